What follows belongs to an exercise in optimizing a design on an open flow for small area, a short achievable clock period and few clock cycles per item; a production flow would make more cautious choices.
RTL that was checked went through simulation tests only; none was proved equivalent to the original.
Runs are listed by start time; runs that overlapped did not see each other's results, and the first one shown may already differ from the original design.
Some runs may be left out. An edit can pass the tests and still lose a function that they never use.
Only the layout flow was run in run 2; the RTL was not checked for function there.

==> design.v <==
module fpu_norm_round (
    input  wire               sign,
    input  wire signed [13:0] exp,
    input  wire        [47:0] sig,
    input  wire               sticky,
    output reg         [31:0] result,
    output reg                overflow,    
    output reg                underflow    
);
    reg        [5:0]  lz;
    reg        [47:0] norm;
    reg signed [13:0] e_n;
    reg        [13:0] rshift;
    reg        [47:0] den;
    reg               den_st;
    reg        [23:0] kept;
    reg               guard;
    reg               st;
    reg        [7:0]  e_field;
    reg        [31:0] rounded;
    reg               inexact;
    integer           i;
    always @* begin
        lz = 6'd48;
        for (i = 0; i < 48; i = i + 1)
            if (sig[i]) lz = 6'd47 - i[5:0];
        norm = sig << lz;
        e_n  = exp + 14'sd1 - $signed({8'd0, lz});
        if (e_n < 14'sd1) begin
            rshift = 14'd1 - e_n;
            if (rshift > 14'd48) begin
                den    = 48'd0;
                den_st = |norm;
            end else begin
                den    = norm >> rshift;
                den_st = |(norm & ((48'd1 << rshift) - 48'd1));
            end
            e_field = 8'd0;
        end else begin
            rshift  = 14'd0;
            den     = norm;
            den_st  = 1'b0;
            e_field = (e_n > 14'sd254) ? 8'd255 : e_n[7:0];
        end
        kept  = den[47:24];
        guard = den[23];
        st    = (|den[22:0]) | den_st | sticky;
        inexact = guard | st;
        rounded = {1'b0, e_field, kept[22:0]} + {31'd0, guard & (st | kept[0])};
        overflow  = 1'b0;
        underflow = 1'b0;
        if (sig == 48'd0 && !sticky) begin
            result = {sign, 31'd0};
        end else if (e_field == 8'd255 || rounded[31:23] >= 9'd255) begin
            result   = {sign, 8'hFF, 23'd0};
            overflow = 1'b1;
        end else begin
            result    = {sign, rounded[30:0]};
            underflow = inexact && (rounded[30:23] == 8'd0);
        end
    end
endmodule
module lane_fpu (
    input  wire        clk,
    input  wire        rst,         
    input  wire        in_valid,
    output wire        in_ready,
    input  wire [3:0]  in_op,
    input  wire [31:0] in_wa,
    input  wire [31:0] in_wb,
    output reg         out_valid,
    output reg  [31:0] out_wa,
    output reg  [5:0]  out_arith
);
    localparam [3:0] OP_FADD   = 4'h0, OP_FSUB = 4'h1, OP_FMUL  = 4'h2,
                     OP_FDIV   = 4'h3, OP_FSQRT = 4'h4, OP_FABS = 4'h5,
                     OP_FNEG   = 4'h6, OP_ITOF = 4'h7, OP_FTOI  = 4'h8,
                     OP_FTRUNC = 4'h9, OP_FMIN = 4'hA, OP_FMAX  = 4'hB;
    localparam [1:0] S_IDLE = 2'd0, S_EXEC = 2'd1, S_ITER = 2'd2, S_FIN = 2'd3;
    localparam [31:0] QNAN = 32'h7FC0_0000;
    localparam [5:0] F_OV = 6'b000001, F_FOV = 6'b000100, F_FUF = 6'b001000,
                     F_FNAN = 6'b010000, F_FDIV0 = 6'b100000;
    reg [1:0]  state;
    reg [3:0]  op_r;
    reg [31:0] a_r;        
    reg [31:0] b_r;        
    reg [4:0]         cnt;
    reg [26:0]        quo;        
    reg [29:0]        rem;        
    reg [23:0]        divisor;
    reg [51:0]        radicand;   
    reg               res_sign;
    reg signed [13:0] res_exp;
    assign in_ready = (state == S_IDLE);
    wire        sa = a_r[31];
    wire        sb = b_r[31];
    wire [7:0]  ea = a_r[30:23];
    wire [7:0]  eb = b_r[30:23];
    wire [22:0] fa = a_r[22:0];
    wire [22:0] fb = b_r[22:0];
    wire a_nan  = (ea == 8'hFF) && (fa != 23'd0);
    wire b_nan  = (eb == 8'hFF) && (fb != 23'd0);
    wire a_snan = a_nan && !fa[22];
    wire b_snan = b_nan && !fb[22];
    wire a_inf  = (ea == 8'hFF) && (fa == 23'd0);
    wire b_inf  = (eb == 8'hFF) && (fb == 23'd0);
    wire a_zero = (a_r[30:0] == 31'd0);
    wire b_zero = (b_r[30:0] == 31'd0);
    wire [23:0] siga = {ea != 8'd0, fa};
    wire [23:0] sigb = {eb != 8'd0, fb};
    wire [7:0]  ea_eff = (ea == 8'd0) ? 8'd1 : ea;
    wire [7:0]  eb_eff = (eb == 8'd0) ? 8'd1 : eb;
    reg [4:0]  lza, lzb;
    reg [23:0] siga_n, sigb_n;
    integer    i;
    always @* begin
        lza = 5'd24;
        lzb = 5'd24;
        for (i = 0; i < 24; i = i + 1) begin
            if (siga[i]) lza = 5'd23 - i[4:0];
            if (sigb[i]) lzb = 5'd23 - i[4:0];
        end
        siga_n = siga << lza;
        sigb_n = sigb << lzb;
    end
    wire signed [13:0] ea_n = $signed({6'd0, ea_eff}) - $signed({9'd0, lza});
    wire signed [13:0] eb_n = $signed({6'd0, eb_eff}) - $signed({9'd0, lzb});
    reg               nr_sign;
    reg signed [13:0] nr_exp;
    reg        [47:0] nr_sig;
    reg               nr_sticky;
    wire       [31:0] nr_result;
    wire              nr_ovf, nr_unf;
    fpu_norm_round u_round (
        .sign      (nr_sign),
        .exp       (nr_exp),
        .sig       (nr_sig),
        .sticky    (nr_sticky),
        .result    (nr_result),
        .overflow  (nr_ovf),
        .underflow (nr_unf)
    );
    wire        sa_eff   = sa ^ (op_r == OP_FSUB);
    wire        a_bigger = (a_r[30:0] > b_r[30:0]);
    wire        big_s    = a_bigger ? sa_eff : sb;
    wire [23:0] big_sig  = a_bigger ? siga : sigb;
    wire [23:0] sml_sig  = a_bigger ? sigb : siga;
    wire [7:0]  big_e    = a_bigger ? ea_eff : eb_eff;
    wire [7:0]  sml_e    = a_bigger ? eb_eff : ea_eff;
    wire [7:0]  ediff    = big_e - sml_e;
    wire        eff_sub  = sa_eff ^ sb;
    reg  [47:0] add_sml;
    reg         add_st;
    reg  [47:0] add_sum;
    always @* begin
        if (ediff >= 8'd48) begin
            add_sml = 48'd0;
            add_st  = (sml_sig != 24'd0);
        end else begin
            add_sml = {1'b0, sml_sig, 23'd0} >> ediff;
            add_st  = |({1'b0, sml_sig, 23'd0} & ((48'd1 << ediff) - 48'd1));
        end
        if (eff_sub)
            add_sum = {1'b0, big_sig, 23'd0} - add_sml - {47'd0, add_st};
        else
            add_sum = {1'b0, big_sig, 23'd0} + add_sml;
    end
    wire add_zero = (add_sum == 48'd0) && !add_st;
    wire [47:0] mul_prod = siga * sigb;
    wire [31:0] itof_mag = a_r[31] ? (~a_r + 32'd1) : a_r;
    wire [31:0] siga32 = {8'd0, siga};
    reg  [7:0]  ftoi_sh;
    reg  [31:0] ftoi_int;
    reg         ftoi_g, ftoi_st;
    reg  [31:0] ftoi_mag;
    always @* begin
        ftoi_int = 32'd0;
        ftoi_g   = 1'b0;
        ftoi_st  = 1'b0;
        ftoi_sh  = 8'd0;
        if (ea >= 8'd150) begin
            ftoi_sh  = ea - 8'd150;
            ftoi_int = {8'd0, siga} << ftoi_sh[2:0];    
        end else begin
            ftoi_sh = 8'd150 - ea;
            if (ftoi_sh > 8'd32) begin
                ftoi_st = (siga != 24'd0);
            end else begin
                ftoi_int = {8'd0, siga} >> ftoi_sh;
                ftoi_g   = siga32[ftoi_sh - 8'd1];
                ftoi_st  = |({8'd0, siga} & ((32'd1 << (ftoi_sh - 8'd1)) - 32'd1));
            end
        end
        if (op_r == OP_FTOI)
            ftoi_mag = ftoi_int + {31'd0, ftoi_g & (ftoi_st | ftoi_int[0])};
        else
            ftoi_mag = ftoi_int;
    end
    wire [31:0] key_a = sa ? {1'b0, ~a_r[30:0]} : {1'b1, a_r[30:0]};
    wire [31:0] key_b = sb ? {1'b0, ~b_r[30:0]} : {1'b1, b_r[30:0]};
    reg [31:0] res;
    reg [5:0]  flags;
    reg        go_iter;    
    always @* begin
        nr_sign   = 1'b0;
        nr_exp    = 14'sd0;
        nr_sig    = 48'd0;
        nr_sticky = 1'b0;
        res       = 32'd0;
        flags     = 6'd0;
        go_iter   = 1'b0;
        if (state == S_FIN) begin
            nr_sign   = res_sign;
            nr_exp    = res_exp;
            nr_sticky = (rem != 30'd0);
            if (op_r == OP_FDIV)
                nr_sig = {1'b0, quo, 20'd0};
            else
                nr_sig = {1'b0, quo[25:0], 21'd0};
            res   = nr_result;
            flags = (nr_ovf ? F_FOV : 6'd0) | (nr_unf ? F_FUF : 6'd0);
        end else begin
            case (op_r)
                OP_FADD, OP_FSUB: begin
                    if (a_nan || b_nan) begin
                        res   = QNAN;
                        flags = (a_snan || b_snan) ? F_FNAN : 6'd0;
                    end else if (a_inf && b_inf && eff_sub) begin
                        res   = QNAN;
                        flags = F_FNAN;
                    end else if (b_inf) begin
                        res = b_r;
                    end else if (a_inf) begin
                        res = {sa_eff, 8'hFF, 23'd0};
                    end else begin
                        nr_sign   = add_zero ? (sb & ~eff_sub) : big_s;
                        nr_exp    = {6'd0, big_e};
                        nr_sig    = add_sum;
                        nr_sticky = add_st;
                        res       = nr_result;
                        flags     = (nr_ovf ? F_FOV : 6'd0) | (nr_unf ? F_FUF : 6'd0);
                    end
                end
                OP_FMUL: begin
                    if (a_nan || b_nan) begin
                        res   = QNAN;
                        flags = (a_snan || b_snan) ? F_FNAN : 6'd0;
                    end else if ((a_inf && b_zero) || (b_inf && a_zero)) begin
                        res   = QNAN;
                        flags = F_FNAN;
                    end else if (a_inf || b_inf) begin
                        res = {sa ^ sb, 8'hFF, 23'd0};
                    end else begin
                        nr_sign = sa ^ sb;
                        nr_exp  = $signed({6'd0, ea_eff}) + $signed({6'd0, eb_eff}) - 14'sd127;
                        nr_sig  = mul_prod;
                        res     = nr_result;
                        flags   = (nr_ovf ? F_FOV : 6'd0) | (nr_unf ? F_FUF : 6'd0);
                    end
                end
                OP_FDIV: begin
                    if (a_nan || b_nan) begin
                        res   = QNAN;
                        flags = (a_snan || b_snan) ? F_FNAN : 6'd0;
                    end else if ((a_zero && b_zero) || (a_inf && b_inf)) begin
                        res   = QNAN;
                        flags = F_FNAN;
                    end else if (b_inf) begin
                        res = {sa ^ sb, 8'hFF, 23'd0};
                    end else if (a_zero) begin
                        res   = {sa ^ sb, 8'hFF, 23'd0};
                        flags = F_FDIV0;
                    end else if (a_inf || b_zero) begin
                        res = {sa ^ sb, 31'd0};
                    end else begin
                        go_iter = 1'b1;
                    end
                end
                OP_FSQRT: begin
                    if (a_nan) begin
                        res   = QNAN;
                        flags = a_snan ? F_FNAN : 6'd0;
                    end else if (a_zero) begin
                        res = a_r;
                    end else if (sa) begin
                        res   = QNAN;
                        flags = F_FNAN;
                    end else if (a_inf) begin
                        res = a_r;
                    end else begin
                        go_iter = 1'b1;
                    end
                end
                OP_FABS: res = {1'b0, a_r[30:0]};
                OP_FNEG: res = {~a_r[31], a_r[30:0]};
                OP_ITOF: begin
                    nr_sign = a_r[31];
                    nr_exp  = 14'sd158;
                    nr_sig  = {1'b0, itof_mag, 15'd0};
                    res     = nr_result;
                end
                OP_FTOI, OP_FTRUNC: begin
                    if (a_nan) begin
                        res   = 32'd0;
                        flags = F_FNAN;
                    end else if (ea >= 8'd158) begin
                        if (a_r == 32'hCF00_0000) begin
                            res = 32'h8000_0000;
                        end else begin
                            res   = sa ? 32'h8000_0000 : 32'h7FFF_FFFF;
                            flags = F_OV;
                        end
                    end else begin
                        res = sa ? (~ftoi_mag + 32'd1) : ftoi_mag;
                    end
                end
                OP_FMIN, OP_FMAX: begin
                    if (a_nan && b_nan) begin
                        res   = QNAN;
                        flags = (a_snan || b_snan) ? F_FNAN : 6'd0;
                    end else if (b_nan) begin
                        res   = a_r;
                        flags = b_snan ? F_FNAN : 6'd0;
                    end else if (a_nan) begin
                        res   = b_r;
                        flags = a_snan ? F_FNAN : 6'd0;
                    end else if (op_r == OP_FMIN) begin
                        res = (key_b < key_a) ? b_r : a_r;
                    end else begin
                        res = (key_b > key_a) ? b_r : a_r;
                    end
                end
                default: begin
                    res   = 32'd0;
                    flags = 6'd0;
                end
            endcase
        end
    end
    wire signed [13:0] sq_u   = ea_n - 14'sd127;
    wire               sq_odd = sq_u[0];
    wire [24:0]        sq_m   = sq_odd ? {siga_n, 1'b0} : {1'b0, siga_n};
    wire signed [13:0] sq_u2  = (sq_odd ? (sq_u - 14'sd1) : sq_u) >>> 1;
    wire [29:0] div_rem_sh = rem;                                    
    wire        div_take   = (div_rem_sh >= {6'd0, divisor});
    wire [29:0] div_rem_nx = div_take ? (div_rem_sh - {6'd0, divisor}) : div_rem_sh;
    wire [29:0] sq_rem_sh = {rem[27:0], radicand[51:50]};
    wire [29:0] sq_trial  = {1'b0, quo[26:0], 2'b01};
    wire        sq_take   = (sq_rem_sh >= sq_trial);
    always @(posedge clk) begin
        if (rst) begin
            state     <= S_IDLE;
            out_valid <= 1'b0;
            out_wa    <= 32'd0;
            out_arith <= 6'd0;
        end else begin
            out_valid <= 1'b0;
            case (state)
                S_IDLE: begin
                    if (in_valid) begin
                        op_r  <= in_op;
                        a_r   <= in_wa;
                        b_r   <= in_wb;
                        state <= S_EXEC;
                    end
                end
                S_EXEC: begin
                    if (go_iter) begin
                        state <= S_ITER;
                        quo   <= 27'd0;
                        if (op_r == OP_FDIV) begin
                            res_sign <= sa ^ sb;
                            res_exp  <= eb_n - ea_n + 14'sd127;
                            divisor  <= siga_n;
                            rem      <= {6'd0, sigb_n};
                            cnt      <= 5'd26;
                        end else begin
                            res_sign <= 1'b0;
                            res_exp  <= sq_u2 + 14'sd127;
                            rem      <= 30'd0;
                            radicand <= {sq_m, 27'd0};
                            cnt      <= 5'd25;
                        end
                    end else begin
                        out_valid <= 1'b1;
                        out_wa    <= res;
                        out_arith <= flags;
                        state     <= S_IDLE;
                    end
                end
                S_ITER: begin
                    if (op_r == OP_FDIV) begin
                        quo <= {quo[25:0], div_take};
                        rem <= {div_rem_nx[28:0], 1'b0};
                    end else begin
                        quo      <= {quo[25:0], sq_take};
                        rem      <= sq_take ? (sq_rem_sh - sq_trial) : sq_rem_sh;
                        radicand <= {radicand[49:0], 2'b00};
                    end
                    if (cnt == 5'd0)
                        state <= S_FIN;
                    else
                        cnt <= cnt - 5'd1;
                end
                S_FIN: begin
                    out_valid <= 1'b1;
                    out_wa    <= res;
                    out_arith <= flags;
                    state     <= S_IDLE;
                end
            endcase
        end
    end
endmodule
==> run.sh <==
#!/bin/bash
# synth_recipe.tcl (not shown) runs the flow's synth.tcl, then flattens the netlist and writes it again
# the make line also repeats each setting of config.mk as NAME=value (left out here)
make -C /OpenROAD-flow-scripts/flow DESIGN_CONFIG=/design/flow/config.mk WORK_HOME=/design/flow/orfs CLKGATE_MAP_FILE= SYNTH_SCRIPT=/design/flow/synth_recipe.tcl finish
==> config.mk <==
export PLATFORM = sky130hd
export DESIGN_NAME = lane_fpu
export DESIGN_NICKNAME = lane_fpu
export VERILOG_FILES = /design/flow/design.v
export SDC_FILE = /design/flow/constraint.sdc
export NUM_CORES = 4
export LEC_CHECK = 0
export CAP_MARGIN = 20
export CORE_MARGIN = 2
export CORE_UTILIZATION = 30
export SLEW_MARGIN = 20
==> constraint.sdc <==
create_clock -name core_clock -period 22.0 [get_ports {clk}]
set_input_delay 4.4000 -clock core_clock [delete_from_list [all_inputs] [get_ports {clk}]]
set_output_delay 4.4000 -clock core_clock [all_outputs]
set_load 0.01 [all_outputs]
==> reports/metrics.yaml, run 1 <==
synth_nets: 10400
netlist_instances: 9366
yosysTopAreaCell: "fa_1"
fin_crit_ns: 20.95
synth_edf_count: 194
ys_seq_area_share_pct: 9.54
drtIter0Drc: 11600
cts-resized-gates: 0
synth-async-reset-ratio_pct: 0
maxCapViolCount: 0
coreArea_mm2: 0.230
nFillCells: 24600
remaining_drc_errors: 0
tightest_slew_ns: 1.29
clk_path_buf_depth: 3
routed_wl_um: 427000
critical_path_class: "reg2reg"
insertion_delay_ns: 0.70
hold_path_class: "reg2reg"
dp_hpwl_um: 328000
clockRootBuffer: "clkbuf_16"
cts_hold_buf: 0
via_per_inst: 6.43
grt_pass1_vias: 76000
initial_core_util_pct: 30.2
grt_overflow: 0
hold_violations: 0
cts_tree: "built"
worstSetupStartpointType: "register"
final_antenna_net_count: 0
synth_area_leaders: "fa_1, ha_1, edfxtp_1"
yosysWarnings: 2
syn_avg_cell_area_um2: 7.41
arrival_ns: 21.47
rsz0062_at_grt: "no"
critPathSlowestCell: "edfxtp_1"
run_status: "timing/DRC/antenna clean"
die_x_um: 485
rows: 176
dr.pass1.iters: 11
fin_crit_sh_pct: 95.2
ys_types: 133
clkSlewWorstSetupHoldPaths_ns: 0.06
grtUsageTotal_pct: 35.0
gp_congestion: 1.14
tns_ns: 0
wl_per_cell_um: 34.5
die_y_um: 485
grt_start_max_net_pins: 63
ys_ff_latch: 234
cpLargestDelayFamily: "compound AO/OA/AOI/OAI gates"
max_stage_delay_ns: 0.77
port-buffer-count: 109
multi_input_area_mm2: 0.0573
slew_violations: 0
crit_fanout: 24
finalNetCount: 10300
cts_setup_buffers: 0
io_pins: 111
crit_buf_inv: 9
path_common_cell: "a21oi_1"
syn_area_mm2: 0.0694
end_kind: "register"
antenna_found_initial: 42
cts_made_buffers: 35
finalSetupViolCount: 0
fmax_ghz: 0.0477
crit_required_ns: 22.52
seq_area_mm2: 0.00663
slew_headroom_pct: 12.4
synth_top_area_share_pct: 14.0
cts_sinks: 234
die_area_mm2: 0.235
syn_to_final_growth_pct: 10.1
layout-drive-gt1-share_pct: 8.37
vias: 79500
grt_pass1_wl_um: 594000
clock_skew_ns: 0.0672
htree_levels: 2
synthFlopType: "edfxtp_1"
## routing by layer
metal  vias to the layer above  global-route usage, %  wire length (um)
li1                      33300                      -                 -
met1                     39400                   46.3            174000
met2                      5531                   49.6            171000
met3                      1307                   10.1             48800
met4                        30                   21.8             32800
met5                         -                      0               473
## placed cells by master, fill, tap and decap left out, types with 44 or more instances in the layout
cell type        synthesis  final
nand3_1                226    225
inv_1                  845    842
nand2b_1                87     87
nand4_1                109    109
o211ai_1               113    113
o31ai_1                 71     67
xor2_1                 127    124
edfxtp_1               194    194
a22oi_1                 86     86
o21ai_0                556    551
o22ai_1                 98     96
or3_1                   87     87
and2_1                 434    433
a21o_1                 136    136
nand2_1                803    801
nor3_1                 231    225
xnor2_1                253    249
ha_1                   496    490
o221ai_1                44     44
clkdlybuf4s50_1          0    109
o21a_1                  85     84
mux2_2                  53     53
nor2b_1                 70     70
a31oi_1                 96     95
nor2_1                 855    852
a211oi_1               130    126
a221oi_1                44     44
buf_4                    8    416
a21oi_1                647    645
fa_1                   487    487
mux2i_1                233    233
and3_1                  58     57
nor4_1                  84     81
## path summary, 6_finish.rpt
check | start | to | slack (ns) | cells past startpoint
worst max-delay path | b_r[28] | out_wa[3] | 1.05 | 78
worst min register to register | out_wa[29] | out_wa[29] | 0.50 | 2
worst max register to register | b_r[28] | out_wa[3] | 1.05 | 78
worst min-delay path | out_wa[29] | out_wa[29] | 0.50 | 2
## cells in the mapped netlist, types with 53 or more instances
cell and count:
o21ai_0 556, nor4_1 84, a22oi_1 86, xor2_1 127, clkbuf_1 505, edfxtp_1 194, mux2i_1 233, and2_1 434
a21o_1 136, o21a_1 85, a21oi_1 647, a31oi_1 96, o31ai_1 71, o211ai_1 113, mux2_2 53, nor2_1 855
o22ai_1 98, nand3_1 226, nand2b_1 87, or3_1 87, ha_1 496, nand4_1 109, xnor2_1 253, buf_1 73
inv_1 845, nor2b_1 70, and3_1 58, a211oi_1 130, nor3_1 231, nand2_1 803, fa_1 487
## state kept, by name (all words and copies together), names as in the netlist, named ones only
signal	flops
radicand	25
rem	30
divisor	24
out_wa	32
quo	27
a_r	32
res_exp	14
op_r	4
cnt	5
state	1
out_arith	5
res_sign	1
out_valid	1
b_r	32
## cell families (layout without fill, tap and decap cells)
group,after synthesis,count (layout),share of synthesized area (%)
simple gates,3211,3211,22.6
compound gates,2723,2723,26.4
buf+inv,1516,1466,8.44
fa+ha+maj,983,983,23.0
xor+xnor,381,381,4.83
mux,316,316,5.15
flops,234,234,9.54
other cells,2,22,0.0108
## worst reg2reg max path, delay by kind of cell, from the launching register on
| kind | cells | cell delay, ns |
|---|---|---|
| fa+ha+maj | 7 | 1.84 |
| simple gates | 23 | 7.61 |
| flops | 1 | 0.77 |
| buf+inv | 9 | 1.59 |
| xor+xnor | 1 | 0.33 |
| mux | 2 | 0.45 |
| compound gates | 36 | 8.18 |
## through the flow
| stage | instance area [um2] | util [%] | setup slack [ns] | std cells | hold WS [ns] |
|---|---|---|---|---|---|
| floorplan | 69400 | - | 1.86 | 9366 | 0.469 |
| global placement | 75200 | 32.7 | 1.99 | 12300 | 0.485 |
| detailed placement | 75200 | 32.7 | 1.92 | 12300 | 0.487 |
| CTS | 76300 | 33.2 | 1.80 | 12300 | 0.495 |
| global route | 76400 | 33.2 | 0.176 | 12300 | 0.525 |
| finish | 76500 | 33.2 | 1.05 | 12400 | 0.503 |
## layout make-up
type / instances / share of cell area, %
timing repair buffer: 530 / 5.58
clock buffer: 40 / 1.17
sequential: 234 / 8.67
multi-input combinational: 7616 / 75.0
clock inverter: 23 / 0.303
inverter: 873 / 4.29
tap: 3026 / 4.95
antenna: 20 / 0.0655
Testbench counts, summed over its fixed seeds: cycles 99,255, items 24,000.
Power of run 1 is not shown: default switching activity piles up to over one toggle a cycle in this logic, so the estimate is an artifact.
==> run 2, diff against run 1 <==
==> design.v (replaced) <==
module fpu_norm_round (
    input  wire               sign,
    input  wire signed [9:0]  exp,
    input  wire        [31:0] sig,
    input  wire               sticky,
    output reg         [31:0] result,
    output reg                overflow,    
    output reg                underflow    
);
    wire        lim  = (exp[9:5] == 5'd0);
    wire [31:0] mark = lim ? (32'h8000_0000 >> exp[4:0]) : 32'd0;
    wire [31:0] x    = sig | mark;
    wire [15:0] z2;    
    wire [15:0] p2;    
    genvar g;
    generate
        for (g = 0; g < 16; g = g + 1) begin : l2
            assign z2[g] = !(x[2*g+1] | x[2*g]);
            assign p2[g] = !x[2*g+1];
        end
    endgenerate
    wire [7:0]  z4;
    wire [15:0] p4;
    generate
        for (g = 0; g < 8; g = g + 1) begin : l4
            assign z4[g] = z2[2*g+1] & z2[2*g];
            assign p4[2*g+1:2*g] = z2[2*g+1] ? {1'b1, p2[2*g]} : {1'b0, p2[2*g+1]};
        end
    endgenerate
    wire [3:0]  z8;
    wire [11:0] p8;
    generate
        for (g = 0; g < 4; g = g + 1) begin : l8
            assign z8[g] = z4[2*g+1] & z4[2*g];
            assign p8[3*g+2:3*g] = z4[2*g+1] ? {1'b1, p4[4*g+1:4*g]} : {1'b0, p4[4*g+3:4*g+2]};
        end
    endgenerate
    wire [1:0]  z16;
    wire [7:0]  p16;
    generate
        for (g = 0; g < 2; g = g + 1) begin : l16
            assign z16[g] = z8[2*g+1] & z8[2*g];
            assign p16[4*g+3:4*g] = z8[2*g+1] ? {1'b1, p8[6*g+2:6*g]} : {1'b0, p8[6*g+5:6*g+3]};
        end
    endgenerate
    wire [4:0]  lz = z16[1] ? {1'b1, p16[3:0]} : {1'b0, p16[7:4]};
    wire [31:0] norm = sig << lz;
    wire signed [9:0] e_n = exp + 10'sd1 - $signed({5'd0, lz});
    wire [23:0] kept  = norm[31:8];
    wire        guard = norm[7];
    wire        st    = (|norm[6:0]) | sticky;
    wire        big   = norm[31] && (e_n >= 10'sd255);
    wire [7:0]  e_field = norm[31] ? e_n[7:0] : 8'd0;
    wire [30:0] rounded = {e_field, kept[22:0]} + {30'd0, guard & (st | kept[0])};
    always @* begin
        overflow  = 1'b0;
        underflow = 1'b0;
        if (big || rounded[30:23] == 8'hFF) begin
            result   = {sign, 8'hFF, 23'd0};
            overflow = 1'b1;
        end else begin
            result    = {sign, rounded};
            underflow = (guard | st) && (rounded[30:23] == 8'd0);
        end
    end
endmodule
module lane_fpu (
    input  wire        clk,
    input  wire        rst,         
    input  wire        in_valid,
    output wire        in_ready,
    input  wire [3:0]  in_op,
    input  wire [31:0] in_wa,
    input  wire [31:0] in_wb,
    output reg         out_valid,
    output reg  [31:0] out_wa,
    output reg  [5:0]  out_arith
);
    localparam [3:0] OP_FADD   = 4'h0, OP_FSUB = 4'h1, OP_FMUL  = 4'h2,
                     OP_FDIV   = 4'h3, OP_FSQRT = 4'h4, OP_FABS = 4'h5,
                     OP_FNEG   = 4'h6, OP_ITOF = 4'h7, OP_FTOI  = 4'h8,
                     OP_FTRUNC = 4'h9, OP_FMIN = 4'hA, OP_FMAX  = 4'hB;
    localparam [2:0] Q_IDLE = 3'd0, Q_NORM = 3'd1, Q_ITER = 3'd2,
                     Q_INJ  = 3'd3, Q_MUL  = 3'd4;
    reg  [2:0]        sq_state;
    reg               sq_sqrt;      
    reg               sq_mul;       
    reg               sq_sign;
    reg signed [9:0]  sq_e;
    reg  [24:0]       sq_d;         
    reg  [28:0]       sq_r;         
    reg  [27:0]       sq_q;         
    reg  [2:0]        sq_cnt;
    reg               dn1;
    wire signed [9:0] sq_e_half = (sq_e >>> 1) + 10'sd127;
    wire signed [9:0] inj_exp   = sq_sqrt ? sq_e_half : sq_e;
    wire              inj_dn    = inj_exp < 10'sd1;
    reg        v0, slow0;
    reg [3:0]  op0;
    reg [31:0] a0, b0;
    assign in_ready = !slow0 && !dn1 &&
                      ((sq_state == Q_IDLE) ||
                       ((sq_state == Q_INJ || sq_state == Q_MUL) && !inj_dn));
    wire in_a_small = (in_wa[30:29] == 2'b00) && (in_wa[28:0] != 29'd0);
    wire in_b_small = (in_wb[30:29] == 2'b00) && (in_wb[28:0] != 29'd0);
    wire in_slow = (in_op == OP_FDIV) || (in_op == OP_FSQRT) ||
                   ((in_op == OP_FMUL) && (in_a_small || in_b_small));
    always @(posedge clk) begin
        a0  <= in_wa;
        b0  <= in_wb;
        op0 <= in_op;
        if (rst) begin
            v0    <= 1'b0;
            slow0 <= 1'b0;
        end else begin
            v0    <= in_valid && in_ready;
            slow0 <= in_valid && in_ready && in_slow;
        end
    end
    wire        sa = a0[31];
    wire        sb = b0[31];
    wire [7:0]  ea = a0[30:23];
    wire [7:0]  eb = b0[30:23];
    wire [22:0] fa = a0[22:0];
    wire [22:0] fb = b0[22:0];
    wire a_ez = (ea == 8'd0), b_ez = (eb == 8'd0);
    wire a_em = (ea == 8'hFF), b_em = (eb == 8'hFF);
    wire a_fz = (fa == 23'd0), b_fz = (fb == 23'd0);
    wire a_zero = a_ez && a_fz, b_zero = b_ez && b_fz;
    wire a_inf  = a_em && a_fz, b_inf  = b_em && b_fz;
    wire a_nan  = a_em && !a_fz, b_nan = b_em && !b_fz;
    wire a_snan = a_nan && !fa[22], b_snan = b_nan && !fb[22];
    wire a_small = (a0[30:29] == 2'b00) && (a0[28:0] != 29'd0);
    wire b_small = (b0[30:29] == 2'b00) && (b0[28:0] != 29'd0);
    wire [23:0] siga = {!a_ez, fa};
    wire [23:0] sigb = {!b_ez, fb};
    wire [7:0]  ea_eff = {ea[7:1], ea[0] | a_ez};
    wire [7:0]  eb_eff = {eb[7:1], eb[0] | b_ez};
    wire is_add  = (op0 == OP_FADD) || (op0 == OP_FSUB);
    wire is_mul  = (op0 == OP_FMUL);
    wire is_div  = (op0 == OP_FDIV);
    wire is_sqrt = (op0 == OP_FSQRT);
    wire is_itof = (op0 == OP_ITOF);
    wire is_cvt  = (op0 == OP_FTOI) || (op0 == OP_FTRUNC);
    wire is_mm   = (op0 == OP_FMIN) || (op0 == OP_FMAX);
    wire mag_gt = a0[30:0] > b0[30:0];
    wire mag_eq = a0[30:0] == b0[30:0];
    wire        sa_eff  = sa ^ op0[0];
    wire        eff_sub = sa_eff ^ sb;
    wire        a_big   = mag_gt && !is_cvt;
    wire [23:0] big_sig = a_big ? siga : sigb;
    wire [23:0] sml_sig = a_big ? sigb : siga;
    wire [7:0]  big_e   = a_big ? ea_eff : eb_eff;
    wire [7:0]  d_ab    = ea_eff - eb_eff;
    wire [7:0]  d_ba    = eb_eff - ea_eff;
    wire [7:0]  d_cvt   = 8'd157 - ea;
    wire [7:0]  sh_amt  = is_cvt ? d_cvt : (a_big ? d_ab : d_ba);
    wire        big_s   = a_big ? sa_eff : sb;
    wire        sh_all = (sh_amt[7:5] != 3'd0);
    wire [31:0] shx0 = {sml_sig, 8'd0};
    wire [31:0] shx1 = sh_amt[0] ? {1'b0,  shx0[31:1]}  : shx0;
    wire        sst1 = sh_amt[0] & shx0[0];
    wire [31:0] shx2 = sh_amt[1] ? {2'b0,  shx1[31:2]}  : shx1;
    wire        sst2 = sh_amt[1] & (|shx1[1:0]);
    wire [31:0] shx3 = sh_amt[2] ? {4'b0,  shx2[31:4]}  : shx2;
    wire        sst3 = sh_amt[2] & (|shx2[3:0]);
    wire [31:0] shx4 = sh_amt[3] ? {8'b0,  shx3[31:8]}  : shx3;
    wire        sst4 = sh_amt[3] & (|shx3[7:0]);
    wire [31:0] shx5 = sh_amt[4] ? {16'b0, shx4[31:16]} : shx4;
    wire        sst5 = sh_amt[4] & (|shx4[15:0]);
    wire [31:0] shy  = sh_all ? 32'd0 : shx5;
    wire        sh_st = sh_all ? (sml_sig != 24'd0) : (sst1 | sst2 | sst3 | sst4 | sst5);
    wire [32:0] add_a = {1'b0, big_sig, 8'd0};
    wire [32:0] add_b = {1'b0, shy} ^ {33{eff_sub}};
    wire [32:0] add_sum = add_a + add_b + {32'd0, eff_sub & !sh_st};
    wire        mul_seq = (sq_state == Q_MUL);
    wire [23:0] mul_x   = mul_seq ? sq_d[23:0] : siga;
    wire [23:0] mul_y   = mul_seq ? sq_r[23:0] : sigb;
    wire [47:0] mul_p   = mul_x * mul_y;
    wire [9:0]  mul_e   = {2'b00, ea_eff} + {2'b00, eb_eff} - 10'd127;
    wire [31:0] itof_mag = (a0 ^ {32{sa}}) + {31'd0, sa};
    wire        cvt_g   = shy[0];
    wire        cvt_rnd = (op0 == OP_FTOI) && cvt_g && (sh_st || shy[1]);
    wire [31:0] cvt_res = ({1'b0, shy[31:1]} ^ {32{sa}}) + {31'd0, sa ^ cvt_rnd};
    wire b_lt_a = (sb && !sa) || (!sb && !sa && mag_gt) || (sb && sa && !mag_gt && !mag_eq);
    wire b_gt_a = (!sb && sa) || (!sb && !sa && !mag_gt && !mag_eq) || (sb && sa && mag_gt);
    reg        k_pass;     
    reg  [2:0] k_src;      
    reg        k_sign;
    reg  [9:0] k_exp;
    reg        k_ov, k_nan, k_dz;
    reg        go_seq;
    reg  [1:0] pv_sel;     
    reg        pv_s;       
    reg        pv_e;       
    reg        pv_q;       
    reg        pv_m;       
    always @* begin
        k_pass = 1'b1;
        k_src  = 3'd4;
        k_sign = 1'b0;
        k_exp  = 10'd0;
        k_ov   = 1'b0;
        k_nan  = 1'b0;
        k_dz   = 1'b0;
        go_seq = 1'b0;
        pv_sel = 2'd0;
        pv_s   = 1'b0;
        pv_e   = 1'b0;
        pv_q   = 1'b0;
        pv_m   = 1'b0;
        case (op0)
            OP_FADD, OP_FSUB: begin
                if (a_nan || b_nan) begin
                    pv_e = 1'b1; pv_q = 1'b1;
                    k_nan = a_snan || b_snan;
                end else if (a_inf && b_inf && eff_sub) begin
                    pv_e = 1'b1; pv_q = 1'b1;
                    k_nan = 1'b1;
                end else if (b_inf) begin
                    pv_sel = 2'd2;
                end else if (a_inf) begin
                    pv_s = sa_eff; pv_e = 1'b1;
                end else begin
                    k_pass = 1'b0;
                    k_src  = 3'd0;
                    k_sign = (eff_sub && mag_eq) ? 1'b0 : big_s;
                    k_exp  = {2'b00, big_e};
                end
            end
            OP_FMUL: begin
                if (a_nan || b_nan) begin
                    pv_e = 1'b1; pv_q = 1'b1;
                    k_nan = a_snan || b_snan;
                end else if ((a_inf && b_zero) || (b_inf && a_zero)) begin
                    pv_e = 1'b1; pv_q = 1'b1;
                    k_nan = 1'b1;
                end else if (a_inf || b_inf) begin
                    pv_s = sa ^ sb; pv_e = 1'b1;
                end else if (a_zero || b_zero) begin
                    pv_s = sa ^ sb;
                end else if (a_small || b_small) begin
                    go_seq = 1'b1;
                end else begin
                    k_pass = 1'b0;
                    k_src  = 3'd1;
                    k_sign = sa ^ sb;
                    k_exp  = mul_e;
                end
            end
            OP_FDIV: begin
                if (a_nan || b_nan) begin
                    pv_e = 1'b1; pv_q = 1'b1;
                    k_nan = a_snan || b_snan;
                end else if ((a_zero && b_zero) || (a_inf && b_inf)) begin
                    pv_e = 1'b1; pv_q = 1'b1;
                    k_nan = 1'b1;
                end else if (b_inf) begin
                    pv_s = sa ^ sb; pv_e = 1'b1;
                end else if (a_zero) begin
                    pv_s = sa ^ sb; pv_e = 1'b1;
                    k_dz = 1'b1;
                end else if (a_inf || b_zero) begin
                    pv_s = sa ^ sb;
                end else begin
                    go_seq = 1'b1;
                end
            end
            OP_FSQRT: begin
                if (a_nan) begin
                    pv_e = 1'b1; pv_q = 1'b1;
                    k_nan = a_snan;
                end else if (a_zero) begin
                    pv_sel = 2'd1; pv_s = sa;
                end else if (sa) begin
                    pv_e = 1'b1; pv_q = 1'b1;
                    k_nan = 1'b1;
                end else if (a_inf) begin
                    pv_sel = 2'd1; pv_s = sa;
                end else begin
                    go_seq = 1'b1;
                end
            end
            OP_FABS: begin
                pv_sel = 2'd1; pv_s = 1'b0;
            end
            OP_FNEG: begin
                pv_sel = 2'd1; pv_s = !sa;
            end
            OP_ITOF: begin
                k_pass = 1'b0;
                k_src  = 3'd2;
                k_sign = sa;
                k_exp  = 10'd157;
            end
            OP_FTOI, OP_FTRUNC: begin
                if (a_nan) begin
                    k_nan = 1'b1;
                end else if (ea >= 8'd158) begin
                    if (a0 == 32'hCF00_0000) begin
                        pv_s = 1'b1;
                    end else begin
                        pv_s = sa; pv_e = !sa; pv_q = !sa; pv_m = !sa;
                        k_ov = 1'b1;
                    end
                end else begin
                    k_src = 3'd3;
                end
            end
            OP_FMIN, OP_FMAX: begin
                if (a_nan && b_nan) begin
                    pv_e = 1'b1; pv_q = 1'b1;
                    k_nan = a_snan || b_snan;
                end else if (b_nan) begin
                    pv_sel = 2'd1; pv_s = sa;
                    k_nan = b_snan;
                end else if (a_nan) begin
                    pv_sel = 2'd2;
                    k_nan = a_snan;
                end else if (op0[0] ? b_gt_a : b_lt_a) begin
                    pv_sel = 2'd2;
                end else begin
                    pv_sel = 2'd1; pv_s = sa;
                end
            end
            default: begin
                pv_sel = 2'd1; pv_s = sa;
            end
        endcase
    end
    wire [31:0] pv_const = {pv_s, {8{pv_e}}, pv_q, {22{pv_m}}};
    wire [31:0] pass_val = (pv_sel == 2'd1) ? {pv_s, a0[30:0]} :
                           (pv_sel == 2'd2) ? b0 : pv_const;
    reg  [31:0] e1_sig;
    reg         e1_st;
    always @* begin
        case (k_src)
            3'd0:    begin e1_sig = add_sum[32:1];  e1_st = add_sum[0] | sh_st; end
            3'd1:    begin e1_sig = mul_p[47:16];   e1_st = |mul_p[15:0];      end
            3'd2:    begin e1_sig = itof_mag;       e1_st = 1'b0;              end
            3'd3:    begin e1_sig = cvt_res;        e1_st = 1'b0;              end
            default: begin e1_sig = pass_val;       e1_st = 1'b0;              end
        endcase
    end
    reg [28:0] st_r [0:4];
    reg [27:0] st_q [0:4];
    reg [24:0] st_d [0:4];
    reg [29:0] it_x, it_y, it_s;
    reg [30:0] it_t;
    integer    j;
    always @* begin
        st_r[0] = sq_r;
        st_q[0] = sq_q;
        st_d[0] = sq_d;
        for (j = 0; j < 4; j = j + 1) begin
            if (sq_sqrt) begin
                it_x = {st_r[j][27:0], st_d[j][24:23]};
                it_y = {st_q[j][26:0], 2'b01};
            end else begin
                it_x = {1'b0, st_r[j]};
                it_y = {5'd0, st_d[j]};
            end
            it_t = {1'b0, it_x} - {1'b0, it_y};
            it_s = it_t[30] ? it_x : it_t[29:0];
            st_q[j+1] = {st_q[j][26:0], !it_t[30]};
            if (sq_sqrt) begin
                st_r[j+1] = it_s[28:0];
                st_d[j+1] = {st_d[j][22:0], 2'b00};
            end else begin
                st_r[j+1] = {it_s[27:0], 1'b0};
                st_d[j+1] = st_d[j];
            end
        end
    end
    wire d_norm = sq_sqrt ? (!sq_d[24] && (!sq_d[23] || sq_e[0])) : !sq_d[23];
    wire r_norm = !sq_sqrt && !sq_r[23];
    wire seq_out = (sq_state == Q_INJ) || (sq_state == Q_MUL);
    always @(posedge clk) begin
        if (rst) begin
            sq_state <= Q_IDLE;
        end else begin
            case (sq_state)
                Q_IDLE: begin
                    if (v0 && go_seq) begin
                        sq_sqrt <= is_sqrt;
                        sq_mul  <= is_mul;
                        sq_sign <= is_sqrt ? 1'b0 : (sa ^ sb);
                        sq_d    <= {1'b0, siga};
                        sq_r    <= {5'd0, sigb};
                        sq_q    <= 28'd0;
                        sq_cnt  <= 3'd0;
                        if (is_div)
                            sq_e <= $signed({2'b00, eb_eff}) - $signed({2'b00, ea_eff}) + 10'sd127;
                        else if (is_mul)
                            sq_e <= $signed(mul_e);
                        else
                            sq_e <= $signed({2'b00, ea_eff}) - 10'sd127;
                        sq_state <= Q_NORM;
                    end
                end
                Q_NORM: begin
                    if (d_norm || r_norm) begin
                        if (d_norm) sq_d <= {sq_d[23:0], 1'b0};
                        if (r_norm) sq_r <= {sq_r[27:0], 1'b0};
                        if (sq_mul)
                            sq_e <= sq_e - {9'd0, d_norm} - {9'd0, r_norm};
                        else if (sq_sqrt)
                            sq_e <= sq_e - {9'd0, d_norm};
                        else
                            sq_e <= sq_e + {9'd0, d_norm} - {9'd0, r_norm};
                    end else begin
                        if (sq_mul) begin
                            sq_state <= Q_MUL;
                        end else begin
                            sq_state <= Q_ITER;
                            if (sq_sqrt) sq_r <= 29'd0;
                        end
                    end
                end
                Q_ITER: begin
                    sq_r   <= st_r[4];
                    sq_q   <= st_q[4];
                    sq_d   <= st_d[4];
                    sq_cnt <= sq_cnt + 3'd1;
                    if (sq_cnt == 3'd6) sq_state <= Q_INJ;
                end
                default: begin     
                    sq_state <= Q_IDLE;
                end
            endcase
        end
    end
    reg               v1, pass1, sign1, ov1, nan1, dz1, st1;
    reg signed [9:0]  exp1;
    reg        [31:0] sig1;
    wire dn_flush = exp1 <= -10'sd26;
    always @(posedge clk) begin
        if (rst) begin
            v1  <= 1'b0;
            dn1 <= 1'b0;
        end else if (dn1) begin
            if (dn_flush) begin
                sig1 <= 32'd0;
                st1  <= st1 | (sig1 != 32'd0);
                exp1 <= 10'sd1;
                dn1  <= 1'b0;
            end else begin
                sig1 <= {1'b0, sig1[31:1]};
                st1  <= st1 | sig1[0];
                exp1 <= exp1 + 10'sd1;
                dn1  <= exp1 < 10'sd0;
            end
        end else if (seq_out) begin
            v1    <= 1'b1;
            pass1 <= 1'b0;
            sign1 <= sq_sign;
            ov1   <= 1'b0;
            nan1  <= 1'b0;
            dz1   <= 1'b0;
            exp1  <= inj_exp;
            dn1   <= inj_dn;
            if (sq_mul) begin
                sig1 <= mul_p[47:16];
                st1  <= |mul_p[15:0];
            end else begin
                sig1 <= {1'b0, sq_q, 3'd0};
                st1  <= (sq_r != 29'd0);
            end
        end else begin
            v1    <= v0 && !go_seq;
            pass1 <= k_pass;
            sign1 <= k_sign;
            ov1   <= k_ov;
            nan1  <= k_nan;
            dz1   <= k_dz;
            exp1  <= $signed(k_exp);
            sig1  <= e1_sig;
            st1   <= e1_st;
        end
    end
    wire        fpu_ovf, fpu_unf;
    wire [31:0] fpu_res;
    fpu_norm_round u_round (
        .sign      (sign1),
        .exp       (exp1),
        .sig       (sig1),
        .sticky    (st1),
        .result    (fpu_res),
        .overflow  (fpu_ovf),
        .underflow (fpu_unf)
    );
    always @(posedge clk) begin
        if (rst) begin
            out_valid <= 1'b0;
        end else begin
            out_valid <= v1 && !dn1;
        end
        out_wa    <= pass1 ? sig1 : fpu_res;
        out_arith <= {dz1, nan1, !pass1 & fpu_unf, !pass1 & fpu_ovf, 1'b0, ov1};
    end
endmodule
==> run 2 against run 1 <==
Wire length fell by 41%. Still clean. Synthesized area fell by 22%. First-iteration DRC count fell by 46%.
==> reports/metrics.yaml, run 2 <==
crit_fanout: 71  # +200%
worstSetupStartpointType: "register"
dr.pass1.iters: 6  # -5
final_cell_mix: "nand2_1, inv_1, nor2_1, a21oi_1, fa_1"
syn_to_final_growth_pct: 10.1  # about the same
syn_avg_cell_area_um2: 7.83  # +5.7%
via_per_inst: 5.83  # -9.5%
ys_ff_latch: 259  # +11%
grt_pass1_vias: 52400  # -31%
yosysWarnings: 5  # +3
dp_hpwl_um: 201000  # -39%
gp_congestion: 1.02  # -10%
initial_core_util_pct: 30.1  # -0.059 points
fmax_ghz: 0.0572  # +20%
tightest_slew_ns: 1.21  # -0.0809 ns
synthFlopType: "edfxtp_1"
critical_path_class: "reg2reg"
grt_start_max_net_pins: 151  # +140%
synth_area_leaders: "fa_1, ha_1, edfxtp_1"
htree_levels: 1  # -1
antenna_found_initial: 13  # -69%
cts_setup_buffers: 0  # unchanged
cts-resized-gates: 0  # unchanged
fin_crit_sh_pct: 79.5  # -16 points
hold_violations: 0  # unchanged
cts_sinks: 259  # +11%
arrival_ns: 17.89  # -3.58 ns
die_y_um: 429  # -12%
die_x_um: 429  # -12%
max_stage_delay_ns: 0.74  # -0.03 ns
grt_overflow: 0  # unchanged
synth-async-reset-ratio_pct: 0  # unchanged
crit_required_ns: 22.41  # -0.11 ns
ys_seq_area_share_pct: 12.3  # +2.7 points
clkSlewWorstSetupHoldPaths_ns: 0.07  # about the same
vias: 54100  # -32%
ys_types: 120  # -9.8%
rows: 156  # -11%
hold_path_class: "reg2reg"
layout_commonest_cell: "nand2_1"
critPathSlowestCell: "buf_4"
grt_pass1_wl_um: 368000  # -38%
coreArea_mm2: 0.180  # -22%
rsz0062_at_grt: "no"
netlist_instances: 6926  # -26%
port-buffer-count: 109  # unchanged
run_status: "timing/DRC/antenna clean"
slew_violations: 0  # unchanged
end_kind: "register"
syn_area_mm2: 0.0542  # -22%
cts_made_buffers: 31  # -11%
clk_path_buf_depth: 3  # unchanged
cts_hold_buf: 0  # unchanged
post-synth-top-count-cell: "nand2_1"
cts_tree: "built"
clock_skew_ns: 0.0322  # -0.0350 ns
routed_wl_um: 253000  # -41%
synth_common_cells: "nand2_1, inv_1, nor2_1"
synth_edf_count: 146  # -25%
finalNetCount: 7875  # -24%
drtIter0Drc: 6188  # -46%
grtUsageTotal_pct: 26.7  # -8.3 points
maxCapViolCount: 0  # unchanged
clockRootBuffer: "clkbuf_16"
remaining_drc_errors: 0  # unchanged
finalSetupViolCount: 0  # unchanged
yosysTopAreaCell: "fa_1"
layout-drive-gt1-share_pct: 6.42  # -2.0 points
io_pins: 111  # unchanged
fin_crit_ns: 17.48  # -3.46 ns
tns_ns: 0  # unchanged
insertion_delay_ns: 0.69  # about the same
synth_top_area_share_pct: 18.1  # +4.1 points
synth_nets: 7910  # -24%
final_antenna_net_count: 0  # unchanged
slew_headroom_pct: 18.7  # +6.3 points
wl_per_cell_um: 27.2  # -21%
path_common_cell: "a21oi_1"
die_area_mm2: 0.184  # -22%
-- run 2: changes by cell type after synthesis, sizes merged, moves of 74 or more --
cell,before,now
and2,438,71
o21ai,594,304
nor2,856,639
clkbuf,505,299
inv,859,662
nand2,804,937
a21oi,653,521
nand3,226,114
nor3,233,127
o22ai,100,21
ha,496,422
-- run 2: stage by stage --
step	cell area [um2]	setup slack [ns]	utilization (%)	std cells	hold slack (ns)
4_1_cts	59700	4.92	33.1	9285	0.351
6_report	59700	4.52	33.1	9291	0.346
3_3_place_gp	58600	4.99	32.5	9227	0.329
2_1_floorplan	54200	2.59	-	6926	0.323
5_1_grt	59700	3.18	33.1	9286	0.361
3_5_place_dp	58600	4.98	32.5	9227	0.334
-- run 2: per-layer routing --
metal / wire, um / GRT usage, %
met1: 106000 / 36.2
met2: 111000 / 41.4
met3: 21800 / 4.37
met4: 13300 / 11.9
met5: 47 / 0
-- run 2: cell type report --
class                           count  area [um2]
Clock inverter                     19         193
Clock buffer                       39         900
Inverter                          668        2510
Antenna cell                        5        12.5
Sequential cell                   259        6650
Tap cell                         2370        2970
Fill cell                       19100      120000
Timing Repair Buffer              313        2640
Multi-Input combinational cell   5618       43900
-- run 2: final timing paths --
path / start / slack (ns) / depth (start not counted) / end
hold reg to reg: ov1 / 0.35 / 0 / out_arith[0]
setup reg to reg: sq_sqrt / 4.52 / 67 / sq_r[24]
setup / recovery: sq_sqrt / 4.52 / 67 / sq_r[24]
hold / removal: ov1 / 0.35 / 0 / out_arith[0]
-- run 2: logic make-up (layout without fill, tap and decap cells) --
kind of cell | after synthesis | count (layout) | share of synthesized area (%)
compound gates | 1676 | 1676 | 20.6
xor+xnor | 427 | 427 | 6.96
fa+ha+maj | 913 | 913 | 27.9
buf+inv | 1049 | 1039 | 7.41
flops | 259 | 259 | 12.3
mux | 302 | 302 | 5.83
other cells | 1 | 6 | 0.00691
simple gates | 2299 | 2299 | 19.0
-- run 2: worst max-delay path: cells and delay by family, from the launching register on --
kind,cells,cell delay (ns)
AOI/OAI and AO/OA,35,7.73
and+or+nand+nor,19,4.22
buffers and inverters,6,2.05
adders and majority gates,4,1.52
muxes,3,1.00
DFF,1,0.49
Power of run 2 is not shown: the default activity estimate is doubtful for this run.
==> run 3, diff against run 2 <==
--- a/design.v
+++ b/design.v
@@ -90,11 +90,11 @@
     reg  [24:0]       sq_d;         
     reg  [28:0]       sq_r;         
     reg  [27:0]       sq_q;         
-    reg  [2:0]        sq_cnt;
+    reg  [3:0]        sq_cnt;
     reg               dn1;
     wire signed [9:0] sq_e_half = (sq_e >>> 1) + 10'sd127;
     wire signed [9:0] inj_exp   = sq_sqrt ? sq_e_half : sq_e;
-    wire              inj_dn    = inj_exp < 10'sd1;
+    reg               inj_dn;       
     reg        v0, slow0;
     reg [3:0]  op0;
     reg [31:0] a0, b0;
@@ -342,9 +342,9 @@
             default: begin e1_sig = pass_val;       e1_st = 1'b0;              end
         endcase
     end
-    reg [28:0] st_r [0:4];
-    reg [27:0] st_q [0:4];
-    reg [24:0] st_d [0:4];
+    reg [28:0] st_r [0:2];
+    reg [27:0] st_q [0:2];
+    reg [24:0] st_d [0:2];
     reg [29:0] it_x, it_y, it_s;
     reg [30:0] it_t;
     integer    j;
@@ -352,7 +352,7 @@
         st_r[0] = sq_r;
         st_q[0] = sq_q;
         st_d[0] = sq_d;
-        for (j = 0; j < 4; j = j + 1) begin
+        for (j = 0; j < 2; j = j + 1) begin
             if (sq_sqrt) begin
                 it_x = {st_r[j][27:0], st_d[j][24:23]};
                 it_y = {st_q[j][26:0], 2'b01};
@@ -375,61 +375,61 @@
     wire d_norm = sq_sqrt ? (!sq_d[24] && (!sq_d[23] || sq_e[0])) : !sq_d[23];
     wire r_norm = !sq_sqrt && !sq_r[23];
     wire seq_out = (sq_state == Q_INJ) || (sq_state == Q_MUL);
+    wire ld_norm = is_div ? (a_ez || b_ez) :
+                   is_sqrt ? (a_ez || !ea_eff[0]) : (a_ez || b_ez);
+    wire signed [9:0] ld_e = is_div ? ($signed({2'b00, eb_eff}) - $signed({2'b00, ea_eff}) + 10'sd127) :
+                             is_mul ? $signed(mul_e) : ($signed({2'b00, ea_eff}) - 10'sd127);
     always @(posedge clk) begin
         if (rst) begin
             sq_state <= Q_IDLE;
         end else begin
             case (sq_state)
-                Q_IDLE: begin
-                    if (v0 && go_seq) begin
-                        sq_sqrt <= is_sqrt;
-                        sq_mul  <= is_mul;
-                        sq_sign <= is_sqrt ? 1'b0 : (sa ^ sb);
-                        sq_d    <= {1'b0, siga};
-                        sq_r    <= {5'd0, sigb};
-                        sq_q    <= 28'd0;
-                        sq_cnt  <= 3'd0;
-                        if (is_div)
-                            sq_e <= $signed({2'b00, eb_eff}) - $signed({2'b00, ea_eff}) + 10'sd127;
-                        else if (is_mul)
-                            sq_e <= $signed(mul_e);
-                        else
-                            sq_e <= $signed({2'b00, ea_eff}) - 10'sd127;
-                        sq_state <= Q_NORM;
-                    end
-                end
-                Q_NORM: begin
-                    if (d_norm || r_norm) begin
-                        if (d_norm) sq_d <= {sq_d[23:0], 1'b0};
-                        if (r_norm) sq_r <= {sq_r[27:0], 1'b0};
-                        if (sq_mul)
-                            sq_e <= sq_e - {9'd0, d_norm} - {9'd0, r_norm};
-                        else if (sq_sqrt)
-                            sq_e <= sq_e - {9'd0, d_norm};
-                        else
-                            sq_e <= sq_e + {9'd0, d_norm} - {9'd0, r_norm};
-                    end else begin
-                        if (sq_mul) begin
-                            sq_state <= Q_MUL;
-                        end else begin
-                            sq_state <= Q_ITER;
-                            if (sq_sqrt) sq_r <= 29'd0;
-                        end
-                    end
-                end
-                Q_ITER: begin
-                    sq_r   <= st_r[4];
-                    sq_q   <= st_q[4];
-                    sq_d   <= st_d[4];
-                    sq_cnt <= sq_cnt + 3'd1;
-                    if (sq_cnt == 3'd6) sq_state <= Q_INJ;
-                end
-                default: begin     
+                Q_IDLE:
+                    if (v0 && go_seq)
+                        sq_state <= ld_norm ? Q_NORM : (is_mul ? Q_MUL : Q_ITER);
+                Q_NORM:
+                    if (!(d_norm || r_norm))
+                        sq_state <= sq_mul ? Q_MUL : Q_ITER;
+                Q_ITER:
+                    if (sq_cnt == 4'd13) sq_state <= Q_INJ;
+                default:     
                     sq_state <= Q_IDLE;
-                end
             endcase
         end
     end
+    always @(posedge clk) begin
+        case (sq_state)
+            Q_IDLE: begin
+                sq_sqrt <= is_sqrt;
+                sq_mul  <= is_mul;
+                sq_sign <= is_sqrt ? 1'b0 : (sa ^ sb);
+                sq_d    <= {1'b0, siga};
+                sq_r    <= is_sqrt ? 29'd0 : {5'd0, sigb};
+                sq_q    <= 28'd0;
+                sq_cnt  <= 4'd0;
+                sq_e    <= ld_e;
+                inj_dn  <= !is_sqrt && (ld_e < 10'sd1);
+            end
+            Q_NORM: begin
+                if (d_norm) sq_d <= {sq_d[23:0], 1'b0};
+                if (r_norm) sq_r <= {sq_r[27:0], 1'b0};
+                if (sq_mul)
+                    sq_e <= sq_e - {9'd0, d_norm} - {9'd0, r_norm};
+                else if (sq_sqrt)
+                    sq_e <= sq_e - {9'd0, d_norm};
+                else
+                    sq_e <= sq_e + {9'd0, d_norm} - {9'd0, r_norm};
+                inj_dn <= !sq_sqrt && (sq_e < 10'sd1);
+            end
+            Q_ITER: begin
+                sq_r   <= st_r[2];
+                sq_q   <= st_q[2];
+                sq_d   <= st_d[2];
+                sq_cnt <= sq_cnt + 4'd1;
+            end
+            default: ;
+        endcase
+    end
     reg               v1, pass1, sign1, ov1, nan1, dz1, st1;
     reg signed [9:0]  exp1;
     reg        [31:0] sig1;
@@ -439,26 +439,32 @@
             v1  <= 1'b0;
             dn1 <= 1'b0;
         end else if (dn1) begin
+            dn1 <= !dn_flush && (exp1 < 10'sd0);
+        end else if (seq_out) begin
+            v1  <= 1'b1;
+            dn1 <= inj_dn;
+        end else begin
+            v1  <= v0 && !go_seq;
+        end
+    end
+    always @(posedge clk) begin
+        if (dn1) begin
             if (dn_flush) begin
                 sig1 <= 32'd0;
                 st1  <= st1 | (sig1 != 32'd0);
                 exp1 <= 10'sd1;
-                dn1  <= 1'b0;
             end else begin
                 sig1 <= {1'b0, sig1[31:1]};
                 st1  <= st1 | sig1[0];
                 exp1 <= exp1 + 10'sd1;
-                dn1  <= exp1 < 10'sd0;
             end
         end else if (seq_out) begin
-            v1    <= 1'b1;
             pass1 <= 1'b0;
             sign1 <= sq_sign;
             ov1   <= 1'b0;
             nan1  <= 1'b0;
             dz1   <= 1'b0;
             exp1  <= inj_exp;
-            dn1   <= inj_dn;
             if (sq_mul) begin
                 sig1 <= mul_p[47:16];
                 st1  <= |mul_p[15:0];
@@ -467,7 +473,6 @@
                 st1  <= (sq_r != 29'd0);
             end
         end else begin
-            v1    <= v0 && !go_seq;
             pass1 <= k_pass;
             sign1 <= k_sign;
             ov1   <= k_ov;
==> run 3 against run 2 <==
Clock-buffer cell count increased by 6. Via count decreased by 9.3%. Register-to-register slack improved by 5.2 ns. Final area decreased by 8.6%. Critical path depth decreased by 31. Non-clock buffer count decreased by 55. Worst setup slack improved by 5.2 ns. Clock skew decreased by 0.0063 ns. Wire length decreased by 14%. Synthesized cell count decreased by 8.7%. Largest cell class unchanged. Global-route usage decreased by 1.8 points. Synthesized area decreased by 8.3%.
==> reports/metrics.yaml, run 3 <==
routed_wl_um: 217000  # -14%
grt_overflow: 0  # unchanged
arrival_ns: 12.73  # -5.16 ns
path_common_cell: "fa_1"
post-synth-top-count-cell: "nand2_1"
tightest_slew_ns: 1.14  # -0.0742 ns
hold_ws_ns: 0.339  # -0.00747 ns
synth_top_area_share_pct: 19.7  # +1.6 points
wl_per_cell_um: 25.6  # -5.7%
cts_setup_buffers: 0  # unchanged
dp_hpwl_um: 171000  # -15%
yosysTopAreaCell: "fa_1"
crit_required_ns: 22.49  # +0.08 ns
ys_types: 96  # -20%
syn_to_final_growth_pct: 9.77
cts_made_buffers: 37  # +19%
clk_path_buf_depth: 3  # unchanged
drtIter0Drc: 6084  # -1.7%
crit_buf_inv: 6  # unchanged
dr.pass1.iters: 6  # unchanged
finalSetupViolCount: 0  # unchanged
final_antenna_net_count: 0  # unchanged
grtUsageTotal_pct: 24.9  # -1.8 points
rsz0062_at_grt: "no"
slew_headroom_pct: 23.2  # +4.4 points
ys_seq_area_share_pct: 12.6  # +0.36 points
syn_avg_cell_area_um2: 7.86  # +0.41%
max_stage_delay_ns: 0.78  # +0.04 ns
synthFlopType: "dfxtp_1"
clock_skew_ns: 0.0259  # -0.00633 ns
hold_violations: 0  # unchanged
yosysWarnings: 5  # unchanged
rows: 149  # -4.5%
whs_path_depth: 0  # unchanged
fmax_ghz: 0.0817  # +43%
cts-resized-gates: 0  # unchanged
via_per_inst: 5.81  # -0.28%
final_cell_mix: "nand2_1, inv_1, nor2_1, fa_1, a21oi_1"
r2r.worst_path.cells: 36  # -46%
crit_fanout: 65  # -8.5%
synth_common_cells: "nand2_1, inv_1, nor2_1"
layout-drive-gt1-share_pct: 6.25  # -0.17 points
netlist_instances: 6325  # -8.7%
tns_ns: 0  # unchanged
critical_path_class: "reg2reg"
io_pins: 111  # unchanged
grt_start_max_net_pins: 159  # +5.3%
cts_sinks: 261  # +0.77%
synth_area_leaders: "fa_1, ha_1, edfxtp_1"
die_area_mm2: 0.169  # -8.2%
synth_nets: 7253  # -8.3%
vias: 49100  # -9.3%
synth-async-reset-ratio_pct: 0  # unchanged
coreArea_mm2: 0.165  # -8.5%
syn_area_mm2: 0.0497  # -8.3%
nFillCells: 17400  # -8.6%
maxCapViolCount: 0  # unchanged
cts_tree: "built"
htree_levels: 2  # +1
remaining_drc_errors: 0  # unchanged
die_y_um: 411  # -4.2%
fin_crit_sh_pct: 55.6  # -24 points
cpLargestDelayFamily: "compound AO/OA/AOI/OAI gates"
finalNetCount: 7158  # -9.1%
run_status: "timing/DRC/antenna clean"
initial_core_util_pct: 30.2  # +0.073 points
slew_violations: 0  # unchanged
gp_congestion: 1.01  # -0.98%
critPathSlowestCell: "a21oi_1"
fin_crit_ns: 12.24  # -5.24 ns
worstSetupStartpointType: "register"
grt_pass1_wl_um: 318000  # -13%
cts_hold_buf: 0  # unchanged
clockRootBuffer: "clkbuf_16"
grt_pass1_vias: 47600  # -9.1%
ys_ff_latch: 261  # +0.77%
hold_path_class: "reg2reg"
die_x_um: 411  # -4.2%
port-buffer-count: 109  # unchanged
worst-path-stages: 36  # -46%
antenna_found_initial: 7  # -6
synth_edf_count: 105  # -28%
end_kind: "register"
layout_commonest_cell: "nand2_1"
insertion_delay_ns: 0.62  # -0.07 ns
clkSlewWorstSetupHoldPaths_ns: 0.06  # about the same
==> run 3: stage by stage <==
step | utilization [%] | setup WS (ns) | area, um2 | instances
after detailed placement | 32.4 | 9.88 | 53400 | 8380
after CTS | 33.1 | 9.83 | 54600 | 8446
final | 33.1 | 9.76 | 54600 | 8449
after floorplan | - | 11.54 | 49700 | 6325
after global routing | 33.1 | 8.99 | 54600 | 8446
after global placement | 32.4 | 10.06 | 53400 | 8378
==> run 3: worst reg2reg max path, delay by kind of cell, from the launching register on <==
| family | cells | cell delay (ns) |
|---|---|---|
| AOI/OAI and AO/OA | 16 | 5.45 |
| adders and majority gates | 8 | 3.50 |
| and+or+nand+nor | 5 | 1.36 |
| buffers and inverters | 6 | 1.09 |
| DFF | 1 | 0.60 |
| xor gates and xnor gates | 1 | 0.16 |
==> run 3: layer usage <==
layer,GRT usage [%],vias to the layer above,routed length (um),share of wire (%)
met1,34.1,24200,91100,42
met2,37.4,2712,92000,42
met4,11.8,12,11900,5.5
li1,-,21700,-,-
met5,0,-,76,0.035
met3,4.89,514,21500,9.9
==> run 3: final timing paths <==
check,start,end,slack [ns]
worst max-delay path,sq_state[2],sig1[30],9.76
worst min-delay path,nan1,out_arith[4],0.34
worst max register to register,sq_state[2],sig1[30],9.76
worst min register to register,nan1,out_arith[4],0.34
==> run 3: cells by family after synthesis <==
logic type	after synthesis	share of synthesized area [%]
muxes	239	5.48
buffers and inverters	1092	8.45
other	1	0.00754
and+or+nand+nor	2045	18.5
adders and majority gates	857	28.9
DFF	261	12.6
xor gates and xnor gates	325	5.72
AOI/OAI and AO/OA	1505	20.3
==> run 3: area by class of cell <==
cell class / count / area (um2) / share of cell area, %
Timing Repair Buffer: 258 / 2230 / 4.08
Clock inverter: 21 / 200 / 0.367
Clock buffer: 45 / 1010 / 1.85
Sequential cell: 261 / 6280 / 11.5
Antenna cell: 3 / 7.51 / 0.0137
Multi-Input combinational cell: 4972 / 39500 / 72.4
Tap cell: 2189 / 2740 / 5.02
Inverter: 700 / 2630 / 4.82
Testbench counts for the RTL of run 3, summed over its fixed seeds: cycles 52,509, items 24,000.
Power of run 3 is left out: the tool's default activity adds up to more than one toggle a clock period on the data nets, which glitch-free logic cannot reach.
==> run 4, diff against run 3 <==
--- a/design.v
+++ b/design.v
@@ -89,8 +89,11 @@
     reg signed [9:0]  sq_e;
     reg  [24:0]       sq_d;         
     reg  [28:0]       sq_r;         
-    reg  [27:0]       sq_q;         
+    reg  [29:0]       sq_q;         
+    reg  [29:0]       sq_qm;        
+    reg  [27:0]       sq_c;         
     reg  [3:0]        sq_cnt;
+    localparam integer KD = 3, CD = 9, ND = KD * CD;
     reg               dn1;
     wire signed [9:0] sq_e_half = (sq_e >>> 1) + 10'sd127;
     wire signed [9:0] inj_exp   = sq_sqrt ? sq_e_half : sq_e;
@@ -105,9 +108,10 @@
     wire in_b_small = (in_wb[30:29] == 2'b00) && (in_wb[28:0] != 29'd0);
     wire in_slow = (in_op == OP_FDIV) || (in_op == OP_FSQRT) ||
                    ((in_op == OP_FMUL) && (in_a_small || in_b_small));
+    wire mul_ld;
     always @(posedge clk) begin
-        a0  <= in_wa;
-        b0  <= in_wb;
+        a0  <= mul_ld ? {9'd1, sq_d[22:0]} : in_wa;
+        b0  <= mul_ld ? {9'd1, sq_r[22:0]} : in_wb;
         op0 <= in_op;
         if (rst) begin
             v0    <= 1'b0;
@@ -173,10 +177,10 @@
     wire [32:0] add_a = {1'b0, big_sig, 8'd0};
     wire [32:0] add_b = {1'b0, shy} ^ {33{eff_sub}};
     wire [32:0] add_sum = add_a + add_b + {32'd0, eff_sub & !sh_st};
-    wire        mul_seq = (sq_state == Q_MUL);
-    wire [23:0] mul_x   = mul_seq ? sq_d[23:0] : siga;
-    wire [23:0] mul_y   = mul_seq ? sq_r[23:0] : sigb;
-    wire [47:0] mul_p   = mul_x * mul_y;
+    wire [23:0] mul_x   = siga;
+    wire [23:0] mul_y   = sigb;
+    wire [47:0] mul_p;
+    fpu_mul24 u_mul (.x(mul_x), .y(mul_y), .p(mul_p));
     wire [9:0]  mul_e   = {2'b00, ea_eff} + {2'b00, eb_eff} - 10'd127;
     wire [31:0] itof_mag = (a0 ^ {32{sa}}) + {31'd0, sa};
     wire        cvt_g   = shy[0];
@@ -350,33 +354,59 @@
     integer    j;
     always @* begin
         st_r[0] = sq_r;
-        st_q[0] = sq_q;
+        st_q[0] = sq_q[27:0];
         st_d[0] = sq_d;
         for (j = 0; j < 2; j = j + 1) begin
-            if (sq_sqrt) begin
-                it_x = {st_r[j][27:0], st_d[j][24:23]};
-                it_y = {st_q[j][26:0], 2'b01};
-            end else begin
-                it_x = {1'b0, st_r[j]};
-                it_y = {5'd0, st_d[j]};
-            end
+            it_x = {st_r[j][27:0], st_d[j][24:23]};
+            it_y = {st_q[j][26:0], 2'b01};
             it_t = {1'b0, it_x} - {1'b0, it_y};
             it_s = it_t[30] ? it_x : it_t[29:0];
             st_q[j+1] = {st_q[j][26:0], !it_t[30]};
-            if (sq_sqrt) begin
-                st_r[j+1] = it_s[28:0];
-                st_d[j+1] = {st_d[j][22:0], 2'b00};
-            end else begin
-                st_r[j+1] = {it_s[27:0], 1'b0};
-                st_d[j+1] = st_d[j];
-            end
+            st_r[j+1] = it_s[28:0];
+            st_d[j+1] = {st_d[j][22:0], 2'b00};
         end
     end
+    wire [27:0] dvd = {3'b000, sq_d[23:0], 1'b0};
+    reg  [27:0] dv_s [0:KD];
+    reg  [27:0] dv_c [0:KD];
+    reg  [29:0] dv_q [0:KD];
+    reg  [29:0] dv_m [0:KD];
+    reg  [27:0] dys, dyc, dfv, dsum, dcar;
+    reg  [3:0]  dest;
+    reg         dpos, dzero;
+    integer     k;
+    always @* begin
+        dv_s[0] = sq_r[27:0];
+        dv_c[0] = sq_c;
+        dv_q[0] = sq_q;
+        dv_m[0] = sq_qm;
+        for (k = 0; k < KD; k = k + 1) begin
+            dys   = {dv_s[k][26:0], 1'b0};
+            dyc   = {dv_c[k][26:0], 1'b0};
+            dest  = dys[27:24] + dyc[27:24];
+            dpos  = !dest[3];
+            dzero = (dest == 4'b1111);
+            dfv   = dpos ? ~dvd : (dzero ? 28'd0 : dvd);
+            dsum  = dys ^ dyc ^ dfv;
+            dcar  = (dys & dyc) | (dys & dfv) | (dyc & dfv);
+            dv_s[k+1] = dsum;
+            dv_c[k+1] = {dcar[26:0], dpos};
+            dv_q[k+1] = dpos  ? {dv_q[k][28:0], 1'b1} :
+                        dzero ? {dv_q[k][28:0], 1'b0} : {dv_m[k][28:0], 1'b1};
+            dv_m[k+1] = dpos  ? {dv_q[k][28:0], 1'b0} :
+                        dzero ? {dv_m[k][28:0], 1'b1} : {dv_m[k][28:0], 1'b0};
+        end
+    end
+    wire [27:0] dw   = sq_r[27:0] + sq_c;
+    wire        dneg = dw[27];
+    wire [29:0] dqf  = dneg ? sq_qm : sq_q;
+    wire        dst  = dneg ? (dw != (28'd0 - dvd)) : (dw != 28'd0);
     wire d_norm = sq_sqrt ? (!sq_d[24] && (!sq_d[23] || sq_e[0])) : !sq_d[23];
     wire r_norm = !sq_sqrt && !sq_r[23];
+    assign mul_ld = (sq_state == Q_NORM) && sq_mul && !(d_norm || r_norm);
     wire seq_out = (sq_state == Q_INJ) || (sq_state == Q_MUL);
     wire ld_norm = is_div ? (a_ez || b_ez) :
-                   is_sqrt ? (a_ez || !ea_eff[0]) : (a_ez || b_ez);
+                   is_sqrt ? (a_ez || !ea_eff[0]) : 1'b1;
     wire signed [9:0] ld_e = is_div ? ($signed({2'b00, eb_eff}) - $signed({2'b00, ea_eff}) + 10'sd127) :
                              is_mul ? $signed(mul_e) : ($signed({2'b00, ea_eff}) - 10'sd127);
     always @(posedge clk) begin
@@ -391,7 +421,7 @@
                     if (!(d_norm || r_norm))
                         sq_state <= sq_mul ? Q_MUL : Q_ITER;
                 Q_ITER:
-                    if (sq_cnt == 4'd13) sq_state <= Q_INJ;
+                    if (sq_cnt == (sq_sqrt ? 4'd13 : CD - 1)) sq_state <= Q_INJ;
                 default:     
                     sq_state <= Q_IDLE;
             endcase
@@ -405,7 +435,9 @@
                 sq_sign <= is_sqrt ? 1'b0 : (sa ^ sb);
                 sq_d    <= {1'b0, siga};
                 sq_r    <= is_sqrt ? 29'd0 : {5'd0, sigb};
-                sq_q    <= 28'd0;
+                sq_q    <= 30'd0;
+                sq_qm   <= {30{1'b1}};
+                sq_c    <= 28'd0;
                 sq_cnt  <= 4'd0;
                 sq_e    <= ld_e;
                 inj_dn  <= !is_sqrt && (ld_e < 10'sd1);
@@ -422,9 +454,16 @@
                 inj_dn <= !sq_sqrt && (sq_e < 10'sd1);
             end
             Q_ITER: begin
-                sq_r   <= st_r[2];
-                sq_q   <= st_q[2];
-                sq_d   <= st_d[2];
+                if (sq_sqrt) begin
+                    sq_r <= st_r[2];
+                    sq_q <= {2'b00, st_q[2]};
+                    sq_d <= st_d[2];
+                end else begin
+                    sq_r  <= {1'b0, dv_s[KD]};
+                    sq_c  <= dv_c[KD];
+                    sq_q  <= dv_q[KD];
+                    sq_qm <= dv_m[KD];
+                end
                 sq_cnt <= sq_cnt + 4'd1;
             end
             default: ;
@@ -468,9 +507,12 @@
             if (sq_mul) begin
                 sig1 <= mul_p[47:16];
                 st1  <= |mul_p[15:0];
-            end else begin
-                sig1 <= {1'b0, sq_q, 3'd0};
+            end else if (sq_sqrt) begin
+                sig1 <= {1'b0, sq_q[27:0], 3'd0};
                 st1  <= (sq_r != 29'd0);
+            end else begin
+                sig1 <= {1'b0, dqf[ND-1:0], {(31-ND){1'b0}}};
+                st1  <= dst;
             end
         end else begin
             pass1 <= k_pass;
@@ -504,3 +546,26 @@
         out_arith <= {dz1, nan1, !pass1 & fpu_unf, !pass1 & fpu_ovf, 1'b0, ov1};
     end
 endmodule
+module fpu_mul24 (
+    input  wire [23:0] x,
+    input  wire [23:0] y,
+    output wire [47:0] p
+);
+    wire [26:0] yy = {2'b00, y, 1'b0};
+    reg  [47:0] acc;
+    reg  [24:0] m;
+    reg         one, two, neg;
+    integer     i;
+    always @* begin
+        acc = 48'h0 - 48'd187649973288960;     
+        for (i = 0; i < 13; i = i + 1) begin
+            one = yy[2*i+1] ^ yy[2*i];
+            two = (yy[2*i+2] & ~yy[2*i+1] & ~yy[2*i]) | (~yy[2*i+2] & yy[2*i+1] & yy[2*i]);
+            neg = yy[2*i+2] & ~(yy[2*i+1] & yy[2*i]);
+            m   = one ? {1'b0, x} : (two ? {x, 1'b0} : 25'd0);
+            m   = m ^ {25{neg}};
+            acc = acc + ({22'd0, ~neg, m} << (2*i)) + ({47'd0, neg} << (2*i));
+        end
+    end
+    assign p = acc;
+endmodule
==> run 4 against run 3 <==
Worst setup slack improved by 2.1 ns. Synthesized area rose by 9.5%. Wire length rose by 12%. Final cell count rose by 7.0%. Sequential cell count rose by 54. Critical path type unchanged. Synthesized cell count rose by 7.3%. Register-to-register slack improved by 2.1 ns. Critical path depth fell by 6. Worst hold slack improved by 0.0026 ns.
==> reports/metrics.yaml, run 4 <==
grt_pass1_vias: 52300  # +9.7%
yosysTopAreaCell: "fa_1"
netlist_instances: 6789  # +7.3%
insertion_delay_ns: 0.66  # +0.04 ns
multi_input_area_mm2: 0.0427  # +8.2%
grtUsageTotal_pct: 25.3  # +0.47 points
synth-compound-area-share_pct: 23.8  # +3.6 points
clkSlewWorstSetupHoldPaths_ns: 0.07  # about the same
synthFlopType: "edfxtp_1"
clock_skew_ns: 0.0604  # +0.0345 ns
met2_wirelength_um: 110000  # +19%
end_kind: "register"
final_cell_mix: "nand2_1, inv_1, xnor2_1, nor2_1, ha_1"
rsz0062_at_grt: "no"
cts-resized-gates: 0  # unchanged
run_status: "timing/DRC/antenna clean"
layout_commonest_cell: "nand2_1"
final_antenna_net_count: 0  # unchanged
finalNetCount: 7448  # +4.1%
grt_overflow: 0  # unchanged
finalSetupViolCount: 0  # unchanged
antenna_found_initial: 17  # +10
cts_hold_buf: 0  # unchanged
crit_fanout: 15  # -77%
yosys.area_share.simple_pct: 15.8  # -2.7 points
crit_required_ns: 22.57  # +0.08 ns
remaining_drc_errors: 0  # unchanged
synthMuxAreaShare_pct: 5.93  # +0.45 points
initial_core_util_pct: 30.2  # about the same
vias: 54300  # +11%
tightest_slew_ns: 1.44  # +0.299 ns
fin_crit_ns: 10.13  # -2.11 ns
fin_crit_sh_pct: 46.0  # -9.6 points
die_y_um: 430  # +4.6%
cts_made_buffers: 43  # +16%
synth_top_area_share_pct: 12.2  # -7.5 points
layout-drive-gt1-share_pct: 6.95  # +0.70 points
worstSetupStartpointType: "register"
wl_per_cell_um: 26.9  # +5.1%
hold_violations: 0  # unchanged
synth_area_leaders: "fa_1, ha_1, edfxtp_1"
wl_met1_um: 93600  # +2.8%
die_x_um: 430  # +4.6%
clk_path_buf_depth: 3  # unchanged
final_area_mm2: 0.0598  # +9.4%
post-synth-top-count-cell: "nand2_1"
grt_start_max_net_pins: 76  # -52%
maxCapViolCount: 0  # unchanged
slew_headroom_pct: 3.81  # -19 points
place_area_mm2: 0.0581  # +8.9%
synth_xor_area_share_pct: 10.8  # +5.0 points
yosysWarnings: 10  # +5
crit_buf_inv: 6  # unchanged
cts_setup_buffers: 0  # unchanged
dr_wl_met3_um: 22600  # +5.1%
dp_hpwl_um: 184000  # +7.6%
rows: 156  # +4.7%
dr.pass1.iters: 10  # +4
critPathSlowestCell: "clkinv_1"
hold_path_class: "reg2reg"
htree_levels: 2  # unchanged
slew_violations: 0  # unchanged
syn_avg_cell_area_um2: 8.02  # +2.0%
tns_ns: 0  # unchanged
synth_common_cells: "nand2_1, xnor2_1, inv_1"
synth-async-reset-ratio_pct: 0  # unchanged
max_stage_delay_ns: 0.82  # +0.04 ns
cts_sinks: 315  # +21%
port-buffer-count: 109  # unchanged
coreArea_mm2: 0.181  # +9.6%
synth_fa_ha_area_share_pct: 21.8  # -7.1 points
ys_ff_latch: 315  # +21%
critical_path_class: "reg2reg"
clockRootBuffer: "clkbuf_16"
routed_wl_um: 243000  # +12%
syn_to_final_growth_pct: 9.72  # about the same
arrival_ns: 10.70  # -2.03 ns
drtIter0Drc: 6622  # +8.8%
cpLargestDelayFamily: "adder cells"
synth_comb_area_leader: "compound AO/OA/AOI/OAI gates"
io_pins: 111  # unchanged
cts_tree: "built"
die_area_mm2: 0.185  # +9.4%
via_per_inst: 6.01  # +3.4%
synth_edf_count: 159  # +51%
gp_congestion: 1.03  # +1.6%
seq_area_mm2: 0.00791  # +26%
nFillCells: 18800  # +8.0%
routed.top_layer: "met5"
ys_types: 112  # +17%
syn_area_mm2: 0.0545  # +9.5%
grt_pass1_wl_um: 354000  # +11%
synth_nets: 7610  # +4.9%
ys_seq_area_share_pct: 14.5  # +1.9 points
fmax_ghz: 0.0987  # +21%
[run 4: cell count changes in the layout (fill, tap and decap cells not counted), sizes merged, moves of 51 or more]
| cell | change |
|---|---|
| nand2 | -274 |
| xnor2 | +269 |
| a22oi | +250 |
| inv | -181 |
| fa | -158 |
| nor2 | -124 |
| o21ai | +100 |
| mux2i | +84 |
| xor2 | +72 |
| edfxtp | +54 |
| buf | +51 |
| ha | +51 |
[run 4: logic make-up after synthesis]
family	Yosys count
AO/OA/AOI/OAI	1919
XOR/XNOR	667
adder cells (fa/ha/maj)	750
buffers and inverters	1036
flip-flops	315
multiplexers	311
other	1
AND/OR/NAND/NOR	1790
[run 4: worst paths after layout]
check	startpoint	to	slack, ns	cells past startpoint
worst max-delay path	b0[11]	sig1[30]	11.87	30
worst min-delay path	dz1	out_arith[5]	0.34	0
worst min register to register	dz1	out_arith[5]	0.34	0
worst max register to register	b0[11]	sig1[30]	11.87	30
[run 4: final cells by class]
class / instances / area share (%)
multi-input cells: 5438 / 71.5
flip-flops and latches: 315 / 13.2
well taps: 2370 / 4.96
repair buffers: 309 / 4.36
inverters: 520 / 3.27
clock buffers: 56 / 2.09
clock inverters: 24 / 0.540
diodes: 5 / 0.0209
[run 4: routing by layer]
metal | GRT usage, % | up-vias
met3 | 5.46 | 753
met5 | 0 | -
met1 | 31.3 | 26500
met2 | 40.3 | 3001
met4 | 15.6 | 10
li1 | - | 24000
[run 4: metrics by stage]
step	hold slack, ns	util, %	cells	worst slack, ns
2_1_floorplan	0.323	-	6789	13.15
3_3_place_gp	0.328	32.2	8949	12.02
3_5_place_dp	0.329	32.2	8951	11.90
4_1_cts	0.344	33.1	9031	11.83
5_1_grt	0.351	33.1	9033	11.62
6_report	0.341	33.1	9037	11.87
[run 4: worst reg2reg max path: cells and delay by family, from the launching register on]
| family | cells | cell delay (ns) |
|---|---|---|
| buffers and inverters | 6 | 1.34 |
| and+or+nand+nor | 4 | 0.55 |
| xor gates and xnor gates | 2 | 1.03 |
| AOI/OAI and AO/OA | 10 | 3.18 |
| adders and majority gates | 8 | 3.22 |
| DFF | 1 | 0.72 |
Testbench counts for the RTL of run 4, summed over its fixed seeds: cycles 45,984, items 24,000.
Power of run 4 is left out for the same reason.
==> run 5, diff against run 4 <==
--- a/design.v
+++ b/design.v
@@ -87,13 +87,14 @@
     reg               sq_mul;       
     reg               sq_sign;
     reg signed [9:0]  sq_e;
+    localparam integer KD = 3, CD = 9;
+    localparam integer FR = KD * CD + 1, WW = FR + 3, QW = FR + 2;
     reg  [24:0]       sq_d;         
-    reg  [28:0]       sq_r;         
-    reg  [29:0]       sq_q;         
-    reg  [29:0]       sq_qm;        
-    reg  [27:0]       sq_c;         
+    reg  [WW-1:0]     sq_r;         
+    reg  [WW-1:0]     sq_c;         
+    reg  [QW-1:0]     sq_q;         
+    reg  [QW-1:0]     sq_qm;        
     reg  [3:0]        sq_cnt;
-    localparam integer KD = 3, CD = 9, ND = KD * CD;
     reg               dn1;
     wire signed [9:0] sq_e_half = (sq_e >>> 1) + 10'sd127;
     wire signed [9:0] inj_exp   = sq_sqrt ? sq_e_half : sq_e;
@@ -111,7 +112,7 @@
     wire mul_ld;
     always @(posedge clk) begin
         a0  <= mul_ld ? {9'd1, sq_d[22:0]} : in_wa;
-        b0  <= mul_ld ? {9'd1, sq_r[22:0]} : in_wb;
+        b0  <= mul_ld ? {9'd1, sq_r[FR-3:FR-25]} : in_wb;
         op0 <= in_op;
         if (rst) begin
             v0    <= 1'b0;
@@ -346,63 +347,56 @@
             default: begin e1_sig = pass_val;       e1_st = 1'b0;              end
         endcase
     end
-    reg [28:0] st_r [0:2];
-    reg [27:0] st_q [0:2];
-    reg [24:0] st_d [0:2];
-    reg [29:0] it_x, it_y, it_s;
-    reg [30:0] it_t;
-    integer    j;
+    wire [WW-1:0] dvd = {{(WW-FR+23){1'b0}}, sq_d[23:0]} << (FR - 24);
+    reg  [WW-1:0] dv_s [0:KD];
+    reg  [WW-1:0] dv_c [0:KD];
+    reg  [QW-1:0] dv_q [0:KD];
+    reg  [QW-1:0] dv_m [0:KD];
+    reg  [QW-1:0] dv_o [0:KD];
+    reg  [WW-1:0] dys, dyc, dfp, dfn, dfv, dsum, dcar;
+    reg  [3:0]    dest;
+    reg           dpos, dzero;
+    integer       k;
     always @* begin
-        st_r[0] = sq_r;
-        st_q[0] = sq_q[27:0];
-        st_d[0] = sq_d;
-        for (j = 0; j < 2; j = j + 1) begin
-            it_x = {st_r[j][27:0], st_d[j][24:23]};
-            it_y = {st_q[j][26:0], 2'b01};
-            it_t = {1'b0, it_x} - {1'b0, it_y};
-            it_s = it_t[30] ? it_x : it_t[29:0];
-            st_q[j+1] = {st_q[j][26:0], !it_t[30]};
-            st_r[j+1] = it_s[28:0];
-            st_d[j+1] = {st_d[j][22:0], 2'b00};
-        end
-    end
-    wire [27:0] dvd = {3'b000, sq_d[23:0], 1'b0};
-    reg  [27:0] dv_s [0:KD];
-    reg  [27:0] dv_c [0:KD];
-    reg  [29:0] dv_q [0:KD];
-    reg  [29:0] dv_m [0:KD];
-    reg  [27:0] dys, dyc, dfv, dsum, dcar;
-    reg  [3:0]  dest;
-    reg         dpos, dzero;
-    integer     k;
-    always @* begin
-        dv_s[0] = sq_r[27:0];
+        dv_s[0] = sq_r;
         dv_c[0] = sq_c;
         dv_q[0] = sq_q;
         dv_m[0] = sq_qm;
+        dv_o[0] = {QW{1'b0}};
+        for (k = 0; k < CD; k = k + 1)
+            if (sq_cnt == k) dv_o[0][FR - 1 - KD * k] = 1'b1;
         for (k = 0; k < KD; k = k + 1) begin
-            dys   = {dv_s[k][26:0], 1'b0};
-            dyc   = {dv_c[k][26:0], 1'b0};
-            dest  = dys[27:24] + dyc[27:24];
+            dys   = {dv_s[k][WW-2:0], 1'b0};
+            dyc   = {dv_c[k][WW-2:0], 1'b0};
+            dest  = dys[WW-1:WW-4] + dyc[WW-1:WW-4];
             dpos  = !dest[3];
             dzero = (dest == 4'b1111);
-            dfv   = dpos ? ~dvd : (dzero ? 28'd0 : dvd);
+            if (sq_sqrt) begin
+                dfp = {1'b0, dv_q[k]} | {2'b0, dv_o[k][QW-1:1]};
+                dfn = {1'b0, dv_m[k]} | {1'b0, dv_o[k]} | {2'b0, dv_o[k][QW-1:1]};
+            end else begin
+                dfp = dvd;
+                dfn = dvd;
+            end
+            dfv   = dpos ? ~dfp : (dzero ? {WW{1'b0}} : dfn);
             dsum  = dys ^ dyc ^ dfv;
             dcar  = (dys & dyc) | (dys & dfv) | (dyc & dfv);
             dv_s[k+1] = dsum;
-            dv_c[k+1] = {dcar[26:0], dpos};
-            dv_q[k+1] = dpos  ? {dv_q[k][28:0], 1'b1} :
-                        dzero ? {dv_q[k][28:0], 1'b0} : {dv_m[k][28:0], 1'b1};
-            dv_m[k+1] = dpos  ? {dv_q[k][28:0], 1'b0} :
-                        dzero ? {dv_m[k][28:0], 1'b1} : {dv_m[k][28:0], 1'b0};
+            dv_c[k+1] = {dcar[WW-2:0], dpos};
+            dv_q[k+1] = dpos  ? (dv_q[k] | dv_o[k]) :
+                        dzero ? dv_q[k] : (dv_m[k] | dv_o[k]);
+            dv_m[k+1] = dpos  ? dv_q[k] :
+                        dzero ? (dv_m[k] | dv_o[k]) : dv_m[k];
+            dv_o[k+1] = {1'b0, dv_o[k][QW-1:1]};
         end
     end
-    wire [27:0] dw   = sq_r[27:0] + sq_c;
-    wire        dneg = dw[27];
-    wire [29:0] dqf  = dneg ? sq_qm : sq_q;
-    wire        dst  = dneg ? (dw != (28'd0 - dvd)) : (dw != 28'd0);
+    wire [WW-1:0] dw   = sq_r + sq_c;
+    wire          dneg = dw[WW-1];
+    wire [QW-1:0] dqf  = dneg ? sq_qm : sq_q;
+    wire [WW-1:0] dcor = sq_sqrt ? {1'b0, sq_qm[QW-1:1], 1'b1} : dvd;
+    wire          dst  = dneg ? (dw != ({WW{1'b0}} - dcor)) : (dw != {WW{1'b0}});
     wire d_norm = sq_sqrt ? (!sq_d[24] && (!sq_d[23] || sq_e[0])) : !sq_d[23];
-    wire r_norm = !sq_sqrt && !sq_r[23];
+    wire r_norm = !sq_sqrt && !sq_r[FR-2];
     assign mul_ld = (sq_state == Q_NORM) && sq_mul && !(d_norm || r_norm);
     wire seq_out = (sq_state == Q_INJ) || (sq_state == Q_MUL);
     wire ld_norm = is_div ? (a_ez || b_ez) :
@@ -421,7 +415,7 @@
                     if (!(d_norm || r_norm))
                         sq_state <= sq_mul ? Q_MUL : Q_ITER;
                 Q_ITER:
-                    if (sq_cnt == (sq_sqrt ? 4'd13 : CD - 1)) sq_state <= Q_INJ;
+                    if (sq_cnt == CD - 1) sq_state <= Q_INJ;
                 default:     
                     sq_state <= Q_IDLE;
             endcase
@@ -434,17 +428,19 @@
                 sq_mul  <= is_mul;
                 sq_sign <= is_sqrt ? 1'b0 : (sa ^ sb);
                 sq_d    <= {1'b0, siga};
-                sq_r    <= is_sqrt ? 29'd0 : {5'd0, sigb};
-                sq_q    <= 30'd0;
-                sq_qm   <= {30{1'b1}};
-                sq_c    <= 28'd0;
+                sq_r    <= is_sqrt ? ({{(WW-24){1'b0}}, siga} << (FR - 26)) :
+                                     ({{(WW-24){1'b0}}, sigb} << (FR - 25));
+                sq_c    <= is_sqrt ? ({WW{1'b1}} << (FR - 1)) : {WW{1'b0}};
+                sq_q    <= is_sqrt ? ({{(QW-1){1'b0}}, 1'b1} << FR) : {QW{1'b0}};
+                sq_qm   <= is_sqrt ? {QW{1'b0}} : ({QW{1'b1}} << FR);
                 sq_cnt  <= 4'd0;
                 sq_e    <= ld_e;
                 inj_dn  <= !is_sqrt && (ld_e < 10'sd1);
             end
             Q_NORM: begin
                 if (d_norm) sq_d <= {sq_d[23:0], 1'b0};
-                if (r_norm) sq_r <= {sq_r[27:0], 1'b0};
+                if (r_norm) sq_r <= {sq_r[WW-2:0], 1'b0};
+                else if (sq_sqrt) sq_r <= {{(WW-25){1'b0}}, sq_d} << (FR - 26);
                 if (sq_mul)
                     sq_e <= sq_e - {9'd0, d_norm} - {9'd0, r_norm};
                 else if (sq_sqrt)
@@ -454,16 +450,10 @@
                 inj_dn <= !sq_sqrt && (sq_e < 10'sd1);
             end
             Q_ITER: begin
-                if (sq_sqrt) begin
-                    sq_r <= st_r[2];
-                    sq_q <= {2'b00, st_q[2]};
-                    sq_d <= st_d[2];
-                end else begin
-                    sq_r  <= {1'b0, dv_s[KD]};
-                    sq_c  <= dv_c[KD];
-                    sq_q  <= dv_q[KD];
-                    sq_qm <= dv_m[KD];
-                end
+                sq_r  <= dv_s[KD];
+                sq_c  <= dv_c[KD];
+                sq_q  <= dv_q[KD];
+                sq_qm <= dv_m[KD];
                 sq_cnt <= sq_cnt + 4'd1;
             end
             default: ;
@@ -507,11 +497,8 @@
             if (sq_mul) begin
                 sig1 <= mul_p[47:16];
                 st1  <= |mul_p[15:0];
-            end else if (sq_sqrt) begin
-                sig1 <= {1'b0, sq_q[27:0], 3'd0};
-                st1  <= (sq_r != 29'd0);
             end else begin
-                sig1 <= {1'b0, dqf[ND-1:0], {(31-ND){1'b0}}};
+                sig1 <= {1'b0, dqf[FR-1:FR-28], 3'd0};
                 st1  <= dst;
             end
         end else begin
==> flow/run.sh (new file) <==
#!/bin/bash
# Layout flow: the standard layout (standard.sh: the standard synthesis,
# floorplan, placement, CTS, routing and finish, unchanged), with ORFS's
# repair_timing asked to reach 14 ns of setup slack at the design's 22 ns
# clock (SETUP_SLACK_MARGIN), so that it keeps speeding up paths that
# already meet the clock. Constraints and clock are the design's.
# All output goes to standard.log here; ORFS keeps each step's log in orfs/logs.
set -o pipefail
export SETUP_SLACK_MARGIN=14
bash standard.sh > standard.log 2>&1
==> standard.sh (new file) <==
#!/bin/bash
# synth_recipe.tcl (not shown) runs the flow's synth.tcl, then flattens the netlist and writes it again
# the make line also repeats each setting of config.mk as NAME=value (left out here)
make -C /OpenROAD-flow-scripts/flow DESIGN_CONFIG=/design/flow/config.mk WORK_HOME=/design/flow/orfs CLKGATE_MAP_FILE= SYNTH_SCRIPT=/design/flow/synth_recipe.tcl "${@:-finish}"
--- a/config.mk
+++ b/config.mk
@@ -7,5 +7,5 @@
 export LEC_CHECK = 0
 export CAP_MARGIN = 20
 export CORE_MARGIN = 2
-export CORE_UTILIZATION = 30
+export CORE_UTILIZATION = 45
 export SLEW_MARGIN = 20
removed: run.sh
==> run 5 against run 4 <==
Non-clock buffer count grew 204. Register-to-register slack gained 2.0 ns. Largest cell class unchanged. Highest routed layer unchanged. Clock-buffer cell count grew 2. Global-route usage grew 16 points. Critical endpoint is now sig1[29]. Worst setup slack gained 2.0 ns. First-iteration DRC count grew 28%. Utilization grew 20 points. Die area shrank 32%. Sequential share of layout area shrank 0.44 points. Still clean. Via count grew 9.4%. Fmax grew 24%. Sequential cell count grew 10.
==> reports/metrics.yaml, run 5 <==
ys_types: 111  # -0.89%
crit_required_ns: 22.47  # -0.10 ns
coreArea_mm2: 0.123  # -32%
worstSetupStartpointType: "register"
synth_nets: 7751  # +1.9%
via_per_inst: 6.89  # +15%
synthFlopType: "edfxtp_1"
fmax_ghz: 0.123  # +24%
layout_setup_ws_ns: 13.85  # +1.98 ns
slew_headroom_pct: 16.6  # +13 points
slew_violations: 0  # unchanged
cts_tree: "built"
die_x_um: 356  # -17%
hold_path_class: "reg2reg"
initial_core_util_pct: 45.2  # +15 points
critical_path_class: "reg2reg"
rsz0062_at_grt: "yes"
synth_area_leaders: "fa_1, edfxtp_1, ha_1"
dp_hpwl_um: 188000  # +2.2%
final_cell_mix: "nand2_1, nor2_1, xnor2_1, a21oi_1, inv_1"
nFillCells: 11600  # -39%
port-buffer-count: 109  # unchanged
crit_fanout: 8  # -7
finalNetCount: 7726  # +3.7%
synth_top_area_share_pct: 12.2  # about the same
routed_wl_um: 272000  # +12%
grt_start_max_net_pins: 143  # +88%
yosysTopAreaCell: "fa_1"
htree_levels: 2  # unchanged
synth_common_cells: "nand2_1, nor2_1, xnor2_1"
dr.pass1.iters: 8  # -2
grtUsageTotal_pct: 41.2  # +16 points
cts_hold_buf: 0  # unchanged
io_pins: 111  # unchanged
layout_commonest_cell: "nand2_1"
path_common_cell: "fa_1"
yosysWarnings: 8  # -2
crit_start: "b0[18]"
cpLargestDelayFamily: "adder cells"
rows: 129  # -17%
grt_pass1_vias: 56000  # +7.1%
netlist_instances: 6974  # +2.7%
tns_ns: 0  # unchanged
hold_start: "ov1"
r2r_slack_ns: 13.85  # +1.98 ns
preCtsSetupSlack_ns: 11.22  # -0.681 ns
max_stage_delay_ns: 0.53  # -0.29 ns
hold_violations: 0  # unchanged
remaining_drc_errors: 0  # unchanged
fin_crit_ns: 8.15  # -1.98 ns
drtIter0Drc: 8469  # +28%
end_kind: "register"
clockRootBuffer: "clkbuf_16"
crit_buf_inv: 5  # -1
cts_sinks: 325  # +3.2%
clock_skew_ns: 0.0436  # -0.0168 ns
grt_overflow: 0  # unchanged
ys_ff_latch: 325  # +3.2%
antenna_found_initial: 17  # unchanged
run_status: "timing/DRC/antenna clean"
fin_crit_sh_pct: 37.0  # -9.0 points
cts_made_buffers: 41  # -4.7%
wl_per_cell_um: 31.5  # +17%
final_area_mm2: 0.0650  # +8.9%
final_antenna_net_count: 0  # unchanged
syn_area_mm2: 0.0557  # +2.3%
clk_path_buf_depth: 3  # unchanged
synth-async-reset-ratio_pct: 0  # unchanged
die_area_mm2: 0.127  # -32%
layout-drive-gt1-share_pct: 14.8  # +7.8 points
maxCapViolCount: 0  # unchanged
syn_to_final_growth_pct: 16.7
finalSetupViolCount: 0  # unchanged
fin_util_pct: 52.7  # +20 points
place_area_mm2: 0.0584  # +0.36%
insertion_delay_ns: 0.62  # -0.04 ns
gp_congestion: 1.07  # +4.0%
ys_seq_area_share_pct: 14.7  # +0.21 points
syn_avg_cell_area_um2: 7.99  # -0.40%
critPathSlowestCell: "fa_1"
arrival_ns: 8.62  # -2.08 ns
die_y_um: 356  # -17%
synth_edf_count: 169  # +6.3%
vias: 59400  # +9.4%
grt_pass1_wl_um: 389000  # +9.7%
post-synth-top-count-cell: "nand2_1"
tightest_slew_ns: 1.24  # -0.200 ns
timing.rr.start: "b0[18]"
clkSlewWorstSetupHoldPaths_ns: 0.06  # about the same
[run 5: cell count changes in the layout (fill, tap and decap cells not counted), sizes merged, moves of 53 or more]
cell	change
nor2	+78
nand2	+78
buf	+174
inv	-148
mux2i	+53
a211oi	+63
[run 5: final cells by class]
type / count / area (um2) / area share, %
repair buffers: 513 / 5540 / 8.52
diodes: 7 / 17.5 / 0.0269
flip-flops and latches: 325 / 8320 / 12.8
clock buffers: 58 / 1250 / 1.92
clock inverters: 18 / 174 / 0.267
well taps: 1637 / 2050 / 3.15
multi-input cells: 5685 / 46200 / 71.0
inverters: 383 / 1510 / 2.32
[run 5: cells by family (layout without fill, tap and decap cells)]
family | after synthesis | count (layout) | synth area share, %
AND/OR/NAND/NOR | 1952 | 1954 | 16.6
multiplexers | 388 | 388 | 7.28
adder cells (fa/ha/maj) | 706 | 706 | 20.4
flip-flops | 325 | 325 | 14.7
XOR/XNOR | 646 | 646 | 10.2
AO/OA/AOI/OAI | 1989 | 1990 | 24.1
other | 1 | 8 | 0.00673
buffers and inverters | 967 | 972 | 6.73
[run 5: path summary, 6_finish.rpt]
| kind | to | depth (start not counted) |
|---|---|---|
| worst max register to register | sig1[29] | 31 |
| worst min register to register | out_arith[0] | 0 |
| worst max-delay path | sig1[29] | 31 |
| worst min-delay path | out_arith[0] | 0 |
[run 5: timing repair]
item,4_1_cts,5_1_grt
gates resized for setup,372,199
setup buffers,130,69
setup endpoints to repair,178,108
cloned,26,5
pin swaps,105,123
[run 5: stage by stage]
stage | hold WS [ns] | std cells
after detailed placement | 0.327 | 8312
after CTS | 0.340 | 8544
after floorplan | 0.323 | 6974
after global placement | 0.331 | 8312
after global routing | 0.363 | 8619
final | 0.339 | 8626
[run 5: routing by layer]
metal	up-vias	track usage, %	share of wire [%]
met5	-	0	0.059
met4	22	25.2	7.4
met3	1047	13.4	13
met2	4422	60.2	42
met1	28700	52.4	38
li1	25200	-	-
Testbench counts for the RTL of run 5, summed over its fixed seeds: cycles 43,259, items 24,000.
Power of run 5 is left out for the same reason.
==> run 6, diff against run 5 <==
--- a/design.v
+++ b/design.v
@@ -1,13 +1,13 @@
 module fpu_norm_round (
     input  wire               sign,
     input  wire signed [9:0]  exp,
+    input  wire               lim,         
     input  wire        [31:0] sig,
     input  wire               sticky,
     output reg         [31:0] result,
     output reg                overflow,    
     output reg                underflow    
 );
-    wire        lim  = (exp[9:5] == 5'd0);
     wire [31:0] mark = lim ? (32'h8000_0000 >> exp[4:0]) : 32'd0;
     wire [31:0] x    = sig | mark;
     wire [15:0] z2;    
@@ -95,11 +95,13 @@
     reg  [QW-1:0]     sq_q;         
     reg  [QW-1:0]     sq_qm;        
     reg  [3:0]        sq_cnt;
+    reg               sq_pre;       
     reg               dn1;
     wire signed [9:0] sq_e_half = (sq_e >>> 1) + 10'sd127;
     wire signed [9:0] inj_exp   = sq_sqrt ? sq_e_half : sq_e;
     reg               inj_dn;       
     reg        v0, slow0;
+    reg        a_nz0, b_nz0;    
     reg [3:0]  op0;
     reg [31:0] a0, b0;
     assign in_ready = !slow0 && !dn1 &&
@@ -114,6 +116,8 @@
         a0  <= mul_ld ? {9'd1, sq_d[22:0]} : in_wa;
         b0  <= mul_ld ? {9'd1, sq_r[FR-3:FR-25]} : in_wb;
         op0 <= in_op;
+        a_nz0 <= mul_ld || (in_wa[30:23] != 8'd0);
+        b_nz0 <= mul_ld || (in_wb[30:23] != 8'd0);
         if (rst) begin
             v0    <= 1'b0;
             slow0 <= 1'b0;
@@ -128,7 +132,7 @@
     wire [7:0]  eb = b0[30:23];
     wire [22:0] fa = a0[22:0];
     wire [22:0] fb = b0[22:0];
-    wire a_ez = (ea == 8'd0), b_ez = (eb == 8'd0);
+    wire a_ez = !a_nz0, b_ez = !b_nz0;
     wire a_em = (ea == 8'hFF), b_em = (eb == 8'hFF);
     wire a_fz = (fa == 23'd0), b_fz = (fb == 23'd0);
     wire a_zero = a_ez && a_fz, b_zero = b_ez && b_fz;
@@ -365,6 +369,7 @@
         dv_o[0] = {QW{1'b0}};
         for (k = 0; k < CD; k = k + 1)
             if (sq_cnt == k) dv_o[0][FR - 1 - KD * k] = 1'b1;
+        if (sq_pre) dv_o[0] = {1'b0, dv_o[0][QW-1:1]};
         for (k = 0; k < KD; k = k + 1) begin
             dys   = {dv_s[k][WW-2:0], 1'b0};
             dyc   = {dv_c[k][WW-2:0], 1'b0};
@@ -400,9 +405,14 @@
     assign mul_ld = (sq_state == Q_NORM) && sq_mul && !(d_norm || r_norm);
     wire seq_out = (sq_state == Q_INJ) || (sq_state == Q_MUL);
     wire ld_norm = is_div ? (a_ez || b_ez) :
-                   is_sqrt ? (a_ez || !ea_eff[0]) : 1'b1;
+                   is_sqrt ? a_ez : 1'b1;
+    wire              dv_pre = is_div && !ld_norm;
+    wire              dv_ge  = (fb >= fa);
+    wire [24:0]       dv_x   = dv_ge ? {1'b0, sigb} : {sigb, 1'b0};
+    wire signed [9:0] ld_e2;
     wire signed [9:0] ld_e = is_div ? ($signed({2'b00, eb_eff}) - $signed({2'b00, ea_eff}) + 10'sd127) :
                              is_mul ? $signed(mul_e) : ($signed({2'b00, ea_eff}) - 10'sd127);
+    assign ld_e2 = ld_e - {9'd0, (dv_pre && !dv_ge) || (is_sqrt && !ea_eff[0])};
     always @(posedge clk) begin
         if (rst) begin
             sq_state <= Q_IDLE;
@@ -415,7 +425,7 @@
                     if (!(d_norm || r_norm))
                         sq_state <= sq_mul ? Q_MUL : Q_ITER;
                 Q_ITER:
-                    if (sq_cnt == CD - 1) sq_state <= Q_INJ;
+                    if (sq_cnt == (sq_pre ? CD - 2 : CD - 1)) sq_state <= Q_INJ;
                 default:     
                     sq_state <= Q_IDLE;
             endcase
@@ -428,14 +438,26 @@
                 sq_mul  <= is_mul;
                 sq_sign <= is_sqrt ? 1'b0 : (sa ^ sb);
                 sq_d    <= {1'b0, siga};
-                sq_r    <= is_sqrt ? ({{(WW-24){1'b0}}, siga} << (FR - 26)) :
-                                     ({{(WW-24){1'b0}}, sigb} << (FR - 25));
-                sq_c    <= is_sqrt ? ({WW{1'b1}} << (FR - 1)) : {WW{1'b0}};
-                sq_q    <= is_sqrt ? ({{(QW-1){1'b0}}, 1'b1} << FR) : {QW{1'b0}};
-                sq_qm   <= is_sqrt ? {QW{1'b0}} : ({QW{1'b1}} << FR);
+                sq_pre  <= dv_pre;
+                if (is_sqrt) begin
+                    sq_r  <= {{(WW-24){1'b0}}, siga} << (ea_eff[0] ? FR - 26 : FR - 25);
+                    sq_c  <= {WW{1'b1}} << (FR - 1);
+                    sq_q  <= {{(QW-1){1'b0}}, 1'b1} << FR;
+                    sq_qm <= {QW{1'b0}};
+                end else if (dv_pre) begin
+                    sq_r  <= ({{(WW-25){1'b0}}, dv_x} << (FR - 24)) | {{(WW-1){1'b0}}, 1'b1};
+                    sq_c  <= ~({{(WW-24){1'b0}}, siga} << (FR - 24));
+                    sq_q  <= {{(QW-1){1'b0}}, 1'b1} << (FR - 1);
+                    sq_qm <= {QW{1'b0}};
+                end else begin
+                    sq_r  <= {{(WW-24){1'b0}}, sigb} << (FR - 25);
+                    sq_c  <= {WW{1'b0}};
+                    sq_q  <= {QW{1'b0}};
+                    sq_qm <= {QW{1'b1}} << FR;
+                end
                 sq_cnt  <= 4'd0;
-                sq_e    <= ld_e;
-                inj_dn  <= !is_sqrt && (ld_e < 10'sd1);
+                sq_e    <= ld_e2;
+                inj_dn  <= !is_sqrt && (ld_e2 < 10'sd1);
             end
             Q_NORM: begin
                 if (d_norm) sq_d <= {sq_d[23:0], 1'b0};
@@ -461,6 +483,7 @@
     end
     reg               v1, pass1, sign1, ov1, nan1, dz1, st1;
     reg signed [9:0]  exp1;
+    reg               lim1;    
     reg        [31:0] sig1;
     wire dn_flush = exp1 <= -10'sd26;
     always @(posedge clk) begin
@@ -482,10 +505,12 @@
                 sig1 <= 32'd0;
                 st1  <= st1 | (sig1 != 32'd0);
                 exp1 <= 10'sd1;
+                lim1 <= 1'b1;
             end else begin
                 sig1 <= {1'b0, sig1[31:1]};
                 st1  <= st1 | sig1[0];
                 exp1 <= exp1 + 10'sd1;
+                lim1 <= 1'b1;
             end
         end else if (seq_out) begin
             pass1 <= 1'b0;
@@ -494,6 +519,7 @@
             nan1  <= 1'b0;
             dz1   <= 1'b0;
             exp1  <= inj_exp;
+            lim1  <= (inj_exp[9:5] == 5'd0);
             if (sq_mul) begin
                 sig1 <= mul_p[47:16];
                 st1  <= |mul_p[15:0];
@@ -508,6 +534,7 @@
             nan1  <= k_nan;
             dz1   <= k_dz;
             exp1  <= $signed(k_exp);
+            lim1  <= (k_exp[9:5] == 5'd0);
             sig1  <= e1_sig;
             st1   <= e1_st;
         end
@@ -517,6 +544,7 @@
     fpu_norm_round u_round (
         .sign      (sign1),
         .exp       (exp1),
+        .lim       (lim1),
         .sig       (sig1),
         .sticky    (st1),
         .result    (fpu_res),
==> run 6 against run 5 <==
Still clean. Final cell count increased by 5.6%. Non-clock buffer count increased by 86. Synthesized area increased by 3.9%. Wire length increased by 13%. Largest cell class unchanged. Highest routed layer unchanged.
==> reports/metrics.yaml, run 6 <==
via_per_inst: 7.02  # +2.0%
ys_seq_area_share_pct: 14.4  # -0.34 points
port-buffer-count: 109  # unchanged
cts_tree: "built"
clkSlewWorstSetupHoldPaths_ns: 0.06  # about the same
dp.cells: 8727  # +5.0%
synth_area_leaders: "fa_1, edfxtp_1, ha_1"
yosysTopAreaCell: "fa_1"
final_cells: 9112  # +5.6%
nFillCells: 12100  # +4.4%
cts_hold_buf: 0  # unchanged
synth_edf_count: 171  # +1.2%
grt_overflow: 0  # unchanged
grtUsageTotal_pct: 44.5  # +3.3 points
rows: 131  # +1.6%
slew_violations: 0  # unchanged
synth_common_cells: "nand2_1, nor2_1, a21oi_1"
clk_path_buf_depth: 3  # unchanged
die_area_mm2: 0.131  # +3.8%
cts_made_buffers: 45  # +9.8%
antenna_found_initial: 17  # unchanged
crit_required_ns: 22.52  # +0.05 ns
clock_skew_ns: 0.0510  # +0.00736 ns
post-synth-top-count-cell: "nand2_1"
finalNetCount: 8218  # +6.4%
grt_pass1_vias: 59700  # +6.6%
hold_path_class: "reg2reg"
critical_path_class: "reg2reg"
synth-async-reset-ratio_pct: 0  # unchanged
io_pins: 111  # unchanged
initial_core_util_pct: 45.4  # +0.19 points
seq_area_mm2: 0.00842  # +1.2%
final_cell_mix: "nand2_1, nor2_1, a21oi_1, xnor2_1, o21ai_0"
layout_commonest_cell: "nand2_1"
gp_congestion: 1.07  # -0.18%
synth_nets: 8196  # +5.7%
worstSetupStartpointType: "register"
hold_violations: 0  # unchanged
syn_avg_cell_area_um2: 7.83  # -2.0%
path_common_cell: "fa_1"
multi_input_area_mm2: 0.0481  # +4.2%
finalSetupViolCount: 0  # unchanged
antenna_cells: 0  # -7
final_antenna_net_count: 0  # unchanged
max_stage_delay_ns: 0.59  # +0.06 ns
ys_types: 120  # +8.1%
yosysWarnings: 8  # unchanged
synthFlopType: "edfxtp_1"
synth_top_area_share_pct: 11.8  # -0.35 points
layout-drive-gt1-share_pct: 15.6  # +0.83 points
vias: 64000  # +7.8%
rsz0062_at_grt: "yes"
die_y_um: 363  # +1.9%
crit_fanout: 33  # +25
fmax_ghz: 0.124  # +0.79%
run_status: "timing/DRC/antenna clean"
dp_hpwl_um: 211000  # +13%
routed_wl_um: 308000  # +13%
maxCapViolCount: 0  # unchanged
netlist_instances: 7392  # +6.0%
syn_area_mm2: 0.0579  # +3.9%
critPathSlowestCell: "buf_4"
fin_crit_sh_pct: 36.7  # -0.29 points
syn_to_final_growth_pct: 17.9
slew_headroom_pct: 12.7  # -3.9 points
tns_ns: 0  # unchanged
grt_pass1_wl_um: 430000  # +11%
cts_sinks: 330  # +1.5%
drtIter0Drc: 10400  # +23%
insertion_delay_ns: 0.69  # +0.07 ns
end_kind: "register"
wl_per_cell_um: 33.8  # +7.3%
dr.pass1.iters: 7  # -1
arrival_ns: 8.60  # -0.02 ns
grt_start_max_net_pins: 77  # -46%
clockRootBuffer: "clkbuf_16"
htree_levels: 2  # unchanged
fin_crit_ns: 8.08  # -0.0636 ns
tightest_slew_ns: 1.27  # +0.0354 ns
coreArea_mm2: 0.128  # +3.4%
remaining_drc_errors: 0  # unchanged
ys_ff_latch: 330  # +1.5%
die_x_um: 363  # +1.9%
-- run 6: metal layers --
| layer | wire length (um) | track usage, % | up-vias |
|---|---|---|---|
| met5 | 213 | 0.407 | - |
| met4 | 24800 | 28.2 | 24 |
| met3 | 44900 | 14.4 | 1204 |
| met2 | 121000 | 62.1 | 5183 |
| met1 | 117000 | 58.7 | 30800 |
| li1 | - | - | 26800 |
-- run 6: cell type report --
class,count,area share [%]
multi-input cells,6020,70.5
well taps,1662,3.05
flip-flops and latches,330,12.3
clock buffers,62,1.91
inverters,418,2.39
repair buffers,599,9.37
clock inverters,21,0.412
-- run 6: path summary, 6_finish.rpt --
path | start | endpoint | slack (ns) | cells past startpoint
worst max-delay path | a0[14] | sig1[28] | 13.92 | 33
worst min-delay path | ov1 | out_arith[0] | 0.34 | 0
worst max register to register | a0[14] | sig1[28] | 13.92 | 33
worst min register to register | ov1 | out_arith[0] | 0.34 | 0
-- run 6: logic make-up after synthesis --
| logic type | count (synthesis) | share of synthesized area (%) |
|---|---|---|
| buf+inv | 1052 | 7.09 |
| simple gates | 2064 | 16.7 |
| xor+xnor | 669 | 10.1 |
| flops | 330 | 14.4 |
| fa+ha+maj | 733 | 20.3 |
| other cells | 1 | 0.00648 |
| mux | 285 | 5.25 |
| compound gates | 2258 | 26.1 |
-- run 6: repair_timing --
item	CTS	global route
pin swaps	148	162
setup endpoints to repair	181	120
endpoints found under the hold margin	0	0
gates cloned	35	11
setup buffers	160	94
gates resized for setup	419	219
-- run 6: stage by stage --
stage | setup slack, ns | area, um2 | hold WS (ns) | util, %
3_3_place_gp | 11.89 | 60500 | 0.326 | 47.5
5_1_grt | 13.65 | 68300 | 0.352 | 53.5
3_5_place_dp | 11.64 | 60500 | 0.328 | 47.5
6_report | 13.92 | 68300 | 0.342 | 53.5
2_1_floorplan | 14.01 | 58200 | 0.323 | -
4_1_cts | 13.98 | 66300 | 0.342 | 52.0
-- run 6: critical path: cells and delay by family (launching register included) --
| kind | cells | cell delay, ns |
|---|---|---|
| fa+ha+maj | 7 | 2.75 |
| compound gates | 18 | 3.67 |
| xor+xnor | 1 | 0.15 |
| flops | 1 | 0.32 |
| buf+inv | 4 | 0.72 |
| simple gates | 3 | 0.27 |
Testbench counts for the RTL of run 6, summed over its fixed seeds: cycles 41,408, items 24,000.
Power of run 6 is left out for the same reason.
==> run 7, diff against run 6 <==
--- a/design.v
+++ b/design.v
@@ -95,7 +95,6 @@
     reg  [QW-1:0]     sq_q;         
     reg  [QW-1:0]     sq_qm;        
     reg  [3:0]        sq_cnt;
-    reg               sq_pre;       
     reg               dn1;
     wire signed [9:0] sq_e_half = (sq_e >>> 1) + 10'sd127;
     wire signed [9:0] inj_exp   = sq_sqrt ? sq_e_half : sq_e;
@@ -369,7 +368,6 @@
         dv_o[0] = {QW{1'b0}};
         for (k = 0; k < CD; k = k + 1)
             if (sq_cnt == k) dv_o[0][FR - 1 - KD * k] = 1'b1;
-        if (sq_pre) dv_o[0] = {1'b0, dv_o[0][QW-1:1]};
         for (k = 0; k < KD; k = k + 1) begin
             dys   = {dv_s[k][WW-2:0], 1'b0};
             dyc   = {dv_c[k][WW-2:0], 1'b0};
@@ -405,14 +403,9 @@
     assign mul_ld = (sq_state == Q_NORM) && sq_mul && !(d_norm || r_norm);
     wire seq_out = (sq_state == Q_INJ) || (sq_state == Q_MUL);
     wire ld_norm = is_div ? (a_ez || b_ez) :
-                   is_sqrt ? a_ez : 1'b1;
-    wire              dv_pre = is_div && !ld_norm;
-    wire              dv_ge  = (fb >= fa);
-    wire [24:0]       dv_x   = dv_ge ? {1'b0, sigb} : {sigb, 1'b0};
-    wire signed [9:0] ld_e2;
+                   is_sqrt ? (a_ez || !ea_eff[0]) : 1'b1;
     wire signed [9:0] ld_e = is_div ? ($signed({2'b00, eb_eff}) - $signed({2'b00, ea_eff}) + 10'sd127) :
                              is_mul ? $signed(mul_e) : ($signed({2'b00, ea_eff}) - 10'sd127);
-    assign ld_e2 = ld_e - {9'd0, (dv_pre && !dv_ge) || (is_sqrt && !ea_eff[0])};
     always @(posedge clk) begin
         if (rst) begin
             sq_state <= Q_IDLE;
@@ -425,7 +418,7 @@
                     if (!(d_norm || r_norm))
                         sq_state <= sq_mul ? Q_MUL : Q_ITER;
                 Q_ITER:
-                    if (sq_cnt == (sq_pre ? CD - 2 : CD - 1)) sq_state <= Q_INJ;
+                    if (sq_cnt == CD - 1) sq_state <= Q_INJ;
                 default:     
                     sq_state <= Q_IDLE;
             endcase
@@ -438,26 +431,14 @@
                 sq_mul  <= is_mul;
                 sq_sign <= is_sqrt ? 1'b0 : (sa ^ sb);
                 sq_d    <= {1'b0, siga};
-                sq_pre  <= dv_pre;
-                if (is_sqrt) begin
-                    sq_r  <= {{(WW-24){1'b0}}, siga} << (ea_eff[0] ? FR - 26 : FR - 25);
-                    sq_c  <= {WW{1'b1}} << (FR - 1);
-                    sq_q  <= {{(QW-1){1'b0}}, 1'b1} << FR;
-                    sq_qm <= {QW{1'b0}};
-                end else if (dv_pre) begin
-                    sq_r  <= ({{(WW-25){1'b0}}, dv_x} << (FR - 24)) | {{(WW-1){1'b0}}, 1'b1};
-                    sq_c  <= ~({{(WW-24){1'b0}}, siga} << (FR - 24));
-                    sq_q  <= {{(QW-1){1'b0}}, 1'b1} << (FR - 1);
-                    sq_qm <= {QW{1'b0}};
-                end else begin
-                    sq_r  <= {{(WW-24){1'b0}}, sigb} << (FR - 25);
-                    sq_c  <= {WW{1'b0}};
-                    sq_q  <= {QW{1'b0}};
-                    sq_qm <= {QW{1'b1}} << FR;
-                end
+                sq_r    <= is_sqrt ? ({{(WW-24){1'b0}}, siga} << (FR - 26)) :
+                                     ({{(WW-24){1'b0}}, sigb} << (FR - 25));
+                sq_c    <= is_sqrt ? ({WW{1'b1}} << (FR - 1)) : {WW{1'b0}};
+                sq_q    <= is_sqrt ? ({{(QW-1){1'b0}}, 1'b1} << FR) : {QW{1'b0}};
+                sq_qm   <= is_sqrt ? {QW{1'b0}} : ({QW{1'b1}} << FR);
                 sq_cnt  <= 4'd0;
-                sq_e    <= ld_e2;
-                inj_dn  <= !is_sqrt && (ld_e2 < 10'sd1);
+                sq_e    <= ld_e;
+                inj_dn  <= !is_sqrt && (ld_e < 10'sd1);
             end
             Q_NORM: begin
                 if (d_norm) sq_d <= {sq_d[23:0], 1'b0};
==> run 7 against run 6 <==
Still clean on timing, DRC and antenna. Register-to-register slack better by 0.05 ns. Die area down 5.8%. Global-route usage down 4.1 points. Critical path type unchanged. Largest cell class unchanged. Highest routed layer unchanged.
==> reports/metrics.yaml, run 7 <==
clkSlewWorstSetupHoldPaths_ns: 0.06  # about the same
io_pins: 111  # unchanged
fmax_ghz: 0.124  # +0.57%
synth_comb_area_leader: "compound AO/OA/AOI/OAI gates"
ys_types: 115  # -4.2%
fin_util_pct: 52.9  # -0.63 points
grt_pass1_vias: 53300  # -11%
finalNetCount: 7638  # -7.1%
final_antenna_net_count: 0  # unchanged
end_kind: "register"
use_met3_pct: 12.6  # -1.9 points
fin_crit_sh_pct: 36.5  # -0.21 points
gr-max-usage-layer: "met2"
fin_crit_ns: 8.04  # -0.0457 ns
layout_commonest_cell: "nand2_1"
r2r.worst_path.cells: 33  # unchanged
hold_violations: 0  # unchanged
cts_sinks: 328  # -0.61%
crit_start: "b0[9]"
post-synth-top-count-cell: "nand2_1"
syn_to_final_growth_pct: 16.5
arrival_ns: 8.51  # -0.09 ns
synth_edf_count: 169  # -1.2%
yosysWarnings: 8  # unchanged
htree_levels: 2  # unchanged
initial_core_util_pct: 45.4  # about the same
synth_top_area_share_pct: 12.5  # +0.67 points
worstSetupStartpointType: "register"
max_stage_delay_ns: 0.57  # -0.02 ns
grt.met1_usage_pct: 54.6  # -4.2 points
crit_buf_inv: 6  # +2
syn_avg_cell_area_um2: 7.93  # +1.3%
crit_path_end: "sig1[29]"
port-buffer-count: 109  # unchanged
yosys.area_share.simple_pct: 17.0  # +0.28 points
slew_headroom_pct: 23.8  # +11 points
gp_congestion: 1.07  # +0.14%
routed_wl_um: 260000  # -15%
antenna_found_initial: 15  # -2
grtUsageTotal_pct: 40.4  # -4.1 points
ys_seq_area_share_pct: 15.2  # +0.79 points
timing.rr.start: "b0[9]"
use_met2_pct: 58.0  # -4.1 points
synthMuxAreaShare_pct: 6.54  # +1.3 points
synth-async-reset-ratio_pct: 0  # unchanged
synth_fa_ha_area_share_pct: 20.9  # +0.65 points
die_area_mm2: 0.124  # -5.8%
clock_skew_ns: 0.0594  # +0.00847 ns
yosysTopAreaCell: "fa_1"
maxCapViolCount: 0  # unchanged
worst-path-stages: 33  # unchanged
clk_path_buf_depth: 3  # unchanged
insertion_delay_ns: 0.65  # -0.04 ns
crit_fanout: 10  # -70%
rr_endpoint: "sig1[29]"
cts_hold_buf: 0  # unchanged
remaining_drc_errors: 0  # unchanged
cts_tree: "built"
critPathSlowestCell: "fa_2"
cts_made_buffers: 41  # -8.9%
synth_nets: 7644  # -6.7%
rsz0062_at_grt: "yes"
r2r_slack_ns: 13.96  # +0.05 ns
tns_ns: 0  # unchanged
finalSetupViolCount: 0  # unchanged
netlist_instances: 6866  # -7.1%
synth_common_cells: "nand2_1, nor2_1, a21oi_1"
final_cell_mix: "nand2_1, nor2_1, a21oi_1, xnor2_1, inv_1"
hold_ws_ns: 0.337  # -0.00462 ns
grt_start_max_net_pins: 146  # +90%
syn_area_mm2: 0.0545  # -5.9%
clockRootBuffer: "clkbuf_16"
layout_setup_ws_ns: 13.96  # +0.0457 ns
ys_ff_latch: 328  # -0.61%
dp_hpwl_um: 181000  # -14%
rows: 127  # -3.1%
dr.pass1.iters: 7  # unchanged
grt_overflow: 0  # unchanged
cpLargestDelayFamily: "adder cells"
synthFlopType: "edfxtp_1"
coreArea_mm2: 0.120  # -5.9%
synth_area_leaders: "fa_1, edfxtp_1, ha_1"
critical_path_class: "reg2reg"
hold_path_class: "reg2reg"
die_x_um: 352  # -3.0%
vias: 57700  # -9.8%
drtIter0Drc: 9853  # -5.3%
synth_xor_area_share_pct: 10.3  # +0.14 points
wl_per_cell_um: 30.6  # -9.4%
tightest_slew_ns: 1.14  # -0.133 ns
via_per_inst: 6.79  # -3.4%
synth-compound-area-share_pct: 23.3  # -2.9 points
grt_pass1_wl_um: 370000  # -14%
slew_violations: 0  # unchanged
die_y_um: 352  # -3.0%
preCtsSetupSlack_ns: 10.56  # -1.09 ns
crit_required_ns: 22.47  # -0.05 ns
run_status: "timing/DRC/antenna clean"
layout-drive-gt1-share_pct: 14.7  # -0.89 points
run 7: changes by cell type after synthesis, sizes merged, moves of 28 or more:
cell | before | now
mux2i | 205 | 233
a221o | 54 | 18
nand3 | 186 | 158
a21oi | 581 | 531
o21ai | 425 | 338
clkbuf | 494 | 423
nor3 | 166 | 138
a31oi | 101 | 64
run 7: through the flow:
stage / area, um2 / instances
after global routing: 63500 / 8505
after global placement: 56900 / 8194
final: 63500 / 8507
after floorplan: 54600 / 6866
after detailed placement: 56900 / 8194
after CTS: 61200 / 8403
run 7: worst min-delay path by stage:
stage | start | end | slack [ns] | cells past startpoint
detailed placement | nan1 | out_arith[4] | 0.33 | 0
floorplan | ov1 | out_arith[0] | 0.32 | 0
CTS | nan1 | out_arith[4] | 0.34 | 0
global placement | ov1 | out_arith[0] | 0.33 | 0
global route | nan1 | out_arith[4] | 0.35 | 0
finish | nan1 | out_arith[4] | 0.34 | 0
run 7: cells by family (layout without fill, tap and decap cells):
logic type / after synthesis / count (layout)
and+or+nand+nor: 1990 / 1992
AOI/OAI and AO/OA: 1921 / 1921
buffers and inverters: 953 / 978
adders and majority gates: 707 / 707
xor gates and xnor gates: 638 / 638
muxes: 328 / 328
DFF: 328 / 328
other: 1 / 3
run 7: timing repair:
| item | CTS | global route |
|---|---|---|
| gates cloned | 23 | 9 |
| gates resized for setup | 358 | 279 |
| endpoints found under the setup margin | 180 | 103 |
| pin swaps | 68 | 144 |
| setup buffers | 110 | 92 |
run 7: worst register-to-register path, delay by kind of cell (launching register included):
kind,cells,cell delay (ns)
and+or+nand+nor,3,0.52
adders and majority gates,7,3.06
xor gates and xnor gates,2,0.41
AOI/OAI and AO/OA,15,2.92
DFF,1,0.45
buffers and inverters,6,0.53
run 7: final cells by class:
type | instances | area, um2
Tap cell | 1612 | 2020
Inverter | 394 | 1600
Antenna cell | 2 | 5.00
Clock inverter | 24 | 284
Multi-Input combinational cell | 5587 | 44700
Fill cell | 11400 | 56500
Sequential cell | 328 | 8360
Clock buffer | 52 | 1150
Timing Repair Buffer | 508 | 5380
run 7: metal layers:
layer,up-vias,wire (um)
li1,24600,-
met1,27800,100000
met2,4443,106000
met3,894,37700
met4,20,16000
met5,-,180
Testbench counts for the RTL of run 7, summed over its fixed seeds: cycles 43,259, items 24,000.
Power of run 7 is left out for the same reason.
==> run 8, diff against run 7 <==
--- a/design.v
+++ b/design.v
@@ -95,6 +95,7 @@
     reg  [QW-1:0]     sq_q;         
     reg  [QW-1:0]     sq_qm;        
     reg  [3:0]        sq_cnt;
+    reg               sq_pre;       
     reg               dn1;
     wire signed [9:0] sq_e_half = (sq_e >>> 1) + 10'sd127;
     wire signed [9:0] inj_exp   = sq_sqrt ? sq_e_half : sq_e;
@@ -402,44 +403,77 @@
     wire r_norm = !sq_sqrt && !sq_r[FR-2];
     assign mul_ld = (sq_state == Q_NORM) && sq_mul && !(d_norm || r_norm);
     wire seq_out = (sq_state == Q_INJ) || (sq_state == Q_MUL);
-    wire ld_norm = is_div ? (a_ez || b_ez) :
-                   is_sqrt ? (a_ez || !ea_eff[0]) : 1'b1;
-    wire signed [9:0] ld_e = is_div ? ($signed({2'b00, eb_eff}) - $signed({2'b00, ea_eff}) + 10'sd127) :
-                             is_mul ? $signed(mul_e) : ($signed({2'b00, ea_eff}) - 10'sd127);
+    wire [7:0]  i_ea     = in_wa[30:23];
+    wire [7:0]  i_eb     = in_wb[30:23];
+    wire        i_a_nz   = (i_ea != 8'd0);
+    wire        i_b_nz   = (i_eb != 8'd0);
+    wire [23:0] i_siga   = {i_a_nz, in_wa[22:0]};
+    wire [23:0] i_sigb   = {i_b_nz, in_wb[22:0]};
+    wire [7:0]  i_ea_eff = {i_ea[7:1], i_ea[0] | !i_a_nz};
+    wire [7:0]  i_eb_eff = {i_eb[7:1], i_eb[0] | !i_b_nz};
+    wire        i_div    = (in_op == OP_FDIV);
+    wire        i_sqrt   = (in_op == OP_FSQRT);
+    wire        i_mul    = (in_op == OP_FMUL);
+    wire ld_norm = i_div ? (!i_a_nz || !i_b_nz) :
+                   i_sqrt ? !i_a_nz : 1'b1;
+    wire              dv_pre = i_div && !ld_norm;
+    wire              dv_ge  = (in_wb[22:0] >= in_wa[22:0]);
+    wire [24:0]       dv_x   = dv_ge ? {1'b0, i_sigb} : {i_sigb, 1'b0};
+    wire signed [9:0] ld_e2;
+    wire signed [9:0] ld_e = i_div ? ($signed({2'b00, i_eb_eff}) - $signed({2'b00, i_ea_eff}) + 10'sd127) :
+                             i_mul ? ($signed({2'b00, i_ea_eff}) + $signed({2'b00, i_eb_eff}) - 10'sd127) :
+                                     ($signed({2'b00, i_ea_eff}) - 10'sd127);
+    assign ld_e2 = ld_e - {9'd0, (dv_pre && !dv_ge) || (i_sqrt && !i_ea_eff[0])};
+    wire seq_start = in_valid && in_ready && in_slow;
+    wire seq_abort = v0 && slow0 && !go_seq;
     always @(posedge clk) begin
         if (rst) begin
             sq_state <= Q_IDLE;
+        end else if (seq_start) begin
+            sq_state <= ld_norm ? Q_NORM : Q_ITER;
+        end else if (seq_abort) begin
+            sq_state <= Q_IDLE;
         end else begin
             case (sq_state)
-                Q_IDLE:
-                    if (v0 && go_seq)
-                        sq_state <= ld_norm ? Q_NORM : (is_mul ? Q_MUL : Q_ITER);
+                Q_IDLE: ;
                 Q_NORM:
                     if (!(d_norm || r_norm))
                         sq_state <= sq_mul ? Q_MUL : Q_ITER;
                 Q_ITER:
-                    if (sq_cnt == CD - 1) sq_state <= Q_INJ;
+                    if (sq_cnt == (sq_pre ? CD - 2 : CD - 1)) sq_state <= Q_INJ;
                 default:     
                     sq_state <= Q_IDLE;
             endcase
         end
     end
     always @(posedge clk) begin
-        case (sq_state)
-            Q_IDLE: begin
-                sq_sqrt <= is_sqrt;
-                sq_mul  <= is_mul;
-                sq_sign <= is_sqrt ? 1'b0 : (sa ^ sb);
-                sq_d    <= {1'b0, siga};
-                sq_r    <= is_sqrt ? ({{(WW-24){1'b0}}, siga} << (FR - 26)) :
-                                     ({{(WW-24){1'b0}}, sigb} << (FR - 25));
-                sq_c    <= is_sqrt ? ({WW{1'b1}} << (FR - 1)) : {WW{1'b0}};
-                sq_q    <= is_sqrt ? ({{(QW-1){1'b0}}, 1'b1} << FR) : {QW{1'b0}};
-                sq_qm   <= is_sqrt ? {QW{1'b0}} : ({QW{1'b1}} << FR);
+        if (seq_start) begin
+                sq_sqrt <= i_sqrt;
+                sq_mul  <= i_mul;
+                sq_sign <= i_sqrt ? 1'b0 : (in_wa[31] ^ in_wb[31]);
+                sq_d    <= {1'b0, i_siga};
+                sq_pre  <= dv_pre;
+                if (i_sqrt) begin
+                    sq_r  <= {{(WW-24){1'b0}}, i_siga} << (i_ea_eff[0] ? FR - 26 : FR - 25);
+                    sq_c  <= {WW{1'b1}} << (FR - 1);
+                    sq_q  <= {{(QW-1){1'b0}}, 1'b1} << FR;
+                    sq_qm <= {QW{1'b0}};
+                end else if (dv_pre) begin
+                    sq_r  <= ({{(WW-25){1'b0}}, dv_x} << (FR - 24)) | {{(WW-1){1'b0}}, 1'b1};
+                    sq_c  <= ~({{(WW-24){1'b0}}, i_siga} << (FR - 24));
+                    sq_q  <= {{(QW-1){1'b0}}, 1'b1} << FR;      
+                    sq_qm <= {QW{1'b0}};
+                end else begin
+                    sq_r  <= {{(WW-24){1'b0}}, i_sigb} << (FR - 25);
+                    sq_c  <= {WW{1'b0}};
+                    sq_q  <= {QW{1'b0}};
+                    sq_qm <= {QW{1'b1}} << FR;
+                end
                 sq_cnt  <= 4'd0;
-                sq_e    <= ld_e;
-                inj_dn  <= !is_sqrt && (ld_e < 10'sd1);
-            end
+                sq_e    <= ld_e2;
+                inj_dn  <= !i_sqrt && (ld_e2 < 10'sd1);
+        end else begin
+        case (sq_state)
             Q_NORM: begin
                 if (d_norm) sq_d <= {sq_d[23:0], 1'b0};
                 if (r_norm) sq_r <= {sq_r[WW-2:0], 1'b0};
@@ -461,6 +495,7 @@
             end
             default: ;
         endcase
+        end
     end
     reg               v1, pass1, sign1, ov1, nan1, dz1, st1;
     reg signed [9:0]  exp1;
@@ -505,7 +540,7 @@
                 sig1 <= mul_p[47:16];
                 st1  <= |mul_p[15:0];
             end else begin
-                sig1 <= {1'b0, dqf[FR-1:FR-28], 3'd0};
+                sig1 <= sq_pre ? {1'b0, dqf[FR:FR-27], 3'd0} : {1'b0, dqf[FR-1:FR-28], 3'd0};
                 st1  <= dst;
             end
         end else begin
==> run 8 against run 7 <==
Synthesized cell count grew 5.7%. Wire length grew 3.3%. Sequential share of layout area shrank 0.49 points. Final area grew 4.0%. Clock-buffer cell count grew 7. Register-to-register slack is essentially flat. Synthesized area grew 5.0%. First-iteration DRC count shrank 23%. Critical path depth shrank 10. Worst hold slack gained 0.0033 ns. Non-clock buffer count shrank 38. Utilization shrank 0.46 points.
==> reports/metrics.yaml, run 8 <==
cts_sinks: 330  # +0.61%
syn_area_mm2: 0.0572  # +5.0%
synth_fa_ha_area_share_pct: 21.1  # +0.13 points
clock_skew_ns: 0.0477  # -0.0118 ns
ys_types: 116  # +0.87%
layout_commonest_cell: "nand2_1"
die_area_mm2: 0.130  # +5.0%
routed.top_layer: "met5"
yosysTopAreaCell: "fa_1"
run_status: "timing/DRC/antenna clean"
wl_met1_um: 99200  # -0.74%
grt_pass1_vias: 57800  # +8.5%
crit_buf_inv: 3  # -3
grt_start_max_net_pins: 85  # -42%
synth_area_leaders: "fa_1, ha_1, edfxtp_1"
grtUsageTotal_pct: 39.3  # -1.0 points
netlist_instances: 7260  # +5.7%
gp_congestion: 1.05  # -1.4%
coreArea_mm2: 0.126  # +4.9%
cts_tree: "built"
grt_overflow: 0  # unchanged
tns_ns: 0  # unchanged
maxCapViolCount: 0  # unchanged
max_stage_delay_ns: 0.58  # about the same
remaining_drc_errors: 0  # unchanged
syn_to_final_growth_pct: 15.5
layout-drive-gt1-share_pct: 12.2  # -2.5 points
insertion_delay_ns: 0.68  # +0.03 ns
antenna_found_initial: 13  # -2
clk_path_buf_depth: 3  # unchanged
cts_made_buffers: 44  # +7.3%
fin_crit_ns: 8.06  # +0.0215 ns
synthMuxAreaShare_pct: 6.09  # -0.45 points
final_antenna_net_count: 0  # unchanged
synth_top_area_share_pct: 12.0  # -0.46 points
routed_wl_um: 269000  # +3.3%
cp_cell_sequence: "clkdlybuf4s50_1 -> ha_1 -> a21o_1 -> a21o_1 -> a21oi_1 -> o21ai_2 -> a21o_1 -> a21o_1 -> a21o_1 -> a21oi_4 -> nor3_4 -> a211oi_4 -> buf_12 -> nand2_4 -> o21ai_2 -> ha_2 -> ha_4 -> buf_4 -> xor2_2 -> nand3_1 -> nor4_2 -> a41oi_2 -> o32ai_1"
ys_seq_area_share_pct: 14.5  # -0.71 points
worstSetupStartpointType: "primary input"
die_x_um: 360  # +2.4%
drtIter0Drc: 7577  # -23%
synth_nets: 8087  # +5.8%
finalSetupViolCount: 0  # unchanged
grt_pass1_wl_um: 388000  # +4.8%
synth-compound-area-share_pct: 24.0  # +0.77 points
cts_hold_buf: 0  # unchanged
final_cell_mix: "nand2_1, nor2_1, inv_1, a21oi_1, xnor2_1"
met2_wirelength_um: 114000  # +7.4%
path_common_cell: "a21o_1"
cpLargestDelayFamily: "compound AO/OA/AOI/OAI gates"
synth_edf_count: 166  # -1.8%
crit_required_ns: 22.47  # about the same
dr.pass1.iters: 8  # +1
via_per_inst: 6.77  # -0.27%
dp_hpwl_um: 186000  # +2.4%
hold_path_class: "reg2reg"
syn_avg_cell_area_um2: 7.88  # -0.69%
synth_common_cells: "nand2_1, nor2_1, a21oi_1"
post-synth-top-count-cell: "nand2_1"
io_pins: 111  # unchanged
fmax_ghz: 0.124  # -0.27%
ys_ff_latch: 330  # +0.61%
synthFlopType: "edfxtp_1"
rsz0062_at_grt: "yes"
tightest_slew_ns: 1.12  # -0.0191 ns
clockRootBuffer: "clkbuf_16"
critPathSlowestCell: "clkdlybuf4s50_1"
yosys.area_share.simple_pct: 16.4  # -0.60 points
rows: 130  # +2.4%
dr_wl_met3_um: 31100  # -18%
end_kind: "register"
clkSlewWorstSetupHoldPaths_ns: 0.07  # about the same
fin_crit_sh_pct: 36.6  # +0.098 points
finalNetCount: 8035  # +5.2%
die_y_um: 360  # +2.4%
crit_fanout: 6  # -4
critical_path_class: "in2reg"
vias: 60200  # +4.3%
wl_per_cell_um: 30.2  # -1.2%
yosysWarnings: 8  # unchanged
port-buffer-count: 109  # unchanged
nFillCells: 12000  # +5.3%
synth-async-reset-ratio_pct: 0  # unchanged
htree_levels: 2  # unchanged
arrival_ns: 8.53  # +0.02 ns
synth_xor_area_share_pct: 10.6  # +0.32 points
slew_headroom_pct: 25.1  # +1.3 points
hold_violations: 0  # unchanged
slew_violations: 0  # unchanged
initial_core_util_pct: 45.4  # about the same
synth_comb_area_leader: "compound AO/OA/AOI/OAI gates"
run 8: cells by family (layout without fill, tap and decap cells):
kind of cell             count (synthesis)  count (layout)
AO/OA/AOI/OAI                         2050            2053
AND/OR/NAND/NOR                       2002            2003
other                                    1               3
XOR/XNOR                               689             689
flip-flops                             330             330
adder cells (fa/ha/maj)                756             756
buffers and inverters                 1098            1078
multiplexers                           334             334
run 8: worst reg2reg max path: cells and delay by family, from the launching register on:
family          cells  cell delay (ns)
fa+ha+maj           8             3.39
compound gates      9             2.74
buf+inv             6             0.72
xor+xnor            2             0.39
flops               1             0.35
simple gates        2             0.33
run 8: what timing repair did:
| action | CTS | global route |
|---|---|---|
| setup buffers | 73 | 71 |
| setup endpoints to repair | 385 | 158 |
| cloned | 24 | 18 |
| pin swaps | 74 | 143 |
| gates resized for setup | 373 | 248 |
run 8: path summary, 6_finish.rpt:
kind	from	to	slack [ns]	depth (start not counted)
hold / removal	nan1	out_arith[4]	0.34	0
setup reg to reg	b0[1]	sig1[7]	13.96	27
setup / recovery	in_wb[7]	inj_dn	13.94	23
hold reg to reg	nan1	out_arith[4]	0.34	0
run 8: layout make-up:
| class | instances | area [um2] | area share [%] |
|---|---|---|---|
| timing repair buffer | 470 | 5240 | 7.94 |
| antenna | 2 | 5.00 | 0.00758 |
| sequential | 330 | 8370 | 12.7 |
| inverter | 525 | 2070 | 3.14 |
| clock inverter | 23 | 214 | 0.324 |
| multi-input combinational | 5836 | 46700 | 70.8 |
| clock buffer | 59 | 1320 | 2.00 |
| tap | 1650 | 2060 | 3.13 |
| timing repair inverter | 1 | 11.3 | 0.0171 |
run 8: stage by stage:
stage	util (%)	setup WS, ns	hold WS, ns	instances	area [um2]
detailed placement	47.6	11.34	0.332	8625	59900
global route	52.4	13.75	0.353	8894	66000
floorplan	-	13.86	0.323	7260	57500
finish	52.4	13.94	0.340	8896	66000
CTS	50.7	13.96	0.342	8804	63900
global placement	47.6	11.32	0.329	8625	59900
run 8: routing by layer:
metal  up-vias  GRT usage [%]
met4        16           27.0
met3      1214           9.30
li1      25900              -
met5         -              0
met1     28900           49.1
met2      4162           60.1
Testbench counts for the RTL of run 8, summed over its fixed seeds: cycles 39,558, items 24,000.
Power of run 8 is left out for the same reason.
==> run 9, diff against run 8 <==
--- a/design.v
+++ b/design.v
@@ -153,7 +153,6 @@
     wire is_cvt  = (op0 == OP_FTOI) || (op0 == OP_FTRUNC);
     wire is_mm   = (op0 == OP_FMIN) || (op0 == OP_FMAX);
     wire mag_gt = a0[30:0] > b0[30:0];
-    wire mag_eq = a0[30:0] == b0[30:0];
     wire        sa_eff  = sa ^ op0[0];
     wire        eff_sub = sa_eff ^ sb;
     wire        a_big   = mag_gt && !is_cvt;
@@ -187,15 +186,17 @@
     wire [47:0] mul_p;
     fpu_mul24 u_mul (.x(mul_x), .y(mul_y), .p(mul_p));
     wire [9:0]  mul_e   = {2'b00, ea_eff} + {2'b00, eb_eff} - 10'd127;
-    wire [31:0] itof_mag = (a0 ^ {32{sa}}) + {31'd0, sa};
     wire        cvt_g   = shy[0];
     wire        cvt_rnd = (op0 == OP_FTOI) && cvt_g && (sh_st || shy[1]);
-    wire [31:0] cvt_res = ({1'b0, shy[31:1]} ^ {32{sa}}) + {31'd0, sa ^ cvt_rnd};
-    wire b_lt_a = (sb && !sa) || (!sb && !sa && mag_gt) || (sb && sa && !mag_gt && !mag_eq);
-    wire b_gt_a = (!sb && sa) || (!sb && !sa && !mag_gt && !mag_eq) || (sb && sa && mag_gt);
+    wire [31:0] inc_x   = is_itof ? a0 : {1'b0, shy[31:1]};
+    wire        inc_c   = is_itof ? sa : (sa ^ cvt_rnd);
+    wire [31:0] inc_res = (inc_x ^ {32{sa}}) + {31'd0, inc_c};
+    wire b_lt_a = (sb && !sa) || (!sb && !sa && mag_gt) || (sb && sa && !mag_gt);
+    wire b_gt_a = (!sb && sa) || (!sb && !sa && !mag_gt) || (sb && sa && mag_gt);
     reg        k_pass;     
     reg  [2:0] k_src;      
     reg        k_sign;
+    reg        k_zpos;     
     reg  [9:0] k_exp;
     reg        k_ov, k_nan, k_dz;
     reg        go_seq;
@@ -208,6 +209,7 @@
         k_pass = 1'b1;
         k_src  = 3'd4;
         k_sign = 1'b0;
+        k_zpos = 1'b0;
         k_exp  = 10'd0;
         k_ov   = 1'b0;
         k_nan  = 1'b0;
@@ -233,7 +235,8 @@
                 end else begin
                     k_pass = 1'b0;
                     k_src  = 3'd0;
-                    k_sign = (eff_sub && mag_eq) ? 1'b0 : big_s;
+                    k_sign = big_s;
+                    k_zpos = eff_sub;     
                     k_exp  = {2'b00, big_e};
                 end
             end
@@ -346,8 +349,7 @@
         case (k_src)
             3'd0:    begin e1_sig = add_sum[32:1];  e1_st = add_sum[0] | sh_st; end
             3'd1:    begin e1_sig = mul_p[47:16];   e1_st = |mul_p[15:0];      end
-            3'd2:    begin e1_sig = itof_mag;       e1_st = 1'b0;              end
-            3'd3:    begin e1_sig = cvt_res;        e1_st = 1'b0;              end
+            3'd2, 3'd3: begin e1_sig = inc_res;     e1_st = 1'b0;              end
             default: begin e1_sig = pass_val;       e1_st = 1'b0;              end
         endcase
     end
@@ -417,13 +419,17 @@
     wire ld_norm = i_div ? (!i_a_nz || !i_b_nz) :
                    i_sqrt ? !i_a_nz : 1'b1;
     wire              dv_pre = i_div && !ld_norm;
-    wire              dv_ge  = (in_wb[22:0] >= in_wa[22:0]);
+    wire              dv_ge;
+    fpu_ge23 u_ge (.x(in_wb[22:0]), .y(in_wa[22:0]), .ge(dv_ge));
     wire [24:0]       dv_x   = dv_ge ? {1'b0, i_sigb} : {i_sigb, 1'b0};
-    wire signed [9:0] ld_e2;
     wire signed [9:0] ld_e = i_div ? ($signed({2'b00, i_eb_eff}) - $signed({2'b00, i_ea_eff}) + 10'sd127) :
                              i_mul ? ($signed({2'b00, i_ea_eff}) + $signed({2'b00, i_eb_eff}) - 10'sd127) :
                                      ($signed({2'b00, i_ea_eff}) - 10'sd127);
-    assign ld_e2 = ld_e - {9'd0, (dv_pre && !dv_ge) || (i_sqrt && !i_ea_eff[0])};
+    wire signed [9:0] ld_em = i_div ? ($signed({2'b00, i_eb_eff}) - $signed({2'b00, i_ea_eff}) + 10'sd126) :
+                                      ($signed({2'b00, i_ea_eff}) - 10'sd128);
+    wire              ld_adj = (dv_pre && !dv_ge) || (i_sqrt && !i_ea_eff[0]);
+    wire signed [9:0] ld_e2  = ld_adj ? ld_em : ld_e;
+    wire              ld_dn  = !i_sqrt && (ld_adj ? (ld_em < 10'sd1) : (ld_e < 10'sd1));
     wire seq_start = in_valid && in_ready && in_slow;
     wire seq_abort = v0 && slow0 && !go_seq;
     always @(posedge clk) begin
@@ -471,7 +477,7 @@
                 end
                 sq_cnt  <= 4'd0;
                 sq_e    <= ld_e2;
-                inj_dn  <= !i_sqrt && (ld_e2 < 10'sd1);
+                inj_dn  <= ld_dn;
         end else begin
         case (sq_state)
             Q_NORM: begin
@@ -497,7 +503,7 @@
         endcase
         end
     end
-    reg               v1, pass1, sign1, ov1, nan1, dz1, st1;
+    reg               v1, pass1, sign1, ov1, nan1, dz1, st1, zpos1;
     reg signed [9:0]  exp1;
     reg               lim1;    
     reg        [31:0] sig1;
@@ -531,6 +537,7 @@
         end else if (seq_out) begin
             pass1 <= 1'b0;
             sign1 <= sq_sign;
+            zpos1 <= 1'b0;
             ov1   <= 1'b0;
             nan1  <= 1'b0;
             dz1   <= 1'b0;
@@ -546,6 +553,7 @@
         end else begin
             pass1 <= k_pass;
             sign1 <= k_sign;
+            zpos1 <= k_zpos;
             ov1   <= k_ov;
             nan1  <= k_nan;
             dz1   <= k_dz;
@@ -558,7 +566,7 @@
     wire        fpu_ovf, fpu_unf;
     wire [31:0] fpu_res;
     fpu_norm_round u_round (
-        .sign      (sign1),
+        .sign      (sign1 && !(zpos1 && sig1 == 32'd0 && !st1)),
         .exp       (exp1),
         .lim       (lim1),
         .sig       (sig1),
@@ -600,3 +608,25 @@
     end
     assign p = acc;
 endmodule
+module fpu_ge23 (
+    input  wire [22:0] x,
+    input  wire [22:0] y,
+    output wire        ge
+);
+    reg [31:0] g, e;
+    integer    i, w;
+    always @* begin
+        g = 32'd0;
+        e = {32{1'b1}};
+        for (i = 0; i < 23; i = i + 1) begin
+            g[i] = x[i] & ~y[i];
+            e[i] = ~(x[i] ^ y[i]);
+        end
+        for (w = 1; w < 32; w = w * 2)
+            for (i = 0; i < 32; i = i + 2 * w) begin
+                g[i] = g[i + w] | (e[i + w] & g[i]);
+                e[i] = e[i + w] & e[i];
+            end
+    end
+    assign ge = g[0] | e[0];
+endmodule
--- a/config.mk
+++ b/config.mk
@@ -7,5 +7,5 @@
 export LEC_CHECK = 0
 export CAP_MARGIN = 20
 export CORE_MARGIN = 2
-export CORE_UTILIZATION = 45
+export CORE_UTILIZATION = 50
 export SLEW_MARGIN = 20
==> run 9 against run 8 <==
Critical path type unchanged. First-iteration DRC count is 0.91% higher. Non-clock buffer count is 11 higher. Wire length is 2.4% lower. Synthesized area is 1.8% lower. Synthesized cell count is 4.1% lower. Highest routed layer unchanged. Fmax is 1.7% lower. Critical endpoint is now sq_r[26]. Via count is 3.8% lower. Final cell count is 4.8% lower.
==> reports/metrics.yaml, run 9 <==
run_status: "timing/DRC/antenna clean"
grt_overflow: 0  # unchanged
antenna_found_initial: 15  # +2
initial_core_util_pct: 50.6  # +5.2 points
dp.cells: 8175  # -5.2%
layout-drive-gt1-share_pct: 13.9  # +1.7 points
port-buffer-count: 109  # unchanged
synth_area_leaders: "fa_1, ha_1, edfxtp_1"
rows: 122  # -6.2%
finalSetupViolCount: 0  # unchanged
cpLargestDelayFamily: "compound AO/OA/AOI/OAI gates"
crit_fanout: 5  # -1
syn_to_final_growth_pct: 15.5  # about the same
critical_path_class: "in2reg"
gp_congestion: 1.06  # +0.57%
cts_tree: "built"
routed_wl_um: 262000  # -2.4%
die_x_um: 339  # -5.9%
ys_types: 120  # +3.4%
rsz0062_at_grt: "yes"
vias: 57900  # -3.8%
remaining_drc_errors: 0  # unchanged
tns_ns: 0  # unchanged
cp_cell_sequence: "buf_12 -> inv_12 -> ha_4 -> o21a_1 -> o21a_1 -> o21a_1 -> o21a_1 -> o21a_1 -> o21a_1 -> o21a_1 -> o21a_1 -> o21a_1 -> o21a_1 -> o21a_1 -> o21a_1 -> o21a_1 -> o2111ai_2 -> a21oi_2 -> o31ai_1 -> nand2b_1 -> a21o_4 -> mux2i_4 -> o221ai_2"
cts_sinks: 331  # +0.30%
drtIter0Drc: 7646  # +0.91%
synth_common_cells: "nand2_1, nor2_1, inv_1"
syn_avg_cell_area_um2: 8.07  # +2.4%
fin_crit_sh_pct: 37.2  # +0.62 points
crit_required_ns: 22.39  # -0.08 ns
max_stage_delay_ns: 0.45  # -0.13 ns
slew_headroom_pct: 14.0  # -11 points
grtUsageTotal_pct: 43.4  # +4.0 points
finalNetCount: 7764  # -3.4%
final_antenna_net_count: 0  # unchanged
fin_crit_ns: 8.19  # +0.136 ns
clock_skew_ns: 0.0424  # -0.00526 ns
insertion_delay_ns: 0.68  # about the same
via_per_inst: 6.84  # +1.0%
io_pins: 111  # unchanged
hold_path_class: "reg2reg"
synth_edf_count: 167  # +0.60%
maxCapViolCount: 0  # unchanged
arrival_ns: 8.58  # +0.05 ns
end_kind: "register"
grt_pass1_wl_um: 373000  # -3.9%
worstSetupStartpointType: "primary input"
syn_area_mm2: 0.0562  # -1.8%
synth_top_area_share_pct: 12.2  # +0.15 points
ys_seq_area_share_pct: 14.8  # +0.32 points
die_y_um: 339  # -5.9%
final_cells: 8472  # -4.8%
cts_made_buffers: 43  # -2.3%
ys_ff_latch: 331  # +0.30%
layout_commonest_cell: "nand2_1"
critPathSlowestCell: "mux2i_4"
coreArea_mm2: 0.111  # -12%
clkSlewWorstSetupHoldPaths_ns: 0.06  # about the same
dr.pass1.iters: 7  # -1
die_area_mm2: 0.115  # -11%
yosysWarnings: 9  # +1
path_common_cell: "o21a_1"
fmax_ghz: 0.122  # -1.7%
cts_hold_buf: 0  # unchanged
synth-async-reset-ratio_pct: 0  # unchanged
tightest_slew_ns: 1.28  # +0.157 ns
yosysTopAreaCell: "fa_1"
htree_levels: 2  # unchanged
dp_hpwl_um: 182000  # -2.1%
synthFlopType: "edfxtp_1"
grt_pass1_vias: 55000  # -4.8%
slew_violations: 0  # unchanged
clockRootBuffer: "clkbuf_16"
synth_nets: 7778  # -3.8%
hold_violations: 0  # unchanged
clk_path_buf_depth: 3  # unchanged
final_cell_mix: "nand2_1, nor2_1, inv_1, a21oi_1, xnor2_1"
wl_per_cell_um: 31.0  # +2.5%
grt_start_max_net_pins: 93  # +9.4%
netlist_instances: 6960  # -4.1%
post-synth-top-count-cell: "nand2_1"
crit_buf_inv: 2  # -1
## run 9: layout make-up
cell class | count | area [um2]
diodes | 3 | 7.51
clock buffers | 58 | 1180
clock inverters | 22 | 319
fillers | 10100 | 46100
inverters | 526 | 2050
multi-input cells | 5563 | 46000
flip-flops and latches | 331 | 8380
well taps | 1488 | 1860
repair buffers | 481 | 5070
## run 9: path summary, 6_finish.rpt
kind | start | slack, ns | endpoint | cells after the start
worst max register to register | b0[3] | 14.00 | sig1[28] | 36
worst min register to register | dz1 | 0.42 | out_arith[5] | 0
worst max-delay path | in_wa[0] | 13.81 | sq_r[26] | 23
worst min-delay path | dz1 | 0.42 | out_arith[5] | 0
## run 9: cell families (layout without fill, tap and decap cells)
kind of cell | count (synthesis) | after routing | share of synthesized area, %
AO/OA/AOI/OAI | 1979 | 1980 | 23.4
AND/OR/NAND/NOR | 1745 | 1750 | 14.6
buffers and inverters | 1072 | 1087 | 7.51
adder cells (fa/ha/maj) | 747 | 747 | 21.2
XOR/XNOR | 658 | 658 | 10.3
multiplexers | 427 | 427 | 8.20
flip-flops | 331 | 331 | 14.8
other | 1 | 4 | 0.00668
## run 9: per-stage QoR
stage	utilization, %	setup slack, ns	area [um2]	hold WS [ns]
after floorplan	-	13.69	56600	0.323
after global placement	52.8	11.28	58600	0.420
after detailed placement	52.8	11.23	58600	0.412
after CTS	56.4	13.79	62600	0.422
after global routing	58.4	13.62	64900	0.424
final	58.5	13.81	64900	0.422
## run 9: repair_timing
item / 4_1_cts / 5_1_grt
endpoints found under the setup margin: 222 / 169
gates resized for setup: 383 / 261
gates cloned: 24 / 14
pin swaps: 52 / 123
setup buffers: 76 / 99
## run 9: metal layers
layer | up-vias | wire, um | GRT usage [%]
met4 | 8 | 28900 | 38.4
li1 | 24800 | - | -
met5 | - | 65 | 0
met2 | 3870 | 115000 | 66.8
met3 | 1239 | 27500 | 9.87
met1 | 28000 | 91500 | 50.7
## run 9: worst register-to-register path: cells and delay by family (launching register included)
kind | cells | cell delay [ns]
simple gates | 5 | 0.58
xor+xnor | 2 | 0.85
buf+inv | 8 | 0.72
mux | 1 | 0.17
flops | 1 | 0.43
fa+ha+maj | 8 | 3.28
compound gates | 12 | 1.90
Testbench counts for the RTL of run 9, summed over its fixed seeds: cycles 39,558, items 24,000.
Power of run 9 is left out for the same reason.

[port drivers added, routing unchanged]
The results above use ideal ports. As a check the final layouts listed here were re-extracted and re-timed, cells and wires unchanged.
Step 1 (the two cells are an assumption about what drives the block):
set clk [get_ports {clk}]
set_driving_cell -lib_cell sky130_fd_sc_hd__clkbuf_16 $clk
set_driving_cell -lib_cell sky130_fd_sc_hd__buf_2 [delete_from_list [all_inputs] $clk]
Step 2 also shifts input and output timing later by t, the mid clock arrival at the registers, as if the neighbouring blocks saw the same clock.
Slacks: ideal ports / drivers / drivers and shift; pairs: ideal ports / drivers.
run	t (ns)	setup WS [ns]	worst hold slack (ns)	worst slew at a driven data input, ns
run 1	0.764	1.054 / 1.054 / 1.054	0.503 / 0.503 / 0.503	0.13
run 2	0.745	4.518 / 4.518 / 4.518	0.346 / 0.346 / 0.346	0.06
run 3	0.655	9.759 / 9.759 / 9.759	0.339 / 0.339 / 0.339	0.09
run 4	0.710	11.869 / 11.869 / 11.869	0.341 / 0.341 / 0.341	0.10
run 5	0.678	13.853 / 13.853 / 13.853	0.339 / 0.339 / 0.339	0.04
run 6	0.726	13.917 / 13.917 / 13.917	0.342 / 0.342 / 0.342	0.07
run 7	0.695	13.963 / 13.963 / 13.653	0.337 / 0.337 / 0.337	0.04
run 8	0.726	13.941 / 13.957 / 13.241	0.340 / 0.340 / 0.340	0.08
run 9	0.738	13.806 / 13.838 / 13.101	0.422 / 0.422 / 0.422	0.06
After both steps every run listed still meets setup and hold. The setup slack of run 9, which loses most, moves by +0.032 ns with the drivers and by -0.705 ns with both steps.
